Context: an optimization exercise on an open-source flow, tuned for a short achievable clock period and few clock cycles. The choices shown serve that exercise and are no tape-out recipe.
RTL that was checked went through simulation tests only; none was proved equivalent to the original.
The runs stand in the order in which they began. Some may have run side by side, so a run need not build on the results above it, and the first need not be the original design.
Some runs may be left out. An edit can pass the tests and still lose a function that they never use.
Only the layout flow was run in runs 1 and 4; the RTL was not checked for function there.
No activity file was given, so power comes from the tool's default toggle rates.

--- config.mk ---
export PLATFORM = sky130hd
export DESIGN_NAME = weevil_core
export DESIGN_NICKNAME = weevil_core
export VERILOG_FILES = /design/flow/design.v
export SDC_FILE = /design/flow/constraint.sdc
export NUM_CORES = 4
export LEC_CHECK = 0
export CAP_MARGIN = 30
export CELL_PAD_IN_SITES_DETAIL_PLACEMENT = 1
export CORE_MARGIN = 2
export CORE_UTILIZATION = 22
export PLACE_DENSITY = 0.35
export SLEW_MARGIN = 30
--- constraint.sdc ---
create_clock -name core_clock -period 20.0 [get_ports {clk}]
set_input_delay 4.0000 -clock core_clock [delete_from_list [all_inputs] [get_ports {clk}]]
set_output_delay 4.0000 -clock core_clock [all_outputs]
set_load 0.01 [all_outputs]
--- design.v ---
module weevil_core (
    input  wire        clk,
    input  wire        rst,
    input  wire [1:0]  core_id,
    output reg         mem_req,
    output reg         mem_we,
    output reg  [31:0] mem_addr,
    output reg  [3:0]  mem_be,
    output reg  [31:0] mem_wdata,
    input  wire        mem_ready,
    input  wire [31:0] mem_rdata,
    output wire        halted,
    output wire        fault
);
    localparam [2:0] S_FETCH = 3'd0, S_EXEC = 3'd1, S_MEM = 3'd2, S_AMOW = 3'd3,
                     S_DIV = 3'd4, S_HALT = 3'd5, S_FAULT = 3'd6;
    localparam [7:0] C_ILLEGAL = 8'd1, C_MISALIGNED = 8'd2, C_TRAP = 8'd7, C_BREAK = 8'd8;
    reg [2:0]  state;
    reg [31:0] pc;
    reg [31:0] ir;
    reg [31:0] rf [1:15];
    reg        st_ie, st_mode, st_exl, st_pie, st_pmode;
    reg        fl_v, fl_c, fl_z, fl_n;
    reg [31:0] cr_epc, cr_ecause, cr_eaddr, cr_vbase, cr_irq_mask, cr_scratch;
    wire [31:0] status = {fl_n, fl_z, fl_c, fl_v, 23'd0, st_pmode, st_pie, st_exl, st_mode, st_ie};
    assign halted = (state == S_HALT);
    assign fault  = (state == S_FAULT);
    wire [1:0] fmt = ir[31:30];
    wire [5:0] r_fn    = ir[29:24];
    wire [3:0] r_rd    = ir[23:20];
    wire [3:0] r_ra    = ir[19:16];
    wire [3:0] r_rb    = ir[15:12];
    wire       r_s     = ir[11];
    wire [4:0] r_shamt = ir[10:6];
    wire [3:0]  i_fn  = ir[29:26];
    wire [3:0]  i_rd  = ir[25:22];
    wire [3:0]  i_ra  = ir[21:18];
    wire        i_s   = ir[17];
    wire [15:0] i_imm = ir[15:0];
    wire [2:0]  m_op    = ir[29:27];
    wire [1:0]  m_mode  = ir[26:25];
    wire [3:0]  m_rt    = ir[24:21];
    wire [3:0]  m_rb    = ir[20:17];
    wire [3:0]  m_rx    = ir[16:13];
    wire [1:0]  m_scale = ir[12:11];
    wire [11:0] m_disp  = ir[11:0];
    wire [3:0] b_fn  = ir[29:26];
    wire [3:0] b_f1  = ir[25:22];    
    wire [3:0] b_f2  = ir[21:18];    
    wire [3:0] b_f3  = ir[17:14];    
    wire [1:0] b_aop = ir[13:12];
    reg [3:0] ra_idx, rb_idx, rc_idx;
    always @(*) begin
        ra_idx = 4'd0; rb_idx = 4'd0; rc_idx = 4'd0;
        case (fmt)
            2'b00: begin ra_idx = r_ra; rb_idx = r_rb; end
            2'b01: begin ra_idx = i_ra; end
            2'b10: begin ra_idx = m_rb; rb_idx = m_rx; rc_idx = m_rt; end
            default: begin ra_idx = b_f2; rb_idx = b_f3; rc_idx = b_f1; end
        endcase
    end
    wire [31:0] va = (ra_idx == 4'd0) ? 32'd0 : rf[ra_idx];
    wire [31:0] vb = (rb_idx == 4'd0) ? 32'd0 : rf[rb_idx];
    wire [31:0] vc = (rc_idx == 4'd0) ? 32'd0 : rf[rc_idx];
    wire [31:0] imm_sx = {{16{i_imm[15]}}, i_imm};
    wire [31:0] imm_zx = {16'd0, i_imm};
    reg  [31:0] add_a, add_b;
    reg         add_cin;
    wire [32:0] add_sum = {1'b0, add_a} + {1'b0, add_b} + {32'd0, add_cin};
    wire        add_v   = (add_a[31] == add_b[31]) && (add_sum[31] != add_a[31]);
    wire [4:0]  sh_amt = r_fn[2] ? r_shamt : vb[4:0];
    wire [32:0] sll_w  = {1'b0, va} << sh_amt;
    wire [32:0] srl_w  = {va, 1'b0} >> sh_amt;
    wire [32:0] sra_w  = $signed({va, 1'b0}) >>> sh_amt;
    wire [31:0] ror_r  = (va >> sh_amt) | (va << (6'd32 - {1'b0, sh_amt}));
    wire        mul_sa = (r_fn == 6'h12) & va[31];
    wire        mul_sb = (r_fn == 6'h12) & vb[31];
    wire signed [65:0] mul_p = $signed({mul_sa, va}) * $signed({mul_sb, vb});
    reg [5:0] clz;
    integer k;
    always @(*) begin
        clz = 6'd32;
        for (k = 0; k < 32; k = k + 1)
            if (va[k]) clz = 6'd31 - k[5:0];
    end
    reg cond_ok;
    always @(*) begin
        case (b_f1)
            4'd0:  cond_ok = 1'b1;
            4'd1:  cond_ok = fl_z;
            4'd2:  cond_ok = !fl_z;
            4'd3:  cond_ok = fl_n;
            4'd4:  cond_ok = !fl_n;
            4'd5:  cond_ok = fl_v;
            4'd6:  cond_ok = !fl_v;
            4'd7:  cond_ok = fl_c;
            4'd8:  cond_ok = !fl_c;
            4'd9:  cond_ok = fl_c && !fl_z;
            4'd10: cond_ok = !fl_c || fl_z;
            4'd11: cond_ok = (fl_n == fl_v);
            4'd12: cond_ok = (fl_n != fl_v);
            4'd13: cond_ok = !fl_z && (fl_n == fl_v);
            4'd14: cond_ok = fl_z || (fl_n != fl_v);
            default: cond_ok = 1'b0;
        endcase
    end
    reg [31:0] m_size;
    always @(*) begin
        case (m_op)
            3'd0, 3'd1, 3'd5: m_size = 32'd1;
            3'd2, 3'd3, 3'd6: m_size = 32'd2;
            default:          m_size = 32'd4;
        endcase
    end
    reg [31:0] m_addr;
    always @(*) begin
        case (m_mode)
            2'b00: m_addr = va + {{20{m_disp[11]}}, m_disp};
            2'b01: m_addr = va;
            2'b10: m_addr = va - m_size;
            default: m_addr = va + (vb << m_scale);
        endcase
    end
    wire [31:0] m_base_new = (m_mode == 2'b01) ? va + m_size : va - m_size;
    reg        cr_known;
    reg [31:0] cr_rval;
    always @(*) begin
        cr_known = 1'b1;
        cr_rval  = 32'd0;
        if (i_imm[15:4] != 12'd0) cr_known = 1'b0;
        else case (i_imm[3:0])
            4'd0: cr_rval = status;
            4'd1: cr_rval = cr_epc;
            4'd2: cr_rval = cr_ecause;
            4'd3: cr_rval = cr_eaddr;
            4'd4: cr_rval = cr_vbase;
            4'd5: cr_rval = {30'd0, core_id};
            4'd6: cr_rval = 32'd0;
            4'd7: cr_rval = cr_irq_mask;
            4'd8: cr_rval = cr_scratch;
            default: cr_known = 1'b0;
        endcase
    end
    wire cr_task_ok = (i_imm == 16'd0) || (i_imm == 16'd5);
    reg        ex_illegal;      
    reg        ex_misal;        
    reg [31:0] ex_misal_addr;
    reg        ex_trap, ex_brk;
    reg        wr_en;
    reg [3:0]  wr_idx;
    reg [31:0] wr_val;
    reg        fl_set_nz, fl_set_c, fl_set_v;
    reg        n_n, n_z, n_c, n_v;
    reg [31:0] next_pc;
    reg        is_mem, is_load, is_amo, is_div, is_wait, is_rfe, is_crw;
    reg [31:0] res;
    always @(*) begin
        ex_illegal = 1'b0; ex_misal = 1'b0; ex_misal_addr = 32'd0;
        ex_trap = 1'b0; ex_brk = 1'b0;
        wr_en = 1'b0; wr_idx = 4'd0; wr_val = 32'd0;
        fl_set_nz = 1'b0; fl_set_c = 1'b0; fl_set_v = 1'b0;
        n_n = fl_n; n_z = fl_z; n_c = fl_c; n_v = fl_v;
        next_pc = pc + 32'd4;
        is_mem = 1'b0; is_load = 1'b0; is_amo = 1'b0; is_div = 1'b0;
        is_wait = 1'b0; is_rfe = 1'b0; is_crw = 1'b0;
        add_a = va; add_b = vb; add_cin = 1'b0;
        res = 32'd0;
        case (fmt)
        2'b00: begin
            wr_idx = r_rd;
            wr_en  = 1'b1;
            fl_set_nz = r_s;
            if (ir[5:0] != 6'd0) ex_illegal = 1'b1;
            if (r_shamt != 5'd0 && !(r_fn >= 6'h0C && r_fn <= 6'h0F)) ex_illegal = 1'b1;
            case (r_fn)
                6'h00, 6'h01, 6'h02, 6'h03, 6'h17: begin
                    add_b   = (r_fn == 6'h01 || r_fn == 6'h03 || r_fn == 6'h17) ? ~vb : vb;
                    add_cin = (r_fn == 6'h01 || r_fn == 6'h17) ? 1'b1 :
                              (r_fn == 6'h00) ? 1'b0 : fl_c;
                    res = add_sum[31:0];
                    fl_set_c = r_s; fl_set_v = r_s;
                    n_c = add_sum[32]; n_v = add_v;
                    if (r_fn == 6'h17) begin
                        wr_en = 1'b0;
                        fl_set_nz = 1'b1; fl_set_c = 1'b1; fl_set_v = 1'b1;
                        if (r_rd != 4'd0) ex_illegal = 1'b1;
                    end
                end
                6'h04: res = va & vb;
                6'h05: res = va | vb;
                6'h06: res = va ^ vb;
                6'h07: res = va & ~vb;
                6'h08, 6'h0C: begin res = sll_w[31:0]; n_c = sll_w[32]; end
                6'h09, 6'h0D: begin res = srl_w[32:1]; n_c = srl_w[0]; end
                6'h0A, 6'h0E: begin res = sra_w[32:1]; n_c = sra_w[0]; end
                6'h0B, 6'h0F: begin res = ror_r; n_c = ror_r[31]; end
                6'h10: res = mul_p[31:0];
                6'h11, 6'h12: res = mul_p[63:32];
                6'h13, 6'h14, 6'h15, 6'h16: begin is_div = 1'b1; wr_en = 1'b0; end
                6'h18: begin
                    res = va & vb; wr_en = 1'b0; fl_set_nz = 1'b1;
                    if (r_rd != 4'd0) ex_illegal = 1'b1;
                end
                6'h19: res = ($signed(va) < $signed(vb)) ? va : vb;
                6'h1A: res = ($signed(va) > $signed(vb)) ? va : vb;
                6'h1B: res = (va < vb) ? va : vb;
                6'h1C: res = (va > vb) ? va : vb;
                6'h1D: res = {26'd0, clz};
                6'h1E: res = {va[7:0], va[15:8], va[23:16], va[31:24]};
                6'h1F: res = {{24{va[7]}}, va[7:0]};
                6'h20: res = {{16{va[15]}}, va[15:0]};
                default: ex_illegal = 1'b1;
            endcase
            if (r_fn >= 6'h08 && r_fn <= 6'h0F) fl_set_c = r_s && (sh_amt != 5'd0);
            if (r_fn >= 6'h0C && r_fn <= 6'h0F && r_rb != 4'd0) ex_illegal = 1'b1;
            if (r_fn >= 6'h1D && r_fn <= 6'h20 && r_rb != 4'd0) ex_illegal = 1'b1;
            wr_val = res;
            n_n = res[31]; n_z = (res == 32'd0);
        end
        2'b01: begin
            wr_idx = i_rd;
            wr_en  = 1'b1;
            fl_set_nz = i_s;
            if (ir[16]) ex_illegal = 1'b1;
            case (i_fn)
                4'd0, 4'd4: begin
                    add_b = (i_fn == 4'd4) ? ~imm_sx : imm_sx;
                    add_cin = (i_fn == 4'd4);
                    res = add_sum[31:0];
                    fl_set_c = i_s; fl_set_v = i_s;
                    n_c = add_sum[32]; n_v = add_v;
                    if (i_fn == 4'd4) begin
                        wr_en = 1'b0;
                        fl_set_nz = 1'b1; fl_set_c = 1'b1; fl_set_v = 1'b1;
                        if (i_rd != 4'd0) ex_illegal = 1'b1;
                    end
                end
                4'd1: res = va & imm_zx;
                4'd2: res = va | imm_zx;
                4'd3: res = va ^ imm_zx;
                4'd5: begin
                    res = va & imm_zx; wr_en = 1'b0; fl_set_nz = 1'b1;
                    if (i_rd != 4'd0) ex_illegal = 1'b1;
                end
                4'd6: begin
                    res = {i_imm, 16'd0};
                    if (i_ra != 4'd0 || i_s) ex_illegal = 1'b1;
                end
                4'd7: begin
                    res = pc + {imm_sx[29:0], 2'b00};
                    if (i_ra != 4'd0 || i_s) ex_illegal = 1'b1;
                end
                default: ex_illegal = 1'b1;
            endcase
            wr_val = res;
            n_n = res[31]; n_z = (res == 32'd0);
        end
        2'b10: begin
            is_mem  = 1'b1;
            is_load = (m_op <= 3'd4);
            case (m_mode)
                2'b00: if (ir[16:12] != 5'd0) ex_illegal = 1'b1;
                2'b01, 2'b10: if (ir[16:0] != 17'd0 || m_rb == 4'd0 ||
                                  (is_load && m_rt == m_rb)) ex_illegal = 1'b1;
                default: if (ir[10:0] != 11'd0) ex_illegal = 1'b1;
            endcase
            if ((m_size == 32'd2 && m_addr[0]) || (m_size == 32'd4 && m_addr[1:0] != 2'b00)) begin
                ex_misal = 1'b1; ex_misal_addr = m_addr;
            end
        end
        default: begin
            case (b_fn)
                4'd0: begin
                    if (b_f1 == 4'd15) ex_illegal = 1'b1;
                    else if (cond_ok) next_pc = pc + {{8{ir[21]}}, ir[21:0], 2'b00};
                end
                4'd1: begin
                    wr_en = 1'b1; wr_idx = 4'd14; wr_val = pc + 32'd4;
                    next_pc = pc + {{4{ir[25]}}, ir[25:0], 2'b00};
                end
                4'd2: begin
                    if (ir[17:0] != 18'd0) ex_illegal = 1'b1;
                    else if (va[1:0] != 2'b00) begin
                        ex_misal = 1'b1; ex_misal_addr = va;
                    end
                    wr_en = 1'b1; wr_idx = b_f1; wr_val = pc + 32'd4;
                    next_pc = va;
                end
                4'd3: begin
                    is_amo = 1'b1;
                    if (ir[11:0] != 12'd0) ex_illegal = 1'b1;
                    else if (va[1:0] != 2'b00) begin
                        ex_misal = 1'b1; ex_misal_addr = va;
                    end
                end
                4'd15: begin
                    if (ir[17:16] != 2'b00) ex_illegal = 1'b1;
                    case (b_f1)
                        4'd0: begin
                            if (b_f2 != 4'd0 || i_imm[15:8] != 8'd0) ex_illegal = 1'b1;
                            ex_trap = 1'b1;
                        end
                        4'd1: begin
                            if (b_f2 != 4'd0 || i_imm != 16'd0 || st_mode) ex_illegal = 1'b1;
                            is_rfe = 1'b1;
                            next_pc = cr_epc;
                        end
                        4'd2: begin
                            if (b_f2 != 4'd0 || i_imm != 16'd0) ex_illegal = 1'b1;
                            is_wait = 1'b1;
                        end
                        4'd3: begin
                            if (b_f2 != 4'd0 || i_imm != 16'd0) ex_illegal = 1'b1;
                        end
                        4'd4: begin
                            if (!cr_known || (st_mode && !cr_task_ok)) ex_illegal = 1'b1;
                            wr_en = 1'b1; wr_idx = b_f2; wr_val = cr_rval;
                        end
                        4'd5: begin
                            if (!cr_known || (st_mode && !cr_task_ok)) ex_illegal = 1'b1;
                            is_crw = 1'b1;
                        end
                        4'd6: begin
                            if (b_f2 != 4'd0 || i_imm != 16'd0) ex_illegal = 1'b1;
                            ex_brk = 1'b1;
                        end
                        default: ex_illegal = 1'b1;
                    endcase
                end
                default: ex_illegal = 1'b1;
            endcase
        end
        endcase
    end
    wire        ex_any = ex_illegal | ex_misal | ex_trap | ex_brk;
    reg  [7:0]  ex_cause;
    reg  [7:0]  ex_info;
    reg  [31:0] ex_epc, ex_eaddr;
    always @(*) begin
        ex_info = 8'd0; ex_epc = pc; ex_eaddr = 32'd0;
        if (ex_illegal)    ex_cause = C_ILLEGAL;
        else if (ex_misal) begin ex_cause = C_MISALIGNED; ex_eaddr = ex_misal_addr; end
        else if (ex_trap)  begin ex_cause = C_TRAP; ex_info = i_imm[7:0]; ex_epc = pc + 32'd4; end
        else               ex_cause = C_BREAK;
    end
    reg [31:0] ma_addr;        
    reg [31:0] ma_base;        
    reg [31:0] ma_data;        
    reg [31:0] ma_cmp;         
    reg [31:0] amo_old;
    reg [5:0]  dv_cnt;
    reg [31:0] dv_quo;
    reg [32:0] dv_rem;
    reg [31:0] dv_div;
    reg        dv_negq, dv_negr, dv_zero;
    wire [32:0] dv_shift = {dv_rem[31:0], dv_quo[31]};
    wire [32:0] dv_trial = dv_shift - {1'b0, dv_div};
    wire [31:0] div_q = dv_zero ? 32'hFFFF_FFFF : (dv_negq ? -dv_quo : dv_quo);
    wire [31:0] div_r = dv_negr ? -dv_rem[31:0] : dv_rem[31:0];
    wire [31:0] div_res = (r_fn == 6'h13 || r_fn == 6'h14) ? div_q : div_r;
    wire [1:0]  lo = ma_addr[1:0];
    wire [31:0] ld_w = mem_rdata >> {lo, 3'b000};
    wire [7:0]  ld_b = ld_w[7:0];
    wire [15:0] ld_h = lo[1] ? mem_rdata[31:16] : mem_rdata[15:0];
    reg  [31:0] ld_val;
    always @(*) begin
        case (m_op)
            3'd0: ld_val = {{24{ld_b[7]}}, ld_b};
            3'd1: ld_val = {24'd0, ld_b};
            3'd2: ld_val = {{16{ld_h[15]}}, ld_h};
            3'd3: ld_val = {16'd0, ld_h};
            default: ld_val = mem_rdata;
        endcase
    end
    reg [31:0] amo_new;
    reg        amo_wr;
    always @(*) begin
        amo_wr = 1'b1;
        case (b_aop)
            2'd0: amo_new = ma_data;
            2'd1: amo_new = amo_old + ma_data;
            2'd2: amo_new = amo_old | ma_data;
            default: begin amo_new = ma_data; amo_wr = (amo_old == ma_cmp); end
        endcase
    end
    always @(*) begin
        mem_req = 1'b0; mem_we = 1'b0; mem_addr = pc; mem_be = 4'b1111; mem_wdata = 32'd0;
        case (state)
            S_FETCH: mem_req = 1'b1;
            S_MEM: begin
                mem_req  = 1'b1;
                mem_addr = {ma_addr[31:2], 2'b00};
                if (fmt == 2'b10 && !is_load) begin
                    mem_we = 1'b1;
                    case (m_op)
                        3'd5: begin mem_be = 4'b0001 << ma_addr[1:0]; mem_wdata = {4{ma_data[7:0]}}; end
                        3'd6: begin mem_be = ma_addr[1] ? 4'b1100 : 4'b0011; mem_wdata = {2{ma_data[15:0]}}; end
                        default: mem_wdata = ma_data;
                    endcase
                end
            end
            S_AMOW: begin
                mem_req   = amo_wr;
                mem_we    = 1'b1;
                mem_addr  = ma_addr;
                mem_wdata = amo_new;
            end
            default: ;
        endcase
    end
    integer i;
    always @(posedge clk) begin
        if (rst) begin
            state <= S_FETCH;
            pc <= 32'd0;
            ir <= 32'd0;
            for (i = 1; i < 16; i = i + 1) rf[i] <= 32'd0;
            st_ie <= 1'b0; st_mode <= 1'b0; st_exl <= 1'b0; st_pie <= 1'b0; st_pmode <= 1'b0;
            fl_n <= 1'b0; fl_z <= 1'b0; fl_c <= 1'b0; fl_v <= 1'b0;
            cr_epc <= 32'd0; cr_ecause <= 32'd0; cr_eaddr <= 32'd0; cr_vbase <= 32'd0;
            cr_irq_mask <= 32'd0; cr_scratch <= 32'd0;
            ma_addr <= 32'd0; ma_base <= 32'd0; ma_data <= 32'd0; ma_cmp <= 32'd0;
            amo_old <= 32'd0;
            dv_cnt <= 6'd0; dv_quo <= 32'd0; dv_rem <= 33'd0; dv_div <= 32'd0;
            dv_negq <= 1'b0; dv_negr <= 1'b0; dv_zero <= 1'b0;
        end else begin
            case (state)
            S_FETCH: begin
                if (mem_ready) begin
                    ir <= mem_rdata;
                    state <= S_EXEC;
                end
            end
            S_EXEC: begin
                if (ex_any) begin
                    if (st_exl) begin
                        state <= S_FAULT;
                    end else begin
                        cr_epc    <= ex_epc;
                        cr_ecause <= {16'd0, ex_info, ex_cause};
                        cr_eaddr  <= ex_eaddr;
                        st_pie <= st_ie; st_pmode <= st_mode;
                        st_ie <= 1'b0; st_mode <= 1'b0; st_exl <= 1'b1;
                        pc <= cr_vbase + {20'd0, ex_cause, 4'd0};
                        state <= S_FETCH;
                    end
                end else if (is_mem) begin
                    ma_addr <= m_addr;
                    ma_base <= m_base_new;
                    ma_data <= vc;
                    state <= S_MEM;
                end else if (is_amo) begin
                    ma_addr <= va;
                    ma_data <= vb;
                    ma_cmp  <= vc;
                    state <= S_MEM;
                end else if (is_div) begin
                    dv_negq <= (r_fn == 6'h14) && (va[31] ^ vb[31]);
                    dv_negr <= (r_fn == 6'h16) && va[31];
                    dv_zero <= (vb == 32'd0);
                    dv_quo  <= ((r_fn == 6'h14 || r_fn == 6'h16) && va[31]) ? -va : va;
                    dv_div  <= ((r_fn == 6'h14 || r_fn == 6'h16) && vb[31]) ? -vb : vb;
                    dv_rem  <= 33'd0;
                    dv_cnt  <= 6'd0;
                    state <= S_DIV;
                end else if (is_wait) begin
                    pc <= next_pc;
                    state <= S_HALT;
                end else begin
                    if (wr_en && wr_idx != 4'd0) rf[wr_idx] <= wr_val;
                    if (fl_set_nz) begin fl_n <= n_n; fl_z <= n_z; end
                    if (fl_set_c) fl_c <= n_c;
                    if (fl_set_v) fl_v <= n_v;
                    if (is_rfe) begin
                        st_ie <= st_pie; st_mode <= st_pmode; st_exl <= 1'b0;
                    end
                    if (is_crw) begin
                        case (i_imm[3:0])
                            4'd0: begin
                                {fl_n, fl_z, fl_c, fl_v} <= va[31:28];
                                {st_pmode, st_pie, st_exl, st_mode, st_ie} <= va[4:0];
                            end
                            4'd1: cr_epc <= va;
                            4'd4: cr_vbase <= {va[31:8], 8'd0};
                            4'd7: cr_irq_mask <= va;
                            4'd8: cr_scratch <= va;
                            default: ;
                        endcase
                    end
                    pc <= next_pc;
                    state <= S_FETCH;
                end
            end
            S_MEM: begin
                if (mem_ready) begin
                    if (fmt == 2'b10) begin
                        if (is_load && m_rt != 4'd0) rf[m_rt] <= ld_val;
                        if (m_mode == 2'b01 || m_mode == 2'b10) rf[m_rb] <= ma_base;
                        pc <= pc + 32'd4;
                        state <= S_FETCH;
                    end else begin
                        amo_old <= mem_rdata;
                        state <= S_AMOW;
                    end
                end
            end
            S_AMOW: begin
                if (mem_ready || !amo_wr) begin
                    if (b_f1 != 4'd0) rf[b_f1] <= amo_old;
                    pc <= pc + 32'd4;
                    state <= S_FETCH;
                end
            end
            S_DIV: begin
                if (dv_cnt == 6'd32) begin
                    if (r_rd != 4'd0)
                        rf[r_rd] <= div_res;
                    if (r_s) begin fl_n <= div_res[31]; fl_z <= (div_res == 32'd0); end
                    pc <= pc + 32'd4;
                    state <= S_FETCH;
                end else begin
                    if (!dv_trial[32]) begin
                        dv_rem <= dv_trial;
                        dv_quo <= {dv_quo[30:0], 1'b1};
                    end else begin
                        dv_rem <= dv_shift;
                        dv_quo <= {dv_quo[30:0], 1'b0};
                    end
                    dv_cnt <= dv_cnt + 6'd1;
                end
            end
            default: ;    
            endcase
        end
    end
endmodule
--- run.sh ---
#!/bin/bash
# synth_recipe.tcl (not shown) runs the flow's synth.tcl, then flattens the netlist and writes it again
# the make line also repeats each setting of config.mk as NAME=value (left out here)
make -C /OpenROAD-flow-scripts/flow DESIGN_CONFIG=/design/flow/config.mk WORK_HOME=/design/flow/orfs CLKGATE_MAP_FILE= SYNTH_SCRIPT=/design/flow/synth_recipe.tcl finish
==> flow_summary.ini, run 1 <==
[setup_path]
rrSetupSlack_ns = 4.07
criticalPathCategory = reg2reg
worstPathRequired_ns = 20.62
worstPathMaxFanout = 43
slowest_delay_ns = 0.77
start_kind = register
crit_slowest_cell = buf_4
regToRegEndpoint = rf[8][17]
rr_worst_depth = 44
worst_setup_path_end_kind = register
cp.arrival_ns = 16.55
worstReg2RegStart = ir[31]
crit_top_cell = fa_1

[grt]
track_usage_pct = 31.2
gr-total-overflow = 0
grt_max_degree = 177
grt_antenna_before_repair = 126
grt_pass1_wl_um = 1250000
grt_pass1_vias = 135000

[clock_tree]
ctsHoldBuffers = 0
root_buffer = clkbuf_16
clkSinkCount = 986
cts_buffer_depth = 3
clk_latency_ns = 0.89
post_cts_buffers = 0
htreeDepth = 3
numCtsBuffers = 119
cts_resized = 0
clk_pin_slew_worst_paths_ns = 0.07
cts_tree = built

[synthesis]
syn_avg_cell_area_um2 = 7.72
ys_types = 113
netlist_area_um2 = 127000
synthFlopType = dfxtp_1
syn_inst = 16500
synth-seq-area-share_pct = 19.3
yosysWarnings = 1
synth_edf_count = 481
synthArstFlopShare_pct = 0
ys_ff_latch = 986

[routing]
drt_iter0_drc = 17800
wire_per_inst_um = 39.4
antenna_left = 0
drc = 0
num_vias = 139000
vias_per_cell = 5.80
wirelength_um = 943000
firstDrtPassIters = 9

[worst_hold_path]
min_to = dv_div[2]
hold_depth = 2
hold_class = reg2reg
min_from = dv_div[2]

[floorplan]
rows = 279
dieHeight_um = 765
fp.dieW_um = 765
ios = 109
start_util_pct = 22.1
dieArea_um2 = 585000
coreArea_um2 = 577000

[sta]
rsz0062_at_grt = false
worstMarginPinSlew_ns = 1.32
finalSetupViolCount = 0
fin_skew_ns = 0.0712
tns_ns = 0
timing.hold.ws_ns = 0.454
maxSlewHeadroom_pct = 11.3
hold_viol = 0
period_needed_ns = 15.93
max_freq_mhz = 62.8
maxSlewViolCount = 0
fin_crit_sh_pct = 79.7

[outcome]
status = finished clean

[placement]
place.gp.congestion = 1.07
dp_hpwl_um = 687000
port_buffers = 108

[final_layout]
drive_above_1_share_pct = 8.69
area_growth_pct = 13.1
nNetsFinal = 17700
fillers = 68600

[flow_run]
max_cap_viol_count = 0
==> flip-flops by register name, indices dropped and copies added, names as in the netlist, 3 cells and up <==
| name | count |
|---|---|
| rf | 481 |
| amo_old | 32 |
| cr_eaddr | 32 |
| cr_epc | 32 |
| cr_irq_mask | 32 |
| cr_scratch | 32 |
| dv_div | 32 |
| dv_quo | 32 |
| dv_rem | 32 |
| ir | 32 |
| ma_addr | 32 |
| ma_base | 32 |
| ma_cmp | 32 |
| ma_data | 32 |
| pc | 32 |
| cr_vbase | 24 |
| cr_ecause | 12 |
| dv_cnt | 6 |
| state | 3 |
==> cell type report <==
type | instances | area [µm²] | share of cell area (%)
multi-input combinational | 12600 | 92900 | 64.5
sequential | 986 | 24600 | 17.1
tap | 7727 | 9670 | 6.71
timing repair buffer | 783 | 6560 | 4.55
inverter | 1535 | 5780 | 4.01
clock buffer | 151 | 3250 | 2.26
clock inverter | 75 | 1040 | 0.720
antenna | 86 | 215 | 0.149
==> worst max path at each step <==
stage	from	end	slack [ns]	cells after the start
final	ir[31]	rf[8][17]	4.07	44
after global routing	ir[31]	rf[5][29]	4.01	44
after CTS	ir[31]	rf[9][17]	4.57	44
after detailed placement	ir[31]	rf[10][15]	4.56	44
after global placement	ir[31]	rf[7][28]	4.35	45
after floorplan	ir[31]	rf[15][22]	7.37	47
==> layer usage <==
metal | track usage, % | share of wire [%]
met5 | 0 | 0.038
met4 | 20.3 | 7.8
met3 | 9.22 | 10
met2 | 45.0 | 41
met1 | 40.3 | 41
==> placed cells by master (no fill, tap or decap), types with 481 or more instances in the layout <==
cell / instances
nor2_1: 1440
a21oi_1: 1088
ha_1: 571
o21ai_0: 707
nand2_1: 2862
inv_1: 1480
fa_1: 1133
edfxtp_1: 481
buf_4: 638
dfxtp_1: 484
==> stage by stage <==
stage               utilization (%)  worst slack, ns  cells  cell area, µm²
finish                         25.0             4.07  23900          144000
global route                   24.9             4.01  23800          144000
CTS                            24.9             4.57  23800          144000
detailed placement             24.1             4.56  23600          139000
global placement               24.1             4.35  23600          139000
floorplan                         -             7.37  16500          127000
==> critical path: cells and delay by family (launching register included) <==
family,cells,cell delay (ns)
compound gates,12,4.09
buf+inv,14,4.03
flops,1,0.40
xor+xnor,1,0.24
fa+ha+maj,9,4.39
mux,1,0.59
simple gates,7,1.70
==> synth_stat cells (30+ instances only) <==
cell / count / area (µm²)
mux2i_1: 329 / 3290
o2111ai_1: 45 / 394
nand2_1: 2884 / 10800
a22o_1: 51 / 447
nand4_1: 85 / 532
ha_1: 573 / 7170
a211oi_1: 372 / 2790
a222oi_1: 47 / 470
a221o_1: 53 / 531
a31oi_1: 108 / 676
dfxtp_1: 505 / 10100
o31ai_1: 272 / 2040
a2111oi_0: 35 / 307
mux2_2: 101 / 1140
nor2b_1: 50 / 313
o211ai_1: 354 / 2660
nand2b_1: 64 / 400
o221ai_1: 62 / 543
a21oi_1: 1106 / 5540
and3_1: 125 / 782
xnor2_1: 344 / 3010
nor3_1: 220 / 1100
and2_1: 46 / 288
clkbuf_1: 1016 / 3810
xor2_1: 143 / 1250
fa_1: 1133 / 22700
buf_1: 233 / 875
or3_1: 85 / 532
a21o_1: 113 / 848
o21ai_0: 731 / 3660
o22ai_1: 204 / 1280
a311oi_1: 57 / 499
o21a_1: 56 / 420
buf_2: 113 / 566
o21ai_1: 48 / 240
inv_1: 1500 / 5630
o21bai_1: 30 / 225
nor4_1: 66 / 413
nor2_1: 1490 / 5590
a22oi_1: 128 / 961
a221oi_1: 129 / 1130
nand3_1: 354 / 1770
edfxtp_1: 481 / 14400
==> logic make-up (layout without fill, tap and decap cells) <==
family | after synthesis | in the layout | share of synthesized area [%]
muxes | 462 | 462 | 4.00
and+or+nand+nor | 5607 | 5607 | 18.6
xor gates and xnor gates | 487 | 487 | 3.35
other | 0 | 86 | 0
buffers and inverters | 2943 | 2544 | 9.00
AOI/OAI and AO/OA | 4307 | 4307 | 22.4
DFF | 986 | 986 | 19.3
adders and majority gates | 1706 | 1706 | 23.4
Power of run 1 is not shown: the default activity estimate is doubtful for this run.
==> run 2: changes to the inputs <==
==> design.v (replaced) <==
module weevil_core (
    input  wire        clk,
    input  wire        rst,
    input  wire [1:0]  core_id,
    output reg         mem_req,
    output reg         mem_we,
    output reg  [31:0] mem_addr,
    output reg  [3:0]  mem_be,
    output reg  [31:0] mem_wdata,
    input  wire        mem_ready,
    input  wire [31:0] mem_rdata,
    output reg         halted,
    output reg         fault
);
    localparam [3:0] XS_RUN = 4'd0, XS_MEM = 4'd1, XS_AMOR = 4'd2, XS_AMOC = 4'd3,
                     XS_AMOW = 4'd4, XS_MUL1 = 4'd5, XS_MUL2 = 4'd6, XS_DV1 = 4'd7,
                     XS_DV2 = 4'd8, XS_DVF = 4'd9, XS_STOP = 4'd10;
    localparam [7:0] C_ILLEGAL = 8'd1, C_MISALIGNED = 8'd2, C_TRAP = 8'd7, C_BREAK = 8'd8;
    reg [3:0]  xs;
    reg        cur_fetch;       
    reg [31:2] fpc;             
    reg [31:0] ir;
    reg        ir_v;
    reg [31:2] ir_pc;
    reg [3:0]  ra_idx, rb_idx, rc_idx;
    reg [31:0] rf [1:15];
    reg        st_ie, st_mode, st_exl, st_pie, st_pmode;
    reg        fl_v, fl_c, fl_z, fl_n;
    reg [31:0] cr_epc, cr_ecause, cr_eaddr, cr_vbase, cr_irq_mask, cr_scratch;
    wire [31:0] status = {fl_n, fl_z, fl_c, fl_v, 23'd0, st_pmode, st_pie, st_exl, st_mode, st_ie};
    wire [31:0] pc = {ir_pc, 2'b00};
    wire [1:0] fmt = ir[31:30];
    wire [5:0] r_fn    = ir[29:24];
    wire [3:0] r_rd    = ir[23:20];
    wire [3:0] r_rb    = ir[15:12];
    wire       r_s     = ir[11];
    wire [4:0] r_shamt = ir[10:6];
    wire [3:0]  i_fn  = ir[29:26];
    wire [3:0]  i_rd  = ir[25:22];
    wire [3:0]  i_ra  = ir[21:18];
    wire        i_s   = ir[17];
    wire [15:0] i_imm = ir[15:0];
    wire [2:0]  m_op    = ir[29:27];
    wire [1:0]  m_mode  = ir[26:25];
    wire [3:0]  m_rt    = ir[24:21];
    wire [3:0]  m_rb    = ir[20:17];
    wire [1:0]  m_scale = ir[12:11];
    wire [11:0] m_disp  = ir[11:0];
    wire [3:0] b_fn  = ir[29:26];
    wire [3:0] b_f1  = ir[25:22];
    wire [3:0] b_f2  = ir[21:18];
    wire [1:0] b_aop = ir[13:12];
    function [11:0] reg_idx(input [31:0] w);
        case (w[31:30])
            2'b00:   reg_idx = {w[19:16], w[15:12], 4'd0};
            2'b01:   reg_idx = {w[21:18], 4'd0, 4'd0};
            2'b10:   reg_idx = {w[20:17], w[16:13], w[24:21]};
            default: reg_idx = {w[21:18], w[17:14], w[25:22]};
        endcase
    endfunction
    wire [31:0] va = (ra_idx == 4'd0) ? 32'd0 : rf[ra_idx];
    wire [31:0] vb = (rb_idx == 4'd0) ? 32'd0 : rf[rb_idx];
    wire [31:0] vc = (rc_idx == 4'd0) ? 32'd0 : rf[rc_idx];
    wire [31:0] imm_sx = {{16{i_imm[15]}}, i_imm};
    wire [31:0] imm_zx = {16'd0, i_imm};
    reg  [31:0] add_a, add_b;
    reg         add_cin;
    wire [32:0] add_sum = {1'b0, add_a} + {1'b0, add_b} + {32'd0, add_cin};
    wire        add_v   = (add_a[31] == add_b[31]) && (add_sum[31] != add_a[31]);
    wire [4:0]  sh_amt = r_fn[2] ? r_shamt : vb[4:0];
    wire [32:0] sll_w  = {1'b0, va} << sh_amt;
    wire [32:0] srl_w  = {va, 1'b0} >> sh_amt;
    wire [32:0] sra_w  = $signed({va, 1'b0}) >>> sh_amt;
    wire [31:0] ror_r  = (va >> sh_amt) | (va << (6'd32 - {1'b0, sh_amt}));
    function [5:0] clz32(input [31:0] x);
        integer k;
        begin
            clz32 = 6'd32;
            for (k = 0; k < 32; k = k + 1)
                if (x[k]) clz32 = 6'd31 - k[5:0];
        end
    endfunction
    wire [5:0] clz = clz32(va);
    reg cond_ok;
    always @(*) begin
        case (b_f1)
            4'd0:  cond_ok = 1'b1;
            4'd1:  cond_ok = fl_z;
            4'd2:  cond_ok = !fl_z;
            4'd3:  cond_ok = fl_n;
            4'd4:  cond_ok = !fl_n;
            4'd5:  cond_ok = fl_v;
            4'd6:  cond_ok = !fl_v;
            4'd7:  cond_ok = fl_c;
            4'd8:  cond_ok = !fl_c;
            4'd9:  cond_ok = fl_c && !fl_z;
            4'd10: cond_ok = !fl_c || fl_z;
            4'd11: cond_ok = (fl_n == fl_v);
            4'd12: cond_ok = (fl_n != fl_v);
            4'd13: cond_ok = !fl_z && (fl_n == fl_v);
            4'd14: cond_ok = fl_z || (fl_n != fl_v);
            default: cond_ok = 1'b0;
        endcase
    end
    reg [31:0] m_size;
    always @(*) begin
        case (m_op)
            3'd0, 3'd1, 3'd5: m_size = 32'd1;
            3'd2, 3'd3, 3'd6: m_size = 32'd2;
            default:          m_size = 32'd4;
        endcase
    end
    reg [31:0] m_addr;
    always @(*) begin
        case (m_mode)
            2'b00: m_addr = va + {{20{m_disp[11]}}, m_disp};
            2'b01: m_addr = va;
            2'b10: m_addr = va - m_size;
            default: m_addr = va + (vb << m_scale);
        endcase
    end
    wire [31:0] m_base_new = (m_mode == 2'b01) ? va + m_size : va - m_size;
    reg        cr_known;
    reg [31:0] cr_rval;
    always @(*) begin
        cr_known = 1'b1;
        cr_rval  = 32'd0;
        if (i_imm[15:4] != 12'd0) cr_known = 1'b0;
        else case (i_imm[3:0])
            4'd0: cr_rval = status;
            4'd1: cr_rval = cr_epc;
            4'd2: cr_rval = cr_ecause;
            4'd3: cr_rval = cr_eaddr;
            4'd4: cr_rval = cr_vbase;
            4'd5: cr_rval = {30'd0, core_id};
            4'd6: cr_rval = 32'd0;
            4'd7: cr_rval = cr_irq_mask;
            4'd8: cr_rval = cr_scratch;
            default: cr_known = 1'b0;
        endcase
    end
    wire cr_task_ok = (i_imm == 16'd0) || (i_imm == 16'd5);
    wire [31:0] br_off = (b_fn == 4'd1) ? {{4{ir[25]}}, ir[25:0], 2'b00}
                                        : {{8{ir[21]}}, ir[21:0], 2'b00};
    wire [31:0] br_target = pc + br_off;
    wire [31:0] pc_plus4 = {ir_pc + 30'd1, 2'b00};
    reg        ex_illegal, ex_misal;
    reg [31:0] ex_misal_addr;
    reg        ex_trap, ex_brk;
    reg        wr_en;
    reg [3:0]  wr_idx;
    reg [31:0] wr_val;
    reg        fl_set_nz, fl_set_c, fl_set_v;
    reg        n_n, n_z, n_c, n_v;
    reg        jump;
    reg [31:0] jump_pc;
    reg        is_mem, is_load, is_amo, is_div, is_mul, is_wait, is_rfe, is_crw;
    reg [31:0] res;
    wire       div0 = (vb == 32'd0);
    always @(*) begin
        ex_illegal = 1'b0; ex_misal = 1'b0; ex_misal_addr = 32'd0;
        ex_trap = 1'b0; ex_brk = 1'b0;
        wr_en = 1'b0; wr_idx = 4'd0; wr_val = 32'd0;
        fl_set_nz = 1'b0; fl_set_c = 1'b0; fl_set_v = 1'b0;
        n_n = fl_n; n_z = fl_z; n_c = fl_c; n_v = fl_v;
        jump = 1'b0; jump_pc = br_target;
        is_mem = 1'b0; is_load = 1'b0; is_amo = 1'b0; is_div = 1'b0; is_mul = 1'b0;
        is_wait = 1'b0; is_rfe = 1'b0; is_crw = 1'b0;
        add_a = va; add_b = vb; add_cin = 1'b0;
        res = 32'd0;
        case (fmt)
        2'b00: begin
            wr_idx = r_rd;
            wr_en  = 1'b1;
            fl_set_nz = r_s;
            if (ir[5:0] != 6'd0) ex_illegal = 1'b1;
            if (r_shamt != 5'd0 && !(r_fn >= 6'h0C && r_fn <= 6'h0F)) ex_illegal = 1'b1;
            case (r_fn)
                6'h00, 6'h01, 6'h02, 6'h03, 6'h17: begin
                    add_b   = (r_fn == 6'h01 || r_fn == 6'h03 || r_fn == 6'h17) ? ~vb : vb;
                    add_cin = (r_fn == 6'h01 || r_fn == 6'h17) ? 1'b1 :
                              (r_fn == 6'h00) ? 1'b0 : fl_c;
                    res = add_sum[31:0];
                    fl_set_c = r_s; fl_set_v = r_s;
                    n_c = add_sum[32]; n_v = add_v;
                    if (r_fn == 6'h17) begin
                        wr_en = 1'b0;
                        fl_set_nz = 1'b1; fl_set_c = 1'b1; fl_set_v = 1'b1;
                        if (r_rd != 4'd0) ex_illegal = 1'b1;
                    end
                end
                6'h04: res = va & vb;
                6'h05: res = va | vb;
                6'h06: res = va ^ vb;
                6'h07: res = va & ~vb;
                6'h08, 6'h0C: begin res = sll_w[31:0]; n_c = sll_w[32]; end
                6'h09, 6'h0D: begin res = srl_w[32:1]; n_c = srl_w[0]; end
                6'h0A, 6'h0E: begin res = sra_w[32:1]; n_c = sra_w[0]; end
                6'h0B, 6'h0F: begin res = ror_r; n_c = ror_r[31]; end
                6'h10, 6'h11, 6'h12: begin
                    is_mul = 1'b1; wr_en = 1'b0; fl_set_nz = 1'b0;
                end
                6'h13, 6'h14, 6'h15, 6'h16: begin
                    if (div0) res = (r_fn == 6'h13 || r_fn == 6'h14) ? 32'hFFFF_FFFF : va;
                    else begin is_div = 1'b1; wr_en = 1'b0; fl_set_nz = 1'b0; end
                end
                6'h18: begin
                    res = va & vb; wr_en = 1'b0; fl_set_nz = 1'b1;
                    if (r_rd != 4'd0) ex_illegal = 1'b1;
                end
                6'h19: res = ($signed(va) < $signed(vb)) ? va : vb;
                6'h1A: res = ($signed(va) > $signed(vb)) ? va : vb;
                6'h1B: res = (va < vb) ? va : vb;
                6'h1C: res = (va > vb) ? va : vb;
                6'h1D: res = {26'd0, clz};
                6'h1E: res = {va[7:0], va[15:8], va[23:16], va[31:24]};
                6'h1F: res = {{24{va[7]}}, va[7:0]};
                6'h20: res = {{16{va[15]}}, va[15:0]};
                default: ex_illegal = 1'b1;
            endcase
            if (r_fn >= 6'h08 && r_fn <= 6'h0F) fl_set_c = r_s && (sh_amt != 5'd0);
            if (r_fn >= 6'h0C && r_fn <= 6'h0F && r_rb != 4'd0) ex_illegal = 1'b1;
            if (r_fn >= 6'h1D && r_fn <= 6'h20 && r_rb != 4'd0) ex_illegal = 1'b1;
            wr_val = res;
            n_n = res[31]; n_z = (res == 32'd0);
        end
        2'b01: begin
            wr_idx = i_rd;
            wr_en  = 1'b1;
            fl_set_nz = i_s;
            if (ir[16]) ex_illegal = 1'b1;
            case (i_fn)
                4'd0, 4'd4: begin
                    add_b = (i_fn == 4'd4) ? ~imm_sx : imm_sx;
                    add_cin = (i_fn == 4'd4);
                    res = add_sum[31:0];
                    fl_set_c = i_s; fl_set_v = i_s;
                    n_c = add_sum[32]; n_v = add_v;
                    if (i_fn == 4'd4) begin
                        wr_en = 1'b0;
                        fl_set_nz = 1'b1; fl_set_c = 1'b1; fl_set_v = 1'b1;
                        if (i_rd != 4'd0) ex_illegal = 1'b1;
                    end
                end
                4'd1: res = va & imm_zx;
                4'd2: res = va | imm_zx;
                4'd3: res = va ^ imm_zx;
                4'd5: begin
                    res = va & imm_zx; wr_en = 1'b0; fl_set_nz = 1'b1;
                    if (i_rd != 4'd0) ex_illegal = 1'b1;
                end
                4'd6: begin
                    res = {i_imm, 16'd0};
                    if (i_ra != 4'd0 || i_s) ex_illegal = 1'b1;
                end
                4'd7: begin
                    res = pc + {imm_sx[29:0], 2'b00};
                    if (i_ra != 4'd0 || i_s) ex_illegal = 1'b1;
                end
                default: ex_illegal = 1'b1;
            endcase
            wr_val = res;
            n_n = res[31]; n_z = (res == 32'd0);
        end
        2'b10: begin
            is_mem  = 1'b1;
            is_load = (m_op <= 3'd4);
            case (m_mode)
                2'b00: if (ir[16:12] != 5'd0) ex_illegal = 1'b1;
                2'b01, 2'b10: if (ir[16:0] != 17'd0 || m_rb == 4'd0 ||
                                  (is_load && m_rt == m_rb)) ex_illegal = 1'b1;
                default: if (ir[10:0] != 11'd0) ex_illegal = 1'b1;
            endcase
            if ((m_size == 32'd2 && m_addr[0]) || (m_size == 32'd4 && m_addr[1:0] != 2'b00)) begin
                ex_misal = 1'b1; ex_misal_addr = m_addr;
            end
            wr_en = (m_mode == 2'b01 || m_mode == 2'b10);
            wr_idx = m_rb; wr_val = m_base_new;
        end
        default: begin
            case (b_fn)
                4'd0: begin
                    if (b_f1 == 4'd15) ex_illegal = 1'b1;
                    else if (cond_ok) jump = 1'b1;
                end
                4'd1: begin
                    wr_en = 1'b1; wr_idx = 4'd14; wr_val = pc_plus4;
                    jump = 1'b1;
                end
                4'd2: begin
                    if (ir[17:0] != 18'd0) ex_illegal = 1'b1;
                    else if (va[1:0] != 2'b00) begin
                        ex_misal = 1'b1; ex_misal_addr = va;
                    end
                    wr_en = 1'b1; wr_idx = b_f1; wr_val = pc_plus4;
                    jump = 1'b1; jump_pc = va;
                end
                4'd3: begin
                    is_amo = 1'b1;
                    if (ir[11:0] != 12'd0) ex_illegal = 1'b1;
                    else if (va[1:0] != 2'b00) begin
                        ex_misal = 1'b1; ex_misal_addr = va;
                    end
                end
                4'd15: begin
                    if (ir[17:16] != 2'b00) ex_illegal = 1'b1;
                    case (b_f1)
                        4'd0: begin
                            if (b_f2 != 4'd0 || i_imm[15:8] != 8'd0) ex_illegal = 1'b1;
                            ex_trap = 1'b1;
                        end
                        4'd1: begin
                            if (b_f2 != 4'd0 || i_imm != 16'd0 || st_mode) ex_illegal = 1'b1;
                            is_rfe = 1'b1;
                            jump = 1'b1; jump_pc = cr_epc;
                        end
                        4'd2: begin
                            if (b_f2 != 4'd0 || i_imm != 16'd0) ex_illegal = 1'b1;
                            is_wait = 1'b1;
                        end
                        4'd3: begin
                            if (b_f2 != 4'd0 || i_imm != 16'd0) ex_illegal = 1'b1;
                        end
                        4'd4: begin
                            if (!cr_known || (st_mode && !cr_task_ok)) ex_illegal = 1'b1;
                            wr_en = 1'b1; wr_idx = b_f2; wr_val = cr_rval;
                        end
                        4'd5: begin
                            if (!cr_known || (st_mode && !cr_task_ok)) ex_illegal = 1'b1;
                            is_crw = 1'b1;
                        end
                        4'd6: begin
                            if (b_f2 != 4'd0 || i_imm != 16'd0) ex_illegal = 1'b1;
                            ex_brk = 1'b1;
                        end
                        default: ex_illegal = 1'b1;
                    endcase
                end
                default: ex_illegal = 1'b1;
            endcase
        end
        endcase
    end
    wire        ex_any = ex_illegal | ex_misal | ex_trap | ex_brk;
    reg  [3:0]  ex_cause;
    reg  [7:0]  ex_info;
    reg  [31:0] ex_epc, ex_eaddr;
    always @(*) begin
        ex_info = 8'd0; ex_epc = pc; ex_eaddr = 32'd0;
        if (ex_illegal)    ex_cause = C_ILLEGAL[3:0];
        else if (ex_misal) begin ex_cause = C_MISALIGNED[3:0]; ex_eaddr = ex_misal_addr; end
        else if (ex_trap)  begin ex_cause = C_TRAP[3:0]; ex_info = i_imm[7:0]; ex_epc = pc_plus4; end
        else               ex_cause = C_BREAK[3:0];
    end
    wire [31:0] ex_vector = {cr_vbase[31:8], ex_cause, 4'd0};
    reg [2:0]  ld_op;
    reg [1:0]  ld_lo;
    reg [3:0]  ld_rt;
    reg        ld_is;
    reg [1:0]  amo_op;
    reg [3:0]  amo_rd;
    reg [31:0] amo_data, amo_cmp, amo_old;
    reg [32:0] mul_a, mul_b;
    reg [49:0] mul_p0, mul_p1;
    reg        mul_hi;
    reg [3:0]  mul_rd;
    reg        mul_s;
    wire [65:0] mul_p = {{16{mul_p0[49]}}, mul_p0} + {mul_p1, 16'd0};
    wire [31:0] mul_res = mul_hi ? mul_p[63:32] : mul_p[31:0];
    reg [31:0] dv_rem, dv_d, dv_q;
    reg [4:0]  dv_cnt;
    reg        dv_negq, dv_negr, dv_isq;
    reg [3:0]  dv_rd;
    reg        dv_s;
    wire [5:0] dv_clza = clz32(dv_rem);
    wire [5:0] dv_clzb = clz32(dv_d);
    wire [6:0] dv_k    = {1'b0, dv_clzb} - {1'b0, dv_clza};
    wire [32:0] dv_diff = {1'b0, dv_rem} - {1'b0, dv_d};
    wire [31:0] dv_qf  = dv_negq ? -dv_q : dv_q;
    wire [31:0] dv_rf  = dv_negr ? -dv_rem : dv_rem;
    wire [31:0] dv_res = dv_isq ? dv_qf : dv_rf;
    wire [31:0] ld_w = mem_rdata >> {ld_lo, 3'b000};
    wire [7:0]  ld_b = ld_w[7:0];
    wire [15:0] ld_h = ld_lo[1] ? mem_rdata[31:16] : mem_rdata[15:0];
    reg  [31:0] ld_val;
    always @(*) begin
        case (ld_op)
            3'd0: ld_val = {{24{ld_b[7]}}, ld_b};
            3'd1: ld_val = {24'd0, ld_b};
            3'd2: ld_val = {{16{ld_h[15]}}, ld_h};
            3'd3: ld_val = {16'd0, ld_h};
            default: ld_val = mem_rdata;
        endcase
    end
    wire x_exec   = (xs == XS_RUN) && ir_v;
    wire x_fault  = x_exec && ex_any && st_exl;
    wire x_exc    = x_exec && ex_any && !st_exl;
    wire x_ok     = x_exec && !ex_any;
    wire x_redir  = x_exc || (x_ok && jump);
    wire [31:0] x_target = x_exc ? ex_vector : jump_pc;
    wire f_ok     = cur_fetch && mem_ready;
    wire amo_cas_fail = (amo_op == 2'd3) && (mem_rdata != amo_cmp);
    reg [3:0] xs_n;
    always @(*) begin
        xs_n = xs;
        case (xs)
            XS_RUN: if (x_fault) xs_n = XS_STOP;
                    else if (x_ok) begin
                        if (is_mem)       xs_n = XS_MEM;
                        else if (is_amo)  xs_n = XS_AMOR;
                        else if (is_mul)  xs_n = XS_MUL1;
                        else if (is_div)  xs_n = XS_DV1;
                        else if (is_wait) xs_n = XS_STOP;
                    end
            XS_MEM:  if (mem_ready) xs_n = XS_RUN;
            XS_AMOR: if (mem_ready) xs_n = (amo_op == 2'd1) ? XS_AMOC :
                                           amo_cas_fail ? XS_RUN : XS_AMOW;
            XS_AMOC: xs_n = XS_AMOW;
            XS_AMOW: if (mem_ready) xs_n = XS_RUN;
            XS_MUL1: xs_n = XS_MUL2;
            XS_MUL2: xs_n = XS_RUN;
            XS_DV1:  xs_n = dv_k[6] ? XS_DVF : XS_DV2;
            XS_DV2:  if (dv_cnt == 5'd0) xs_n = XS_DVF;
            XS_DVF:  xs_n = XS_RUN;
            default: xs_n = XS_STOP;
        endcase
    end
    wire        ir_v_n = x_redir ? 1'b0 : f_ok ? 1'b1 : x_exec ? 1'b0 : ir_v;
    wire [31:2] fpc_n  = x_redir ? x_target[31:2] : f_ok ? fpc + 30'd1 : fpc;
    wire        fetch_n = (xs_n == XS_RUN) || (!ir_v_n && (xs_n == XS_MUL1 || xs_n == XS_MUL2 ||
                           xs_n == XS_DV1 || xs_n == XS_DV2 || xs_n == XS_DVF));
    reg        rf_we;
    reg [3:0]  rf_wa;
    reg [31:0] rf_wd;
    always @(*) begin
        rf_we = 1'b0; rf_wa = wr_idx; rf_wd = wr_val;
        case (xs)
            XS_RUN:  rf_we = x_ok && wr_en;
            XS_MEM:  begin rf_we = mem_ready && ld_is; rf_wa = ld_rt; rf_wd = ld_val; end
            XS_AMOR: begin rf_we = mem_ready; rf_wa = amo_rd; rf_wd = mem_rdata; end
            XS_MUL2: begin rf_we = 1'b1; rf_wa = mul_rd; rf_wd = mul_res; end
            XS_DVF:  begin rf_we = 1'b1; rf_wa = dv_rd; rf_wd = dv_res; end
            default: ;
        endcase
    end
    integer i;
    always @(posedge clk) begin
        if (rst) begin
            xs <= XS_RUN;
            cur_fetch <= 1'b1;
            fpc <= 30'd0;
            ir_v <= 1'b0;
            mem_req <= 1'b1; mem_we <= 1'b0; mem_addr <= 32'd0; mem_be <= 4'b1111;
            halted <= 1'b0; fault <= 1'b0;
            for (i = 1; i < 16; i = i + 1) rf[i] <= 32'd0;
            st_ie <= 1'b0; st_mode <= 1'b0; st_exl <= 1'b0; st_pie <= 1'b0; st_pmode <= 1'b0;
            fl_n <= 1'b0; fl_z <= 1'b0; fl_c <= 1'b0; fl_v <= 1'b0;
            cr_epc <= 32'd0; cr_ecause <= 32'd0; cr_eaddr <= 32'd0; cr_vbase <= 32'd0;
            cr_irq_mask <= 32'd0; cr_scratch <= 32'd0;
        end else begin
            xs   <= xs_n;
            ir_v <= ir_v_n;
            fpc  <= fpc_n;
            if (f_ok) begin
                ir <= mem_rdata;
                ir_pc <= mem_addr[31:2];
                {ra_idx, rb_idx, rc_idx} <= reg_idx(mem_rdata);
            end
            if (rf_we && rf_wa != 4'd0) rf[rf_wa] <= rf_wd;
            if (x_exc) begin
                cr_epc    <= ex_epc;
                cr_ecause <= {16'd0, ex_info, 4'd0, ex_cause};
                cr_eaddr  <= ex_eaddr;
                st_pie <= st_ie; st_pmode <= st_mode;
                st_ie <= 1'b0; st_mode <= 1'b0; st_exl <= 1'b1;
            end
            if (x_fault) fault <= 1'b1;
            if (x_ok) begin
                if (is_wait) halted <= 1'b1;
                if (fl_set_nz) begin fl_n <= n_n; fl_z <= n_z; end
                if (fl_set_c) fl_c <= n_c;
                if (fl_set_v) fl_v <= n_v;
                if (is_rfe) begin
                    st_ie <= st_pie; st_mode <= st_pmode; st_exl <= 1'b0;
                end
                if (is_crw) begin
                    case (i_imm[3:0])
                        4'd0: begin
                            {fl_n, fl_z, fl_c, fl_v} <= va[31:28];
                            {st_pmode, st_pie, st_exl, st_mode, st_ie} <= va[4:0];
                        end
                        4'd1: cr_epc <= va;
                        4'd4: cr_vbase <= {va[31:8], 8'd0};
                        4'd7: cr_irq_mask <= va;
                        4'd8: cr_scratch <= va;
                        default: ;
                    endcase
                end
            end
            if (xs == XS_RUN) begin
                ld_op <= m_op; ld_lo <= m_addr[1:0]; ld_rt <= m_rt; ld_is <= is_load;
                amo_op <= b_aop; amo_rd <= b_f1; amo_data <= vb; amo_cmp <= vc;
                mul_a <= {(r_fn == 6'h12) & va[31], va};
                mul_b <= {(r_fn == 6'h12) & vb[31], vb};
                mul_hi <= (r_fn != 6'h10); mul_rd <= r_rd; mul_s <= r_s;
                dv_negq <= (r_fn == 6'h14) && (va[31] ^ vb[31]);
                dv_negr <= (r_fn == 6'h16) && va[31];
                dv_isq  <= (r_fn == 6'h13 || r_fn == 6'h14);
                dv_rem  <= ((r_fn == 6'h14 || r_fn == 6'h16) && va[31]) ? -va : va;
                dv_d    <= ((r_fn == 6'h14 || r_fn == 6'h16) && vb[31]) ? -vb : vb;
                dv_rd <= r_rd; dv_s <= r_s;
            end
            if (xs == XS_MUL1) begin
                mul_p0 <= $signed(mul_a) * $signed({1'b0, mul_b[15:0]});
                mul_p1 <= $signed(mul_a) * $signed(mul_b[32:16]);
            end
            if (xs == XS_MUL2 && mul_s) begin
                fl_n <= mul_res[31]; fl_z <= (mul_res == 32'd0);
            end
            if (xs == XS_DV1) begin
                dv_q <= 32'd0;
                dv_d <= dv_d << dv_k[4:0];
                dv_cnt <= dv_k[4:0];
            end
            if (xs == XS_DV2) begin
                if (!dv_diff[32]) begin
                    dv_rem <= dv_diff[31:0];
                    dv_q <= {dv_q[30:0], 1'b1};
                end else
                    dv_q <= {dv_q[30:0], 1'b0};
                dv_d <= dv_d >> 1;
                dv_cnt <= dv_cnt - 5'd1;
            end
            if (xs == XS_DVF && dv_s) begin
                fl_n <= dv_res[31]; fl_z <= (dv_res == 32'd0);
            end
            if (xs == XS_AMOR && mem_ready) amo_old <= mem_rdata;
            cur_fetch <= 1'b0;
            mem_req <= 1'b0;
            if (xs_n == XS_STOP) begin
                mem_req <= 1'b0;
            end else if (xs == XS_RUN && (xs_n == XS_MEM || xs_n == XS_AMOR)) begin
                mem_req  <= 1'b1;
                mem_addr <= {(is_amo ? va[31:2] : m_addr[31:2]), 2'b00};
                mem_we   <= is_mem && !is_load;
                mem_be   <= 4'b1111;
                mem_wdata <= vc;
                if (is_mem && !is_load) case (m_op)
                    3'd5: begin mem_be <= 4'b0001 << m_addr[1:0]; mem_wdata <= {4{vc[7:0]}}; end
                    3'd6: begin mem_be <= m_addr[1] ? 4'b1100 : 4'b0011; mem_wdata <= {2{vc[15:0]}}; end
                    default: ;
                endcase
            end else if ((xs == XS_MEM || xs == XS_AMOR || xs == XS_AMOW) && !mem_ready) begin
                mem_req <= 1'b1;        
            end else if (xs == XS_AMOR && (xs_n == XS_AMOW)) begin
                mem_req <= 1'b1; mem_we <= 1'b1;
                mem_wdata <= (amo_op == 2'd2) ? (mem_rdata | amo_data) : amo_data;
            end else if (xs == XS_AMOC) begin
                mem_req <= 1'b1; mem_we <= 1'b1;
                mem_wdata <= amo_old + amo_data;
            end else if (fetch_n) begin
                mem_req <= 1'b1; cur_fetch <= 1'b1; mem_we <= 1'b0; mem_be <= 4'b1111;
                mem_addr <= {fpc_n, 2'b00};
            end
        end
    end
endmodule
==> run 2 against run 1 <==
  * Still clean
  * Cell count shrank 4.9%
  * Worst hold slack worse by 0.054 ns
  * Maximum frequency is 47% higher
  * Register-to-register slack better by 5.1 ns
  * Synthesized area increased by 4.5%
  * Via count is 9.0% lower
  * Synthesized cell count shrank 12%
  * Non-clock buffer count down 39
  * Count of clock-buffer cells in the layout is 73 higher
  * Sequential cell count increased by 239
  * Clock skew up 0.079 ns
  * Routed wire length fell by 7.0%
  * Highest routed layer unchanged
==> flow_summary.ini, run 2 <==
[clock_tree]
numCtsBuffers = 169
cts_tree = built
root_buffer = clkbuf_16
post_cts_buffers = 0
ctsHoldBuffers = 0
clk_pin_slew_worst_paths_ns = 0.06
clkSinkCount = 1225
htreeDepth = 4
clk_latency_ns = 1.03
cts_buffer_depth = 4
cts_resized = 0

[placement]
place.gp.congestion = 1.09
port_buffers = 106
dp_hpwl_um = 658000

[grt]
grt_pass1_wl_um = 1170000
track_usage_pct = 27.8
grt_pass1_vias = 125000
grt_antenna_before_repair = 134
gr-total-overflow = 0
grt_max_degree = 116

[sta]
max_freq_mhz = 92.2
rsz0062_at_grt = false
worstMarginPinSlew_ns = 1.23
hold_viol = 0
period_needed_ns = 10.84
timing.hold.ws_ns = 0.399
finalSetupViolCount = 0
tns_ns = 0
maxSlewViolCount = 0
fin_skew_ns = 0.150
maxSlewHeadroom_pct = 17.6
fin_crit_sh_pct = 54.2

[routing]
drc = 0
num_vias = 126000
firstDrtPassIters = 10
vias_per_cell = 5.55
antenna_left = 0
wire_per_inst_um = 38.5
wirelength_um = 877000
drt_iter0_drc = 15300

[synthesis]
synth-compound-area-share_pct = 15.4
synthFlopType = edfxtp_1
ys_top_cells_by_count = nand2_1 (1,813), nor2_1 (1,311), inv_1 (1,297), fa_1 (1,035), edfxtp_1 (966)
synth_comb_area_leader = adder cells
synthArstFlopShare_pct = 0
synth_simple_gate_area_share_pct = 16.6
ys_types = 112
netlist_area_um2 = 133000
synth_mux_area_share_pct = 10.6
synth_top_area_cell = edfxtp_1
yosysWarnings = 1
synth_edf_count = 966
synth-seq-area-share_pct = 25.7
syn_avg_cell_area_um2 = 9.14
synth_fa_ha_area_share_pct = 21.0
yosys-top-cells-area = edfxtp_1 (22%), fa_1 (16%), mux4_2 (7.4%)
synth.top_cell.area_share_pct = 21.8
ys_ff_latch = 1225
syn_inst = 14600
post-synth-top-count-cell = nand2_1
synthXorXnorAreaFrac_pct = 3.85

[setup_path]
crit_top_cell = buf_4
crit_chain = buf_12, nor2_1, a222oi_1, nand2b_1, buf_4, clkinv_1, buf_4, ha_1, o21ai_0, a21boi_0, o41ai_2, nand2_1, o2bb2ai_1, nor3_2, buf_4, o22ai_1, a2111oi_0, o221ai_1, a21oi_1, a211oi_1, o31ai_4, buf_6, buf_6, nor2_1
worstPathRequired_ns = 20.73
start_kind = register
slowest_delay_ns = 1.02
criticalPathCategory = reg2reg
crit_slowest_cell = a2111oi_0
cp.arrival_ns = 11.57
worst_setup_path_end_kind = register
worstPathMaxFanout = 70

[floorplan]
start_util_pct = 22.1
coreArea_um2 = 603000
rows = 285
dieArea_um2 = 612000
fp.dieW_um = 782
ios = 109
dieHeight_um = 782

[final_layout]
top_register = rf
layout_commonest_cell = nand2_1
layout_common_cells = nand2_1 (1,786), nor2_1 (1,291), inv_1 (1,289)
largest_registers = rf x512, mul_p0 x50, mul_p1 x48
nNetsFinal = 16100
fillers = 69900
regArea_um2 = 34200
multi_input_area_um2 = 91100
drive_above_1_share_pct = 11.5
largest_reg_flops = 512
area_growth_pct = 14.1

[worst_hold_path]
hold_class = reg2reg

[outcome]
status = finished clean

[flow_run]
max_cap_viol_count = 0
[run 2: metrics by stage]
step | setup WS (ns) | std cells | area, µm² | utilization (%)
floorplan | 8.27 | 14600 | 133000 | -
global placement | 9.35 | 22300 | 146000 | 24.2
detailed placement | 9.75 | 22400 | 146000 | 24.3
CTS | 9.73 | 22700 | 152000 | 25.2
global route | 9.09 | 22700 | 152000 | 25.2
finish | 9.16 | 22700 | 152000 | 25.2
[run 2: final timing paths]
path | start | to | slack (ns) | depth (start not counted)
min reg2reg | mem_addr[13] | ir_pc[13] | 0.40 | 0
min | mem_addr[13] | ir_pc[13] | 0.40 | 0
max reg2reg | register | rf[4][30] | 9.16 | 24
max | register | rf[4][30] | 9.16 | 24
[run 2: area by class of cell]
class | instances | area share [%]
repair buffers | 744 | 3.97
well taps | 8036 | 6.62
clock buffers | 224 | 2.98
flip-flops and latches | 1225 | 22.5
multi-input cells | 11000 | 60.0
diodes | 80 | 0.132
inverters | 1323 | 3.27
clock inverters | 79 | 0.552
[run 2: worst max-delay path: cells and delay by family, from the launching register on]
| kind | cells | cell delay (ns) |
|---|---|---|
| compound gates | 11 | 5.27 |
| buf+inv | 7 | 2.88 |
| simple gates | 5 | 1.04 |
| flops | 1 | 0.81 |
| fa+ha+maj | 1 | 0.28 |
[run 2: routing by layer]
metal / global-route usage [%] / vias up / wire length [µm]
met4: 14.7 / 38 / 55200
met5: 0.0235 / - / 274
li1: - / 51300 / -
met1: 37.9 / 67300 / 380000
met2: 41.5 / 6095 / 373000
met3: 5.38 / 1550 / 67700
[run 2: kinds of logic after synthesis]
group | Yosys count
adder cells (fa/ha/maj) | 1610
AND/OR/NAND/NOR | 4841
buffers and inverters | 2353
flip-flops | 1225
multiplexers | 852
other | 1
AO/OA/AOI/OAI | 3109
XOR/XNOR | 586
Testbench counts for the RTL of run 2, summed over its fixed seeds: cycles 165,799.
Power of run 2 is not shown: the default activity estimate is doubtful for this run.
==> run 3: changes to the inputs <==
--- a/config.mk
+++ b/config.mk
@@ -5,9 +5,11 @@
 export SDC_FILE = /design/flow/constraint.sdc
 export NUM_CORES = 4
 export LEC_CHECK = 0
+export ABC_CLOCK_PERIOD_IN_PS = 5000
 export CAP_MARGIN = 30
 export CELL_PAD_IN_SITES_DETAIL_PLACEMENT = 1
 export CORE_MARGIN = 2
 export CORE_UTILIZATION = 22
 export PLACE_DENSITY = 0.35
-export SLEW_MARGIN = 30
+export SETUP_SLACK_MARGIN = 5
+export SLEW_MARGIN = 60
==> run 3 against run 2 <==
  * Sequential share of layout area fell by 0.72 points
  * Count of clock-buffer cells in the layout fell by 14
  * Worst setup slack improved by 1.4 ns
  * Global-route usage about the same
  * First-iteration DRC count is 2.6% lower
  * Synthesized area unchanged
  * Routed wire length fell by 0.16%
  * Critical path depth decreased by 2
  * Via count grew 0.69%
  * Utilization is 0.84 points higher
  * Synthesized cell count unchanged
==> flow_summary.ini, run 3 <==
[sta]
maxSlewViolCount = 0
maxSlewHeadroom_pct = 50.4
worstMarginPinSlew_ns = 0.744
tns_ns = 0
period_needed_ns = 9.44
fin_crit_sh_pct = 47.2
finalSetupViolCount = 0
fin_skew_ns = 0.156
rsz0062_at_grt = false
max_freq_mhz = 106
hold_viol = 0

[setup_path]
crit_slowest_cell = nand2b_2
worst_setup_path_end_kind = register
crit_chain = buf_6, clkbuf_8, mux4_2, a22oi_1, nand2_1, nand2_1, buf_4, ha_1, nor4_2, nand4_1, inv_1, o41a_1, nor3_1, o21bai_1, a21boi_1, nand3_1, o21ai_0, a31o_1, o21ai_0, a221oi_2, nand2b_2, nor2_1
start_kind = register
slowest_delay_ns = 0.62
criticalPathCategory = reg2reg
worstPathRequired_ns = 20.67
cp.arrival_ns = 10.11
worstPathMaxFanout = 35

[routing]
vias_per_cell = 5.55
drt_iter0_drc = 14900
num_vias = 127000
wirelength_um = 875000
firstDrtPassIters = 7
drc = 0
antenna_left = 0
wire_per_inst_um = 38.2

[synthesis]
synth.top_cell.area_share_pct = 21.8
ys_types = 112
netlist_area_um2 = 133000
synth-seq-area-share_pct = 25.7
synthFlopType = edfxtp_1
synthArstFlopShare_pct = 0
yosysWarnings = 1
ys_ff_latch = 1225
syn_inst = 14600
syn_avg_cell_area_um2 = 9.14
yosys-top-cells-area = edfxtp_1 (22%), fa_1 (16%), mux4_2 (7.4%)
post-synth-top-count-cell = nand2_1
synth_edf_count = 966
ys_top_cells_by_count = nand2_1 (1,813), nor2_1 (1,311), inv_1 (1,297), fa_1 (1,035), edfxtp_1 (966)
synth_top_area_cell = edfxtp_1

[final_layout]
fillers = 69400
largest_registers = rf x512, mul_p0 x50, mul_p1 x48
top_register = rf
area_growth_pct = 17.9
drive_above_1_share_pct = 15.1
layout_commonest_cell = nand2_1
multi_input_area_um2 = 93700
nNetsFinal = 16300
regArea_um2 = 34200
largest_reg_flops = 512
layout_common_cells = nand2_1 (1,764), inv_1 (1,273), nor2_1 (1,258)

[clock_tree]
cts_buffer_depth = 4
post_cts_buffers = 0
cts_tree = built
numCtsBuffers = 171
clk_latency_ns = 1.00
ctsHoldBuffers = 0
cts_resized = 0
clkSinkCount = 1225
clk_pin_slew_worst_paths_ns = 0.06
htreeDepth = 4
root_buffer = clkbuf_16

[grt]
grt_max_degree = 74
grt_pass1_vias = 125000
grt_pass1_wl_um = 1170000
track_usage_pct = 27.8
gr-total-overflow = 0
grt_antenna_before_repair = 142

[floorplan]
dieHeight_um = 782
start_util_pct = 22.1
coreArea_um2 = 603000
rows = 285
ios = 109
dieArea_um2 = 612000
fp.dieW_um = 782

[flow_run]
max_cap_viol_count = 0

[worst_hold_path]
hold_class = reg2reg

[placement]
dp_hpwl_um = 662000
port_buffers = 106
place.gp.congestion = 1.09

[outcome]
status = finished clean
run 3: cell count changes in the layout (fill, tap and decap cells not counted), moves of 25 or more:
cell	delta
xnor2_1	-48
xnor2_2	+47
mux2i_2	+26
a21oi_1	-26
buf_6	+110
o21ai_2	+25
nor2_1	-33
o21ai_1	+25
mux2i_1	-33
o21ai_0	-58
buf_2	+34
buf_4	-94
buf_8	+36
run 3: cell type report:
| class | instances | area share, % |
|---|---|---|
| Clock inverter | 101 | 0.713 |
| Multi-Input combinational cell | 11000 | 59.6 |
| Timing Repair Buffer | 881 | 5.27 |
| Sequential cell | 1225 | 21.8 |
| Tap cell | 8036 | 6.40 |
| Antenna cell | 78 | 0.124 |
| Inverter | 1323 | 3.18 |
| Clock buffer | 210 | 2.87 |
run 3: metrics by stage:
stage | hold WS (ns) | setup WS, ns | area, µm² | util [%] | cells
final | 0.427 | 10.56 | 157000 | 26.1 | 22900
after global routing | 0.452 | 10.49 | 157000 | 26.0 | 22800
after CTS | 0.425 | 10.79 | 156000 | 25.9 | 22800
after detailed placement | 0.437 | 10.81 | 150000 | 25.0 | 22500
after global placement | 0.438 | 9.35 | 146000 | 24.2 | 22300
after floorplan | 0.424 | 8.27 | 133000 | - | 14600
run 3: final timing paths:
path           startpoint   endpoint  slack, ns  cells past startpoint
max              register   rf[2][4]      10.56                     22
min          mem_addr[13]  ir_pc[13]       0.43                      0
max reg2reg      register   rf[2][4]      10.56                     22
min reg2reg  mem_addr[13]  ir_pc[13]       0.43                      0
run 3: cells by family (layout without fill, tap and decap cells):
logic type      Yosys count  after routing  share of synthesized area [%]
xor+xnor                586            586                           3.85
compound gates         3109           3109                           15.4
other cells               1            112                        0.00282
simple gates           4841           4841                           16.6
buf+inv                2353           2515                           6.90
mux                     852            852                           10.6
fa+ha+maj              1610           1610                           21.0
flops                  1225           1225                           25.7
run 3: critical path, delay by kind of cell (launching register included):
kind | cells | cell delay [ns]
mux | 1 | 0.56
simple gates | 8 | 2.86
flops | 1 | 0.55
compound gates | 8 | 3.03
fa+ha+maj | 1 | 0.36
buf+inv | 4 | 1.62
run 3: layer usage:
metal | wire length, µm | global-route usage [%] | part of all wire, %
met1 | 376000 | 37.7 | 43
met2 | 374000 | 41.4 | 43
met3 | 69800 | 5.72 | 8.0
met4 | 54900 | 15.0 | 6.3
met5 | 421 | 0.196 | 0.048
Power of run 3 is not shown: the default activity estimate is doubtful for this run.
==> run 4: changes to the inputs <==
--- a/design.v
+++ b/design.v
@@ -14,7 +14,8 @@
 );
     localparam [3:0] XS_RUN = 4'd0, XS_MEM = 4'd1, XS_AMOR = 4'd2, XS_AMOC = 4'd3,
                      XS_AMOW = 4'd4, XS_MUL1 = 4'd5, XS_MUL2 = 4'd6, XS_DV1 = 4'd7,
-                     XS_DV2 = 4'd8, XS_DVF = 4'd9, XS_STOP = 4'd10;
+                     XS_DV2 = 4'd8, XS_DVF = 4'd9, XS_STOP = 4'd10, XS_MUL3 = 4'd11,
+                     XS_DV0 = 4'd12;
     localparam [7:0] C_ILLEGAL = 8'd1, C_MISALIGNED = 8'd2, C_TRAP = 8'd7, C_BREAK = 8'd8;
     reg [3:0]  xs;
     reg        cur_fetch;       
@@ -22,7 +23,7 @@
     reg [31:0] ir;
     reg        ir_v;
     reg [31:2] ir_pc;
-    reg [3:0]  ra_idx, rb_idx, rc_idx;
+    reg [15:1] ra_oh, rb_oh, rc_oh;    
     reg [31:0] rf [1:15];
     reg        st_ie, st_mode, st_exl, st_pie, st_pmode;
     reg        fl_v, fl_c, fl_z, fl_n;
@@ -58,9 +59,20 @@
             default: reg_idx = {w[21:18], w[17:14], w[25:22]};
         endcase
     endfunction
-    wire [31:0] va = (ra_idx == 4'd0) ? 32'd0 : rf[ra_idx];
-    wire [31:0] vb = (rb_idx == 4'd0) ? 32'd0 : rf[rb_idx];
-    wire [31:0] vc = (rc_idx == 4'd0) ? 32'd0 : rf[rc_idx];
+    function [15:1] onehot(input [3:0] x);
+        integer k;
+        for (k = 1; k < 16; k = k + 1) onehot[k] = (x == k[3:0]);
+    endfunction
+    reg [31:0] va, vb, vc;
+    integer rk;
+    always @(*) begin
+        va = 32'd0; vb = 32'd0; vc = 32'd0;
+        for (rk = 1; rk < 16; rk = rk + 1) begin
+            va = va | ({32{ra_oh[rk]}} & rf[rk]);
+            vb = vb | ({32{rb_oh[rk]}} & rf[rk]);
+            vc = vc | ({32{rc_oh[rk]}} & rf[rk]);
+        end
+    end
     wire [31:0] imm_sx = {{16{i_imm[15]}}, i_imm};
     wire [31:0] imm_zx = {16'd0, i_imm};
     reg  [31:0] add_a, add_b;
@@ -361,6 +373,7 @@
     reg [3:0]  amo_rd;
     reg [31:0] amo_data, amo_cmp, amo_old;
     reg [32:0] mul_a, mul_b;
+    reg [41:0] mul_q0, mul_q1, mul_q2, mul_q3;
     reg [49:0] mul_p0, mul_p1;
     reg        mul_hi;
     reg [3:0]  mul_rd;
@@ -369,7 +382,7 @@
     wire [31:0] mul_res = mul_hi ? mul_p[63:32] : mul_p[31:0];
     reg [31:0] dv_rem, dv_d, dv_q;
     reg [4:0]  dv_cnt;
-    reg        dv_negq, dv_negr, dv_isq;
+    reg        dv_negq, dv_negr, dv_isq, dv_sa, dv_sb;
     reg [3:0]  dv_rd;
     reg        dv_s;
     wire [5:0] dv_clza = clz32(dv_rem);
@@ -409,16 +422,17 @@
                         if (is_mem)       xs_n = XS_MEM;
                         else if (is_amo)  xs_n = XS_AMOR;
                         else if (is_mul)  xs_n = XS_MUL1;
-                        else if (is_div)  xs_n = XS_DV1;
+                        else if (is_div)  xs_n = XS_DV0;
                         else if (is_wait) xs_n = XS_STOP;
                     end
             XS_MEM:  if (mem_ready) xs_n = XS_RUN;
-            XS_AMOR: if (mem_ready) xs_n = (amo_op == 2'd1) ? XS_AMOC :
-                                           amo_cas_fail ? XS_RUN : XS_AMOW;
+            XS_AMOR: if (mem_ready) xs_n = (amo_op == 2'd1) ? XS_AMOC : XS_AMOW;
             XS_AMOC: xs_n = XS_AMOW;
-            XS_AMOW: if (mem_ready) xs_n = XS_RUN;
+            XS_AMOW: if (mem_ready || !mem_req) xs_n = XS_RUN;
             XS_MUL1: xs_n = XS_MUL2;
-            XS_MUL2: xs_n = XS_RUN;
+            XS_MUL2: xs_n = XS_MUL3;
+            XS_MUL3: xs_n = XS_RUN;
+            XS_DV0:  xs_n = XS_DV1;
             XS_DV1:  xs_n = dv_k[6] ? XS_DVF : XS_DV2;
             XS_DV2:  if (dv_cnt == 5'd0) xs_n = XS_DVF;
             XS_DVF:  xs_n = XS_RUN;
@@ -427,7 +441,7 @@
     end
     wire        ir_v_n = x_redir ? 1'b0 : f_ok ? 1'b1 : x_exec ? 1'b0 : ir_v;
     wire [31:2] fpc_n  = x_redir ? x_target[31:2] : f_ok ? fpc + 30'd1 : fpc;
-    wire        fetch_n = (xs_n == XS_RUN) || (!ir_v_n && (xs_n == XS_MUL1 || xs_n == XS_MUL2 ||
+    wire        fetch_n = (xs_n == XS_RUN) || (!ir_v_n && (xs_n == XS_MUL1 || xs_n == XS_MUL2 || xs_n == XS_MUL3 || xs_n == XS_DV0 ||
                            xs_n == XS_DV1 || xs_n == XS_DV2 || xs_n == XS_DVF));
     reg        rf_we;
     reg [3:0]  rf_wa;
@@ -438,7 +452,7 @@
             XS_RUN:  rf_we = x_ok && wr_en;
             XS_MEM:  begin rf_we = mem_ready && ld_is; rf_wa = ld_rt; rf_wd = ld_val; end
             XS_AMOR: begin rf_we = mem_ready; rf_wa = amo_rd; rf_wd = mem_rdata; end
-            XS_MUL2: begin rf_we = 1'b1; rf_wa = mul_rd; rf_wd = mul_res; end
+            XS_MUL3: begin rf_we = 1'b1; rf_wa = mul_rd; rf_wd = mul_res; end
             XS_DVF:  begin rf_we = 1'b1; rf_wa = dv_rd; rf_wd = dv_res; end
             default: ;
         endcase
@@ -464,7 +478,9 @@
             if (f_ok) begin
                 ir <= mem_rdata;
                 ir_pc <= mem_addr[31:2];
-                {ra_idx, rb_idx, rc_idx} <= reg_idx(mem_rdata);
+                ra_oh <= onehot(reg_idx(mem_rdata) >> 8);
+                rb_oh <= onehot(reg_idx(mem_rdata) >> 4);
+                rc_oh <= onehot(reg_idx(mem_rdata));
             end
             if (rf_we && rf_wa != 4'd0) rf[rf_wa] <= rf_wd;
             if (x_exc) begin
@@ -506,17 +522,29 @@
                 dv_negq <= (r_fn == 6'h14) && (va[31] ^ vb[31]);
                 dv_negr <= (r_fn == 6'h16) && va[31];
                 dv_isq  <= (r_fn == 6'h13 || r_fn == 6'h14);
-                dv_rem  <= ((r_fn == 6'h14 || r_fn == 6'h16) && va[31]) ? -va : va;
-                dv_d    <= ((r_fn == 6'h14 || r_fn == 6'h16) && vb[31]) ? -vb : vb;
+                dv_sa   <= (r_fn == 6'h14 || r_fn == 6'h16) && va[31];
+                dv_sb   <= (r_fn == 6'h14 || r_fn == 6'h16) && vb[31];
+                dv_rem  <= va;
+                dv_d    <= vb;
                 dv_rd <= r_rd; dv_s <= r_s;
             end
             if (xs == XS_MUL1) begin
-                mul_p0 <= $signed(mul_a) * $signed({1'b0, mul_b[15:0]});
-                mul_p1 <= $signed(mul_a) * $signed(mul_b[32:16]);
+                mul_q0 <= $signed(mul_a) * $signed({1'b0, mul_b[7:0]});
+                mul_q1 <= $signed(mul_a) * $signed({1'b0, mul_b[15:8]});
+                mul_q2 <= $signed(mul_a) * $signed({1'b0, mul_b[23:16]});
+                mul_q3 <= $signed(mul_a) * $signed(mul_b[32:24]);
+            end
+            if (xs == XS_MUL2) begin
+                mul_p0 <= {{8{mul_q0[41]}}, mul_q0} + {mul_q1, 8'd0};
+                mul_p1 <= {{8{mul_q2[41]}}, mul_q2} + {mul_q3, 8'd0};
             end
-            if (xs == XS_MUL2 && mul_s) begin
+            if (xs == XS_MUL3 && mul_s) begin
                 fl_n <= mul_res[31]; fl_z <= (mul_res == 32'd0);
             end
+            if (xs == XS_DV0) begin
+                dv_rem <= dv_sa ? -dv_rem : dv_rem;
+                dv_d   <= dv_sb ? -dv_d : dv_d;
+            end
             if (xs == XS_DV1) begin
                 dv_q <= 32'd0;
                 dv_d <= dv_d << dv_k[4:0];
@@ -550,10 +578,10 @@
                     3'd6: begin mem_be <= m_addr[1] ? 4'b1100 : 4'b0011; mem_wdata <= {2{vc[15:0]}}; end
                     default: ;
                 endcase
-            end else if ((xs == XS_MEM || xs == XS_AMOR || xs == XS_AMOW) && !mem_ready) begin
+            end else if ((xs == XS_MEM || xs == XS_AMOR || xs == XS_AMOW) && xs_n == xs) begin
                 mem_req <= 1'b1;        
             end else if (xs == XS_AMOR && (xs_n == XS_AMOW)) begin
-                mem_req <= 1'b1; mem_we <= 1'b1;
+                mem_req <= !amo_cas_fail; mem_we <= 1'b1;
                 mem_wdata <= (amo_op == 2'd2) ? (mem_rdata | amo_data) : amo_data;
             end else if (xs == XS_AMOC) begin
                 mem_req <= 1'b1; mem_we <= 1'b1;
==> flow/run.sh (new file) <==
#!/bin/bash
# Standard ORFS layout (standard.sh, standard synthesis unchanged), with
# repair_timing asked for extra setup margin so that the resizer keeps
# optimising paths well below the 20 ns constraint. Clock, I/O delays and loads
# are the design's constraint.sdc as given.
set -euo pipefail
MARGIN=$(cat flow/margin.txt)
sed "s/\"\${@:-finish}\"/SETUP_SLACK_MARGIN=${MARGIN} \"\${@:-finish}\"/" standard.sh > tuned_standard.sh
grep -q "SETUP_SLACK_MARGIN=${MARGIN}" tuned_standard.sh
bash tuned_standard.sh finish > orfs_make.log 2>&1
==> flow/margin.txt (new file) <==
13
==> standard.sh (new file) <==
#!/bin/bash
# synth_recipe.tcl (not shown) runs the flow's synth.tcl, then flattens the netlist and writes it again
# the make line also repeats each setting of config.mk as NAME=value (left out here)
make -C /OpenROAD-flow-scripts/flow DESIGN_CONFIG=/design/flow/config.mk WORK_HOME=/design/flow/orfs CLKGATE_MAP_FILE= SYNTH_SCRIPT=/design/flow/synth_recipe.tcl "${@:-finish}"
--- a/config.mk
+++ b/config.mk
@@ -11,5 +11,4 @@
 export CORE_MARGIN = 2
 export CORE_UTILIZATION = 22
 export PLACE_DENSITY = 0.35
-export SETUP_SLACK_MARGIN = 5
 export SLEW_MARGIN = 60
removed: run.sh
==> run 4 against run 3 <==
  * Sequential cell count increased by 157
  * Clock skew increased by 0.0043 ns
  * Routed wire length increased by 0.53%
  * Count of clock-buffer cells in the layout increased by 23
  * Cell count increased by 4.4%
  * Die area increased by 1.9%
  * Critical path type unchanged
  * Via count increased by 5.1%
  * Register-to-register slack improved by 2.3 ns
  * Synthesized area increased by 1.9%
  * Cell area increased by 3.3%
  * Maximum frequency increased by 31%
  * Critical path depth decreased by 2
==> flow_summary.ini, run 4 <==
[synthesis]
synth_fa_ha_area_share_pct = 19.6
post-synth-top-count-cell = nand2_1
synth_comb_area_leader = adder cells
yosysWarnings = 1
synth_mux_area_share_pct = 3.46
ys_ff_latch = 1382
yosys-top-cells-area = edfxtp_1 (25%), fa_1 (13%), ha_1 (6.9%)
syn_avg_cell_area_um2 = 8.79
synth_edf_count = 1135
netlist_area_um2 = 136000
syn_inst = 15400
synth-seq-area-share_pct = 28.8
synthArstFlopShare_pct = 0
synth_top_area_cell = edfxtp_1
ys_types = 113
synth-compound-area-share_pct = 19.5
synthFlopType = edfxtp_1
synth.top_cell.area_share_pct = 25.1
synth_simple_gate_area_share_pct = 17.8
ys_top_cells_by_count = nand2_1 (1,578), nor2_1 (1,517), inv_1 (1,245), edfxtp_1 (1,135), a21oi_1 (905)
synthXorXnorAreaFrac_pct = 4.29

[floorplan]
dieHeight_um = 789
ios = 109
start_util_pct = 22.1
dieArea_um2 = 623000
rows = 288
fp.dieW_um = 789
coreArea_um2 = 615000

[sta]
hold_viol = 0
maxSlewHeadroom_pct = 48.2
rsz0062_at_grt = true
fin_crit_sh_pct = 35.9
finalSetupViolCount = 0
fin_skew_ns = 0.160
worstMarginPinSlew_ns = 0.777
tns_ns = 0
max_freq_mhz = 139
maxSlewViolCount = 0
period_needed_ns = 7.19

[routing]
firstDrtPassIters = 8
wirelength_um = 880000
antenna_left = 0
drt_iter0_drc = 16800
num_vias = 134000
wire_per_inst_um = 36.8
drc = 0
vias_per_cell = 5.59

[setup_path]
cp.arrival_ns = 8.08
start_kind = register
worstPathRequired_ns = 20.89
worstPathMaxFanout = 32
worst_setup_path_end_kind = register
rrSetupSlack_ns = 12.81
criticalPathCategory = reg2reg

[clock_tree]
clkSinkCount = 1382
numCtsBuffers = 196
cts_tree = built
clk_latency_ns = 1.04
htreeDepth = 4
root_buffer = clkbuf_16
ctsHoldBuffers = 0
cts_buffer_depth = 4
clk_pin_slew_worst_paths_ns = 0.08

[placement]
place.gp.congestion = 1.06
placed_cells = 23400
port_buffers = 106
dp_hpwl_um = 639000
place_area_um2 = 152000

[grt]
grt_pass1_vias = 132000
grt_antenna_before_repair = 111
grt_max_degree = 102
gr-total-overflow = 0
grt_pass1_wl_um = 1180000
track_usage_pct = 27.1

[final_layout]
fin_area_um2 = 162000
layout_commonest_cell = nand2_1
largest_registers = rf x480, mul_p0 x50, mul_p1 x48
stdcell_count = 23900
drive_above_1_share_pct = 13.2
top_register = rf
area_growth_pct = 19.5
nNetsFinal = 17200
largest_reg_flops = 480
layout_common_cells = nand2_1 (1,526), nor2_1 (1,458), inv_1 (1,207)

[pwr]
peakVddDrop_mv = 0.149
leakagePower_uw = 0.0627
powerDensity_nw_per_um2 = 126

[outcome]
status = finished clean

[worst_hold_path]
hold_class = reg2reg

[flow_run]
max_cap_viol_count = 0
## run 4: cell types whose count changed after synthesis, moves of 172 or more
cell     before   now
ha_1        575   753
mux4_2      440    50
a22oi_1     170   668
nand2_1    1813  1578
and2_1      523   695
nor2_1     1311  1517
fa_1       1035   855
## run 4: cell type report
class / count / area [µm²]
Clock buffer: 233 / 5190
Fill cell: 70900 / 453000
Timing Repair Buffer: 1002 / 9720
Inverter: 1264 / 4780
Tap cell: 8120 / 10200
Antenna cell: 59 / 148
Sequential cell: 1382 / 39000
Clock inverter: 127 / 1150
Multi-Input combinational cell: 11700 / 92000
## run 4: power breakdown
group	switching (µW)	internal (µW)	total (µW)	leakage [µW]
registers	134	3800	3930	0.0128
logic	7690	5140	12800	0.0468
clock network	1610	2040	3650	0.00310
## run 4: final timing paths
| path | endpoint | start | cells past startpoint |
|---|---|---|---|
| worst max register to register | fl_z | rb_oh[13] | 20 |
| worst min-delay path | mul_p0[6] | mul_q0[6] | 0 |
| worst min register to register | mul_p0[6] | mul_q0[6] | 0 |
| worst max-delay path | fl_z | rb_oh[13] | 20 |
## run 4: routing by layer
metal	wire, µm	GRT usage (%)	vias up
met5	138	0	-
met4	61800	15.6	22
met3	80500	6.74	1922
met2	374000	40.8	7129
met1	364000	35.3	69200
li1	-	-	55300
## run 4: cell families (layout without fill, tap and decap cells)
logic type / after synthesis / in the layout
buffers and inverters: 2338 / 2626
other: 1 / 61
AO/OA/AOI/OAI: 3889 / 3889
multiplexers: 401 / 401
adder cells (fa/ha/maj): 1608 / 1608
AND/OR/NAND/NOR: 5153 / 5153
XOR/XNOR: 664 / 664
flip-flops: 1382 / 1382
## run 4: through the flow
step                utilization [%]  power, µW  hold WS, ns  setup WS, ns
floorplan                         -      11700        0.400         13.10
global placement               24.1      15500        0.402         10.93
detailed placement             24.8      15700        0.409         11.43
CTS                            26.0      19900        0.416         12.99
global route                   26.4      22000        0.426         12.94
finish                         26.4      20400        0.404         12.81
## run 4: what timing repair did
item,CTS,global route
pin swaps,42,115
endpoints found under the setup margin,1179,542
resized for setup,150,212
setup buffers,44,61
gates cloned,5,5
## run 4: critical path, stage by stage (launching register included)
cell and delay, ns:
edfxtp_1 0.34, buf_4 0.35, buf_6 0.39, a22oi_1 0.13
nand4_1 0.11, buf_4 0.16, buf_4 0.14, o31a_2 0.13
buf_4 0.47, buf_4 0.59, mux2i_1 0.61, mux2_2 0.30
a2bb2oi_1 0.47, a21boi_0 0.56, o32ai_1 0.21, nor3_2 0.62
nand3_1 0.20, or4b_4 0.61, nor4_4 0.37, a21oi_1 0.11
nand3_1 0.11
==> run 5: changes to the inputs <==
--- a/design.v
+++ b/design.v
@@ -24,6 +24,9 @@
     reg        ir_v;
     reg [31:2] ir_pc;
     reg [15:1] ra_oh, rb_oh, rc_oh;    
+    reg [15:1] rd_oh;                  
+    reg        ir_fl;                  
+    reg        ir_md;                  
     reg [31:0] rf [1:15];
     reg        st_ie, st_mode, st_exl, st_pie, st_pmode;
     reg        fl_v, fl_c, fl_z, fl_n;
@@ -63,6 +66,23 @@
         integer k;
         for (k = 1; k < 16; k = k + 1) onehot[k] = (x == k[3:0]);
     endfunction
+    function [15:1] pre_rd(input [31:0] w);
+        case (w[31:30])
+            2'b00:   pre_rd = onehot(w[23:20]);
+            2'b01:   pre_rd = onehot(w[25:22]);
+            2'b10:   pre_rd = 15'd0;
+            default: pre_rd = (w[29:26] == 4'd1) ? onehot(4'd14) : 15'd0;
+        endcase
+    endfunction
+    function pre_fl(input [31:0] w);
+        case (w[31:30])
+            2'b00:   pre_fl = w[11] || w[29:24] == 6'h02 || w[29:24] == 6'h03 ||
+                              w[29:24] == 6'h17 || w[29:24] == 6'h18;
+            2'b01:   pre_fl = w[17] || w[29:26] == 4'd4 || w[29:26] == 4'd5;
+            2'b10:   pre_fl = 1'b0;
+            default: pre_fl = (w[29:26] == 4'd0) || (w[29:26] == 4'd15);
+        endcase
+    endfunction
     reg [31:0] va, vb, vc;
     integer rk;
     always @(*) begin
@@ -214,7 +234,7 @@
                 end
                 6'h13, 6'h14, 6'h15, 6'h16: begin
                     if (div0) res = (r_fn == 6'h13 || r_fn == 6'h14) ? 32'hFFFF_FFFF : va;
-                    else begin is_div = 1'b1; wr_en = 1'b0; fl_set_nz = 1'b0; end
+                    else begin is_div = 1'b1; fl_set_nz = 1'b0; end    
                 end
                 6'h18: begin
                     res = va & vb; wr_en = 1'b0; fl_set_nz = 1'b1;
@@ -405,13 +425,28 @@
             default: ld_val = mem_rdata;
         endcase
     end
-    wire x_exec   = (xs == XS_RUN) && ir_v;
+    reg        mp1, mp2, mwb_v;
+    reg [15:1] mul_rd_oh;
+    wire mul_busy = mp1 | mp2 | mwb_v;
+    wire x_hazard = mul_busy && (ir_md || (mul_s && ir_fl) ||
+                                 ((ra_oh | rb_oh | rc_oh | rd_oh) & mul_rd_oh) != 15'd0);
+    wire x_exec   = (xs == XS_RUN) && ir_v && !x_hazard;
     wire x_fault  = x_exec && ex_any && st_exl;
     wire x_exc    = x_exec && ex_any && !st_exl;
     wire x_ok     = x_exec && !ex_any;
-    wire x_redir  = x_exc || (x_ok && jump);
-    wire [31:0] x_target = x_exc ? ex_vector : jump_pc;
-    wire f_ok     = cur_fetch && mem_ready;
+    wire [31:0] x_next   = jump ? jump_pc : pc_plus4;
+    wire x_mispred = x_next[31:2] != fpc;
+    wire x_redir  = x_exc || (x_ok && x_mispred);
+    wire [31:0] x_target = x_exc ? ex_vector : x_next;
+    localparam BTB_N = 32;
+    reg  [BTB_N-1:0] btb_v;
+    reg  [8:0]       btb_tag [0:BTB_N-1];
+    reg  [31:2]      btb_tgt [0:BTB_N-1];
+    wire [4:0]       btb_ri  = fpc[6:2];
+    wire             btb_hit = btb_v[btb_ri] && (btb_tag[btb_ri] == fpc[15:7]);
+    wire [31:2]      fpc_seq = btb_hit ? btb_tgt[btb_ri] : fpc + 30'd1;
+    wire [4:0]       btb_wi  = ir_pc[6:2];
+    wire f_ok     = cur_fetch && mem_ready && (!ir_v || x_exec);
     wire amo_cas_fail = (amo_op == 2'd3) && (mem_rdata != amo_cmp);
     reg [3:0] xs_n;
     always @(*) begin
@@ -421,7 +456,6 @@
                     else if (x_ok) begin
                         if (is_mem)       xs_n = XS_MEM;
                         else if (is_amo)  xs_n = XS_AMOR;
-                        else if (is_mul)  xs_n = XS_MUL1;
                         else if (is_div)  xs_n = XS_DV0;
                         else if (is_wait) xs_n = XS_STOP;
                     end
@@ -440,22 +474,26 @@
         endcase
     end
     wire        ir_v_n = x_redir ? 1'b0 : f_ok ? 1'b1 : x_exec ? 1'b0 : ir_v;
-    wire [31:2] fpc_n  = x_redir ? x_target[31:2] : f_ok ? fpc + 30'd1 : fpc;
-    wire        fetch_n = (xs_n == XS_RUN) || (!ir_v_n && (xs_n == XS_MUL1 || xs_n == XS_MUL2 || xs_n == XS_MUL3 || xs_n == XS_DV0 ||
+    wire [31:2] fpc_n  = x_redir ? x_target[31:2] : f_ok ? fpc_seq : fpc;
+    wire        fetch_n = (xs_n == XS_RUN) || (!ir_v_n && (xs_n == XS_DV0 ||
                            xs_n == XS_DV1 || xs_n == XS_DV2 || xs_n == XS_DVF));
     reg        rf_we;
     reg [3:0]  rf_wa;
     reg [31:0] rf_wd;
+    reg        mul_wb;       
     always @(*) begin
-        rf_we = 1'b0; rf_wa = wr_idx; rf_wd = wr_val;
+        rf_we = 1'b0; rf_wa = wr_idx; rf_wd = wr_val; mul_wb = 1'b0;
         case (xs)
-            XS_RUN:  rf_we = x_ok && wr_en;
-            XS_MEM:  begin rf_we = mem_ready && ld_is; rf_wa = ld_rt; rf_wd = ld_val; end
-            XS_AMOR: begin rf_we = mem_ready; rf_wa = amo_rd; rf_wd = mem_rdata; end
-            XS_MUL3: begin rf_we = 1'b1; rf_wa = mul_rd; rf_wd = mul_res; end
+            XS_RUN:  if (x_exec && wr_en) rf_we = x_ok && !is_div;
+                     else mul_wb = mwb_v;
+            XS_MEM:  if (mem_ready && ld_is) begin rf_we = 1'b1; rf_wa = ld_rt; rf_wd = ld_val; end
+                     else mul_wb = mwb_v;
+            XS_AMOR: if (mem_ready) begin rf_we = 1'b1; rf_wa = amo_rd; rf_wd = mem_rdata; end
+                     else mul_wb = mwb_v;
             XS_DVF:  begin rf_we = 1'b1; rf_wa = dv_rd; rf_wd = dv_res; end
-            default: ;
+            default: mul_wb = mwb_v;
         endcase
+        if (mul_wb) begin rf_we = 1'b1; rf_wa = mul_rd; rf_wd = mul_res; end
     end
     integer i;
     always @(posedge clk) begin
@@ -464,6 +502,8 @@
             cur_fetch <= 1'b1;
             fpc <= 30'd0;
             ir_v <= 1'b0;
+            btb_v <= {BTB_N{1'b0}};
+            mp1 <= 1'b0; mp2 <= 1'b0; mwb_v <= 1'b0;
             mem_req <= 1'b1; mem_we <= 1'b0; mem_addr <= 32'd0; mem_be <= 4'b1111;
             halted <= 1'b0; fault <= 1'b0;
             for (i = 1; i < 16; i = i + 1) rf[i] <= 32'd0;
@@ -475,12 +515,22 @@
             xs   <= xs_n;
             ir_v <= ir_v_n;
             fpc  <= fpc_n;
+            if (x_ok && jump) begin
+                btb_v[btb_wi] <= 1'b1;
+                btb_tag[btb_wi] <= ir_pc[15:7];
+                btb_tgt[btb_wi] <= jump_pc[31:2];
+            end else if (x_ok && x_mispred)
+                btb_v[btb_wi] <= 1'b0;
             if (f_ok) begin
                 ir <= mem_rdata;
                 ir_pc <= mem_addr[31:2];
                 ra_oh <= onehot(reg_idx(mem_rdata) >> 8);
                 rb_oh <= onehot(reg_idx(mem_rdata) >> 4);
                 rc_oh <= onehot(reg_idx(mem_rdata));
+                rd_oh <= pre_rd(mem_rdata);
+                ir_fl <= pre_fl(mem_rdata);
+                ir_md <= (mem_rdata[31:30] == 2'b00) && (mem_rdata[29:24] >= 6'h10) &&
+                         (mem_rdata[29:24] <= 6'h16);
             end
             if (rf_we && rf_wa != 4'd0) rf[rf_wa] <= rf_wd;
             if (x_exc) begin
@@ -516,9 +566,6 @@
             if (xs == XS_RUN) begin
                 ld_op <= m_op; ld_lo <= m_addr[1:0]; ld_rt <= m_rt; ld_is <= is_load;
                 amo_op <= b_aop; amo_rd <= b_f1; amo_data <= vb; amo_cmp <= vc;
-                mul_a <= {(r_fn == 6'h12) & va[31], va};
-                mul_b <= {(r_fn == 6'h12) & vb[31], vb};
-                mul_hi <= (r_fn != 6'h10); mul_rd <= r_rd; mul_s <= r_s;
                 dv_negq <= (r_fn == 6'h14) && (va[31] ^ vb[31]);
                 dv_negr <= (r_fn == 6'h16) && va[31];
                 dv_isq  <= (r_fn == 6'h13 || r_fn == 6'h14);
@@ -528,17 +575,26 @@
                 dv_d    <= vb;
                 dv_rd <= r_rd; dv_s <= r_s;
             end
-            if (xs == XS_MUL1) begin
+            if (x_exec && is_mul) begin
+                mul_a <= {(r_fn == 6'h12) & va[31], va};
+                mul_b <= {(r_fn == 6'h12) & vb[31], vb};
+                mul_hi <= (r_fn != 6'h10); mul_rd <= r_rd; mul_s <= r_s;
+                mul_rd_oh <= onehot(r_rd);
+            end
+            mp1 <= x_ok && is_mul;
+            mp2 <= mp1;
+            mwb_v <= mp2 || (mwb_v && !mul_wb);
+            if (mp1) begin
                 mul_q0 <= $signed(mul_a) * $signed({1'b0, mul_b[7:0]});
                 mul_q1 <= $signed(mul_a) * $signed({1'b0, mul_b[15:8]});
                 mul_q2 <= $signed(mul_a) * $signed({1'b0, mul_b[23:16]});
                 mul_q3 <= $signed(mul_a) * $signed(mul_b[32:24]);
             end
-            if (xs == XS_MUL2) begin
+            if (mp2) begin
                 mul_p0 <= {{8{mul_q0[41]}}, mul_q0} + {mul_q1, 8'd0};
                 mul_p1 <= {{8{mul_q2[41]}}, mul_q2} + {mul_q3, 8'd0};
             end
-            if (xs == XS_MUL3 && mul_s) begin
+            if (mul_wb && mul_s) begin
                 fl_n <= mul_res[31]; fl_z <= (mul_res == 32'd0);
             end
             if (xs == XS_DV0) begin
==> flow/margin.txt (replaced) <==
14
==> run 5 against run 4 <==
  * Die area grew 40%
  * Combinational power fell by 62%
  * Non-clock buffer count is 1014 higher
  * Clock skew up 0.022 ns
  * Critical endpoint is now rf[8][14]
  * Still clean on timing, DRC and antenna
  * Synthesized area increased by 40%
==> flow_summary.ini, run 5 <==
[routing]
antenna_left = 0
num_vias = 172000
vias_per_cell = 5.50
wirelength_um = 1130000
firstDrtPassIters = 13
drt_iter0_drc = 22300
drc = 0
wire_per_inst_um = 36.2

[sta]
finalSetupViolCount = 0
setup_slack_ns = 13.04
maxSlewHeadroom_pct = 46.8
fin_crit_sh_pct = 34.8
tns_ns = 0
hold_viol = 0
maxSlewViolCount = 0
max_freq_mhz = 144
timing.hold.ws_ns = 0.419
rsz0062_at_grt = true
period_needed_ns = 6.96
worstMarginPinSlew_ns = 0.798
fin_skew_ns = 0.182

[clock_tree]
root_buffer = clkbuf_16
clk_latency_ns = 1.14
numCtsBuffers = 335
cts_tree = built
htreeDepth = 5
cts_buffer_depth = 4
clk_pin_slew_worst_paths_ns = 0.07
clkSinkCount = 2734

[placement]
place_area_um2 = 213000
dp_slack_ns = 11.37
place.gp.congestion = 1.04
dp_hpwl_um = 741000
port_buffers = 106

[grt]
grt_antenna_before_repair = 115
grt_max_degree = 77
gr-total-overflow = 0
track_usage_pct = 24.7
grt_pass1_wl_um = 1500000
grt_pass1_vias = 168000

[synthesis]
yosysWarnings = 1
netlist_area_um2 = 190000
ys_types = 107
ys_top_cells_by_count = edfxtp_1 (2,452), nor2_1 (1,679), nand2_1 (1,539), inv_1 (1,289), clkbuf_1 (975)
synthArstFlopShare_pct = 0
synth.top_cell.area_share_pct = 38.7
yosys-top-cells-area = edfxtp_1 (39%), fa_1 (9.0%), mux4_2 (5.3%)
synth_top_area_cell = edfxtp_1
synthFlopType = edfxtp_1
ys_ff_latch = 2734
syn_avg_cell_area_um2 = 10.5
synth-seq-area-share_pct = 41.7
syn_inst = 18200
synth_edf_count = 2452
post-synth-top-count-cell = edfxtp_1

[setup_path]
worst_setup_path_end_kind = register
start_kind = register
slowest_delay_ns = 0.50
criticalPathCategory = reg2reg
critPathTopFamily = buffers and inverters
cp.arrival_ns = 7.79
worstPathMaxFanout = 20
worstPathRequired_ns = 20.83
crit_slowest_cell = nor3_4
cp_num_buf_inv = 15
crit_top_cell = buf_6

[final_layout]
drive_above_1_share_pct = 25.0
layout_commonest_cell = edfxtp_1
area_growth_pct = 30.3
fin_area_um2 = 248000
top_register = btb_tgt
layout_common_cells = edfxtp_1 (2,452), nand2_1 (1,451), nor2_1 (1,241)
nNetsFinal = 21000
largest_reg_flops = 960
largest_registers = btb_tgt x960, rf x480, btb_tag x288

[floorplan]
fp.dieW_um = 934
ios = 109
dieArea_um2 = 872000
dieHeight_um = 934
rows = 341
coreArea_um2 = 862000
start_util_pct = 22.1

[outcome]
status = finished clean

[worst_hold_path]
hold_class = reg2reg

[pwr]
leakagePower_uw = 0.0897
peakVddDrop_mv = 0.0763
powerDensity_nw_per_um2 = 71.9

[flow_run]
max_cap_viol_count = 0
==> run 5: cell types whose count changed after synthesis, moves of 94 or more <==
cell      previous run  this run
clkbuf_1           850       975
edfxtp_1          1135      2452
mux4_2              50       449
nor2_1            1517      1679
nor3_1             241       335
o21ai_0            588       710
==> run 5: worst paths after layout <==
path,startpoint,endpoint,slack [ns],cells past startpoint
max,ra_oh[13],rf[8][14],13.04,33
min,mul_q0[1],mul_p0[1],0.42,0
max reg2reg,ra_oh[13],rf[8][14],13.04,33
min reg2reg,mul_q0[1],mul_p0[1],0.42,0
==> run 5: through the flow <==
stage	std cells	total power, µW	util, %
after floorplan	18200	8660	-
after global placement	29300	10400	24.2
after detailed placement	29400	10600	24.7
after CTS	30800	17500	27.7
after global routing	31100	18200	28.7
final	31200	17800	28.8
==> run 5: worst reg2reg max path, delay by kind of cell (launching register included) <==
| family | cells | cell delay, ns |
|---|---|---|
| compound gates | 7 | 1.80 |
| fa+ha+maj | 1 | 0.28 |
| buf+inv | 15 | 2.47 |
| flops | 1 | 0.40 |
| mux | 1 | 0.13 |
| simple gates | 9 | 1.63 |
==> run 5: layout make-up <==
class,instances,area [µm²]
sequential,2734,79300
fill,94800,614000
clock buffer,415,8910
clock inverter,193,1880
antenna,103,258
inverter,1309,5100
multi-input combinational,13000,115000
timing repair buffer,2016,23300
tap,11500,14400
==> run 5: layer usage <==
layer	track usage, %	wire length (µm)	share of wire [%]
met5	0	500	0.044
met4	15.7	89200	7.9
met1	31.7	455000	40
met3	7.25	113000	10
met2	36.1	471000	42
==> run 5: logic make-up after synthesis <==
kind of cell               Yosys count  share of synthesized area (%)
AOI/OAI and AO/OA                 4204                           14.9
xor gates and xnor gates           680                           3.13
adders and majority gates         1612                           14.0
buffers and inverters             2563                           5.14
DFF                               2734                           41.7
muxes                              824                           7.33
other                                1                        0.00197
and+or+nand+nor                   5585                           13.8
==> run 5: timing repair <==
| action | CTS | global route |
|---|---|---|
| setup buffers | 631 | 297 |
| pin swaps | 452 | 481 |
| hold buffers | 0 | 0 |
| resized for setup | 1810 | 1033 |
| gates cloned | 107 | 27 |
| endpoints found under the setup margin | 2726 | 1448 |
==> run 5: power breakdown <==
group          switching (µW)  total (µW)  leakage [µW]  internal [µW]
clock network            2750        6240       0.00524           3490
logic                    3250        4920        0.0595           1660
registers                 171        6670        0.0249           6500
total                    6180       17800        0.0897          11700
Testbench counts for the RTL of run 5, summed over its fixed seeds: cycles 150,293.
==> run 6: changes to the inputs <==
--- a/design.v
+++ b/design.v
@@ -20,13 +20,23 @@
     reg [3:0]  xs;
     reg        cur_fetch;       
     reg [31:2] fpc;             
+    reg [31:0] d_ir;
+    reg        d_v;
+    reg [31:2] d_pc, d_pn;             
+    reg [15:1] d_ra, d_rb, d_rc;       
+    reg [15:1] d_rd;                   
+    reg        d_fl, d_md, d_mem, d_amo, d_sys, d_late;
+    reg [15:1] d_late_oh;
     reg [31:0] ir;
     reg        ir_v;
-    reg [31:2] ir_pc;
-    reg [15:1] ra_oh, rb_oh, rc_oh;    
-    reg [15:1] rd_oh;                  
+    reg [31:2] ir_pc, x_pn;
     reg        ir_fl;                  
     reg        ir_md;                  
+    reg        ir_mem;                 
+    reg        ir_amo;                 
+    reg        ir_sys;                 
+    reg        x_late;                 
+    reg [15:1] x_late_oh;
     reg [31:0] rf [1:15];
     reg        st_ie, st_mode, st_exl, st_pie, st_pmode;
     reg        fl_v, fl_c, fl_z, fl_n;
@@ -75,22 +85,30 @@
         endcase
     endfunction
     function pre_fl(input [31:0] w);
+        pre_fl = (w[31:30] == 2'b11) && ((w[29:26] == 4'd0) || (w[29:26] == 4'd15));
+    endfunction
+    function late_of(input [31:0] w);
+        late_of = (w[31:30] == 2'b10 && w[29:27] <= 3'd4) ||
+                  (w[31:30] == 2'b00 && w[29:24] >= 6'h10 && w[29:24] <= 6'h16) ||
+                  (w[31:26] == 6'b110011);
+    endfunction
+    function [15:1] late_oh_of(input [31:0] w);
         case (w[31:30])
-            2'b00:   pre_fl = w[11] || w[29:24] == 6'h02 || w[29:24] == 6'h03 ||
-                              w[29:24] == 6'h17 || w[29:24] == 6'h18;
-            2'b01:   pre_fl = w[17] || w[29:26] == 4'd4 || w[29:26] == 4'd5;
-            2'b10:   pre_fl = 1'b0;
-            default: pre_fl = (w[29:26] == 4'd0) || (w[29:26] == 4'd15);
+            2'b00:   late_oh_of = onehot(w[23:20]);
+            2'b10:   late_oh_of = onehot(w[24:21]);
+            default: late_oh_of = onehot(w[25:22]);
         endcase
     endfunction
     reg [31:0] va, vb, vc;
+    wire [31:0] va2 = va, vb2 = vb;
+    reg [31:0] d_va, d_vb, d_vc;
     integer rk;
     always @(*) begin
-        va = 32'd0; vb = 32'd0; vc = 32'd0;
+        d_va = 32'd0; d_vb = 32'd0; d_vc = 32'd0;
         for (rk = 1; rk < 16; rk = rk + 1) begin
-            va = va | ({32{ra_oh[rk]}} & rf[rk]);
-            vb = vb | ({32{rb_oh[rk]}} & rf[rk]);
-            vc = vc | ({32{rc_oh[rk]}} & rf[rk]);
+            d_va = d_va | ({32{d_ra[rk]}} & rf[rk]);
+            d_vb = d_vb | ({32{d_rb[rk]}} & rf[rk]);
+            d_vc = d_vc | ({32{d_rc[rk]}} & rf[rk]);
         end
     end
     wire [31:0] imm_sx = {{16{i_imm[15]}}, i_imm};
@@ -99,11 +117,18 @@
     reg         add_cin;
     wire [32:0] add_sum = {1'b0, add_a} + {1'b0, add_b} + {32'd0, add_cin};
     wire        add_v   = (add_a[31] == add_b[31]) && (add_sum[31] != add_a[31]);
-    wire [4:0]  sh_amt = r_fn[2] ? r_shamt : vb[4:0];
-    wire [32:0] sll_w  = {1'b0, va} << sh_amt;
-    wire [32:0] srl_w  = {va, 1'b0} >> sh_amt;
-    wire [32:0] sra_w  = $signed({va, 1'b0}) >>> sh_amt;
-    wire [31:0] ror_r  = (va >> sh_amt) | (va << (6'd32 - {1'b0, sh_amt}));
+    wire [4:0]  sh_amt = r_fn[2] ? r_shamt : vb2[4:0];
+    function [31:0] rev32(input [31:0] x);
+        integer k;
+        for (k = 0; k < 32; k = k + 1) rev32[k] = x[31 - k];
+    endfunction
+    wire        sh_left = (r_fn[1:0] == 2'b00);
+    wire [31:0] sh_in   = sh_left ? rev32(va2) : va2;
+    wire [31:0] sh_hi   = (r_fn[1:0] == 2'b10) ? {32{va2[31]}} :
+                          (r_fn[1:0] == 2'b11) ? va2 : 32'd0;
+    wire [64:0] sh_w    = {sh_hi, sh_in, 1'b0} >> sh_amt;
+    wire [31:0] sh_res  = sh_left ? rev32(sh_w[32:1]) : sh_w[32:1];
+    wire        sh_c    = (r_fn[1:0] == 2'b11) ? sh_w[32] : sh_w[0];
     function [5:0] clz32(input [31:0] x);
         integer k;
         begin
@@ -112,7 +137,7 @@
                 if (x[k]) clz32 = 6'd31 - k[5:0];
         end
     endfunction
-    wire [5:0] clz = clz32(va);
+    wire [5:0] clz = clz32(va2);
     reg cond_ok;
     always @(*) begin
         case (b_f1)
@@ -145,13 +170,13 @@
     reg [31:0] m_addr;
     always @(*) begin
         case (m_mode)
-            2'b00: m_addr = va + {{20{m_disp[11]}}, m_disp};
-            2'b01: m_addr = va;
-            2'b10: m_addr = va - m_size;
-            default: m_addr = va + (vb << m_scale);
+            2'b00: m_addr = va2 + {{20{m_disp[11]}}, m_disp};
+            2'b01: m_addr = va2;
+            2'b10: m_addr = va2 - m_size;
+            default: m_addr = va2 + (vb2 << m_scale);
         endcase
     end
-    wire [31:0] m_base_new = (m_mode == 2'b01) ? va + m_size : va - m_size;
+    wire [31:0] m_base_new = (m_mode == 2'b01) ? va2 + m_size : va2 - m_size;
     reg        cr_known;
     reg [31:0] cr_rval;
     always @(*) begin
@@ -186,9 +211,9 @@
     reg        n_n, n_z, n_c, n_v;
     reg        jump;
     reg [31:0] jump_pc;
-    reg        is_mem, is_load, is_amo, is_div, is_mul, is_wait, is_rfe, is_crw;
+    reg        is_mem, is_load, is_amo, is_div, is_mul, is_wait, is_rfe, is_crw, is_fence;
     reg [31:0] res;
-    wire       div0 = (vb == 32'd0);
+    wire       div0 = (vb2 == 32'd0);
     always @(*) begin
         ex_illegal = 1'b0; ex_misal = 1'b0; ex_misal_addr = 32'd0;
         ex_trap = 1'b0; ex_brk = 1'b0;
@@ -197,7 +222,7 @@
         n_n = fl_n; n_z = fl_z; n_c = fl_c; n_v = fl_v;
         jump = 1'b0; jump_pc = br_target;
         is_mem = 1'b0; is_load = 1'b0; is_amo = 1'b0; is_div = 1'b0; is_mul = 1'b0;
-        is_wait = 1'b0; is_rfe = 1'b0; is_crw = 1'b0;
+        is_wait = 1'b0; is_rfe = 1'b0; is_crw = 1'b0; is_fence = 1'b0;
         add_a = va; add_b = vb; add_cin = 1'b0;
         res = 32'd0;
         case (fmt)
@@ -225,15 +250,14 @@
                 6'h05: res = va | vb;
                 6'h06: res = va ^ vb;
                 6'h07: res = va & ~vb;
-                6'h08, 6'h0C: begin res = sll_w[31:0]; n_c = sll_w[32]; end
-                6'h09, 6'h0D: begin res = srl_w[32:1]; n_c = srl_w[0]; end
-                6'h0A, 6'h0E: begin res = sra_w[32:1]; n_c = sra_w[0]; end
-                6'h0B, 6'h0F: begin res = ror_r; n_c = ror_r[31]; end
+                6'h08, 6'h09, 6'h0A, 6'h0B, 6'h0C, 6'h0D, 6'h0E, 6'h0F: begin
+                    res = sh_res; n_c = sh_c;
+                end
                 6'h10, 6'h11, 6'h12: begin
                     is_mul = 1'b1; wr_en = 1'b0; fl_set_nz = 1'b0;
                 end
                 6'h13, 6'h14, 6'h15, 6'h16: begin
-                    if (div0) res = (r_fn == 6'h13 || r_fn == 6'h14) ? 32'hFFFF_FFFF : va;
+                    if (div0) res = (r_fn == 6'h13 || r_fn == 6'h14) ? 32'hFFFF_FFFF : va2;
                     else begin is_div = 1'b1; fl_set_nz = 1'b0; end    
                 end
                 6'h18: begin
@@ -245,9 +269,9 @@
                 6'h1B: res = (va < vb) ? va : vb;
                 6'h1C: res = (va > vb) ? va : vb;
                 6'h1D: res = {26'd0, clz};
-                6'h1E: res = {va[7:0], va[15:8], va[23:16], va[31:24]};
-                6'h1F: res = {{24{va[7]}}, va[7:0]};
-                6'h20: res = {{16{va[15]}}, va[15:0]};
+                6'h1E: res = {va2[7:0], va2[15:8], va2[23:16], va2[31:24]};
+                6'h1F: res = {{24{va2[7]}}, va2[7:0]};
+                6'h20: res = {{16{va2[15]}}, va2[15:0]};
                 default: ex_illegal = 1'b1;
             endcase
             if (r_fn >= 6'h08 && r_fn <= 6'h0F) fl_set_c = r_s && (sh_amt != 5'd0);
@@ -321,17 +345,17 @@
                 end
                 4'd2: begin
                     if (ir[17:0] != 18'd0) ex_illegal = 1'b1;
-                    else if (va[1:0] != 2'b00) begin
-                        ex_misal = 1'b1; ex_misal_addr = va;
+                    else if (va2[1:0] != 2'b00) begin
+                        ex_misal = 1'b1; ex_misal_addr = va2;
                     end
                     wr_en = 1'b1; wr_idx = b_f1; wr_val = pc_plus4;
-                    jump = 1'b1; jump_pc = va;
+                    jump = 1'b1; jump_pc = va2;
                 end
                 4'd3: begin
                     is_amo = 1'b1;
                     if (ir[11:0] != 12'd0) ex_illegal = 1'b1;
-                    else if (va[1:0] != 2'b00) begin
-                        ex_misal = 1'b1; ex_misal_addr = va;
+                    else if (va2[1:0] != 2'b00) begin
+                        ex_misal = 1'b1; ex_misal_addr = va2;
                     end
                 end
                 4'd15: begin
@@ -352,6 +376,7 @@
                         end
                         4'd3: begin
                             if (b_f2 != 4'd0 || i_imm != 16'd0) ex_illegal = 1'b1;
+                            is_fence = 1'b1;
                         end
                         4'd4: begin
                             if (!cr_known || (st_mode && !cr_task_ok)) ex_illegal = 1'b1;
@@ -388,19 +413,129 @@
     reg [2:0]  ld_op;
     reg [1:0]  ld_lo;
     reg [3:0]  ld_rt;
+    reg [15:1] ld_rt_oh;
+    reg        dreq;        
+    reg        q_v, q_we, q_ld;
+    reg [31:2] q_addr;
+    reg [3:0]  q_be;
+    reg [31:0] q_wdata;
+    reg [2:0]  q_op;
+    reg [1:0]  q_lo;
+    reg [15:1] q_rt_oh;
     reg        ld_is;
     reg [1:0]  amo_op;
     reg [3:0]  amo_rd;
     reg [31:0] amo_data, amo_cmp, amo_old;
     reg [32:0] mul_a, mul_b;
-    reg [41:0] mul_q0, mul_q1, mul_q2, mul_q3;
-    reg [49:0] mul_p0, mul_p1;
+    reg [63:0] mul_ps, mul_pc;    
     reg        mul_hi;
     reg [3:0]  mul_rd;
     reg        mul_s;
-    wire [65:0] mul_p = {{16{mul_p0[49]}}, mul_p0} + {mul_p1, 16'd0};
+    wire [63:0] mul_ax = {{31{mul_a[32]}}, mul_a};
+    wire [63:0] mul_r0 = mul_b[0] ? (mul_ax << 0) : 64'd0;
+    wire [63:0] mul_r1 = mul_b[1] ? (mul_ax << 1) : 64'd0;
+    wire [63:0] mul_r2 = mul_b[2] ? (mul_ax << 2) : 64'd0;
+    wire [63:0] mul_r3 = mul_b[3] ? (mul_ax << 3) : 64'd0;
+    wire [63:0] mul_r4 = mul_b[4] ? (mul_ax << 4) : 64'd0;
+    wire [63:0] mul_r5 = mul_b[5] ? (mul_ax << 5) : 64'd0;
+    wire [63:0] mul_r6 = mul_b[6] ? (mul_ax << 6) : 64'd0;
+    wire [63:0] mul_r7 = mul_b[7] ? (mul_ax << 7) : 64'd0;
+    wire [63:0] mul_r8 = mul_b[8] ? (mul_ax << 8) : 64'd0;
+    wire [63:0] mul_r9 = mul_b[9] ? (mul_ax << 9) : 64'd0;
+    wire [63:0] mul_r10 = mul_b[10] ? (mul_ax << 10) : 64'd0;
+    wire [63:0] mul_r11 = mul_b[11] ? (mul_ax << 11) : 64'd0;
+    wire [63:0] mul_r12 = mul_b[12] ? (mul_ax << 12) : 64'd0;
+    wire [63:0] mul_r13 = mul_b[13] ? (mul_ax << 13) : 64'd0;
+    wire [63:0] mul_r14 = mul_b[14] ? (mul_ax << 14) : 64'd0;
+    wire [63:0] mul_r15 = mul_b[15] ? (mul_ax << 15) : 64'd0;
+    wire [63:0] mul_r16 = mul_b[16] ? (mul_ax << 16) : 64'd0;
+    wire [63:0] mul_r17 = mul_b[17] ? (mul_ax << 17) : 64'd0;
+    wire [63:0] mul_r18 = mul_b[18] ? (mul_ax << 18) : 64'd0;
+    wire [63:0] mul_r19 = mul_b[19] ? (mul_ax << 19) : 64'd0;
+    wire [63:0] mul_r20 = mul_b[20] ? (mul_ax << 20) : 64'd0;
+    wire [63:0] mul_r21 = mul_b[21] ? (mul_ax << 21) : 64'd0;
+    wire [63:0] mul_r22 = mul_b[22] ? (mul_ax << 22) : 64'd0;
+    wire [63:0] mul_r23 = mul_b[23] ? (mul_ax << 23) : 64'd0;
+    wire [63:0] mul_r24 = mul_b[24] ? (mul_ax << 24) : 64'd0;
+    wire [63:0] mul_r25 = mul_b[25] ? (mul_ax << 25) : 64'd0;
+    wire [63:0] mul_r26 = mul_b[26] ? (mul_ax << 26) : 64'd0;
+    wire [63:0] mul_r27 = mul_b[27] ? (mul_ax << 27) : 64'd0;
+    wire [63:0] mul_r28 = mul_b[28] ? (mul_ax << 28) : 64'd0;
+    wire [63:0] mul_r29 = mul_b[29] ? (mul_ax << 29) : 64'd0;
+    wire [63:0] mul_r30 = mul_b[30] ? (mul_ax << 30) : 64'd0;
+    wire [63:0] mul_r31 = mul_b[31] ? (mul_ax << 31) : 64'd0;
+    wire [63:0] mul_r32 = mul_b[32] ? ~(mul_ax << 32) : 64'd0;
+    wire [63:0] mul_r33 = {63'd0, mul_b[32]};
+    wire [63:0] mul_l1s0 = mul_r0 ^ mul_r1 ^ mul_r2;
+    wire [63:0] mul_l1c0 = ((mul_r0 & mul_r1) | (mul_r0 & mul_r2) | (mul_r1 & mul_r2)) << 1;
+    wire [63:0] mul_l1s1 = mul_r3 ^ mul_r4 ^ mul_r5;
+    wire [63:0] mul_l1c1 = ((mul_r3 & mul_r4) | (mul_r3 & mul_r5) | (mul_r4 & mul_r5)) << 1;
+    wire [63:0] mul_l1s2 = mul_r6 ^ mul_r7 ^ mul_r8;
+    wire [63:0] mul_l1c2 = ((mul_r6 & mul_r7) | (mul_r6 & mul_r8) | (mul_r7 & mul_r8)) << 1;
+    wire [63:0] mul_l1s3 = mul_r9 ^ mul_r10 ^ mul_r11;
+    wire [63:0] mul_l1c3 = ((mul_r9 & mul_r10) | (mul_r9 & mul_r11) | (mul_r10 & mul_r11)) << 1;
+    wire [63:0] mul_l1s4 = mul_r12 ^ mul_r13 ^ mul_r14;
+    wire [63:0] mul_l1c4 = ((mul_r12 & mul_r13) | (mul_r12 & mul_r14) | (mul_r13 & mul_r14)) << 1;
+    wire [63:0] mul_l1s5 = mul_r15 ^ mul_r16 ^ mul_r17;
+    wire [63:0] mul_l1c5 = ((mul_r15 & mul_r16) | (mul_r15 & mul_r17) | (mul_r16 & mul_r17)) << 1;
+    wire [63:0] mul_l1s6 = mul_r18 ^ mul_r19 ^ mul_r20;
+    wire [63:0] mul_l1c6 = ((mul_r18 & mul_r19) | (mul_r18 & mul_r20) | (mul_r19 & mul_r20)) << 1;
+    wire [63:0] mul_l1s7 = mul_r21 ^ mul_r22 ^ mul_r23;
+    wire [63:0] mul_l1c7 = ((mul_r21 & mul_r22) | (mul_r21 & mul_r23) | (mul_r22 & mul_r23)) << 1;
+    wire [63:0] mul_l1s8 = mul_r24 ^ mul_r25 ^ mul_r26;
+    wire [63:0] mul_l1c8 = ((mul_r24 & mul_r25) | (mul_r24 & mul_r26) | (mul_r25 & mul_r26)) << 1;
+    wire [63:0] mul_l1s9 = mul_r27 ^ mul_r28 ^ mul_r29;
+    wire [63:0] mul_l1c9 = ((mul_r27 & mul_r28) | (mul_r27 & mul_r29) | (mul_r28 & mul_r29)) << 1;
+    wire [63:0] mul_l1s10 = mul_r30 ^ mul_r31 ^ mul_r32;
+    wire [63:0] mul_l1c10 = ((mul_r30 & mul_r31) | (mul_r30 & mul_r32) | (mul_r31 & mul_r32)) << 1;
+    wire [63:0] mul_l2s0 = mul_l1s0 ^ mul_l1c0 ^ mul_l1s1;
+    wire [63:0] mul_l2c0 = ((mul_l1s0 & mul_l1c0) | (mul_l1s0 & mul_l1s1) | (mul_l1c0 & mul_l1s1)) << 1;
+    wire [63:0] mul_l2s1 = mul_l1c1 ^ mul_l1s2 ^ mul_l1c2;
+    wire [63:0] mul_l2c1 = ((mul_l1c1 & mul_l1s2) | (mul_l1c1 & mul_l1c2) | (mul_l1s2 & mul_l1c2)) << 1;
+    wire [63:0] mul_l2s2 = mul_l1s3 ^ mul_l1c3 ^ mul_l1s4;
+    wire [63:0] mul_l2c2 = ((mul_l1s3 & mul_l1c3) | (mul_l1s3 & mul_l1s4) | (mul_l1c3 & mul_l1s4)) << 1;
+    wire [63:0] mul_l2s3 = mul_l1c4 ^ mul_l1s5 ^ mul_l1c5;
+    wire [63:0] mul_l2c3 = ((mul_l1c4 & mul_l1s5) | (mul_l1c4 & mul_l1c5) | (mul_l1s5 & mul_l1c5)) << 1;
+    wire [63:0] mul_l2s4 = mul_l1s6 ^ mul_l1c6 ^ mul_l1s7;
+    wire [63:0] mul_l2c4 = ((mul_l1s6 & mul_l1c6) | (mul_l1s6 & mul_l1s7) | (mul_l1c6 & mul_l1s7)) << 1;
+    wire [63:0] mul_l2s5 = mul_l1c7 ^ mul_l1s8 ^ mul_l1c8;
+    wire [63:0] mul_l2c5 = ((mul_l1c7 & mul_l1s8) | (mul_l1c7 & mul_l1c8) | (mul_l1s8 & mul_l1c8)) << 1;
+    wire [63:0] mul_l2s6 = mul_l1s9 ^ mul_l1c9 ^ mul_l1s10;
+    wire [63:0] mul_l2c6 = ((mul_l1s9 & mul_l1c9) | (mul_l1s9 & mul_l1s10) | (mul_l1c9 & mul_l1s10)) << 1;
+    wire [63:0] mul_l3s0 = mul_l2s0 ^ mul_l2c0 ^ mul_l2s1;
+    wire [63:0] mul_l3c0 = ((mul_l2s0 & mul_l2c0) | (mul_l2s0 & mul_l2s1) | (mul_l2c0 & mul_l2s1)) << 1;
+    wire [63:0] mul_l3s1 = mul_l2c1 ^ mul_l2s2 ^ mul_l2c2;
+    wire [63:0] mul_l3c1 = ((mul_l2c1 & mul_l2s2) | (mul_l2c1 & mul_l2c2) | (mul_l2s2 & mul_l2c2)) << 1;
+    wire [63:0] mul_l3s2 = mul_l2s3 ^ mul_l2c3 ^ mul_l2s4;
+    wire [63:0] mul_l3c2 = ((mul_l2s3 & mul_l2c3) | (mul_l2s3 & mul_l2s4) | (mul_l2c3 & mul_l2s4)) << 1;
+    wire [63:0] mul_l3s3 = mul_l2c4 ^ mul_l2s5 ^ mul_l2c5;
+    wire [63:0] mul_l3c3 = ((mul_l2c4 & mul_l2s5) | (mul_l2c4 & mul_l2c5) | (mul_l2s5 & mul_l2c5)) << 1;
+    wire [63:0] mul_l3s4 = mul_l2s6 ^ mul_l2c6 ^ mul_l1c10;
+    wire [63:0] mul_l3c4 = ((mul_l2s6 & mul_l2c6) | (mul_l2s6 & mul_l1c10) | (mul_l2c6 & mul_l1c10)) << 1;
+    wire [63:0] mul_l4s0 = mul_l3s0 ^ mul_l3c0 ^ mul_l3s1;
+    wire [63:0] mul_l4c0 = ((mul_l3s0 & mul_l3c0) | (mul_l3s0 & mul_l3s1) | (mul_l3c0 & mul_l3s1)) << 1;
+    wire [63:0] mul_l4s1 = mul_l3c1 ^ mul_l3s2 ^ mul_l3c2;
+    wire [63:0] mul_l4c1 = ((mul_l3c1 & mul_l3s2) | (mul_l3c1 & mul_l3c2) | (mul_l3s2 & mul_l3c2)) << 1;
+    wire [63:0] mul_l4s2 = mul_l3s3 ^ mul_l3c3 ^ mul_l3s4;
+    wire [63:0] mul_l4c2 = ((mul_l3s3 & mul_l3c3) | (mul_l3s3 & mul_l3s4) | (mul_l3c3 & mul_l3s4)) << 1;
+    wire [63:0] mul_l5s0 = mul_l4s0 ^ mul_l4c0 ^ mul_l4s1;
+    wire [63:0] mul_l5c0 = ((mul_l4s0 & mul_l4c0) | (mul_l4s0 & mul_l4s1) | (mul_l4c0 & mul_l4s1)) << 1;
+    wire [63:0] mul_l5s1 = mul_l4c1 ^ mul_l4s2 ^ mul_l4c2;
+    wire [63:0] mul_l5c1 = ((mul_l4c1 & mul_l4s2) | (mul_l4c1 & mul_l4c2) | (mul_l4s2 & mul_l4c2)) << 1;
+    wire [63:0] mul_l6s0 = mul_l5s0 ^ mul_l5c0 ^ mul_l5s1;
+    wire [63:0] mul_l6c0 = ((mul_l5s0 & mul_l5c0) | (mul_l5s0 & mul_l5s1) | (mul_l5c0 & mul_l5s1)) << 1;
+    wire [63:0] mul_l6s1 = mul_l5c1 ^ mul_l3c4 ^ mul_r33;
+    wire [63:0] mul_l6c1 = ((mul_l5c1 & mul_l3c4) | (mul_l5c1 & mul_r33) | (mul_l3c4 & mul_r33)) << 1;
+    wire [63:0] mul_l7s0 = mul_l6s0 ^ mul_l6c0 ^ mul_l6s1;
+    wire [63:0] mul_l7c0 = ((mul_l6s0 & mul_l6c0) | (mul_l6s0 & mul_l6s1) | (mul_l6c0 & mul_l6s1)) << 1;
+    wire [63:0] mul_l8s0 = mul_l7s0 ^ mul_l7c0 ^ mul_l6c1;
+    wire [63:0] mul_l8c0 = ((mul_l7s0 & mul_l7c0) | (mul_l7s0 & mul_l6c1) | (mul_l7c0 & mul_l6c1)) << 1;
+    wire [63:0] mul_cs0 = mul_l8s0;
+    wire [63:0] mul_cs1 = mul_l8c0;
+    wire [63:0] mul_p = mul_ps + mul_pc;
     wire [31:0] mul_res = mul_hi ? mul_p[63:32] : mul_p[31:0];
     reg [31:0] dv_rem, dv_d, dv_q;
+    reg [33:0] dv_d3;
     reg [4:0]  dv_cnt;
     reg        dv_negq, dv_negr, dv_isq, dv_sa, dv_sb;
     reg [3:0]  dv_rd;
@@ -408,7 +543,11 @@
     wire [5:0] dv_clza = clz32(dv_rem);
     wire [5:0] dv_clzb = clz32(dv_d);
     wire [6:0] dv_k    = {1'b0, dv_clzb} - {1'b0, dv_clza};
-    wire [32:0] dv_diff = {1'b0, dv_rem} - {1'b0, dv_d};
+    wire [34:0] dv_r1 = {3'b0, dv_rem} - {3'b0, dv_d};
+    wire [34:0] dv_r2 = {3'b0, dv_rem} - {2'b0, dv_d, 1'b0};
+    wire [34:0] dv_r3 = {3'b0, dv_rem} - {1'b0, dv_d3};
+    wire [4:0]  dv_m0 = {dv_k[4:1], 1'b0};     
+    wire [33:0] dv_b3 = {2'b0, dv_d} + {1'b0, dv_d, 1'b0};
     wire [31:0] dv_qf  = dv_negq ? -dv_q : dv_q;
     wire [31:0] dv_rf  = dv_negr ? -dv_rem : dv_rem;
     wire [31:0] dv_res = dv_isq ? dv_qf : dv_rf;
@@ -425,18 +564,24 @@
             default: ld_val = mem_rdata;
         endcase
     end
-    reg        mp1, mp2, mwb_v;
+    reg        mp1, mwb_v;
     reg [15:1] mul_rd_oh;
-    wire mul_busy = mp1 | mp2 | mwb_v;
-    wire x_hazard = mul_busy && (ir_md || (mul_s && ir_fl) ||
-                                 ((ra_oh | rb_oh | rc_oh | rd_oh) & mul_rd_oh) != 15'd0);
+    wire mul_busy = mp1 | mwb_v;
+    wire x_hazard = (mul_busy && (ir_md || (mul_s && ir_fl))) ||
+                    (q_v && ir_mem) ||
+                    ((dreq || q_v) && (ir_amo || ir_sys || st_exl));
     wire x_exec   = (xs == XS_RUN) && ir_v && !x_hazard;
+    wire [15:1] d_regs = d_ra | d_rb | d_rc | d_rd;
+    wire d_hazard = (ir_v && x_late && (d_regs & x_late_oh) != 15'd0) ||
+                    (mul_busy && (d_regs & mul_rd_oh) != 15'd0) ||
+                    (dreq && ld_is && (d_regs & ld_rt_oh) != 15'd0) ||
+                    (q_v && q_ld && (d_regs & q_rt_oh) != 15'd0);
     wire x_fault  = x_exec && ex_any && st_exl;
     wire x_exc    = x_exec && ex_any && !st_exl;
     wire x_ok     = x_exec && !ex_any;
     wire [31:0] x_next   = jump ? jump_pc : pc_plus4;
-    wire x_mispred = x_next[31:2] != fpc;
-    wire x_redir  = x_exc || (x_ok && x_mispred);
+    wire x_mispred = x_next[31:2] != x_pn;
+    wire x_redir  = x_exc || (x_ok && (x_mispred || is_fence));
     wire [31:0] x_target = x_exc ? ex_vector : x_next;
     localparam BTB_N = 32;
     reg  [BTB_N-1:0] btb_v;
@@ -446,7 +591,16 @@
     wire             btb_hit = btb_v[btb_ri] && (btb_tag[btb_ri] == fpc[15:7]);
     wire [31:2]      fpc_seq = btb_hit ? btb_tgt[btb_ri] : fpc + 30'd1;
     wire [4:0]       btb_wi  = ir_pc[6:2];
-    wire f_ok     = cur_fetch && mem_ready && (!ir_v || x_exec);
+    localparam IC_N = 32;
+    reg  [IC_N-1:0] ic_v;
+    reg  [31:7]     ic_tag  [0:IC_N-1];
+    reg  [31:0]     ic_data [0:IC_N-1];
+    wire [4:0]      ic_i    = fpc[6:2];
+    wire            ic_hit  = ic_v[ic_i] && (ic_tag[ic_i] == fpc[31:7]);
+    wire            f_mem   = cur_fetch && mem_ready;      
+    wire [31:0]     ir_in   = ic_hit ? ic_data[ic_i] : mem_rdata;
+    wire d_adv    = d_v && !d_hazard && (xs == XS_RUN) && (!ir_v || x_exec) && !x_redir;
+    wire f_ok     = (ic_hit || f_mem) && (!d_v || d_adv);
     wire amo_cas_fail = (amo_op == 2'd3) && (mem_rdata != amo_cmp);
     reg [3:0] xs_n;
     always @(*) begin
@@ -454,9 +608,8 @@
         case (xs)
             XS_RUN: if (x_fault) xs_n = XS_STOP;
                     else if (x_ok) begin
-                        if (is_mem)       xs_n = XS_MEM;
-                        else if (is_amo)  xs_n = XS_AMOR;
-                        else if (is_div)  xs_n = XS_DV0;
+                        if (is_amo)       xs_n = XS_AMOR;
+                        else if (is_div)  xs_n = XS_DV1;
                         else if (is_wait) xs_n = XS_STOP;
                     end
             XS_MEM:  if (mem_ready) xs_n = XS_RUN;
@@ -473,10 +626,20 @@
             default: xs_n = XS_STOP;
         endcase
     end
-    wire        ir_v_n = x_redir ? 1'b0 : f_ok ? 1'b1 : x_exec ? 1'b0 : ir_v;
+    wire        ir_v_n = d_adv ? 1'b1 : (x_exec || x_redir) ? 1'b0 : ir_v;
+    wire        d_v_n  = x_redir ? 1'b0 : f_ok ? 1'b1 : d_adv ? 1'b0 : d_v;
     wire [31:2] fpc_n  = x_redir ? x_target[31:2] : f_ok ? fpc_seq : fpc;
-    wire        fetch_n = (xs_n == XS_RUN) || (!ir_v_n && (xs_n == XS_DV0 ||
-                           xs_n == XS_DV1 || xs_n == XS_DV2 || xs_n == XS_DVF));
+    wire        fetch_n = (xs_n == XS_RUN) || (xs_n == XS_DV1) || (xs_n == XS_DV2) || (xs_n == XS_DVF);
+    reg [3:0]  xr_be;
+    reg [31:0] xr_wdata;
+    always @(*) begin
+        xr_be = 4'b1111; xr_wdata = vc;
+        case (m_op)
+            3'd5: begin xr_be = 4'b0001 << m_addr[1:0]; xr_wdata = {4{vc[7:0]}}; end
+            3'd6: begin xr_be = m_addr[1] ? 4'b1100 : 4'b0011; xr_wdata = {2{vc[15:0]}}; end
+            default: ;
+        endcase
+    end
     reg        rf_we;
     reg [3:0]  rf_wa;
     reg [31:0] rf_wd;
@@ -486,15 +649,16 @@
         case (xs)
             XS_RUN:  if (x_exec && wr_en) rf_we = x_ok && !is_div;
                      else mul_wb = mwb_v;
-            XS_MEM:  if (mem_ready && ld_is) begin rf_we = 1'b1; rf_wa = ld_rt; rf_wd = ld_val; end
-                     else mul_wb = mwb_v;
-            XS_AMOR: if (mem_ready) begin rf_we = 1'b1; rf_wa = amo_rd; rf_wd = mem_rdata; end
-                     else mul_wb = mwb_v;
             XS_DVF:  begin rf_we = 1'b1; rf_wa = dv_rd; rf_wd = dv_res; end
             default: mul_wb = mwb_v;
         endcase
         if (mul_wb) begin rf_we = 1'b1; rf_wa = mul_rd; rf_wd = mul_res; end
     end
+    wire [15:1] x_wr_oh = (ir_v && wr_en && !is_div) ? onehot(wr_idx) : 15'd0;
+    wire        lp_ld  = dreq && ld_is && mem_ready;
+    wire        lp_amo = (xs == XS_AMOR) && mem_ready;
+    wire [15:1] lp_oh  = lp_ld ? ld_rt_oh : lp_amo ? onehot(amo_rd) : 15'd0;
+    wire [31:0] lp_wd  = lp_ld ? ld_val : mem_rdata;
     integer i;
     always @(posedge clk) begin
         if (rst) begin
@@ -502,8 +666,12 @@
             cur_fetch <= 1'b1;
             fpc <= 30'd0;
             ir_v <= 1'b0;
+            d_v <= 1'b0;
             btb_v <= {BTB_N{1'b0}};
-            mp1 <= 1'b0; mp2 <= 1'b0; mwb_v <= 1'b0;
+            ic_v <= {IC_N{1'b0}};
+            dreq <= 1'b0;
+            q_v <= 1'b0;
+            mp1 <= 1'b0; mwb_v <= 1'b0;
             mem_req <= 1'b1; mem_we <= 1'b0; mem_addr <= 32'd0; mem_be <= 4'b1111;
             halted <= 1'b0; fault <= 1'b0;
             for (i = 1; i < 16; i = i + 1) rf[i] <= 32'd0;
@@ -514,6 +682,7 @@
         end else begin
             xs   <= xs_n;
             ir_v <= ir_v_n;
+            d_v  <= d_v_n;
             fpc  <= fpc_n;
             if (x_ok && jump) begin
                 btb_v[btb_wi] <= 1'b1;
@@ -521,18 +690,40 @@
                 btb_tgt[btb_wi] <= jump_pc[31:2];
             end else if (x_ok && x_mispred)
                 btb_v[btb_wi] <= 1'b0;
-            if (f_ok) begin
-                ir <= mem_rdata;
-                ir_pc <= mem_addr[31:2];
-                ra_oh <= onehot(reg_idx(mem_rdata) >> 8);
-                rb_oh <= onehot(reg_idx(mem_rdata) >> 4);
-                rc_oh <= onehot(reg_idx(mem_rdata));
-                rd_oh <= pre_rd(mem_rdata);
-                ir_fl <= pre_fl(mem_rdata);
-                ir_md <= (mem_rdata[31:30] == 2'b00) && (mem_rdata[29:24] >= 6'h10) &&
-                         (mem_rdata[29:24] <= 6'h16);
+            if (x_ok && is_fence) ic_v <= {IC_N{1'b0}};
+            if (f_mem) begin
+                ic_v[ic_i] <= 1'b1;
+                ic_tag[ic_i] <= fpc[31:7];
+                ic_data[ic_i] <= mem_rdata;
             end
-            if (rf_we && rf_wa != 4'd0) rf[rf_wa] <= rf_wd;
+            if (f_ok) begin
+                d_ir <= ir_in;
+                d_pc <= fpc;
+                d_pn <= fpc_seq;
+                d_ra <= onehot(reg_idx(ir_in) >> 8);
+                d_rb <= onehot(reg_idx(ir_in) >> 4);
+                d_rc <= onehot(reg_idx(ir_in));
+                d_rd <= pre_rd(ir_in);
+                d_fl <= pre_fl(ir_in);
+                d_md <= (ir_in[31:30] == 2'b00) && (ir_in[29:24] >= 6'h10) &&
+                        (ir_in[29:24] <= 6'h16);
+                d_mem <= (ir_in[31:30] == 2'b10) || (ir_in[31:26] == 6'b110011);
+                d_amo <= (ir_in[31:26] == 6'b110011);
+                d_sys <= (ir_in[31:26] == 6'b111111);
+                d_late <= late_of(ir_in);
+                d_late_oh <= late_oh_of(ir_in);
+            end
+            if (d_adv) begin
+                ir <= d_ir; ir_pc <= d_pc; x_pn <= d_pn;
+                ir_fl <= d_fl; ir_md <= d_md; ir_mem <= d_mem; ir_amo <= d_amo; ir_sys <= d_sys;
+                x_late <= d_late; x_late_oh <= d_late_oh;
+                va <= ((x_wr_oh & d_ra) != 15'd0) ? wr_val : d_va;
+                vb <= ((x_wr_oh & d_rb) != 15'd0) ? wr_val : d_vb;
+                vc <= ((x_wr_oh & d_rc) != 15'd0) ? wr_val : d_vc;
+            end
+            for (i = 1; i < 16; i = i + 1)
+                if (rf_we && rf_wa == i[3:0]) rf[i] <= rf_wd;
+                else if (lp_oh[i]) rf[i] <= lp_wd;
             if (x_exc) begin
                 cr_epc    <= ex_epc;
                 cr_ecause <= {16'd0, ex_info, 4'd0, ex_cause};
@@ -552,67 +743,61 @@
                 if (is_crw) begin
                     case (i_imm[3:0])
                         4'd0: begin
-                            {fl_n, fl_z, fl_c, fl_v} <= va[31:28];
-                            {st_pmode, st_pie, st_exl, st_mode, st_ie} <= va[4:0];
+                            {fl_n, fl_z, fl_c, fl_v} <= va2[31:28];
+                            {st_pmode, st_pie, st_exl, st_mode, st_ie} <= va2[4:0];
                         end
-                        4'd1: cr_epc <= va;
-                        4'd4: cr_vbase <= {va[31:8], 8'd0};
-                        4'd7: cr_irq_mask <= va;
-                        4'd8: cr_scratch <= va;
+                        4'd1: cr_epc <= va2;
+                        4'd4: cr_vbase <= {va2[31:8], 8'd0};
+                        4'd7: cr_irq_mask <= va2;
+                        4'd8: cr_scratch <= va2;
                         default: ;
                     endcase
                 end
             end
             if (xs == XS_RUN) begin
-                ld_op <= m_op; ld_lo <= m_addr[1:0]; ld_rt <= m_rt; ld_is <= is_load;
-                amo_op <= b_aop; amo_rd <= b_f1; amo_data <= vb; amo_cmp <= vc;
-                dv_negq <= (r_fn == 6'h14) && (va[31] ^ vb[31]);
-                dv_negr <= (r_fn == 6'h16) && va[31];
+                amo_op <= b_aop; amo_rd <= b_f1; amo_data <= vb2; amo_cmp <= vc;
+                dv_negq <= (r_fn == 6'h14) && (va2[31] ^ vb2[31]);
+                dv_negr <= (r_fn == 6'h16) && va2[31];
                 dv_isq  <= (r_fn == 6'h13 || r_fn == 6'h14);
-                dv_sa   <= (r_fn == 6'h14 || r_fn == 6'h16) && va[31];
-                dv_sb   <= (r_fn == 6'h14 || r_fn == 6'h16) && vb[31];
-                dv_rem  <= va;
-                dv_d    <= vb;
+                dv_sa   <= (r_fn == 6'h14 || r_fn == 6'h16) && va2[31];
+                dv_sb   <= (r_fn == 6'h14 || r_fn == 6'h16) && vb2[31];
+                dv_rem  <= ((r_fn == 6'h14 || r_fn == 6'h16) && va2[31]) ? -va2 : va2;
+                dv_d    <= ((r_fn == 6'h14 || r_fn == 6'h16) && vb2[31]) ? -vb2 : vb2;
                 dv_rd <= r_rd; dv_s <= r_s;
             end
             if (x_exec && is_mul) begin
-                mul_a <= {(r_fn == 6'h12) & va[31], va};
-                mul_b <= {(r_fn == 6'h12) & vb[31], vb};
+                mul_a <= {(r_fn == 6'h12) & va2[31], va2};
+                mul_b <= {(r_fn == 6'h12) & vb2[31], vb2};
                 mul_hi <= (r_fn != 6'h10); mul_rd <= r_rd; mul_s <= r_s;
                 mul_rd_oh <= onehot(r_rd);
             end
             mp1 <= x_ok && is_mul;
-            mp2 <= mp1;
-            mwb_v <= mp2 || (mwb_v && !mul_wb);
+            mwb_v <= mp1 || (mwb_v && !mul_wb);
+            if (x_ok && fl_set_nz && mul_busy) mul_s <= 1'b0;
             if (mp1) begin
-                mul_q0 <= $signed(mul_a) * $signed({1'b0, mul_b[7:0]});
-                mul_q1 <= $signed(mul_a) * $signed({1'b0, mul_b[15:8]});
-                mul_q2 <= $signed(mul_a) * $signed({1'b0, mul_b[23:16]});
-                mul_q3 <= $signed(mul_a) * $signed(mul_b[32:24]);
-            end
-            if (mp2) begin
-                mul_p0 <= {{8{mul_q0[41]}}, mul_q0} + {mul_q1, 8'd0};
-                mul_p1 <= {{8{mul_q2[41]}}, mul_q2} + {mul_q3, 8'd0};
+                mul_ps <= mul_cs0;
+                mul_pc <= mul_cs1;
             end
-            if (mul_wb && mul_s) begin
+            if (mul_wb && mul_s && !(x_ok && fl_set_nz)) begin
                 fl_n <= mul_res[31]; fl_z <= (mul_res == 32'd0);
             end
-            if (xs == XS_DV0) begin
-                dv_rem <= dv_sa ? -dv_rem : dv_rem;
-                dv_d   <= dv_sb ? -dv_d : dv_d;
-            end
             if (xs == XS_DV1) begin
                 dv_q <= 32'd0;
-                dv_d <= dv_d << dv_k[4:0];
-                dv_cnt <= dv_k[4:0];
+                dv_d <= dv_d << dv_m0;
+                dv_d3 <= dv_b3 << dv_m0;
+                dv_cnt <= {1'b0, dv_k[4:1]};
             end
             if (xs == XS_DV2) begin
-                if (!dv_diff[32]) begin
-                    dv_rem <= dv_diff[31:0];
-                    dv_q <= {dv_q[30:0], 1'b1};
+                if (!dv_r3[34]) begin
+                    dv_rem <= dv_r3[31:0]; dv_q <= {dv_q[29:0], 2'b11};
+                end else if (!dv_r2[34]) begin
+                    dv_rem <= dv_r2[31:0]; dv_q <= {dv_q[29:0], 2'b10};
+                end else if (!dv_r1[34]) begin
+                    dv_rem <= dv_r1[31:0]; dv_q <= {dv_q[29:0], 2'b01};
                 end else
-                    dv_q <= {dv_q[30:0], 1'b0};
-                dv_d <= dv_d >> 1;
+                    dv_q <= {dv_q[29:0], 2'b00};
+                dv_d <= dv_d >> 2;
+                dv_d3 <= dv_d3 >> 2;
                 dv_cnt <= dv_cnt - 5'd1;
             end
             if (xs == XS_DVF && dv_s) begin
@@ -621,20 +806,31 @@
             if (xs == XS_AMOR && mem_ready) amo_old <= mem_rdata;
             cur_fetch <= 1'b0;
             mem_req <= 1'b0;
+            dreq <= 1'b0;
             if (xs_n == XS_STOP) begin
                 mem_req <= 1'b0;
-            end else if (xs == XS_RUN && (xs_n == XS_MEM || xs_n == XS_AMOR)) begin
+            end else if (dreq && !mem_ready) begin
+                mem_req <= 1'b1; dreq <= 1'b1;       
+                if (x_ok && is_mem) begin            
+                    q_v <= 1'b1; q_we <= !is_load; q_ld <= is_load;
+                    q_addr <= m_addr[31:2]; q_be <= xr_be; q_wdata <= xr_wdata;
+                    q_op <= m_op; q_lo <= m_addr[1:0]; q_rt_oh <= onehot(m_rt);
+                end
+            end else if (dreq && q_v) begin          
+                mem_req <= 1'b1; dreq <= 1'b1; q_v <= 1'b0;
+                mem_addr <= {q_addr, 2'b00}; mem_we <= q_we; mem_be <= q_be; mem_wdata <= q_wdata;
+                ld_op <= q_op; ld_lo <= q_lo; ld_rt_oh <= q_rt_oh; ld_is <= q_ld;
+            end else if (x_ok && is_mem) begin
+                mem_req <= 1'b1; dreq <= 1'b1;
+                mem_addr <= {m_addr[31:2], 2'b00}; mem_we <= !is_load; mem_be <= xr_be;
+                mem_wdata <= xr_wdata;
+                ld_op <= m_op; ld_lo <= m_addr[1:0]; ld_rt_oh <= onehot(m_rt); ld_is <= is_load;
+            end else if (x_ok && is_amo) begin
                 mem_req  <= 1'b1;
-                mem_addr <= {(is_amo ? va[31:2] : m_addr[31:2]), 2'b00};
-                mem_we   <= is_mem && !is_load;
+                mem_addr <= {va2[31:2], 2'b00};
+                mem_we   <= 1'b0;
                 mem_be   <= 4'b1111;
-                mem_wdata <= vc;
-                if (is_mem && !is_load) case (m_op)
-                    3'd5: begin mem_be <= 4'b0001 << m_addr[1:0]; mem_wdata <= {4{vc[7:0]}}; end
-                    3'd6: begin mem_be <= m_addr[1] ? 4'b1100 : 4'b0011; mem_wdata <= {2{vc[15:0]}}; end
-                    default: ;
-                endcase
-            end else if ((xs == XS_MEM || xs == XS_AMOR || xs == XS_AMOW) && xs_n == xs) begin
+            end else if ((xs == XS_AMOR || xs == XS_AMOW) && xs_n == xs) begin
                 mem_req <= 1'b1;        
             end else if (xs == XS_AMOR && (xs_n == XS_AMOW)) begin
                 mem_req <= !amo_cas_fail; mem_we <= 1'b1;
==> run 6 against run 5 <==
  * Still clean on timing, DRC and antenna
  * Utilization down 1.4 points
  * Synthesized cell count is 29% higher
  * Clock skew fell by 0.048 ns
  * Worst setup slack gained 0.72 ns
  * Non-clock buffer count is 27 lower
  * Total power grew 69%
  * Count of clock-buffer cells in the layout up 396
  * Global-route usage down 1.5 points
  * Die area is 45% higher
  * Cell area grew 38%
  * Critical endpoint is now rf[12][30]
  * Largest cell class is now registers
  * Largest power group unchanged
==> flow_summary.ini, run 6 <==
[synthesis]
synthFlopType = edfxtp_1
synth-seq-area-share_pct = 49.9
syn_avg_cell_area_um2 = 11.8
syn_inst = 23400
yosysWarnings = 2
ys_ff_latch = 4847
synth_comb_area_leader = compound AO/OA/AOI/OAI gates
netlist_area_um2 = 276000
synth_fa_ha_area_share_pct = 11.0
synth.top_cell.area_share_pct = 44.1
synth-compound-area-share_pct = 13.8
yosys-top-cells-area = edfxtp_1 (44%), fa_1 (8.3%), mux4_2 (6.9%)
synthArstFlopShare_pct = 0
synth_edf_count = 4051
synth_top_area_cell = edfxtp_1
synth_mux_area_share_pct = 8.51
synthXorXnorAreaFrac_pct = 1.94
ys_types = 109
ys_top_cells_by_count = edfxtp_1 (4,051), nor2_1 (1,903), nand2_1 (1,758), clkbuf_1 (1,413), inv_1 (1,392)
post-synth-top-count-cell = edfxtp_1
synth_simple_gate_area_share_pct = 10.5

[clock_tree]
ctsHoldBuffers = 0
clk_pin_slew_worst_paths_ns = 0.06
root_buffer = clkbuf_16
numCtsBuffers = 604
clkSinkCount = 4847
cts_tree = built
clk_latency_ns = 1.21
htreeDepth = 6
cts_buffer_depth = 5

[setup_path]
start_kind = register
criticalPathCategory = reg2reg
slowest_delay_ns = 0.58
crit_top_cell = buf_4
worstPathMaxFanout = 34
worst_setup_path_end_kind = register
cp.arrival_ns = 7.29
worstPathRequired_ns = 21.05
regToRegEndpoint = rf[12][30]
rr_worst_depth = 25
worstReg2RegStart = ir[24]
crit_slowest_cell = a221oi_1
rrSetupSlack_ns = 13.76

[worst_hold_path]
min_from = d_ir[2]
hold_depth = 0
hold_class = reg2reg
min_to = ir[2]

[floorplan]
coreArea_um2 = 1250000
dieHeight_um = 1120
rows = 411
ios = 109
dieArea_um2 = 1260000
fp.dieW_um = 1120
start_util_pct = 22.0

[routing]
vias_per_cell = 5.29
antenna_left = 0
wire_per_inst_um = 36.6
wirelength_um = 1530000
drt_iter0_drc = 26300
firstDrtPassIters = 10
drc = 0
num_vias = 221000

[sta]
maxSlewHeadroom_pct = 14.0
rsz0062_at_grt = true
worstMarginPinSlew_ns = 1.27
maxSlewViolCount = 0
tns_ns = 0
finalSetupViolCount = 0
setup_slack_ns = 13.76
fin_crit_sh_pct = 31.2
hold_viol = 0
period_needed_ns = 6.24
max_freq_mhz = 160
fin_skew_ns = 0.135

[placement]
dp_hpwl_um = 1030000
dp_slack_ns = 11.57
place.gp.congestion = 1.01
port_buffers = 106

[final_layout]
layout_commonest_cell = edfxtp_1
fillers = 137000
largest_registers = ic_data x1024, btb_tgt x960, ic_tag x800
area_growth_pct = 24.1
largest_reg_flops = 1024
layout_common_cells = edfxtp_1 (4,051), nand2_1 (1,693), nor2_1 (1,671)
top_register = ic_data
nNetsFinal = 26100
drive_above_1_share_pct = 21.1

[grt]
grt_max_degree = 84
grt_pass1_wl_um = 2030000
grt_pass1_vias = 222000
track_usage_pct = 23.2
grt_antenna_before_repair = 172
gr-total-overflow = 0

[pwr]
leakagePower_uw = 0.117
powerDensity_nw_per_um2 = 88.1
peakVddDrop_mv = 0.0656

[outcome]
status = finished clean

[flow_run]
max_cap_viol_count = 0
[run 6: cell count changes in the layout (fill, tap and decap cells not counted), sizes merged, moves of 134 or more]
cell	before	now
dfxtp	282	796
o211ai	142	276
a22oi	650	878
nand2	1581	1760
edfxtp	2452	4051
a21oi	945	1343
fa	855	1140
a22o	55	198
ha	757	601
and2	674	868
mux4	449	849
clkbuf	451	855
a211oi	251	550
nor2	1685	1904
[run 6: repair_timing]
item                                     CTS  global route
endpoints found under the setup margin  2895          1995
hold endpoints to repair                   0             0
setup buffers                            232           166
resized for setup                        927           613
cloned                                    60            42
pin swaps                                144           252
[run 6: layout make-up]
class	instances	area [µm²]	area share [%]
clock inverters	278	2650	0.774
flip-flops and latches	4847	138000	40.2
inverters	1423	5480	1.60
multi-input cells	15400	135000	39.5
diodes	232	581	0.170
repair buffers	1989	23200	6.79
well taps	16700	20900	6.11
clock buffers	811	16400	4.80
[run 6: power breakdown]
part | internal (µW) | switching, µW
Sequential | 11400 | 242
Combinational | 2510 | 5010
Clock | 6150 | 4790
Total | 20100 | 10000
[run 6: worst max-delay path: cells and delay by family, from the launching register on]
kind,cells,cell delay [ns]
AO/OA/AOI/OAI,11,2.73
buffers and inverters,9,1.56
multiplexers,2,0.67
flip-flops,1,0.41
AND/OR/NAND/NOR,3,0.64
[run 6: metrics by stage]
step                      instances  total power, µW  instance area (µm²)  hold WS, ns  util (%)
after floorplan               23400            15200               276000        0.400         -
after global placement        39600            18400               301000        0.401      24.0
after detailed placement      39900            18700               310000        0.405      24.8
after CTS                     41300            30000               336000        0.355      26.9
after global routing          41700            31000               342000        0.354      27.3
final                         41700            30100               342000        0.396      27.4
[run 6: per-layer routing]
| metal | up-vias | GRT usage, % | wire length [µm] |
|---|---|---|---|
| met5 | - | 0 | 189 |
| met1 | 118000 | 30.2 | 628000 |
| met3 | 3003 | 4.11 | 108000 |
| li1 | 89400 | - | - |
| met4 | 30 | 12.9 | 106000 |
| met2 | 10100 | 36.4 | 684000 |
[run 6: cells by family (layout without fill, tap and decap cells)]
group | after synthesis | after routing
AO/OA/AOI/OAI | 5608 | 5611
flip-flops | 4847 | 4847
other | 1 | 234
multiplexers | 1271 | 1271
AND/OR/NAND/NOR | 6203 | 6204
adder cells (fa/ha/maj) | 1741 | 1741
XOR/XNOR | 612 | 612
buffers and inverters | 3133 | 4501
[run 6: worst max path at each step]
| stage | slack, ns | endpoint | start |
|---|---|---|---|
| 2_1_floorplan | 9.95 | ir[0] | ir[27] |
| 3_3_place_gp | 10.49 | rf[1][20] | ir[24] |
| 3_5_place_dp | 11.57 | d_ra[8] | fpc[2] |
| 4_1_cts | 13.73 | d_rd[14] | ir_pc[2] |
| 5_1_grt | 13.57 | q_be[2] | dv_d[1] |
| 6_report | 13.76 | rf[12][30] | ir[24] |
Testbench counts for the RTL of run 6, summed over its fixed seeds: cycles 132,343.
==> run 7: changes to the inputs <==
--- a/design.v
+++ b/design.v
@@ -113,8 +113,11 @@
     end
     wire [31:0] imm_sx = {{16{i_imm[15]}}, i_imm};
     wire [31:0] imm_zx = {16'd0, i_imm};
-    reg  [31:0] add_a, add_b;
-    reg         add_cin;
+    reg         x_binv, x_bimm, x_cin1, x_cinc, x_musevb;
+    reg  [31:0] x_imm, x_moff, x_mbase;
+    wire [31:0] add_a = va;
+    wire [31:0] add_b = (x_bimm ? x_imm : vb) ^ {32{x_binv}};
+    wire        add_cin = x_cin1 | (x_cinc & fl_c);
     wire [32:0] add_sum = {1'b0, add_a} + {1'b0, add_b} + {32'd0, add_cin};
     wire        add_v   = (add_a[31] == add_b[31]) && (add_sum[31] != add_a[31]);
     wire [4:0]  sh_amt = r_fn[2] ? r_shamt : vb2[4:0];
@@ -169,14 +172,9 @@
     end
     reg [31:0] m_addr;
     always @(*) begin
-        case (m_mode)
-            2'b00: m_addr = va2 + {{20{m_disp[11]}}, m_disp};
-            2'b01: m_addr = va2;
-            2'b10: m_addr = va2 - m_size;
-            default: m_addr = va2 + (vb2 << m_scale);
-        endcase
+        m_addr = va2 + (x_musevb ? (vb2 << m_scale) : x_moff);
     end
-    wire [31:0] m_base_new = (m_mode == 2'b01) ? va2 + m_size : va2 - m_size;
+    wire [31:0] m_base_new = va2 + x_mbase;
     reg        cr_known;
     reg [31:0] cr_rval;
     always @(*) begin
@@ -197,10 +195,13 @@
         endcase
     end
     wire cr_task_ok = (i_imm == 16'd0) || (i_imm == 16'd5);
-    wire [31:0] br_off = (b_fn == 4'd1) ? {{4{ir[25]}}, ir[25:0], 2'b00}
-                                        : {{8{ir[21]}}, ir[21:0], 2'b00};
-    wire [31:0] br_target = pc + br_off;
-    wire [31:0] pc_plus4 = {ir_pc + 30'd1, 2'b00};
+    reg  [31:2] x_btarget, x_pcp4;
+    reg         x_tk_ok, x_nt_ok;
+    wire [31:0] br_target = {x_btarget, 2'b00};
+    wire [31:0] pc_plus4 = {x_pcp4, 2'b00};
+    wire [31:2] d_btarget = d_pc + ((d_ir[29:26] == 4'd1) ? {{4{d_ir[25]}}, d_ir[25:0]}
+                                                          : {{8{d_ir[21]}}, d_ir[21:0]});
+    wire [31:2] d_pcp4 = d_pc + 30'd1;
     reg        ex_illegal, ex_misal;
     reg [31:0] ex_misal_addr;
     reg        ex_trap, ex_brk;
@@ -223,7 +224,6 @@
         jump = 1'b0; jump_pc = br_target;
         is_mem = 1'b0; is_load = 1'b0; is_amo = 1'b0; is_div = 1'b0; is_mul = 1'b0;
         is_wait = 1'b0; is_rfe = 1'b0; is_crw = 1'b0; is_fence = 1'b0;
-        add_a = va; add_b = vb; add_cin = 1'b0;
         res = 32'd0;
         case (fmt)
         2'b00: begin
@@ -234,9 +234,6 @@
             if (r_shamt != 5'd0 && !(r_fn >= 6'h0C && r_fn <= 6'h0F)) ex_illegal = 1'b1;
             case (r_fn)
                 6'h00, 6'h01, 6'h02, 6'h03, 6'h17: begin
-                    add_b   = (r_fn == 6'h01 || r_fn == 6'h03 || r_fn == 6'h17) ? ~vb : vb;
-                    add_cin = (r_fn == 6'h01 || r_fn == 6'h17) ? 1'b1 :
-                              (r_fn == 6'h00) ? 1'b0 : fl_c;
                     res = add_sum[31:0];
                     fl_set_c = r_s; fl_set_v = r_s;
                     n_c = add_sum[32]; n_v = add_v;
@@ -287,8 +284,6 @@
             if (ir[16]) ex_illegal = 1'b1;
             case (i_fn)
                 4'd0, 4'd4: begin
-                    add_b = (i_fn == 4'd4) ? ~imm_sx : imm_sx;
-                    add_cin = (i_fn == 4'd4);
                     res = add_sum[31:0];
                     fl_set_c = i_s; fl_set_v = i_s;
                     n_c = add_sum[32]; n_v = add_v;
@@ -427,7 +422,7 @@
     reg [3:0]  amo_rd;
     reg [31:0] amo_data, amo_cmp, amo_old;
     reg [32:0] mul_a, mul_b;
-    reg [63:0] mul_ps, mul_pc;    
+    reg [63:0] mul_p0, mul_p1, mul_p2, mul_p3;    
     reg        mul_hi;
     reg [3:0]  mul_rd;
     reg        mul_s;
@@ -526,13 +521,15 @@
     wire [63:0] mul_l6c0 = ((mul_l5s0 & mul_l5c0) | (mul_l5s0 & mul_l5s1) | (mul_l5c0 & mul_l5s1)) << 1;
     wire [63:0] mul_l6s1 = mul_l5c1 ^ mul_l3c4 ^ mul_r33;
     wire [63:0] mul_l6c1 = ((mul_l5c1 & mul_l3c4) | (mul_l5c1 & mul_r33) | (mul_l3c4 & mul_r33)) << 1;
-    wire [63:0] mul_l7s0 = mul_l6s0 ^ mul_l6c0 ^ mul_l6s1;
-    wire [63:0] mul_l7c0 = ((mul_l6s0 & mul_l6c0) | (mul_l6s0 & mul_l6s1) | (mul_l6c0 & mul_l6s1)) << 1;
-    wire [63:0] mul_l8s0 = mul_l7s0 ^ mul_l7c0 ^ mul_l6c1;
-    wire [63:0] mul_l8c0 = ((mul_l7s0 & mul_l7c0) | (mul_l7s0 & mul_l6c1) | (mul_l7c0 & mul_l6c1)) << 1;
-    wire [63:0] mul_cs0 = mul_l8s0;
-    wire [63:0] mul_cs1 = mul_l8c0;
-    wire [63:0] mul_p = mul_ps + mul_pc;
+    wire [63:0] mul_cs0 = mul_l6s0;
+    wire [63:0] mul_cs1 = mul_l6c0;
+    wire [63:0] mul_cs2 = mul_l6s1;
+    wire [63:0] mul_cs3 = mul_l6c1;
+    wire [63:0] mul_w0 = mul_p0 ^ mul_p1 ^ mul_p2;
+    wire [63:0] mul_w1 = ((mul_p0 & mul_p1) | (mul_p0 & mul_p2) | (mul_p1 & mul_p2)) << 1;
+    wire [63:0] mul_w2 = mul_w0 ^ mul_w1 ^ mul_p3;
+    wire [63:0] mul_w3 = ((mul_w0 & mul_w1) | (mul_w0 & mul_p3) | (mul_w1 & mul_p3)) << 1;
+    wire [63:0] mul_p = mul_w2 + mul_w3;
     wire [31:0] mul_res = mul_hi ? mul_p[63:32] : mul_p[31:0];
     reg [31:0] dv_rem, dv_d, dv_q;
     reg [33:0] dv_d3;
@@ -566,40 +563,73 @@
     end
     reg        mp1, mwb_v;
     reg [15:1] mul_rd_oh;
+    reg        mul_wb;       
     wire mul_busy = mp1 | mwb_v;
     wire x_hazard = (mul_busy && (ir_md || (mul_s && ir_fl))) ||
                     (q_v && ir_mem) ||
                     ((dreq || q_v) && (ir_amo || ir_sys || st_exl));
     wire x_exec   = (xs == XS_RUN) && ir_v && !x_hazard;
     wire [15:1] d_regs = d_ra | d_rb | d_rc | d_rd;
+    wire [31:0] d_msize = (d_ir[29:27] == 3'd0 || d_ir[29:27] == 3'd1 || d_ir[29:27] == 3'd5) ? 32'd1 :
+                          (d_ir[29:27] == 3'd2 || d_ir[29:27] == 3'd3 || d_ir[29:27] == 3'd6) ? 32'd2 : 32'd4;
     wire d_hazard = (ir_v && x_late && (d_regs & x_late_oh) != 15'd0) ||
-                    (mul_busy && (d_regs & mul_rd_oh) != 15'd0) ||
+                    ((mp1 || (mwb_v && !mul_wb)) && (d_regs & mul_rd_oh) != 15'd0) ||
                     (dreq && ld_is && (d_regs & ld_rt_oh) != 15'd0) ||
                     (q_v && q_ld && (d_regs & q_rt_oh) != 15'd0);
     wire x_fault  = x_exec && ex_any && st_exl;
     wire x_exc    = x_exec && ex_any && !st_exl;
     wire x_ok     = x_exec && !ex_any;
     wire [31:0] x_next   = jump ? jump_pc : pc_plus4;
-    wire x_mispred = x_next[31:2] != x_pn;
+    wire x_is_jalr = (ir[31:26] == 6'b110010);
+    wire x_mispred = x_is_jalr ? (va2[31:2] != x_pn) :
+                     is_rfe    ? (cr_epc[31:2] != x_pn) :
+                     jump      ? !x_tk_ok : !x_nt_ok;
     wire x_redir  = x_exc || (x_ok && (x_mispred || is_fence));
     wire [31:0] x_target = x_exc ? ex_vector : x_next;
     localparam BTB_N = 32;
     reg  [BTB_N-1:0] btb_v;
     reg  [8:0]       btb_tag [0:BTB_N-1];
     reg  [31:2]      btb_tgt [0:BTB_N-1];
-    wire [4:0]       btb_ri  = fpc[6:2];
-    wire             btb_hit = btb_v[btb_ri] && (btb_tag[btb_ri] == fpc[15:7]);
-    wire [31:2]      fpc_seq = btb_hit ? btb_tgt[btb_ri] : fpc + 30'd1;
-    wire [4:0]       btb_wi  = ir_pc[6:2];
     localparam IC_N = 32;
     reg  [IC_N-1:0] ic_v;
     reg  [31:7]     ic_tag  [0:IC_N-1];
     reg  [31:0]     ic_data [0:IC_N-1];
+    reg  [31:0]      f_oh;
+    function [31:0] onehot32(input [4:0] x);
+        integer k;
+        for (k = 0; k < 32; k = k + 1) onehot32[k] = (x == k[4:0]);
+    endfunction
+    reg  [8:0]       btb_rtag;
+    reg  [31:2]      btb_rtgt;
+    reg              btb_rv;
+    reg  [31:7]      ic_rtag;
+    reg  [31:0]      ic_rdata;
+    reg              ic_rv;
+    integer fk;
+    always @(*) begin
+        btb_rtag = 9'd0; btb_rtgt = 30'd0; btb_rv = 1'b0;
+        ic_rtag = 25'd0; ic_rdata = 32'd0; ic_rv = 1'b0;
+        for (fk = 0; fk < 32; fk = fk + 1) begin
+            btb_rtag = btb_rtag | ({9{f_oh[fk]}} & btb_tag[fk]);
+            btb_rtgt = btb_rtgt | ({30{f_oh[fk]}} & btb_tgt[fk]);
+            btb_rv   = btb_rv | (f_oh[fk] & btb_v[fk]);
+            ic_rtag  = ic_rtag | ({25{f_oh[fk]}} & ic_tag[fk]);
+            ic_rdata = ic_rdata | ({32{f_oh[fk]}} & ic_data[fk]);
+            ic_rv    = ic_rv | (f_oh[fk] & ic_v[fk]);
+        end
+    end
+    wire             btb_hit = btb_rv && (btb_rtag == fpc[15:7]);
+    wire [31:2]      fpc_seq = btb_hit ? btb_rtgt : fpc + 30'd1;
+    wire [4:0]       btb_wi  = ir_pc[6:2];
     wire [4:0]      ic_i    = fpc[6:2];
-    wire            ic_hit  = ic_v[ic_i] && (ic_tag[ic_i] == fpc[31:7]);
+    wire            ic_hit  = ic_rv && (ic_rtag == fpc[31:7]);
     wire            f_mem   = cur_fetch && mem_ready;      
-    wire [31:0]     ir_in   = ic_hit ? ic_data[ic_i] : mem_rdata;
-    wire d_adv    = d_v && !d_hazard && (xs == XS_RUN) && (!ir_v || x_exec) && !x_redir;
+    wire [31:0]     ir_in   = ic_hit ? ic_rdata : mem_rdata;
+    wire d_adv    = d_v && !d_hazard && !x_redir &&
+                    (((xs == XS_RUN) && (!ir_v || x_exec)) ||
+                     ((xs == XS_AMOC || xs == XS_AMOW || xs == XS_DVF) && !ir_v));
+    wire [15:1] dv_rd_oh = (xs == XS_DVF) ? onehot(dv_rd) : 15'd0;
+    wire [15:1] mb_oh    = mul_wb ? mul_rd_oh : 15'd0;
     wire f_ok     = (ic_hit || f_mem) && (!d_v || d_adv);
     wire amo_cas_fail = (amo_op == 2'd3) && (mem_rdata != amo_cmp);
     reg [3:0] xs_n;
@@ -629,7 +659,8 @@
     wire        ir_v_n = d_adv ? 1'b1 : (x_exec || x_redir) ? 1'b0 : ir_v;
     wire        d_v_n  = x_redir ? 1'b0 : f_ok ? 1'b1 : d_adv ? 1'b0 : d_v;
     wire [31:2] fpc_n  = x_redir ? x_target[31:2] : f_ok ? fpc_seq : fpc;
-    wire        fetch_n = (xs_n == XS_RUN) || (xs_n == XS_DV1) || (xs_n == XS_DV2) || (xs_n == XS_DVF);
+    wire        cur_data = dreq || (xs == XS_AMOR) || (xs == XS_AMOW && mem_req);
+    wire        stop_n   = (xs == XS_STOP) || x_fault || (x_ok && is_wait);
     reg [3:0]  xr_be;
     reg [31:0] xr_wdata;
     always @(*) begin
@@ -643,7 +674,6 @@
     reg        rf_we;
     reg [3:0]  rf_wa;
     reg [31:0] rf_wd;
-    reg        mul_wb;       
     always @(*) begin
         rf_we = 1'b0; rf_wa = wr_idx; rf_wd = wr_val; mul_wb = 1'b0;
         case (xs)
@@ -665,6 +695,7 @@
             xs <= XS_RUN;
             cur_fetch <= 1'b1;
             fpc <= 30'd0;
+            f_oh <= 32'd1;
             ir_v <= 1'b0;
             d_v <= 1'b0;
             btb_v <= {BTB_N{1'b0}};
@@ -684,6 +715,8 @@
             ir_v <= ir_v_n;
             d_v  <= d_v_n;
             fpc  <= fpc_n;
+            f_oh <= x_redir ? onehot32(x_target[6:2]) :
+                    f_ok ? (btb_hit ? onehot32(btb_rtgt[6:2]) : {f_oh[30:0], f_oh[31]}) : f_oh;
             if (x_ok && jump) begin
                 btb_v[btb_wi] <= 1'b1;
                 btb_tag[btb_wi] <= ir_pc[15:7];
@@ -714,12 +747,29 @@
                 d_late_oh <= late_oh_of(ir_in);
             end
             if (d_adv) begin
+                x_binv <= (d_ir[31:30] == 2'b00 && (d_ir[29:24] == 6'h01 || d_ir[29:24] == 6'h03 ||
+                                                     d_ir[29:24] == 6'h17)) ||
+                          (d_ir[31:30] == 2'b01 && d_ir[29:26] == 4'd4);
+                x_bimm <= (d_ir[31:30] == 2'b01);
+                x_cin1 <= (d_ir[31:30] == 2'b00 && (d_ir[29:24] == 6'h01 || d_ir[29:24] == 6'h17)) ||
+                          (d_ir[31:30] == 2'b01 && d_ir[29:26] == 4'd4);
+                x_cinc <= (d_ir[31:30] == 2'b00 && (d_ir[29:24] == 6'h02 || d_ir[29:24] == 6'h03));
+                x_imm  <= {{16{d_ir[15]}}, d_ir[15:0]};
+                x_musevb <= (d_ir[26:25] == 2'b11);
+                x_moff <= (d_ir[26:25] == 2'b00) ? {{20{d_ir[11]}}, d_ir[11:0]} :
+                          (d_ir[26:25] == 2'b10) ? -d_msize : 32'd0;
+                x_mbase <= (d_ir[26:25] == 2'b01) ? d_msize : -d_msize;
                 ir <= d_ir; ir_pc <= d_pc; x_pn <= d_pn;
+                x_btarget <= d_btarget; x_pcp4 <= d_pcp4;
+                x_tk_ok <= (d_btarget == d_pn); x_nt_ok <= (d_pcp4 == d_pn);
                 ir_fl <= d_fl; ir_md <= d_md; ir_mem <= d_mem; ir_amo <= d_amo; ir_sys <= d_sys;
                 x_late <= d_late; x_late_oh <= d_late_oh;
-                va <= ((x_wr_oh & d_ra) != 15'd0) ? wr_val : d_va;
-                vb <= ((x_wr_oh & d_rb) != 15'd0) ? wr_val : d_vb;
-                vc <= ((x_wr_oh & d_rc) != 15'd0) ? wr_val : d_vc;
+                va <= ((x_wr_oh & d_ra) != 15'd0) ? wr_val : ((mb_oh & d_ra) != 15'd0) ? mul_res :
+                      ((dv_rd_oh & d_ra) != 15'd0) ? dv_res : d_va;
+                vb <= ((x_wr_oh & d_rb) != 15'd0) ? wr_val : ((mb_oh & d_rb) != 15'd0) ? mul_res :
+                      ((dv_rd_oh & d_rb) != 15'd0) ? dv_res : d_vb;
+                vc <= ((x_wr_oh & d_rc) != 15'd0) ? wr_val : ((mb_oh & d_rc) != 15'd0) ? mul_res :
+                      ((dv_rd_oh & d_rc) != 15'd0) ? dv_res : d_vc;
             end
             for (i = 1; i < 16; i = i + 1)
                 if (rf_we && rf_wa == i[3:0]) rf[i] <= rf_wd;
@@ -775,8 +825,8 @@
             mwb_v <= mp1 || (mwb_v && !mul_wb);
             if (x_ok && fl_set_nz && mul_busy) mul_s <= 1'b0;
             if (mp1) begin
-                mul_ps <= mul_cs0;
-                mul_pc <= mul_cs1;
+                mul_p0 <= mul_cs0; mul_p1 <= mul_cs1;
+                mul_p2 <= mul_cs2; mul_p3 <= mul_cs3;
             end
             if (mul_wb && mul_s && !(x_ok && fl_set_nz)) begin
                 fl_n <= mul_res[31]; fl_z <= (mul_res == 32'd0);
@@ -805,42 +855,48 @@
             end
             if (xs == XS_AMOR && mem_ready) amo_old <= mem_rdata;
             cur_fetch <= 1'b0;
-            mem_req <= 1'b0;
-            dreq <= 1'b0;
-            if (xs_n == XS_STOP) begin
-                mem_req <= 1'b0;
-            end else if (dreq && !mem_ready) begin
-                mem_req <= 1'b1; dreq <= 1'b1;       
-                if (x_ok && is_mem) begin            
-                    q_v <= 1'b1; q_we <= !is_load; q_ld <= is_load;
+            if (cur_data && !mem_ready) begin
+                if (x_ok && is_mem) q_v <= 1'b1;     
+                if (!q_v) begin
+                    q_we <= !is_load; q_ld <= is_load;
                     q_addr <= m_addr[31:2]; q_be <= xr_be; q_wdata <= xr_wdata;
                     q_op <= m_op; q_lo <= m_addr[1:0]; q_rt_oh <= onehot(m_rt);
                 end
-            end else if (dreq && q_v) begin          
-                mem_req <= 1'b1; dreq <= 1'b1; q_v <= 1'b0;
-                mem_addr <= {q_addr, 2'b00}; mem_we <= q_we; mem_be <= q_be; mem_wdata <= q_wdata;
-                ld_op <= q_op; ld_lo <= q_lo; ld_rt_oh <= q_rt_oh; ld_is <= q_ld;
-            end else if (x_ok && is_mem) begin
-                mem_req <= 1'b1; dreq <= 1'b1;
-                mem_addr <= {m_addr[31:2], 2'b00}; mem_we <= !is_load; mem_be <= xr_be;
-                mem_wdata <= xr_wdata;
-                ld_op <= m_op; ld_lo <= m_addr[1:0]; ld_rt_oh <= onehot(m_rt); ld_is <= is_load;
-            end else if (x_ok && is_amo) begin
-                mem_req  <= 1'b1;
-                mem_addr <= {va2[31:2], 2'b00};
-                mem_we   <= 1'b0;
-                mem_be   <= 4'b1111;
-            end else if ((xs == XS_AMOR || xs == XS_AMOW) && xs_n == xs) begin
-                mem_req <= 1'b1;        
-            end else if (xs == XS_AMOR && (xs_n == XS_AMOW)) begin
-                mem_req <= !amo_cas_fail; mem_we <= 1'b1;
-                mem_wdata <= (amo_op == 2'd2) ? (mem_rdata | amo_data) : amo_data;
-            end else if (xs == XS_AMOC) begin
-                mem_req <= 1'b1; mem_we <= 1'b1;
-                mem_wdata <= amo_old + amo_data;
-            end else if (fetch_n) begin
-                mem_req <= 1'b1; cur_fetch <= 1'b1; mem_we <= 1'b0; mem_be <= 4'b1111;
-                mem_addr <= {fpc_n, 2'b00};
+            end else begin
+                if (dreq && q_v) begin
+                    mem_be <= q_be; mem_wdata <= q_wdata;
+                    ld_op <= q_op; ld_lo <= q_lo; ld_rt_oh <= q_rt_oh; ld_is <= q_ld;
+                end else if (xs == XS_AMOR) begin
+                    mem_wdata <= (amo_op == 2'd2) ? (mem_rdata | amo_data) : amo_data;
+                end else if (xs == XS_AMOC) begin
+                    mem_wdata <= amo_old + amo_data;
+                end else begin
+                    mem_be <= is_mem ? xr_be : 4'b1111; mem_wdata <= xr_wdata;
+                    ld_op <= m_op; ld_lo <= m_addr[1:0]; ld_rt_oh <= onehot(m_rt); ld_is <= is_load;
+                end
+                mem_req <= 1'b0;
+                dreq <= 1'b0;
+                if (stop_n) begin
+                end else if (dreq && q_v) begin      
+                    mem_req <= 1'b1; dreq <= 1'b1; q_v <= 1'b0;
+                    mem_addr <= {q_addr, 2'b00}; mem_we <= q_we;
+                end else if (x_ok && is_mem) begin
+                    mem_req <= 1'b1; dreq <= 1'b1;
+                    mem_addr <= {m_addr[31:2], 2'b00}; mem_we <= !is_load;
+                end else if (x_ok && is_amo) begin
+                    mem_req  <= 1'b1;
+                    mem_addr <= {va2[31:2], 2'b00};
+                    mem_we   <= 1'b0;
+                end else if (xs == XS_AMOR) begin    
+                    if (amo_op != 2'd1) begin
+                        mem_req <= !amo_cas_fail; mem_we <= 1'b1;
+                    end
+                end else if (xs == XS_AMOC) begin
+                    mem_req <= 1'b1; mem_we <= 1'b1;
+                end else begin
+                    mem_req <= 1'b1; cur_fetch <= 1'b1; mem_we <= 1'b0;
+                    mem_addr <= {fpc_n, 2'b00};
+                end
             end
         end
     end
==> run 7 against run 6 <==
  * Largest cell class unchanged
  * Total power rose by 43%
  * Routed wire length rose by 3.4%
  * Critical path type is now reg2out
  * Register-to-register slack improved by 0.13 ns
  * Highest routed layer unchanged
  * Cell area decreased by 2.0%
  * Still clean on timing, DRC and antenna
  * Combinational power rose by 140%
==> flow_summary.ini, run 7 <==
[flow_run]
max_cap_viol_count = 0

[clock_tree]
clk_pin_slew_worst_paths_ns = 0.06
clkSinkCount = 5047
cts_tree = built
cts_buffer_depth = 5
htreeDepth = 6
root_buffer = clkbuf_16
numCtsBuffers = 624
clk_latency_ns = 1.23

[placement]
port_buffers = 106
place.gp.congestion = 0.957
dp_hpwl_um = 1070000
placed_cells = 41000
place_area_um2 = 311000

[pwr]
finalPower_uw = 43200
powerDensity_nw_per_um2 = 129
peakVddDrop_mv = 0.123
leakagePower_uw = 0.115

[routing]
wirelength_um = 1580000
drc = 0
vias_per_cell = 5.43
firstDrtPassIters = 7
wire_per_inst_um = 37.2
drt_iter0_drc = 28400
num_vias = 230000
antenna_left = 0

[grt]
grt_antenna_before_repair = 191
grt_max_degree = 81
track_usage_pct = 23.8
gr-total-overflow = 0
grt_pass1_wl_um = 2110000
grt_pass1_vias = 230000

[synthesis]
syn_avg_cell_area_um2 = 11.4
post-synth-top-count-cell = edfxtp_1
synth.top_cell.area_share_pct = 45.4
ys_types = 116
yosys-top-cells-area = edfxtp_1 (45%), fa_1 (8.2%), dfxtp_1 (5.9%)
synth_edf_count = 4219
ys_ff_latch = 5047
synth_top_area_cell = edfxtp_1
synthFlopType = edfxtp_1
netlist_area_um2 = 279000
synthArstFlopShare_pct = 0
synth-seq-area-share_pct = 51.3
ys_top_cells_by_count = edfxtp_1 (4,219), nor2_1 (1,966), a22oi_1 (1,547), nand2_1 (1,453), clkbuf_1 (1,369)
yosysWarnings = 2
syn_inst = 24500

[floorplan]
coreArea_um2 = 1260000
ios = 109
fp.dieW_um = 1130
rows = 413
dieHeight_um = 1130
dieArea_um2 = 1280000
start_util_pct = 22.1

[worst_hold_path]
hold_class = reg2reg

[final_layout]
fillers = 139000
nNetsFinal = 26800
area_growth_pct = 20.1
largest_reg_flops = 1024
largest_registers = ic_data x1024, btb_tgt x960, ic_tag x800
top_register = ic_data
stdcell_count = 42400
drive_above_1_share_pct = 14.3
fin_area_um2 = 335000
layout_common_cells = edfxtp_1 (4,219), nor2_1 (1,826), a22oi_1 (1,529)
layout_commonest_cell = edfxtp_1
fin_util_pct = 26.5

[sta]
tns_ns = 0
rsz0062_at_grt = true
fin_crit_sh_pct = 30.6
fin_skew_ns = 0.177
max_freq_mhz = 163
maxSlewViolCount = 0
hold_viol = 0
worstMarginPinSlew_ns = 0.688
finalSetupViolCount = 0
period_needed_ns = 6.12
maxSlewHeadroom_pct = 54.2

[setup_path]
start_kind = register
slowest_delay_ns = 0.70
crit_chain = buf_8, buf_6
worstPathRequired_ns = 16.00
worstPathMaxFanout = 1
worst_setup_path_end_kind = output port
crit_slowest_cell = edfxtp_1
cp.arrival_ns = 2.12
criticalPathCategory = reg2out

[outcome]
status = finished clean
[run 7: cell types whose count changed after synthesis, sizes merged, moves of 121 or more]
cell / before / now
mux4: 849 / 73
nand2: 1759 / 1454
a22o: 198 / 495
a221oi: 235 / 523
a22oi: 878 / 1547
buf: 296 / 460
a211oi: 550 / 671
edfxtp: 4051 / 4219
nand4: 189 / 470
[run 7: layer usage]
metal  vias to the layer above  part of all wire, %  track usage, %
li1                      93100                    -               -
met1                    123000                   42            31.9
met2                     10800                   45            37.6
met3                      2827                  7.0            3.82
met4                        40                  5.6            11.2
met5                         -                0.018               0
[run 7: final timing paths]
check                      from             to  slack, ns  depth (start not counted)
setup / recovery  mem_wdata[28]  mem_wdata[28]      13.88                          2
hold / removal            d_amo         ir_amo       0.37                          0
setup reg to reg         va[12]           fl_z      13.89                         18
hold reg to reg           d_amo         ir_amo       0.37                          0
[run 7: cells by family after synthesis]
kind of cell,Yosys count,synth area share [%]
xor gates and xnor gates,721,2.26
DFF,5047,51.3
and+or+nand+nor,6330,10.9
AOI/OAI and AO/OA,6866,17.4
other,1,0.00134
muxes,609,2.60
buffers and inverters,3180,4.41
adders and majority gates,1784,11.1
[run 7: area by class of cell]
cell class / count / area (µm²) / area share, %
antenna: 119 / 298 / 0.0888
multi-input combinational: 16300 / 129000 / 38.4
tap: 16800 / 21000 / 6.27
clock inverter: 315 / 3450 / 1.03
sequential: 5047 / 144000 / 42.8
timing repair buffer: 1615 / 16300 / 4.87
inverter: 1351 / 5110 / 1.52
clock buffer: 808 / 16900 / 5.05
[run 7: critical path, delay by kind of cell (launching register included)]
kind / cells / cell delay [ns]
flip-flops: 1 / 0.70
buffers and inverters: 2 / 0.32
[run 7: where the power goes]
part,total (µW),internal (µW),switching (µW)
Clock,11600,6630,5010
Combinational,18000,5260,12700
Sequential,13600,12600,1080
Total,43200,24500,18800
[run 7: through the flow]
| stage | worst slack (ns) | hold WS (ns) |
|---|---|---|
| 2_1_floorplan | 8.20 | 0.400 |
| 3_3_place_gp | 11.22 | 0.402 |
| 3_5_place_dp | 11.94 | 0.406 |
| 4_1_cts | 13.78 | 0.360 |
| 5_1_grt | 13.89 | 0.375 |
| 6_report | 13.88 | 0.372 |
[run 7: what timing repair did]
action,4_1_cts,5_1_grt
pin swaps,19,29
gates resized for setup,361,133
endpoints found under the setup margin,2996,767
hold buffers,0,0
setup buffers,31,39
gates cloned,6,5
hold endpoints to repair,0,0
Testbench counts for the RTL of run 7, summed over its fixed seeds: cycles 130,794.
==> run 8: changes to the inputs <==
--- a/design.v
+++ b/design.v
@@ -202,6 +202,11 @@
     wire [31:2] d_btarget = d_pc + ((d_ir[29:26] == 4'd1) ? {{4{d_ir[25]}}, d_ir[25:0]}
                                                           : {{8{d_ir[21]}}, d_ir[21:0]});
     wire [31:2] d_pcp4 = d_pc + 30'd1;
+    wire d_takes = (d_ir[31:26] == 6'b110001) ||
+                   (d_ir[31:26] == 6'b110000 && d_ir[25:22] != 4'd15 &&
+                    (d_ir[25:22] == 4'd0 || d_ir[21]));
+    wire d_redir_raw = d_v && d_takes && (d_btarget != d_pn);
+    wire [31:2] d_pn_eff = d_redir_raw ? d_btarget : d_pn;
     reg        ex_illegal, ex_misal;
     reg [31:0] ex_misal_addr;
     reg        ex_trap, ex_brk;
@@ -565,17 +570,22 @@
     reg [15:1] mul_rd_oh;
     reg        mul_wb;       
     wire mul_busy = mp1 | mwb_v;
+    wire x_amo_bg = (xs == XS_AMOC) || (xs == XS_AMOW);
+    wire x_div_bg = (xs == XS_DV1) || (xs == XS_DV2);
     wire x_hazard = (mul_busy && (ir_md || (mul_s && ir_fl))) ||
                     (q_v && ir_mem) ||
-                    ((dreq || q_v) && (ir_amo || ir_sys || st_exl));
-    wire x_exec   = (xs == XS_RUN) && ir_v && !x_hazard;
+                    ((dreq || q_v) && (ir_amo || ir_sys || st_exl)) ||
+                    (x_amo_bg && (ir_mem || ir_sys || st_exl || ir_md)) ||
+                    (x_div_bg && (ir_amo || ir_sys || st_exl || ir_md || (dv_s && ir_fl)));
+    wire x_exec   = ((xs == XS_RUN) || x_amo_bg || x_div_bg) && ir_v && !x_hazard;
     wire [15:1] d_regs = d_ra | d_rb | d_rc | d_rd;
     wire [31:0] d_msize = (d_ir[29:27] == 3'd0 || d_ir[29:27] == 3'd1 || d_ir[29:27] == 3'd5) ? 32'd1 :
                           (d_ir[29:27] == 3'd2 || d_ir[29:27] == 3'd3 || d_ir[29:27] == 3'd6) ? 32'd2 : 32'd4;
     wire d_hazard = (ir_v && x_late && (d_regs & x_late_oh) != 15'd0) ||
                     ((mp1 || (mwb_v && !mul_wb)) && (d_regs & mul_rd_oh) != 15'd0) ||
-                    (dreq && ld_is && (d_regs & ld_rt_oh) != 15'd0) ||
-                    (q_v && q_ld && (d_regs & q_rt_oh) != 15'd0);
+                    (dreq && ld_is && !mem_ready && (d_regs & ld_rt_oh) != 15'd0) ||
+                    (q_v && q_ld && (d_regs & q_rt_oh) != 15'd0) ||
+                    (x_div_bg && (d_regs & onehot(dv_rd)) != 15'd0);
     wire x_fault  = x_exec && ex_any && st_exl;
     wire x_exc    = x_exec && ex_any && !st_exl;
     wire x_ok     = x_exec && !ex_any;
@@ -626,11 +636,12 @@
     wire            f_mem   = cur_fetch && mem_ready;      
     wire [31:0]     ir_in   = ic_hit ? ic_rdata : mem_rdata;
     wire d_adv    = d_v && !d_hazard && !x_redir &&
-                    (((xs == XS_RUN) && (!ir_v || x_exec)) ||
-                     ((xs == XS_AMOC || xs == XS_AMOW || xs == XS_DVF) && !ir_v));
+                    ((((xs == XS_RUN) || x_amo_bg || x_div_bg) && (!ir_v || x_exec)) ||
+                     ((xs == XS_DVF) && !ir_v));
     wire [15:1] dv_rd_oh = (xs == XS_DVF) ? onehot(dv_rd) : 15'd0;
     wire [15:1] mb_oh    = mul_wb ? mul_rd_oh : 15'd0;
-    wire f_ok     = (ic_hit || f_mem) && (!d_v || d_adv);
+    wire d_redir  = d_redir_raw && !x_redir;
+    wire f_ok     = (ic_hit || f_mem) && (!d_v || d_adv) && !d_redir;
     wire amo_cas_fail = (amo_op == 2'd3) && (mem_rdata != amo_cmp);
     reg [3:0] xs_n;
     always @(*) begin
@@ -658,7 +669,7 @@
     end
     wire        ir_v_n = d_adv ? 1'b1 : (x_exec || x_redir) ? 1'b0 : ir_v;
     wire        d_v_n  = x_redir ? 1'b0 : f_ok ? 1'b1 : d_adv ? 1'b0 : d_v;
-    wire [31:2] fpc_n  = x_redir ? x_target[31:2] : f_ok ? fpc_seq : fpc;
+    wire [31:2] fpc_n  = x_redir ? x_target[31:2] : d_redir ? d_btarget : f_ok ? fpc_seq : fpc;
     wire        cur_data = dreq || (xs == XS_AMOR) || (xs == XS_AMOW && mem_req);
     wire        stop_n   = (xs == XS_STOP) || x_fault || (x_ok && is_wait);
     reg [3:0]  xr_be;
@@ -677,10 +688,9 @@
     always @(*) begin
         rf_we = 1'b0; rf_wa = wr_idx; rf_wd = wr_val; mul_wb = 1'b0;
         case (xs)
-            XS_RUN:  if (x_exec && wr_en) rf_we = x_ok && !is_div;
-                     else mul_wb = mwb_v;
             XS_DVF:  begin rf_we = 1'b1; rf_wa = dv_rd; rf_wd = dv_res; end
-            default: mul_wb = mwb_v;
+            default: if (x_exec && wr_en) rf_we = x_ok && !is_div;
+                     else mul_wb = mwb_v;
         endcase
         if (mul_wb) begin rf_we = 1'b1; rf_wa = mul_rd; rf_wd = mul_res; end
     end
@@ -689,6 +699,7 @@
     wire        lp_amo = (xs == XS_AMOR) && mem_ready;
     wire [15:1] lp_oh  = lp_ld ? ld_rt_oh : lp_amo ? onehot(amo_rd) : 15'd0;
     wire [31:0] lp_wd  = lp_ld ? ld_val : mem_rdata;
+    wire [15:1] ld_byp_oh = lp_ld ? ld_rt_oh : 15'd0;    
     integer i;
     always @(posedge clk) begin
         if (rst) begin
@@ -715,8 +726,9 @@
             ir_v <= ir_v_n;
             d_v  <= d_v_n;
             fpc  <= fpc_n;
-            f_oh <= x_redir ? onehot32(x_target[6:2]) :
+            f_oh <= x_redir ? onehot32(x_target[6:2]) : d_redir ? onehot32(d_btarget[6:2]) :
                     f_ok ? (btb_hit ? onehot32(btb_rtgt[6:2]) : {f_oh[30:0], f_oh[31]}) : f_oh;
+            if (d_redir && !d_adv) d_pn <= d_btarget;
             if (x_ok && jump) begin
                 btb_v[btb_wi] <= 1'b1;
                 btb_tag[btb_wi] <= ir_pc[15:7];
@@ -759,17 +771,20 @@
                 x_moff <= (d_ir[26:25] == 2'b00) ? {{20{d_ir[11]}}, d_ir[11:0]} :
                           (d_ir[26:25] == 2'b10) ? -d_msize : 32'd0;
                 x_mbase <= (d_ir[26:25] == 2'b01) ? d_msize : -d_msize;
-                ir <= d_ir; ir_pc <= d_pc; x_pn <= d_pn;
+                ir <= d_ir; ir_pc <= d_pc; x_pn <= d_pn_eff;
                 x_btarget <= d_btarget; x_pcp4 <= d_pcp4;
-                x_tk_ok <= (d_btarget == d_pn); x_nt_ok <= (d_pcp4 == d_pn);
+                x_tk_ok <= (d_btarget == d_pn_eff); x_nt_ok <= (d_pcp4 == d_pn_eff);
                 ir_fl <= d_fl; ir_md <= d_md; ir_mem <= d_mem; ir_amo <= d_amo; ir_sys <= d_sys;
                 x_late <= d_late; x_late_oh <= d_late_oh;
                 va <= ((x_wr_oh & d_ra) != 15'd0) ? wr_val : ((mb_oh & d_ra) != 15'd0) ? mul_res :
-                      ((dv_rd_oh & d_ra) != 15'd0) ? dv_res : d_va;
+                      ((dv_rd_oh & d_ra) != 15'd0) ? dv_res :
+                      ((ld_byp_oh & d_ra) != 15'd0) ? ld_val : d_va;
                 vb <= ((x_wr_oh & d_rb) != 15'd0) ? wr_val : ((mb_oh & d_rb) != 15'd0) ? mul_res :
-                      ((dv_rd_oh & d_rb) != 15'd0) ? dv_res : d_vb;
+                      ((dv_rd_oh & d_rb) != 15'd0) ? dv_res :
+                      ((ld_byp_oh & d_rb) != 15'd0) ? ld_val : d_vb;
                 vc <= ((x_wr_oh & d_rc) != 15'd0) ? wr_val : ((mb_oh & d_rc) != 15'd0) ? mul_res :
-                      ((dv_rd_oh & d_rc) != 15'd0) ? dv_res : d_vc;
+                      ((dv_rd_oh & d_rc) != 15'd0) ? dv_res :
+                      ((ld_byp_oh & d_rc) != 15'd0) ? ld_val : d_vc;
             end
             for (i = 1; i < 16; i = i + 1)
                 if (rf_we && rf_wa == i[3:0]) rf[i] <= rf_wd;
@@ -824,6 +839,7 @@
             mp1 <= x_ok && is_mul;
             mwb_v <= mp1 || (mwb_v && !mul_wb);
             if (x_ok && fl_set_nz && mul_busy) mul_s <= 1'b0;
+            if (x_ok && fl_set_nz && x_div_bg) dv_s <= 1'b0;
             if (mp1) begin
                 mul_p0 <= mul_cs0; mul_p1 <= mul_cs1;
                 mul_p2 <= mul_cs2; mul_p3 <= mul_cs3;
==> run 8 against run 7 <==
  * Via count is 2.0% higher
  * Synthesized cell count grew 1.4%
  * Count of clock-buffer cells in the layout up 38
  * Cell count grew 1.1%
  * Still clean
  * Critical path depth up 6
  * First-iteration DRC count increased by 2.9%
  * Global-route usage increased by 0.44 points
  * Highest routed layer unchanged
  * Sequential cell count did not move
  * Non-clock buffer count increased by 144
  * Utilization grew 0.18 points
  * Maximum frequency down 0.72%
  * Worst hold slack gained 0.045 ns
==> flow_summary.ini, run 8 <==
[grt]
grt_pass1_vias = 236000
track_usage_pct = 24.2
grt_max_degree = 108
gr-total-overflow = 0
grt_pass1_wl_um = 2170000
grt_antenna_before_repair = 174

[sta]
fin_crit_sh_pct = 30.8
maxSlewHeadroom_pct = 49.9
setup_slack_ns = 13.83
max_freq_mhz = 162
tns_ns = 0
finalSetupViolCount = 0
rsz0062_at_grt = true
hold_viol = 0
maxSlewViolCount = 0
period_needed_ns = 6.17
fin_skew_ns = 0.115
worstMarginPinSlew_ns = 0.752

[final_layout]
nNetsFinal = 27300
largest_registers = ic_data x1024, btb_tgt x960, ic_tag x800
regArea_um2 = 144000
top_register = ic_data
area_growth_pct = 20.9
layout_commonest_cell = edfxtp_1
drive_above_1_share_pct = 15.8
multi_input_area_um2 = 131000
largest_reg_flops = 1024
fillers = 140000
layout_common_cells = edfxtp_1 (4,219), nand2_1 (1,744), a22oi_1 (1,635)

[pwr]
powerDensity_nw_per_um2 = 134
leakagePower_uw = 0.117
peakVddDrop_mv = 0.159

[setup_path]
criticalPathCategory = in2reg
cp.depth = 8
worst_setup_path_end_kind = register
cp_num_buf_inv = 5
start_kind = input port
regToRegEndpoint = fl_z
crit_path_start = rst
cp.arrival_ns = 6.95
rrSetupSlack_ns = 13.93
crit_slowest_cell = and3_2
rr_worst_depth = 19
worstReg2RegStart = vb[1]
slowest_delay_ns = 0.47
crit_chain = buf_8, inv_8, and3_2, nand2_2, nor2_4, buf_8, buf_6, buf_6
worstPathMaxFanout = 23
worstPathRequired_ns = 20.78
endpoint = btb_tgt[5][22]
critPathTopFamily = buffers and inverters

[floorplan]
dieHeight_um = 1130
start_util_pct = 22.1
dieArea_um2 = 1280000
ios = 109
rows = 414
fp.dieW_um = 1130
coreArea_um2 = 1270000

[routing]
wirelength_um = 1620000
drc = 0
wire_per_inst_um = 37.8
vias_per_cell = 5.48
antenna_left = 0
firstDrtPassIters = 10
drt_iter0_drc = 29200
num_vias = 235000

[clock_tree]
htreeDepth = 6
clk_pin_slew_worst_paths_ns = 0.06
numCtsBuffers = 634
clkSinkCount = 5047
cts_buffer_depth = 5
cts_tree = built
clk_latency_ns = 1.17
root_buffer = clkbuf_16

[worst_hold_path]
min_from = d_late_oh[7]
hold_class = reg2reg

[synthesis]
synth-seq-area-share_pct = 51.1
synthArstFlopShare_pct = 0
yosys-top-cells-area = edfxtp_1 (45%), fa_1 (8.1%), dfxtp_1 (5.9%)
ys_ff_latch = 5047
netlist_area_um2 = 281000
ys_top_cells_by_count = edfxtp_1 (4,219), nand2_1 (1,810), a22oi_1 (1,637), nor2_1 (1,591), clkbuf_1 (1,422)
syn_inst = 24900
syn_avg_cell_area_um2 = 11.3
synth_edf_count = 4219
synth_top_area_cell = edfxtp_1
ys_types = 114
post-synth-top-count-cell = edfxtp_1
synthFlopType = edfxtp_1
yosysWarnings = 2
synth.top_cell.area_share_pct = 45.1

[placement]
port_buffers = 106
dp_hpwl_um = 1110000
dp_slack_ns = 11.92
place.gp.congestion = 0.933

[flow_run]
max_cap_viol_count = 0

[outcome]
status = finished clean
run 8: power breakdown:
part           internal [µW]  total (µW)  switching [µW]
Sequential             12600       13700            1110
Combinational           6030       20200           14200
Clock                   6400       11400            5000
run 8: metal layers:
metal | global-route usage, % | wire [µm] | vias up
met5 | 0 | 312 | -
met4 | 11.1 | 89500 | 44
met3 | 3.69 | 110000 | 2818
met2 | 39.0 | 738000 | 11000
met1 | 32.2 | 682000 | 126000
li1 | - | - | 94800
run 8: logic make-up (layout without fill, tap and decap cells):
kind of cell,Yosys count,after routing,share of synthesized area (%)
AOI/OAI and AO/OA,7130,7133,17.8
and+or+nand+nor,6312,6313,10.7
DFF,5047,5047,51.1
buffers and inverters,3260,4331,4.44
adders and majority gates,1785,1785,11.0
xor gates and xnor gates,698,698,2.23
muxes,647,647,2.74
other,1,53,0.00134
run 8: repair_timing:
| action | in CTS | in global routing |
|---|---|---|
| hold endpoints to repair | 0 | 0 |
| cloned | 17 | 5 |
| pin swaps | 42 | 45 |
| resized for setup | 440 | 188 |
| endpoints found under the setup margin | 2801 | 711 |
| hold buffers | 0 | 0 |
| setup buffers | 97 | 52 |
run 8: through the flow:
step	std cells	util, %	hold WS (ns)	power (µW)	cell area (µm²)
3_5_place_dp	41400	24.7	0.410	33200	314000
5_1_grt	42800	26.7	0.428	46700	339000
4_1_cts	42700	26.5	0.420	44900	337000
3_3_place_gp	41200	24.1	0.407	32400	307000
6_report	42900	26.7	0.417	45400	339000
2_1_floorplan	24900	-	0.400	23000	282000
run 8: worst reg2reg max path, delay by kind of cell, from the launching register on:
family	cells	cell delay, ns
simple gates	9	3.16
buf+inv	4	0.93
flops	1	0.36
fa+ha+maj	1	0.26
compound gates	5	1.29
run 8: how the worst min path moves through the flow:
stage	slack (ns)	endpoint	depth (start not counted)
2_1_floorplan	0.40	ir_amo	0
3_3_place_gp	0.41	x_late_oh[11]	0
3_5_place_dp	0.41	ir_amo	0
4_1_cts	0.42	x_late_oh[11]	0
5_1_grt	0.43	x_late_oh[5]	0
6_report	0.42	x_late_oh[7]	0
run 8: layout make-up:
| class | instances | share of cell area, % |
|---|---|---|
| antenna | 51 | 0.0376 |
| multi-input combinational | 16600 | 38.7 |
| sequential | 5047 | 42.3 |
| clock inverter | 296 | 0.803 |
| timing repair inverter | 1 | 0.00221 |
| timing repair buffer | 1759 | 5.24 |
| clock buffer | 846 | 5.08 |
| tap | 16800 | 6.21 |
| inverter | 1429 | 1.61 |
Testbench counts for the RTL of run 8, summed over its fixed seeds: cycles 124,118.
==> run 9: changes to the inputs <==
==> flow/margin.txt (replaced) <==
15
==> run 9 against run 8 <==
  * Sequential power hardly changed
  * Sequential cell count stayed put
  * Non-clock buffer count is 1566 higher
  * Maximum frequency is 2.2% higher
  * Synthesized area stayed put
  * Combinational power is 36% higher
  * Count of clock-buffer cells in the layout is 41 lower
  * Via count is 6.4% higher
  * Die area stayed put
  * Sequential share of layout area is 4.3 points lower
  * Register-to-register slack better by 0.18 ns
  * Synthesized cell count stayed put
  * Critical path type is now reg2out
  * Critical endpoint is now mem_wdata[3]
  * Largest cell class is now multi-input combinational cells
==> flow_summary.ini, run 9 <==
[final_layout]
largest_registers = ic_data x1024, btb_tgt x960, ic_tag x800
top_register = ic_data
layout_common_cells = edfxtp_1 (4,219), nand2_1 (1,548), a22oi_1 (1,522)
drive_above_1_share_pct = 27.5
largest_reg_flops = 1024
nNetsFinal = 28800
area_growth_pct = 34.4
fillers = 138000
layout_commonest_cell = edfxtp_1

[sta]
rsz0062_at_grt = true
hold_viol = 0
maxSlewHeadroom_pct = 52.4
fin_skew_ns = 0.110
finalSetupViolCount = 0
period_needed_ns = 6.03
max_freq_mhz = 166
maxSlewViolCount = 0
setup_slack_ns = 13.97
tns_ns = 0
worstMarginPinSlew_ns = 0.711
fin_crit_sh_pct = 30.2

[synthesis]
yosys-top-cells-area = edfxtp_1 (45%), fa_1 (8.1%), dfxtp_1 (5.9%)
post-synth-top-count-cell = edfxtp_1
synthArstFlopShare_pct = 0
syn_avg_cell_area_um2 = 11.3
ys_types = 114
ys_top_cells_by_count = edfxtp_1 (4,219), nand2_1 (1,810), a22oi_1 (1,637), nor2_1 (1,591), clkbuf_1 (1,422)
synth_edf_count = 4219
yosysWarnings = 2
synth.top_cell.area_share_pct = 45.1
netlist_area_um2 = 281000
synth-seq-area-share_pct = 51.1
ys_ff_latch = 5047
synthFlopType = edfxtp_1
syn_inst = 24900
synth_top_area_cell = edfxtp_1

[floorplan]
rows = 414
dieArea_um2 = 1280000
ios = 109
start_util_pct = 22.1
fp.dieW_um = 1130
coreArea_um2 = 1270000
dieHeight_um = 1130

[setup_path]
worst_setup_path_end_kind = output port
criticalPathCategory = reg2out
worstPathRequired_ns = 16.00
start_kind = register
cp.arrival_ns = 2.03
worstPathMaxFanout = 1

[pwr]
clock_power_share_pct = 21.3
peakVddDrop_mv = 0.198
powerDensity_nw_per_um2 = 139
p_sw_uw = 23700
power.combinational.fraction_pct = 52.5
swShare_pct = 45.3
power_frac_seq_pct = 26.2
leakagePower_uw = 0.133
p_int_uw = 28600

[grt]
grt_pass1_wl_um = 2280000
grt_pass1_vias = 243000
track_usage_pct = 25.7
grt_antenna_before_repair = 183
busiest_layer = met2
grt_max_degree = 80
gr-total-overflow = 0
met1_usage_pct = 34.4
use_met3_pct = 5.10
met2_usage_pct = 39.3

[placement]
dp_slack_ns = 11.98
place.gp.congestion = 0.963
port_buffers = 106
dp_hpwl_um = 1120000

[routing]
num_vias = 250000
wire_per_inst_um = 39.7
antenna_left = 0
drt_iter0_drc = 34200
vias_per_cell = 5.62
drc = 0
wirelength_um = 1760000
firstDrtPassIters = 13

[clock_tree]
clkSinkCount = 5047
clk_pin_slew_worst_paths_ns = 0.06
cts_tree = built
clk_latency_ns = 1.21
htreeDepth = 6
root_buffer = clkbuf_16
cts_buffer_depth = 5
numCtsBuffers = 613

[flow_run]
max_cap_viol_count = 0

[worst_hold_path]
hold_class = reg2reg

[outcome]
status = finished clean
[run 9: cell counts after synthesis]
Identical to the previous run, type by type.
[run 9: worst paths after layout]
| kind | startpoint | to | slack [ns] | depth (start not counted) |
|---|---|---|---|---|
| max | mem_wdata[3] | mem_wdata[3] | 13.97 | 2 |
| min | d_late_oh[13] | x_late_oh[13] | 0.39 | 0 |
| max reg2reg | va[20] | rf[2][25] | 14.11 | 22 |
| min reg2reg | d_late_oh[13] | x_late_oh[13] | 0.39 | 0 |
[run 9: what timing repair did]
item / in CTS / in global routing
cloned: 202 / 149
gates resized for setup: 3603 / 1457
hold buffers: 0 / 0
endpoints found under the hold margin: 0 / 0
setup buffers: 945 / 477
setup endpoints to repair: 4931 / 3013
pin swaps: 755 / 606
[run 9: metal layers]
layer | vias to the layer above | wire length [µm]
li1 | 98200 | -
met3 | 3782 | 154000
met4 | 44 | 120000
met2 | 13900 | 765000
met1 | 134000 | 725000
met5 | - | 289
[run 9: cell type report]
cell class | instances | area [µm²] | share of cell area [%]
Antenna cell | 82 | 205 | 0.0544
Clock buffer | 805 | 16700 | 4.42
Clock inverter | 283 | 2390 | 0.635
Inverter | 1429 | 5700 | 1.51
Multi-Input combinational cell | 16600 | 144000 | 38.2
Sequential cell | 5047 | 144000 | 38.1
Tap cell | 16800 | 21100 | 5.59
Timing Repair Buffer | 3325 | 43400 | 11.5
Timing Repair inverter | 6 | 72.6 | 0.0192
[run 9: cell families (layout without fill, tap and decap cells)]
logic type,Yosys count,in the layout,synth area share (%)
XOR/XNOR,698,698,2.23
buffers and inverters,3260,5848,4.44
flip-flops,5047,5047,51.1
adder cells (fa/ha/maj),1785,1785,11.0
AO/OA/AOI/OAI,7130,7134,17.8
other,1,84,0.00134
AND/OR/NAND/NOR,6312,6316,10.7
multiplexers,647,647,2.74
[run 9: metrics by stage]
stage	cell area, µm²	cells	util [%]	total power [µW]	hold WS [ns]
after detailed placement	316000	41400	24.9	33500	0.405
after global placement	308000	41100	24.2	32700	0.404
after floorplan	285000	24900	-	23200	0.400
after global routing	377000	44300	29.7	53300	0.416
after CTS	362000	43700	28.5	49500	0.389
final	377000	44400	29.7	52300	0.390
[run 9: power groups by stage]
stage | clock network, µW | registers (µW) | logic [µW]
finish | 11100 | 13700 | 27500
global route | 11600 | 13700 | 28000
CTS | 11300 | 13700 | 24600
detailed placement | 0 | 14000 | 19500
global placement | 0 | 14200 | 18500
floorplan | 0 | 13300 | 9870
[run 9: worst max-delay path: stages, from the launching register on]
cell      delay (ns)
edfxtp_1        0.53
buf_8           0.22
buf_6           0.13
==> run 10: changes to the inputs <==
--- a/design.v
+++ b/design.v
@@ -120,6 +120,8 @@
     wire        add_cin = x_cin1 | (x_cinc & fl_c);
     wire [32:0] add_sum = {1'b0, add_a} + {1'b0, add_b} + {32'd0, add_cin};
     wire        add_v   = (add_a[31] == add_b[31]) && (add_sum[31] != add_a[31]);
+    wire [31:0] add_zx  = (add_a ^ add_b) ^ {add_a[30:0] | add_b[30:0], add_cin};
+    wire        add_z   = (add_zx == 32'd0);
     wire [4:0]  sh_amt = r_fn[2] ? r_shamt : vb2[4:0];
     function [31:0] rev32(input [31:0] x);
         integer k;
@@ -215,7 +217,58 @@
     reg [31:0] wr_val;
     reg        fl_set_nz, fl_set_c, fl_set_v;
     reg        n_n, n_z, n_c, n_v;
+    reg  [13:0] x_rs;
+    reg         x_lzx, x_mm_signed, x_mm_max, x_div0q;
+    reg  [31:2] x_apc;
+    wire [31:0] lg_b   = x_lzx ? {16'd0, x_imm[15:0]} : vb;
+    wire        mm_lt  = x_mm_signed ? ($signed(va) < $signed(vb)) : (va < vb);
+    wire        mm_gt  = x_mm_signed ? ($signed(va) > $signed(vb)) : (va > vb);
+    wire [31:0] mm_res = (x_mm_max ? mm_gt : mm_lt) ? va : vb;
+    wire [31:0] res_fast =
+        ({32{x_rs[0]}}  & add_sum[31:0]) |
+        ({32{x_rs[1]}}  & (va & lg_b)) |
+        ({32{x_rs[2]}}  & (va | lg_b)) |
+        ({32{x_rs[3]}}  & (va ^ lg_b)) |
+        ({32{x_rs[4]}}  & (va & ~vb)) |
+        ({32{x_rs[5]}}  & sh_res) |
+        ({32{x_rs[6]}}  & mm_res) |
+        ({32{x_rs[7]}}  & {26'd0, clz}) |
+        ({32{x_rs[8]}}  & {va2[7:0], va2[15:8], va2[23:16], va2[31:24]}) |
+        ({32{x_rs[9]}}  & {{24{va2[7]}}, va2[7:0]}) |
+        ({32{x_rs[10]}} & {{16{va2[15]}}, va2[15:0]}) |
+        ({32{x_rs[11]}} & (x_div0q ? 32'hFFFF_FFFF : va2)) |
+        ({32{x_rs[12]}} & {x_imm[15:0], 16'd0}) |
+        ({32{x_rs[13]}} & {x_apc, 2'b00});
+    function [13:0] rsel_of(input [31:0] w);
+        reg [5:0] f;
+        begin
+            rsel_of = 14'd0;
+            f = w[29:24];
+            if (w[31:30] == 2'b00) begin
+                rsel_of[0]  = (f <= 6'h03) || (f == 6'h17);
+                rsel_of[1]  = (f == 6'h04) || (f == 6'h18);
+                rsel_of[2]  = (f == 6'h05);
+                rsel_of[3]  = (f == 6'h06);
+                rsel_of[4]  = (f == 6'h07);
+                rsel_of[5]  = (f >= 6'h08) && (f <= 6'h0F);
+                rsel_of[6]  = (f >= 6'h19) && (f <= 6'h1C);
+                rsel_of[7]  = (f == 6'h1D);
+                rsel_of[8]  = (f == 6'h1E);
+                rsel_of[9]  = (f == 6'h1F);
+                rsel_of[10] = (f == 6'h20);
+                rsel_of[11] = (f >= 6'h13) && (f <= 6'h16);
+            end else if (w[31:30] == 2'b01) begin
+                rsel_of[0]  = (w[29:26] == 4'd0) || (w[29:26] == 4'd4);
+                rsel_of[1]  = (w[29:26] == 4'd1) || (w[29:26] == 4'd5);
+                rsel_of[2]  = (w[29:26] == 4'd2);
+                rsel_of[3]  = (w[29:26] == 4'd3);
+                rsel_of[12] = (w[29:26] == 4'd6);
+                rsel_of[13] = (w[29:26] == 4'd7);
+            end
+        end
+    endfunction
     reg        jump;
+    reg        z_add;        
     reg [31:0] jump_pc;
     reg        is_mem, is_load, is_amo, is_div, is_mul, is_wait, is_rfe, is_crw, is_fence;
     reg [31:0] res;
@@ -226,7 +279,7 @@
         wr_en = 1'b0; wr_idx = 4'd0; wr_val = 32'd0;
         fl_set_nz = 1'b0; fl_set_c = 1'b0; fl_set_v = 1'b0;
         n_n = fl_n; n_z = fl_z; n_c = fl_c; n_v = fl_v;
-        jump = 1'b0; jump_pc = br_target;
+        jump = 1'b0; jump_pc = br_target; z_add = 1'b0;
         is_mem = 1'b0; is_load = 1'b0; is_amo = 1'b0; is_div = 1'b0; is_mul = 1'b0;
         is_wait = 1'b0; is_rfe = 1'b0; is_crw = 1'b0; is_fence = 1'b0;
         res = 32'd0;
@@ -239,7 +292,7 @@
             if (r_shamt != 5'd0 && !(r_fn >= 6'h0C && r_fn <= 6'h0F)) ex_illegal = 1'b1;
             case (r_fn)
                 6'h00, 6'h01, 6'h02, 6'h03, 6'h17: begin
-                    res = add_sum[31:0];
+                    z_add = 1'b1;
                     fl_set_c = r_s; fl_set_v = r_s;
                     n_c = add_sum[32]; n_v = add_v;
                     if (r_fn == 6'h17) begin
@@ -248,39 +301,27 @@
                         if (r_rd != 4'd0) ex_illegal = 1'b1;
                     end
                 end
-                6'h04: res = va & vb;
-                6'h05: res = va | vb;
-                6'h06: res = va ^ vb;
-                6'h07: res = va & ~vb;
-                6'h08, 6'h09, 6'h0A, 6'h0B, 6'h0C, 6'h0D, 6'h0E, 6'h0F: begin
-                    res = sh_res; n_c = sh_c;
-                end
+                6'h04, 6'h05, 6'h06, 6'h07: ;
+                6'h08, 6'h09, 6'h0A, 6'h0B, 6'h0C, 6'h0D, 6'h0E, 6'h0F: n_c = sh_c;
                 6'h10, 6'h11, 6'h12: begin
                     is_mul = 1'b1; wr_en = 1'b0; fl_set_nz = 1'b0;
                 end
                 6'h13, 6'h14, 6'h15, 6'h16: begin
-                    if (div0) res = (r_fn == 6'h13 || r_fn == 6'h14) ? 32'hFFFF_FFFF : va2;
-                    else begin is_div = 1'b1; fl_set_nz = 1'b0; end    
+                    if (!div0) begin is_div = 1'b1; fl_set_nz = 1'b0; end    
                 end
                 6'h18: begin
-                    res = va & vb; wr_en = 1'b0; fl_set_nz = 1'b1;
+                    wr_en = 1'b0; fl_set_nz = 1'b1;
                     if (r_rd != 4'd0) ex_illegal = 1'b1;
                 end
-                6'h19: res = ($signed(va) < $signed(vb)) ? va : vb;
-                6'h1A: res = ($signed(va) > $signed(vb)) ? va : vb;
-                6'h1B: res = (va < vb) ? va : vb;
-                6'h1C: res = (va > vb) ? va : vb;
-                6'h1D: res = {26'd0, clz};
-                6'h1E: res = {va2[7:0], va2[15:8], va2[23:16], va2[31:24]};
-                6'h1F: res = {{24{va2[7]}}, va2[7:0]};
-                6'h20: res = {{16{va2[15]}}, va2[15:0]};
+                6'h19, 6'h1A, 6'h1B, 6'h1C, 6'h1D, 6'h1E, 6'h1F, 6'h20: ;
                 default: ex_illegal = 1'b1;
             endcase
             if (r_fn >= 6'h08 && r_fn <= 6'h0F) fl_set_c = r_s && (sh_amt != 5'd0);
             if (r_fn >= 6'h0C && r_fn <= 6'h0F && r_rb != 4'd0) ex_illegal = 1'b1;
             if (r_fn >= 6'h1D && r_fn <= 6'h20 && r_rb != 4'd0) ex_illegal = 1'b1;
+            res = res_fast;
             wr_val = res;
-            n_n = res[31]; n_z = (res == 32'd0);
+            n_n = res[31]; n_z = z_add ? add_z : (res == 32'd0);
         end
         2'b01: begin
             wr_idx = i_rd;
@@ -289,7 +330,7 @@
             if (ir[16]) ex_illegal = 1'b1;
             case (i_fn)
                 4'd0, 4'd4: begin
-                    res = add_sum[31:0];
+                    z_add = 1'b1;
                     fl_set_c = i_s; fl_set_v = i_s;
                     n_c = add_sum[32]; n_v = add_v;
                     if (i_fn == 4'd4) begin
@@ -298,25 +339,22 @@
                         if (i_rd != 4'd0) ex_illegal = 1'b1;
                     end
                 end
-                4'd1: res = va & imm_zx;
-                4'd2: res = va | imm_zx;
-                4'd3: res = va ^ imm_zx;
+                4'd1, 4'd2, 4'd3: ;
                 4'd5: begin
-                    res = va & imm_zx; wr_en = 1'b0; fl_set_nz = 1'b1;
+                    wr_en = 1'b0; fl_set_nz = 1'b1;
                     if (i_rd != 4'd0) ex_illegal = 1'b1;
                 end
                 4'd6: begin
-                    res = {i_imm, 16'd0};
                     if (i_ra != 4'd0 || i_s) ex_illegal = 1'b1;
                 end
                 4'd7: begin
-                    res = pc + {imm_sx[29:0], 2'b00};
                     if (i_ra != 4'd0 || i_s) ex_illegal = 1'b1;
                 end
                 default: ex_illegal = 1'b1;
             endcase
+            res = res_fast;
             wr_val = res;
-            n_n = res[31]; n_z = (res == 32'd0);
+            n_n = res[31]; n_z = z_add ? add_z : (res == 32'd0);
         end
         2'b10: begin
             is_mem  = 1'b1;
@@ -772,6 +810,12 @@
                           (d_ir[26:25] == 2'b10) ? -d_msize : 32'd0;
                 x_mbase <= (d_ir[26:25] == 2'b01) ? d_msize : -d_msize;
                 ir <= d_ir; ir_pc <= d_pc; x_pn <= d_pn_eff;
+                x_rs <= rsel_of(d_ir);
+                x_lzx <= (d_ir[31:30] == 2'b01);
+                x_mm_signed <= (d_ir[29:24] == 6'h19) || (d_ir[29:24] == 6'h1A);
+                x_mm_max <= (d_ir[29:24] == 6'h1A) || (d_ir[29:24] == 6'h1C);
+                x_div0q <= (d_ir[29:24] == 6'h13) || (d_ir[29:24] == 6'h14);
+                x_apc <= d_pc + {{14{d_ir[15]}}, d_ir[15:0]};
                 x_btarget <= d_btarget; x_pcp4 <= d_pcp4;
                 x_tk_ok <= (d_btarget == d_pn_eff); x_nt_ok <= (d_pcp4 == d_pn_eff);
                 ir_fl <= d_fl; ir_md <= d_md; ir_mem <= d_mem; ir_amo <= d_amo; ir_sys <= d_sys;
==> run 10 against run 9 <==
  * Critical path type unchanged
  * Register-to-register slack improved by 0.25 ns
  * Largest cell class unchanged
  * Non-clock buffer count increased by 338
  * Highest routed layer unchanged
  * First-iteration DRC count up 4.4%
==> flow_summary.ini, run 10 <==
[setup_path]
endpoint = mem_wdata[4]
cp.depth = 1
worstReg2RegStart = vb[0]
criticalPathCategory = reg2out
crit_path_start = mem_wdata[4]
crit_chain = buf_2
critPathTopFamily = flip-flops
worstPathMaxFanout = 1
regToRegEndpoint = vb[0]
rrSetupSlack_ns = 14.36
cp.arrival_ns = 2.00
worst_setup_path_end_kind = output port
start_kind = register
crit_slowest_cell = edfxtp_1
rr_worst_depth = 29
cp_num_buf_inv = 1
slowest_delay_ns = 0.63
worstPathRequired_ns = 16.00

[synthesis]
syn_inst = 25200
synth-seq-area-share_pct = 51.1
synthArstFlopShare_pct = 0
syn_avg_cell_area_um2 = 11.2
synth_top_area_cell = edfxtp_1
ys_types = 125
yosysWarnings = 2
netlist_area_um2 = 282000
yosys-top-cells-area = edfxtp_1 (45%), fa_1 (8.1%), dfxtp_1 (5.9%)
ys_ff_latch = 5078
synthFlopType = edfxtp_1
synth_edf_count = 4250
ys_top_cells_by_count = edfxtp_1 (4,250), nand2_1 (2,039), a22oi_1 (1,806), nor2_1 (1,729), clkbuf_1 (1,450)
synth.top_cell.area_share_pct = 45.3
post-synth-top-count-cell = edfxtp_1

[final_layout]
largest_registers = ic_data x1024, btb_tgt x960, ic_tag x800
fillers = 138000
nNetsFinal = 29500
stdcell_count = 45100
layout_commonest_cell = edfxtp_1
top_register = ic_data
multi_input_area_um2 = 146000
area_growth_pct = 37.0
regArea_um2 = 144000
drive_above_1_share_pct = 27.7
fin_util_pct = 30.3
layout_common_cells = edfxtp_1 (4,250), nand2_1 (1,758), a22oi_1 (1,688)
largest_reg_flops = 1024

[grt]
grt_pass1_wl_um = 2310000
track_usage_pct = 26.0
grt_antenna_before_repair = 201
gr-total-overflow = 0
grt_pass1_vias = 246000
grt_max_degree = 96

[pwr]
power_frac_seq_pct = 27.1
swShare_pct = 44.8
leakagePower_uw = 0.137
p_sw_uw = 22700
power.combinational.fraction_pct = 50.3
p_int_uw = 28000
powerDensity_nw_per_um2 = 131
clock_power_share_pct = 22.6
peakVddDrop_mv = 0.167

[sta]
maxSlewHeadroom_pct = 49.6
max_freq_mhz = 167
fin_crit_sh_pct = 30.0
maxSlewViolCount = 0
fin_skew_ns = 0.120
finalSetupViolCount = 0
worstMarginPinSlew_ns = 0.755
tns_ns = 0
setup_slack_ns = 14.00
rsz0062_at_grt = true
hold_viol = 0
timing.hold.ws_ns = 0.414
period_needed_ns = 6.00

[floorplan]
coreArea_um2 = 1280000
ios = 109
fp.dieW_um = 1140
start_util_pct = 22.1
rows = 415
dieHeight_um = 1140
dieArea_um2 = 1290000

[placement]
placed_cells = 41800
port_buffers = 106
place.gp.congestion = 0.960
dp_hpwl_um = 1130000
dp_slack_ns = 12.21

[routing]
drc = 0
wirelength_um = 1800000
firstDrtPassIters = 11
antenna_left = 0
wire_per_inst_um = 39.9
drt_iter0_drc = 35700
vias_per_cell = 5.63
num_vias = 254000

[flow_run]
max_cap_viol_count = 0

[clock_tree]
numCtsBuffers = 625
cts_tree = built
htreeDepth = 6
cts_buffer_depth = 5
clk_latency_ns = 1.21
clkSinkCount = 5078
ctsHoldBuffers = 0
clk_pin_slew_worst_paths_ns = 0.06
root_buffer = clkbuf_16

[outcome]
status = finished clean

[worst_hold_path]
hold_class = reg2reg
## run 10: changes by cell type in the layout (fill, tap and decap cells not counted), moves of 73 or more
cell,previous run,this run
nand2_1,1548,1758
a22oi_1,1522,1688
buf_12,498,628
nor2_4,222,322
a32oi_1,151,53
o21ai_1,326,234
o21ai_2,233,151
a221oi_1,483,406
buf_16,250,323
## run 10: worst register-to-register path: cells and delay by family, from the launching register on
kind / cells / cell delay (ns)
adders and majority gates: 2 / 0.80
and+or+nand+nor: 6 / 1.05
buffers and inverters: 18 / 2.53
AOI/OAI and AO/OA: 3 / 0.66
DFF: 1 / 0.37
## run 10: how the worst min path moves through the flow
stage | from | to | slack (ns) | cells past startpoint
after floorplan | d_amo | ir_amo | 0.40 | 0
after global placement | d_late_oh[6] | x_late_oh[6] | 0.41 | 0
after detailed placement | d_mem | ir_mem | 0.41 | 0
after CTS | d_mem | ir_mem | 0.42 | 0
after global routing | d_mem | ir_mem | 0.42 | 0
final | d_mem | ir_mem | 0.41 | 0
## run 10: power by group through the flow
stage	Sequential, µW	Clock, µW	Combinational [µW]
after floorplan	13400	0	9560
after global placement	14300	0	17900
after detailed placement	14000	0	19000
after CTS	13700	11600	22200
after global routing	13700	12000	26000
final	13800	11500	25500
## run 10: area by class of cell
cell class / count / area share, %
Clock buffer: 788 / 4.29
Antenna cell: 64 / 0.0414
Tap cell: 16900 / 5.47
Timing Repair Buffer: 3663 / 12.9
Sequential cell: 5078 / 37.4
Timing Repair inverter: 2 / 0.00647
Inverter: 1437 / 1.45
Multi-Input combinational cell: 16900 / 37.7
Clock inverter: 327 / 0.793
## run 10: metrics by stage
stage,power [µW],cell area (µm²)
2_1_floorplan,22900,286000
3_3_place_gp,32200,310000
3_5_place_dp,33000,318000
4_1_cts,47500,367000
5_1_grt,51700,386000
6_report,50700,387000
## run 10: cell families (layout without fill, tap and decap cells)
family | count (synthesis) | after routing | synth area share [%]
fa+ha+maj | 1800 | 1800 | 11.0
buf+inv | 3234 | 6217 | 4.34
compound gates | 6955 | 6958 | 17.2
flops | 5078 | 5078 | 51.1
simple gates | 6730 | 6748 | 11.3
other cells | 1 | 66 | 0.00133
xor+xnor | 735 | 735 | 2.33
mux | 623 | 626 | 2.60
## run 10: metal layers
layer	track usage [%]	part of all wire, %
met4	13.2	6.7
met5	0	0.049
met2	39.8	43
met1	34.4	41
met3	5.83	9.0
## run 10: what timing repair did
action | CTS | global route
cloned | 253 | 181
pin swaps | 673 | 765
setup buffers | 1031 | 631
hold endpoints to repair | 0 | 0
resized for setup | 3296 | 2013
setup endpoints to repair | 5169 | 2913
Testbench counts for the RTL of run 10, summed over its fixed seeds: cycles 124,118.
==> run 11: changes to the inputs <==
--- a/design.v
+++ b/design.v
@@ -766,16 +766,106 @@
             fpc  <= fpc_n;
             f_oh <= x_redir ? onehot32(x_target[6:2]) : d_redir ? onehot32(d_btarget[6:2]) :
                     f_ok ? (btb_hit ? onehot32(btb_rtgt[6:2]) : {f_oh[30:0], f_oh[31]}) : f_oh;
-            if (d_redir && !d_adv) d_pn <= d_btarget;
             if (x_ok && jump) begin
                 btb_v[btb_wi] <= 1'b1;
-                btb_tag[btb_wi] <= ir_pc[15:7];
-                btb_tgt[btb_wi] <= jump_pc[31:2];
             end else if (x_ok && x_mispred)
                 btb_v[btb_wi] <= 1'b0;
             if (x_ok && is_fence) ic_v <= {IC_N{1'b0}};
+            if (f_mem) ic_v[ic_i] <= 1'b1;
+            for (i = 1; i < 16; i = i + 1)
+                if (rf_we && rf_wa == i[3:0]) rf[i] <= rf_wd;
+                else if (lp_oh[i]) rf[i] <= lp_wd;
+            if (x_exc) begin
+                cr_epc    <= ex_epc;
+                cr_ecause <= {16'd0, ex_info, 4'd0, ex_cause};
+                cr_eaddr  <= ex_eaddr;
+                st_pie <= st_ie; st_pmode <= st_mode;
+                st_ie <= 1'b0; st_mode <= 1'b0; st_exl <= 1'b1;
+            end
+            if (x_fault) fault <= 1'b1;
+            if (x_ok) begin
+                if (is_wait) halted <= 1'b1;
+                if (fl_set_nz) begin fl_n <= n_n; fl_z <= n_z; end
+                if (fl_set_c) fl_c <= n_c;
+                if (fl_set_v) fl_v <= n_v;
+                if (is_rfe) begin
+                    st_ie <= st_pie; st_mode <= st_pmode; st_exl <= 1'b0;
+                end
+                if (is_crw) begin
+                    case (i_imm[3:0])
+                        4'd0: begin
+                            {fl_n, fl_z, fl_c, fl_v} <= va2[31:28];
+                            {st_pmode, st_pie, st_exl, st_mode, st_ie} <= va2[4:0];
+                        end
+                        4'd1: cr_epc <= va2;
+                        4'd4: cr_vbase <= {va2[31:8], 8'd0};
+                        4'd7: cr_irq_mask <= va2;
+                        4'd8: cr_scratch <= va2;
+                        default: ;
+                    endcase
+                end
+            end
+            mp1 <= x_ok && is_mul;
+            mwb_v <= mp1 || (mwb_v && !mul_wb);
+            if (mul_wb && mul_s && !(x_ok && fl_set_nz)) begin
+                fl_n <= mul_res[31]; fl_z <= (mul_res == 32'd0);
+            end
+            if (xs == XS_DVF && dv_s) begin
+                fl_n <= dv_res[31]; fl_z <= (dv_res == 32'd0);
+            end
+            cur_fetch <= 1'b0;
+            if (cur_data && !mem_ready) begin
+                if (x_ok && is_mem) q_v <= 1'b1;     
+                if (!q_v) begin
+                    q_we <= !is_load; q_ld <= is_load;
+                    q_addr <= m_addr[31:2]; q_be <= xr_be; q_wdata <= xr_wdata;
+                    q_op <= m_op; q_lo <= m_addr[1:0]; q_rt_oh <= onehot(m_rt);
+                end
+            end else begin
+                if (dreq && q_v) begin
+                    mem_be <= q_be; mem_wdata <= q_wdata;
+                    ld_op <= q_op; ld_lo <= q_lo; ld_rt_oh <= q_rt_oh; ld_is <= q_ld;
+                end else if (xs == XS_AMOR) begin
+                    mem_wdata <= (amo_op == 2'd2) ? (mem_rdata | amo_data) : amo_data;
+                end else if (xs == XS_AMOC) begin
+                    mem_wdata <= amo_old + amo_data;
+                end else begin
+                    mem_be <= is_mem ? xr_be : 4'b1111; mem_wdata <= xr_wdata;
+                    ld_op <= m_op; ld_lo <= m_addr[1:0]; ld_rt_oh <= onehot(m_rt); ld_is <= is_load;
+                end
+                mem_req <= 1'b0;
+                dreq <= 1'b0;
+                if (stop_n) begin
+                end else if (dreq && q_v) begin      
+                    mem_req <= 1'b1; dreq <= 1'b1; q_v <= 1'b0;
+                    mem_addr <= {q_addr, 2'b00}; mem_we <= q_we;
+                end else if (x_ok && is_mem) begin
+                    mem_req <= 1'b1; dreq <= 1'b1;
+                    mem_addr <= {m_addr[31:2], 2'b00}; mem_we <= !is_load;
+                end else if (x_ok && is_amo) begin
+                    mem_req  <= 1'b1;
+                    mem_addr <= {va2[31:2], 2'b00};
+                    mem_we   <= 1'b0;
+                end else if (xs == XS_AMOR) begin    
+                    if (amo_op != 2'd1) begin
+                        mem_req <= !amo_cas_fail; mem_we <= 1'b1;
+                    end
+                end else if (xs == XS_AMOC) begin
+                    mem_req <= 1'b1; mem_we <= 1'b1;
+                end else begin
+                    mem_req <= 1'b1; cur_fetch <= 1'b1; mem_we <= 1'b0;
+                    mem_addr <= {fpc_n, 2'b00};
+                end
+            end
+        end
+    end
+    always @(posedge clk) begin
+            if (d_redir && !d_adv) d_pn <= d_btarget;
+            if (x_ok && jump) begin
+                btb_tag[btb_wi] <= ir_pc[15:7];
+                btb_tgt[btb_wi] <= jump_pc[31:2];
+            end
             if (f_mem) begin
-                ic_v[ic_i] <= 1'b1;
                 ic_tag[ic_i] <= fpc[31:7];
                 ic_data[ic_i] <= mem_rdata;
             end
@@ -830,39 +920,6 @@
                       ((dv_rd_oh & d_rc) != 15'd0) ? dv_res :
                       ((ld_byp_oh & d_rc) != 15'd0) ? ld_val : d_vc;
             end
-            for (i = 1; i < 16; i = i + 1)
-                if (rf_we && rf_wa == i[3:0]) rf[i] <= rf_wd;
-                else if (lp_oh[i]) rf[i] <= lp_wd;
-            if (x_exc) begin
-                cr_epc    <= ex_epc;
-                cr_ecause <= {16'd0, ex_info, 4'd0, ex_cause};
-                cr_eaddr  <= ex_eaddr;
-                st_pie <= st_ie; st_pmode <= st_mode;
-                st_ie <= 1'b0; st_mode <= 1'b0; st_exl <= 1'b1;
-            end
-            if (x_fault) fault <= 1'b1;
-            if (x_ok) begin
-                if (is_wait) halted <= 1'b1;
-                if (fl_set_nz) begin fl_n <= n_n; fl_z <= n_z; end
-                if (fl_set_c) fl_c <= n_c;
-                if (fl_set_v) fl_v <= n_v;
-                if (is_rfe) begin
-                    st_ie <= st_pie; st_mode <= st_pmode; st_exl <= 1'b0;
-                end
-                if (is_crw) begin
-                    case (i_imm[3:0])
-                        4'd0: begin
-                            {fl_n, fl_z, fl_c, fl_v} <= va2[31:28];
-                            {st_pmode, st_pie, st_exl, st_mode, st_ie} <= va2[4:0];
-                        end
-                        4'd1: cr_epc <= va2;
-                        4'd4: cr_vbase <= {va2[31:8], 8'd0};
-                        4'd7: cr_irq_mask <= va2;
-                        4'd8: cr_scratch <= va2;
-                        default: ;
-                    endcase
-                end
-            end
             if (xs == XS_RUN) begin
                 amo_op <= b_aop; amo_rd <= b_f1; amo_data <= vb2; amo_cmp <= vc;
                 dv_negq <= (r_fn == 6'h14) && (va2[31] ^ vb2[31]);
@@ -880,17 +937,12 @@
                 mul_hi <= (r_fn != 6'h10); mul_rd <= r_rd; mul_s <= r_s;
                 mul_rd_oh <= onehot(r_rd);
             end
-            mp1 <= x_ok && is_mul;
-            mwb_v <= mp1 || (mwb_v && !mul_wb);
             if (x_ok && fl_set_nz && mul_busy) mul_s <= 1'b0;
             if (x_ok && fl_set_nz && x_div_bg) dv_s <= 1'b0;
             if (mp1) begin
                 mul_p0 <= mul_cs0; mul_p1 <= mul_cs1;
                 mul_p2 <= mul_cs2; mul_p3 <= mul_cs3;
             end
-            if (mul_wb && mul_s && !(x_ok && fl_set_nz)) begin
-                fl_n <= mul_res[31]; fl_z <= (mul_res == 32'd0);
-            end
             if (xs == XS_DV1) begin
                 dv_q <= 32'd0;
                 dv_d <= dv_d << dv_m0;
@@ -910,54 +962,6 @@
                 dv_d3 <= dv_d3 >> 2;
                 dv_cnt <= dv_cnt - 5'd1;
             end
-            if (xs == XS_DVF && dv_s) begin
-                fl_n <= dv_res[31]; fl_z <= (dv_res == 32'd0);
-            end
             if (xs == XS_AMOR && mem_ready) amo_old <= mem_rdata;
-            cur_fetch <= 1'b0;
-            if (cur_data && !mem_ready) begin
-                if (x_ok && is_mem) q_v <= 1'b1;     
-                if (!q_v) begin
-                    q_we <= !is_load; q_ld <= is_load;
-                    q_addr <= m_addr[31:2]; q_be <= xr_be; q_wdata <= xr_wdata;
-                    q_op <= m_op; q_lo <= m_addr[1:0]; q_rt_oh <= onehot(m_rt);
-                end
-            end else begin
-                if (dreq && q_v) begin
-                    mem_be <= q_be; mem_wdata <= q_wdata;
-                    ld_op <= q_op; ld_lo <= q_lo; ld_rt_oh <= q_rt_oh; ld_is <= q_ld;
-                end else if (xs == XS_AMOR) begin
-                    mem_wdata <= (amo_op == 2'd2) ? (mem_rdata | amo_data) : amo_data;
-                end else if (xs == XS_AMOC) begin
-                    mem_wdata <= amo_old + amo_data;
-                end else begin
-                    mem_be <= is_mem ? xr_be : 4'b1111; mem_wdata <= xr_wdata;
-                    ld_op <= m_op; ld_lo <= m_addr[1:0]; ld_rt_oh <= onehot(m_rt); ld_is <= is_load;
-                end
-                mem_req <= 1'b0;
-                dreq <= 1'b0;
-                if (stop_n) begin
-                end else if (dreq && q_v) begin      
-                    mem_req <= 1'b1; dreq <= 1'b1; q_v <= 1'b0;
-                    mem_addr <= {q_addr, 2'b00}; mem_we <= q_we;
-                end else if (x_ok && is_mem) begin
-                    mem_req <= 1'b1; dreq <= 1'b1;
-                    mem_addr <= {m_addr[31:2], 2'b00}; mem_we <= !is_load;
-                end else if (x_ok && is_amo) begin
-                    mem_req  <= 1'b1;
-                    mem_addr <= {va2[31:2], 2'b00};
-                    mem_we   <= 1'b0;
-                end else if (xs == XS_AMOR) begin    
-                    if (amo_op != 2'd1) begin
-                        mem_req <= !amo_cas_fail; mem_we <= 1'b1;
-                    end
-                end else if (xs == XS_AMOC) begin
-                    mem_req <= 1'b1; mem_we <= 1'b1;
-                end else begin
-                    mem_req <= 1'b1; cur_fetch <= 1'b1; mem_we <= 1'b0;
-                    mem_addr <= {fpc_n, 2'b00};
-                end
-            end
-        end
     end
 endmodule
==> run 11 against run 10 <==
  * Cell count fell by 1.4%
  * Still clean on timing, DRC and antenna
  * Clock skew barely moved
  * Synthesized cell count fell by 0.83%
  * Synthesized area decreased by 0.44%
==> flow_summary.ini, run 11 <==
[outcome]
status = finished clean

[sta]
worstMarginPinSlew_ns = 0.993
rsz0062_at_grt = true
max_freq_mhz = 162
finalSetupViolCount = 0
setup_slack_ns = 13.83
fin_skew_ns = 0.121
timing.hold.ws_ns = 0.417
fin_crit_sh_pct = 30.8
period_needed_ns = 6.17
hold_viol = 0
maxSlewViolCount = 0
maxSlewHeadroom_pct = 33.8
tns_ns = 0

[setup_path]
cp_num_buf_inv = 2
worst_setup_path_end_kind = output port
critPathTopFamily = flip-flops
worstPathMaxFanout = 1
start_kind = register
worstPathRequired_ns = 16.00
crit_slowest_cell = edfxtp_1
criticalPathCategory = reg2out
crit_chain = buf_8, buf_6
cp.arrival_ns = 2.17
slowest_delay_ns = 0.61

[routing]
drt_iter0_drc = 31800
vias_per_cell = 5.55
drc = 0
antenna_left = 0
wire_per_inst_um = 38.8
wirelength_um = 1720000
firstDrtPassIters = 11
num_vias = 247000

[final_layout]
fillers = 138000
nNetsFinal = 28700
top_register = ic_data
largest_reg_flops = 1024
multi_input_area_um2 = 142000
stdcell_count = 44500
layout_common_cells = edfxtp_1 (4,213), nand2_1 (1,688), a22oi_1 (1,531)
regArea_um2 = 144000
drive_above_1_share_pct = 25.8
layout_commonest_cell = edfxtp_1
area_growth_pct = 33.4
largest_registers = ic_data x1024, btb_tgt x960, ic_tag x800

[synthesis]
netlist_area_um2 = 281000
ys_types = 117
synth-seq-area-share_pct = 51.2
ys_top_cells_by_count = edfxtp_1 (4,213), nand2_1 (1,953), nor2_1 (1,688), a22oi_1 (1,561), clkbuf_1 (1,470)
ys_ff_latch = 5078
syn_avg_cell_area_um2 = 11.3
synthFlopType = edfxtp_1
syn_inst = 24900
yosys-top-cells-area = edfxtp_1 (45%), fa_1 (8.1%), dfxtp_1 (6.2%)
synthArstFlopShare_pct = 0
yosysWarnings = 2
post-synth-top-count-cell = edfxtp_1
synth_edf_count = 4213
synth.top_cell.area_share_pct = 45.1
synth_top_area_cell = edfxtp_1

[floorplan]
ios = 109
dieArea_um2 = 1290000
start_util_pct = 22.0
fp.dieW_um = 1130
coreArea_um2 = 1270000
dieHeight_um = 1130
rows = 415

[placement]
place.gp.congestion = 0.945
port_buffers = 106
placed_cells = 41500
dp_hpwl_um = 1090000
dp_slack_ns = 11.68

[grt]
gr-total-overflow = 0
grt_pass1_vias = 242000
track_usage_pct = 25.2
grt_max_degree = 106
grt_pass1_wl_um = 2240000
grt_antenna_before_repair = 174

[pwr]
p_sw_uw = 31500
power.combinational.fraction_pct = 59.1
finalPower_uw = 65500
power_frac_seq_pct = 23.3
leakagePower_uw = 0.132
powerDensity_nw_per_um2 = 175
p_int_uw = 34000
peakVddDrop_mv = 0.205
clock_power_share_pct = 17.5
swShare_pct = 48.1

[clock_tree]
ctsHoldBuffers = 0
clkSinkCount = 5078
clk_latency_ns = 1.19
htreeDepth = 6
clk_pin_slew_worst_paths_ns = 0.06
root_buffer = clkbuf_16
cts_tree = built
cts_buffer_depth = 5
numCtsBuffers = 629

[worst_hold_path]
hold_class = reg2reg

[flow_run]
max_cap_viol_count = 0
-- run 11: kinds of logic (layout without fill, tap and decap cells) --
family | Yosys count | after routing | synth area share, %
xor gates and xnor gates | 720 | 720 | 2.28
other | 1 | 217 | 0.00134
adders and majority gates | 1799 | 1799 | 11.1
muxes | 606 | 606 | 2.59
buffers and inverters | 3290 | 5695 | 4.42
and+or+nand+nor | 6609 | 6618 | 11.2
AOI/OAI and AO/OA | 6845 | 6854 | 17.2
DFF | 5078 | 5078 | 51.2
-- run 11: final timing paths --
kind | end | cells past startpoint | start | slack (ns)
setup reg to reg | x_nt_ok | 18 | d_ir[0] | 14.24
hold reg to reg | x_late_oh[13] | 0 | d_late_oh[13] | 0.42
hold / removal | x_late_oh[13] | 0 | d_late_oh[13] | 0.42
setup / recovery | mem_wdata[30] | 2 | mem_wdata[30] | 13.83
-- run 11: final cells by class --
class / instances / share of cell area, %
antenna: 215 / 0.144
clock buffer: 845 / 4.59
clock inverter: 266 / 0.710
inverter: 1464 / 1.51
multi-input combinational: 16600 / 37.9
sequential: 5078 / 38.5
tap: 16900 / 5.64
timing repair buffer: 3116 / 11.0
timing repair inverter: 4 / 0.0160
-- run 11: timing repair --
action,in CTS,in global routing
gates resized for setup,3055,1752
endpoints found under the setup margin,4435,2567
endpoints found under the hold margin,0,0
pin swaps,635,795
setup buffers,815,447
gates cloned,216,108
-- run 11: metrics by stage --
step	utilization [%]	area, µm²
after global routing	29.4	374000
after global placement	24.1	307000
after floorplan	-	283000
after detailed placement	24.7	315000
final	29.4	375000
after CTS	28.1	359000
-- run 11: metal layers --
metal / wire length [µm] / up-vias / GRT usage (%)
met4: 126000 / 52 / 14.5
met1: 697000 / 132000 / 32.5
li1: - / 97900 / -
met5: 384 / - / 0.0257
met3: 140000 / 3813 / 4.88
met2: 761000 / 13000 / 39.4
-- run 11: power by group through the flow --
stage | Sequential, µW | Combinational (µW) | Clock (µW)
4_1_cts | 15300 | 34600 | 11600
5_1_grt | 15300 | 39600 | 12000
3_5_place_dp | 15600 | 28200 | 0
6_report | 15300 | 38800 | 11500
3_3_place_gp | 15900 | 26800 | 0
2_1_floorplan | 14600 | 14300 | 0
-- run 11: worst reg2reg max path: cells and delay by family, from the launching register on --
family,cells,cell delay [ns]
AO/OA/AOI/OAI,6,1.93
AND/OR/NAND/NOR,6,1.79
adder cells (fa/ha/maj),2,0.62
flip-flops,1,0.50
multiplexers,1,0.31
XOR/XNOR,2,0.28
buffers and inverters,1,0.16
Testbench counts for the RTL of run 11, summed over its fixed seeds: cycles 124,118.

what the ideal ports hide:
The flow's constraints put no driver on any port. The routed layouts listed below were extracted and timed again, unchanged, in two steps.
Step 1 (the two cells are an assumption about what drives the block):
set clk [get_ports {clk}]
set_driving_cell -lib_cell sky130_fd_sc_hd__clkbuf_16 $clk
set_driving_cell -lib_cell sky130_fd_sc_hd__buf_2 [delete_from_list [all_inputs] $clk]
Step 2 also shifts input and output timing later by t, the mid clock arrival at the registers, as if the neighbouring blocks saw the same clock.
Slacks: ideal ports / drivers / drivers and shift; pairs: ideal ports / drivers.
run | t (ns) | setup WS [ns] | hold WS [ns] | worst setup path after step 2 | pins driven straight from the clock port
run 1 | 0.985 | 4.067 / 4.067 / 4.067 | 0.454 / 0.454 / 0.454 | register to register | 1
run 2 | 1.055 | 9.159 / 9.159 / 9.159 | 0.399 / 0.399 / 0.399 | register to register | 1
run 3 | 1.048 | 10.558 / 10.558 / 10.558 | 0.427 / 0.427 / 0.427 | register to register | 1
run 4 | 1.083 | 12.813 / 12.813 / 12.259 | 0.404 / 0.404 / 0.404 | input to register | 1
run 5 | 1.199 | 13.035 / 13.035 / 12.435 | 0.419 / 0.419 / 0.419 | input to register | 1
run 6 | 1.281 | 13.755 / 13.755 / 12.625 | 0.396 / 0.396 / 0.396 | input to register | 1
run 7 | 1.297 | 13.878 / 13.723 / 12.613 | 0.372 / 0.372 / 0.372 | input to register | 1
run 8 | 1.283 | 13.833 / 13.796 / 12.595 | 0.417 / 0.417 / 0.417 | input to register | 1
run 9 | 1.319 | 13.967 / 13.804 / 12.996 | 0.390 / 0.390 / 0.390 | input to register | 1
run 10 | 1.315 | 14.004 / 13.839 / 12.956 | 0.414 / 0.414 / 0.414 | input to register | 1
run 11 | 1.290 | 13.832 / 13.670 / 12.798 | 0.417 / 0.417 / 0.417 | input to register | 1
After both steps every run listed still meets setup and hold. The setup slack of run 7, which loses most, moves by -0.155 ns with the drivers and by -1.265 ns with both steps.
